This design comes from an exercise in tuning for small area and a short achievable clock period on the open sky130 flow, not from production work.
Function was checked by simulation only, so behaviour that the tests miss may differ from the original.
Runs are listed by start time; runs that overlapped did not see each other's results, and the first one shown may already differ from the original design.
Some runs may be left out. An edit can pass the tests and still lose a function that they never use.

<file path="design/flow/run.sh">
#!/bin/bash
# synth_recipe.tcl (not shown) runs the flow's synth.tcl, then flattens the netlist and writes it again
# the make line also repeats each setting of config.mk as NAME=value (left out here)
make -C /OpenROAD-flow-scripts/flow DESIGN_CONFIG=/design/flow/config.mk WORK_HOME=/design/flow/orfs CLKGATE_MAP_FILE= SYNTH_SCRIPT=/design/flow/synth_recipe.tcl finish
</file>
<file path="design/flow/config.mk">
export PLATFORM = sky130hd
export DESIGN_NAME = trail_core
export DESIGN_NICKNAME = trail_core
export VERILOG_FILES = /design/flow/design.v
export SDC_FILE = /design/flow/constraint.sdc
export NUM_CORES = 4
export LEC_CHECK = 0
export CAP_MARGIN = 20
export CORE_MARGIN = 2
export CORE_UTILIZATION = 40
export SLEW_MARGIN = 20
</file>
<file path="design/flow/constraint.sdc">
create_clock -name core_clock -period 220.0 [get_ports {clk}]
set_input_delay 44.0000 -clock core_clock [delete_from_list [all_inputs] [get_ports {clk}]]
set_output_delay 44.0000 -clock core_clock [all_outputs]
set_load 0.01 [all_outputs]
</file>
<file path="design/flow/design.v">
module trail_core (
    input  wire        clk,
    input  wire        rst,
    input  wire [7:0]  cfg_filt_n,
    input  wire [1:0]  cfg_decode,    
    input  wire        cfg_invert,
    input  wire [4:0]  cfg_pint,      
    input  wire [23:0] cfg_still,     
    input  wire        enc_a,
    input  wire        enc_b,
    input  wire        preset,        
    input  wire [55:0] preset_val,
    output wire [63:0] pos,
    output wire [31:0] spd,
    output wire [1:0]  spd_state,     
    output wire        speed_valid,
    output wire        dir,           
    output wire        illegal,       
    output wire [15:0] illegal_cnt
);
    localparam [1:0] ST_STILL    = 2'd0;
    localparam [1:0] ST_STARTING = 2'd1;
    localparam [1:0] ST_RUNNING  = 2'd2;
    localparam [1:0] ST_REVERSED = 2'd3;
    localparam [23:0] DT_MAX = 24'hffffff;
    wire [7:0] filt_n = (cfg_filt_n < 8'd2) ? 8'd2 : cfg_filt_n;
    wire [4:0] pint   = (cfg_pint == 5'd0) ? 5'd1 :
                        (cfg_pint > 5'd16) ? 5'd16 : cfg_pint;
    wire [23:0] still_n = (cfg_still == 24'd0) ? 24'd1 : cfg_still;
    reg       fa, fb;
    reg [7:0] ca, cb;
    wire ea = (enc_a != fa) && (ca + 8'd1 >= filt_n);
    wire eb = (enc_b != fb) && (cb + 8'd1 >= filt_n);
    always @(posedge clk) begin
        if (rst) begin
            fa <= 1'b0;
            fb <= 1'b0;
            ca <= 8'd0;
            cb <= 8'd0;
        end else begin
            if (enc_a == fa || ea) ca <= 8'd0;
            else                   ca <= ca + 8'd1;
            if (ea) fa <= enc_a;
            if (enc_b == fb || eb) cb <= 8'd0;
            else                   cb <= cb + 8'd1;
            if (eb) fb <= enc_b;
        end
    end
    wire fa_new = enc_a;      
    wire fb_new = enc_b;      
    wire is_illegal = ea && eb;
    reg count_ev;
    reg raw_dir;
    always @(*) begin
        count_ev = 1'b0;
        raw_dir  = 1'b0;
        if (!is_illegal) begin
            if (ea) begin
                raw_dir = (fa_new == fb);
                case (cfg_decode)
                    2'd0, 2'd1: count_ev = 1'b1;
                    default:    count_ev = fa_new;
                endcase
            end else if (eb) begin
                raw_dir  = (fb_new != fa);
                count_ev = (cfg_decode == 2'd0);
            end
        end
    end
    wire ev_dir = raw_dir ^ cfg_invert;
    reg [31:0] now;
    always @(posedge clk) begin
        if (rst) now <= 32'd0;
        else     now <= now + 32'd1;
    end
    reg signed [55:0] cnt;
    reg signed [55:0] bnd;
    reg               pdir;
    reg        [23:0] dt;
    always @(posedge clk) begin
        if (rst) begin
            cnt  <= 56'sd0;
            bnd  <= 56'sd0;
            pdir <= 1'b1;
            dt   <= 24'd0;
        end else if (preset) begin
            bnd <= preset_val;
            cnt <= pdir ? preset_val : preset_val - 56'sd1;
            dt  <= 24'd0;
        end else if (count_ev) begin
            if (ev_dir) begin
                cnt <= cnt + 56'sd1;
                bnd <= cnt + 56'sd1;
            end else begin
                cnt <= cnt - 56'sd1;
                bnd <= cnt;
            end
            pdir <= ev_dir;
            dt   <= 24'd0;
        end else if (dt != DT_MAX) begin
            dt <= dt + 24'd1;
        end
    end
    reg [31:0] hist [0:15];       
    reg [4:0]  nint;              
    reg [1:0]  state;
    reg        sdir_ok;           
    reg        sdir;
    reg signed [31:0] ispd;
    reg [23:0] last_int;
    reg [23:0] idle;
    wire [4:0]  nint_next = (nint == 5'd16) ? 5'd16 : nint + 5'd1;
    wire [4:0]  k         = (nint_next < pint) ? nint_next : pint;
    wire [31:0] span      = now - hist[k - 5'd1];
    wire [36:0] num       = 37'd8000000000 * k;
    wire [36:0] quo       = num / span;
    wire [30:0] mag       = (quo > 37'h7fffffff) ? 31'h7fffffff : quo[30:0];
    wire signed [31:0] meas = ev_dir ? $signed({1'b0, mag}) : -$signed({1'b0, mag});
    wire [23:0] dt_next  = (dt == DT_MAX) ? DT_MAX : dt + 24'd1;
    wire [32:0] dlim     = 33'd8000000000 / dt_next;
    wire [30:0] dlim_sat = (dlim > 33'h7fffffff) ? 31'h7fffffff : dlim[30:0];
    wire [30:0] ispd_abs = ispd[31] ? -ispd[30:0] : ispd[30:0];
    wire [23:0] idle_next = (idle == DT_MAX) ? DT_MAX : idle + 24'd1;
    integer h;
    always @(posedge clk) begin
        if (rst) begin
            nint     <= 5'd0;
            state    <= ST_STILL;
            sdir_ok  <= 1'b0;
            sdir     <= 1'b0;
            ispd     <= 32'sd0;
            last_int <= 24'd0;
            idle     <= 24'd0;
            for (h = 0; h < 16; h = h + 1)
                hist[h] <= 32'd0;
        end else if (is_illegal) begin
            state   <= ST_STARTING;
            sdir_ok <= 1'b0;
            ispd    <= 32'sd0;
            idle    <= 24'd0;
        end else if (count_ev) begin
            idle <= 24'd0;
            last_int <= dt_next;
            for (h = 15; h > 0; h = h - 1)
                hist[h] <= hist[h-1];
            hist[0] <= now;
            case (state)
                ST_STILL: begin
                    state   <= ST_STARTING;
                    sdir_ok <= 1'b1;
                    sdir    <= ev_dir;
                    ispd    <= 32'sd0;
                    nint    <= 5'd0;
                end
                ST_STARTING: begin
                    if (!sdir_ok) begin
                        sdir_ok <= 1'b1;
                        sdir    <= ev_dir;
                        nint    <= 5'd0;
                    end else if (ev_dir == sdir) begin
                        state <= ST_RUNNING;
                        ispd  <= meas;
                        nint  <= nint_next;
                    end else begin
                        state <= ST_REVERSED;
                        sdir  <= ev_dir;
                        ispd  <= 32'sd0;
                        nint  <= 5'd0;
                    end
                end
                ST_RUNNING: begin
                    if (ev_dir == sdir) begin
                        ispd <= meas;
                        nint <= nint_next;
                    end else begin
                        state <= ST_REVERSED;
                        sdir  <= ev_dir;
                        ispd  <= 32'sd0;
                        nint  <= 5'd0;
                    end
                end
                default: begin  
                    if (ev_dir == sdir) begin
                        state <= ST_RUNNING;
                        ispd  <= meas;
                        nint  <= nint_next;
                    end else begin
                        sdir <= ev_dir;
                        nint <= 5'd0;
                    end
                end
            endcase
        end else begin
            idle <= idle_next;
            if (state != ST_STILL && idle_next >= still_n) begin
                state <= ST_STILL;
                ispd  <= 32'sd0;
            end else if (dt_next > last_int && dlim_sat < ispd_abs) begin
                ispd <= ispd[31] ? -$signed({1'b0, dlim_sat}) : $signed({1'b0, dlim_sat});
            end
        end
    end
    reg signed [31:0] spd_d   [0:3];
    reg        [1:0]  state_d [0:3];
    always @(posedge clk) begin
        if (rst) begin
            for (h = 0; h < 4; h = h + 1) begin
                spd_d[h]   <= 32'sd0;
                state_d[h] <= ST_STILL;
            end
        end else begin
            spd_d[0]   <= ispd;
            state_d[0] <= state;
            for (h = 1; h < 4; h = h + 1) begin
                spd_d[h]   <= spd_d[h-1];
                state_d[h] <= state_d[h-1];
            end
        end
    end
    wire signed [31:0] spd_vis   = spd_d[3];
    wire        [1:0]  state_vis = state_d[3];
    wire               valid_vis = (state_vis == ST_STILL) || (state_vis == ST_RUNNING);
    wire [30:0] spd_abs = spd_vis[31] ? -spd_vis[30:0] : spd_vis[30:0];
    wire [54:0] prod    = spd_abs * dt;
    wire [54:0] trav_q  = prod / 55'd31250000;
    wire [7:0]  travel  = !valid_vis ? 8'd0 :
                          (trav_q > 55'd255) ? 8'd255 : trav_q[7:0];
    wire signed [63:0] base = {bnd, 8'd0};
    assign pos = pdir ? base + {56'd0, travel} : base - {56'd0, travel};
    reg        ill_q;
    reg [15:0] ill_cnt;
    always @(posedge clk) begin
        if (rst) begin
            ill_q   <= 1'b0;
            ill_cnt <= 16'd0;
        end else begin
            ill_q <= is_illegal;
            if (is_illegal)
                ill_cnt <= ill_cnt + 16'd1;
        end
    end
    assign spd         = spd_vis;
    assign spd_state   = state_vis;
    assign speed_valid = valid_vis;
    assign dir         = pdir;
    assign illegal     = ill_q;
    assign illegal_cnt = ill_cnt;
endmodule
</file>
==> summary.md, run 1 <==
| Metric | Value |
|---|---|
| End of the critical path | ispd[30] |
| Row count | 238 |
| CP dominant cell by count | o21a_1 |
| Final period util | 93.5% |
| Slew at the pin closest to its max-slew limit | roughly 1.1 ns |
| Die height | 654 um |
| P&R area growth vs syn | 6.19% |
| Routed vias/inst | 5.82 |
| Worst Hold Depth | 1 |
| Worst-path maximum fanout | 57 |
| DP Wirelength | 420,000 um |
| CTS Sinks | 941 |
| Filler instances | 43,200 |
| CTS tree | built |
| Worst path required time | 220.69 ns |
| Fin. max-slew vios | 0 |
| Max Cap Viol | 0 |
| Vias in the first global route | 155,000 |
| HP Class | flop to flop |
| Reg2reg start | nint[0] |
| Most frequent cell after synthesis | nand2_1 |
| Final WL | around 550,000 um |
| WL/cell | 19.5 um |
| Worst setup path start | cfg_pint[4] |
| Final worst path period need | 205.76 ns |
| Crit path depth | about 910 |
| Die X | 654 um |
| Most used DFF post-synth | dfxtp_1 |
| Synth cell count leaders | nand2_1, a21oi_1, nor2_1, ha_1, inv_1 |
| Clock Skew | 0.0714 ns |
| R2R Setup Slk | between 50 and 60 ns |
| DRC Markers | 0 |
| CP endpoint kind | flop |
| Synth Register Bits | 941 |
| Die area | 427,000 um2 |
| Clk Latency, worst-skew pair | 0.78 ns |
| Setup CP Type | input pin to flop |
| Hold WS | 0.380 ns |
| H-tree levels | 3 |
| Routed Antenna Nets | 0 |
| Fraction of registers with async set/reset | 0% |
| Pin count of the biggest net entering global routing | 198 |
| First-pass GRT wire length | 872,000 um |
| Syn nets | about 25,000 |
| YS warnings | 4 |
| Post-Syn Area | 169,000 um2 |
| Initial Util | 40.2% |
| Total GRT Usage | ~25% |
| I/O Pins | 218 |
| WHS Endpoint | spd_d[2][9] |
| Mapped Cells | between 20,000 and 25,000 |
| Port bufs | roughly 220 |
| Initial antenna violation count | 6 |
| Largest delay contributor family on the critical path | compound AO/OA/AOI/OAI gates |
| Synth area leaders | ha_1, dfxtp_1, fa_1 |
| CTS max path bufs | 3 |
| Crit-path max cell delay | 0.56 ns |
| Post-synth top area share | 11.4% |
| Seq/Total Area, Yosys | roughly 11% |
| Distinct cells, synth | 219 |
| RD Place Congestion | 0.941 |
| Share of layout cells above drive strength 1 | 8.57% |
| Crit path buffers/inverters | 34 |
| CORE AREA | 420,000 um2 |
| Synth area leader | ha_1 |
| Hold Vio Cnt, Final | 0 |
| Status | complete, no violations |
| Fin nets | 25,000 |
| Worst r2r path cells | 878 |
| Source of the worst hold timing path | spd_d[1][9] |
| 1st-iter DRT viols | approximately 13,000 |
| Clock Pin Slew Worst Setup and Hold Paths | ~0.060 ns |
| Mean Syn Cell Area | 7.29 um2 |
| Rel. slew slack | 23.1% |
| Slowest stage cell, crit path | or4_1 |
| 1st-pass router iterations | 6 |
| TritonCTS Buffers | a little over 100 |
| EDFF count, synth | 0 |
| Vias | 165,000 |
| Capturing point of the worst reg2reg path | ispd[30] |
| WP data arrival | 206.45 ns |
| Finish-stage setup viols | 0 |
| F_max | 4.86 MHz |
| GRT Residual Overflow | 0 |
| Clock root buffer | clkbuf_16 |
| Worst Setup Start Kind | input pin |
## placed cells by master, fill, tap and decap left out, types with 177 or more instances in the layout
master and instances:
xor2_1 470, o31ai_1 309, nand4_1 289, o21a_1 428, inv_1 1335, a21o_1 491
fa_1 652, nor3_1 675, o21ai_0 1148, ha_1 1538, nor2b_1 336, xnor2_1 1130
nand2_1 3197, o21bai_1 217, mux2i_1 177, nor2_1 1881, a21oi_1 2090, nand3_1 475
a211oi_1 214, and2_1 400, nand2b_1 295, clkdlybuf4s50_1 215, buf_4 334, mux2_2 258
dfxtp_1 939
## area by class of cell
cell class | instances | area [um2] | share of cell area (%)
Clock inverter | 63 | 876 | 0.489
Antenna cell | 2 | 5.00 | 0.00279
Sequential cell | 941 | 18800 | 10.5
Timing Repair Buffer | 565 | 4880 | 2.72
Inverter | 1359 | 5160 | 2.88
Multi-Input combinational cell | 19700 | 140000 | 77.9
Clock buffer | 126 | 2730 | 1.52
Tap cell | 5640 | 7060 | 3.94
## what timing repair did
item                                    in CTS  in global routing
endpoints found under the setup margin       0                 32
setup buffers                                0                  8
hold buffers                                 0                  0
gates resized for setup                      0                 33
## metrics by stage
stage	util (%)	setup slack, ns	instances	cell area [um2]	TNS [ns]
finish	42.7	14.24	28400	179000	0
global route	42.7	-0.0715	28400	179000	-0.121
CTS	42.6	11.85	28400	179000	0
detailed placement	41.8	12.04	28200	175000	0
global placement	41.8	14.34	28200	175000	0
floorplan	-	21.21	23100	169000	0
## state kept, by name, summed over array words and instances, names as in the netlist, 16 cells and up
signal,count
spd_d,128
last_int,24
ill_cnt,16
ispd,32
dt,24
cnt,56
hist,512
bnd,56
idle,24
now,32
## per-layer routing
| metal | up-vias | routed length [um] | GRT usage (%) |
|---|---|---|---|
| met2 | 4789 | 253000 | 41.0 |
| met4 | 2 | 20700 | 8.52 |
| met5 | - | 14 | 0 |
| met3 | 914 | 30000 | 2.19 |
| li1 | 80800 | - | - |
| met1 | 78900 | 251000 | 33.9 |
## cells by family (layout without fill, tap and decap cells)
kind of cell / after synthesis / count (layout) / share of synthesized area (%)
flops: 941 / 941 / 11.2
fa+ha+maj: 2200 / 2200 / 19.2
compound gates: 6548 / 6549 / 25.7
other cells: 0 / 2 / 0
simple gates: 8782 / 8782 / 25.0
buf+inv: 2492 / 2113 / 6.77
mux: 471 / 471 / 3.06
xor+xnor: 1709 / 1709 / 9.10
Power of run 1 is not shown: the default activity estimate is doubtful for this run.
==> run 2, diff against run 1 <==
==> design/flow/design.v (replaced) <==
module trail_core (
    input  wire        clk,
    input  wire        rst,
    input  wire [7:0]  cfg_filt_n,
    input  wire [1:0]  cfg_decode,    
    input  wire        cfg_invert,
    input  wire [4:0]  cfg_pint,      
    input  wire [23:0] cfg_still,     
    input  wire        enc_a,
    input  wire        enc_b,
    input  wire        preset,        
    input  wire [55:0] preset_val,
    output wire [63:0] pos,
    output wire [31:0] spd,
    output wire [1:0]  spd_state,     
    output wire        speed_valid,
    output wire        dir,           
    output wire        illegal,       
    output wire [15:0] illegal_cnt
);
    localparam [1:0] ST_STILL    = 2'd0;
    localparam [1:0] ST_STARTING = 2'd1;
    localparam [1:0] ST_RUNNING  = 2'd2;
    localparam [1:0] ST_REVERSED = 2'd3;
    localparam [1:0] OP_HOLD  = 2'd0;
    localparam [1:0] OP_ZERO  = 2'd1;
    localparam [1:0] OP_MEAS  = 2'd2;
    localparam [1:0] OP_DECAY = 2'd3;
    localparam [23:0] DT_MAX = 24'hffffff;
    integer h, i, j;
    reg [7:0] nm1;        
    reg [1:0] dec;
    reg       inv;
    reg [4:0] pint;
    always @(posedge clk) begin
        nm1  <= (cfg_filt_n < 8'd2) ? 8'd1 : cfg_filt_n - 8'd1;
        dec  <= cfg_decode;
        inv  <= cfg_invert;
        pint <= (cfg_pint == 5'd0) ? 5'd1 : (cfg_pint > 5'd16) ? 5'd16 : cfg_pint;
    end
    wire [23:0] still_n = (cfg_still == 24'd0) ? 24'd1 : cfg_still;
    reg       fa, fb;
    reg [7:0] ca, cb;
    wire rdy_a = (ca >= nm1);
    wire rdy_b = (cb >= nm1);
    wire da = enc_a ^ fa;
    wire db = enc_b ^ fb;
    wire ea = da & rdy_a;
    wire eb = db & rdy_b;
    always @(posedge clk) begin
        if (rst) begin
            fa <= 1'b0;
            fb <= 1'b0;
            ca <= 8'd0;
            cb <= 8'd0;
        end else begin
            ca <= (da && !rdy_a) ? ca + 8'd1 : 8'd0;
            cb <= (db && !rdy_b) ? cb + 8'd1 : 8'd0;
            if (ea) fa <= enc_a;
            if (eb) fb <= enc_b;
        end
    end
    wire ok_a  = !dec[1] || !fa;          
    wire ok_b  = (dec == 2'd0);
    wire dir_a = (fa ^ fb) ^ inv;
    wire dir_b = !(fa ^ fb) ^ inv;
    wire is_ill = ea && eb;
    wire cev    = (ea && !eb && ok_a) || (eb && !ea && ok_b);
    wire ev_dir = ea ? dir_a : dir_b;
    reg  [23:0] dt;
    wire        dt_sat = (dt == DT_MAX);
    wire [23:0] s_next = dt_sat ? DT_MAX : dt + 24'd1;
    wire        dt_rst = preset || cev;
    always @(posedge clk) begin
        if (rst)         dt <= 24'd0;
        else if (dt_rst) dt <= 24'd0;
        else             dt <= s_next;
    end
    reg [31:0] now;
    reg [31:0] hist [0:15];       
    reg [4:0]  nint;
    reg [1:0]  state;
    reg        sdir_ok, sdir;
    reg [23:0] last_int;
    reg [23:0] idle_rem;          
    wire [4:0] nint_next = (nint == 5'd16) ? 5'd16 : nint + 5'd1;
    wire [4:0] k         = (nint_next < pint) ? nint_next : pint;
    wire [31:0] span     = now - hist[k - 5'd1];
    wire same    = (ev_dir == sdir);
    wire st_new  = (state == ST_STILL) || (state == ST_STARTING && !sdir_ok);
    wire e_meas  = !st_new && same;
    wire e_hold  = (state == ST_STARTING && !sdir_ok) || (state == ST_REVERSED && !same);
    wire timeout = (state != ST_STILL) && (idle_rem <= 24'd1);
    wire decay   = (s_next > last_int);
    reg [1:0] op;
    always @(*) begin
        if (is_ill)       op = OP_ZERO;
        else if (cev)     op = e_meas ? OP_MEAS : e_hold ? OP_HOLD : OP_ZERO;
        else if (timeout) op = OP_ZERO;
        else if (decay)   op = OP_DECAY;
        else              op = OP_HOLD;
    end
    always @(posedge clk) begin
        now <= now + 32'd1;
        if (cev) begin
            for (h = 15; h > 0; h = h - 1)
                hist[h] <= hist[h-1];
            hist[0] <= now;
        end
    end
    always @(posedge clk) begin
        if (rst) begin
            state <= ST_STILL;
        end else if (is_ill) begin
            state    <= ST_STARTING;
            sdir_ok  <= 1'b0;
            idle_rem <= still_n;
        end else if (cev) begin
            state    <= st_new ? ST_STARTING : same ? ST_RUNNING : ST_REVERSED;
            sdir_ok  <= 1'b1;
            sdir     <= ev_dir;
            nint     <= e_meas ? nint_next : 5'd0;
            last_int <= s_next;
            idle_rem <= still_n;
        end else begin
            if (idle_rem != 24'd0) idle_rem <= idle_rem - 24'd1;
            if (timeout) state <= ST_STILL;
        end
    end
    reg [1:0]  a_op;
    reg        a_sgn;
    reg [31:0] a_d;
    reg [3:0]  a_k;               
    always @(posedge clk) begin
        if (rst) a_op <= OP_HOLD;
        else     a_op <= op;
        a_sgn <= ev_dir;
        a_d   <= cev ? span : {8'd0, s_next};
        a_k   <= cev ? k[3:0] - 4'd1 : 4'd0;
    end
    reg [24:0] a_nh;
    reg [5:0]  a_slim;
    always @(*) begin
        case (a_k)
            4'd0: a_nh = 25'd1953125;
            4'd1: a_nh = 25'd3906250;
            4'd2: a_nh = 25'd5859375;
            4'd3: a_nh = 25'd7812500;
            4'd4: a_nh = 25'd9765625;
            4'd5: a_nh = 25'd11718750;
            4'd6: a_nh = 25'd13671875;
            4'd7: a_nh = 25'd15625000;
            4'd8: a_nh = 25'd17578125;
            4'd9: a_nh = 25'd19531250;
            4'd10: a_nh = 25'd21484375;
            4'd11: a_nh = 25'd23437500;
            4'd12: a_nh = 25'd25390625;
            4'd13: a_nh = 25'd27343750;
            4'd14: a_nh = 25'd29296875;
            default: a_nh = 25'd31250000;
        endcase
        case (a_k)
            4'd0:  a_slim = 6'd3;
            4'd1:  a_slim = 6'd7;
            4'd2:  a_slim = 6'd11;
            4'd3:  a_slim = 6'd14;
            4'd4:  a_slim = 6'd18;
            4'd5:  a_slim = 6'd22;
            4'd6:  a_slim = 6'd26;
            4'd7:  a_slim = 6'd29;
            4'd8:  a_slim = 6'd33;
            4'd9:  a_slim = 6'd37;
            4'd10: a_slim = 6'd40;
            4'd11: a_slim = 6'd44;
            4'd12: a_slim = 6'd48;
            4'd13: a_slim = 6'd52;
            4'd14: a_slim = 6'd55;
            default: a_slim = 6'd59;
        endcase
    end
    wire a_sat = (a_d[31:6] == 26'd0) && (a_d[5:0] <= a_slim);
    wire [36:0] rr [0:31];        
    wire [30:0] qq;
    reg [1:0]  b_op;
    reg        b_sgn, b_sat;
    reg [31:0] b_d;
    reg [36:12] b_r;
    reg [30:16] b_q;
    reg [1:0]  c_op;
    reg        c_sgn, c_sat;
    reg [31:0] c_d;
    reg [36:7] c_r;
    reg [30:7] c_q;
    assign rr[31] = {a_nh, 12'd0};
    genvar gi;
    generate
        for (gi = 30; gi >= 0; gi = gi - 1) begin : row
            localparam integer W = (gi <= 4) ? 33 : 37 - gi;
            wire [36:0] rin = (gi == 15) ? {b_r, 12'd0} :
                              (gi == 6)  ? {c_r, 7'd0}  : rr[gi + 1];
            wire [31:0] dv  = (gi >= 16) ? a_d : (gi >= 7) ? b_d : c_d;
            wire [W-1:0] dw;
            wire         hz;
            if (W == 33) begin : wide
                assign dw = {1'b0, dv};
                assign hz = 1'b1;
            end else if (W == 32) begin : full
                assign dw = dv;
                assign hz = 1'b1;
            end else begin : narrow
                assign dw = dv[W-1:0];
                assign hz = ~|dv[31:W];
            end
            wire [W-1:0] y;
            wire         nb;
            trail_divrow #(.W(W)) u (.x(rin[gi +: W]), .d(dw), .nb(nb), .y(y));
            wire take = hz & nb;
            assign qq[gi] = take;
            if (gi + W < 37) begin : hi
                assign rr[gi][36:gi + W] = rin[36:gi + W];
            end
            assign rr[gi][gi + W - 1:gi] = take ? y : rin[gi + W - 1:gi];
            if (gi > 0) begin : lo
                assign rr[gi][gi - 1:0] = rin[gi - 1:0];
            end
        end
    endgenerate
    always @(posedge clk) begin
        if (rst) b_op <= OP_HOLD;
        else     b_op <= a_op;
        b_sgn <= a_sgn;
        b_sat <= a_sat;
        b_d   <= a_d;
        b_r   <= rr[16][36:12];
        b_q   <= qq[30:16];
    end
    always @(posedge clk) begin
        if (rst) c_op <= OP_HOLD;
        else     c_op <= b_op;
        c_sgn <= b_sgn;
        c_sat <= b_sat;
        c_d   <= b_d;
        c_r   <= rr[7][36:7];
        c_q   <= {b_q, qq[15:7]};
    end
    wire [1:0]  q_op  = c_op;
    wire        q_sgn = c_sgn;
    wire [30:0] q_q   = c_sat ? 31'h7fffffff : {c_q, qq[6:0]};
    reg        x_s;
    reg [30:0] x_m;
    reg        x_ch;              
    reg        xs_n;
    reg [30:0] xm_n;
    always @(*) begin
        xs_n = x_s;
        xm_n = x_m;
        case (q_op)
            OP_ZERO:  begin xs_n = 1'b0;  xm_n = 31'd0; end
            OP_MEAS:  begin xs_n = !q_sgn; xm_n = q_q;  end
            OP_DECAY: if (q_q < x_m) xm_n = q_q;
            default: ;
        endcase
    end
    reg [31:0] spd_r;
    always @(posedge clk) begin
        if (rst) begin
            x_s   <= 1'b0;
            x_m   <= 31'd0;
            x_ch  <= 1'b0;
            spd_r <= 32'd0;
        end else begin
            x_s   <= xs_n;
            x_m   <= xm_n;
            x_ch  <= (xm_n != x_m);
            spd_r <= x_s ? -{1'b0, x_m} : {1'b0, x_m};
        end
    end
    reg [1:0] state_d [0:3];
    always @(posedge clk) begin
        if (rst) begin
            for (h = 0; h < 4; h = h + 1)
                state_d[h] <= ST_STILL;
        end else begin
            state_d[0] <= state;
            for (h = 1; h < 4; h = h + 1)
                state_d[h] <= state_d[h-1];
        end
    end
    reg [33:0] pacc;
    reg        psat;
    wire [30:0] a = x_m;
    reg [33:0] px, py;
    reg        psat_in;
    always @(*) begin
        psat_in = 1'b0;
        px = 34'd0;
        py = 34'd0;
        if (!x_ch) begin
            psat_in = psat;
            px = pacc;
            py = dt_sat ? 34'd0 : {3'd0, a};
        end else begin
            case (dt)
                24'd0: begin px = 34'd0;          py = {3'd0, a}; end
                24'd1: begin px = {2'd0, a, 1'b0}; py = 34'd0;     end
                24'd2: begin px = {2'd0, a, 1'b0}; py = {3'd0, a}; end
                24'd3: begin px = {1'd0, a, 2'b0}; py = 34'd0;     end
                default: psat_in = (a != 31'd0);
            endcase
        end
    end
    wire [33:0] psum = px + py;
    reg [33:0] pr;
    reg [8:0]  pq;
    always @(*) begin
        pr = psum;
        for (j = 8; j >= 0; j = j - 1) begin
            if (pr >= (34'd31250000 << j)) begin
                pr = pr - (34'd31250000 << j);
                pq[j] = 1'b1;
            end else
                pq[j] = 1'b0;
        end
    end
    wire       psat_n = psat_in || (pq >= 9'd255);
    wire [7:0] trav_n = psat_n ? 8'd255 : pq[7:0];
    always @(posedge clk) begin
        if (rst || dt_rst) begin
            pacc <= 34'd0;
            psat <= 1'b0;
        end else begin
            pacc <= psum;
            psat <= psat_n;
        end
    end
    reg [55:0] pos_hi;
    reg [7:0]  pos_lo;
    reg        pf;
    reg        pdir;
    wire       valid_n = !state_d[2][0];
    wire       tr_nz   = valid_n && (trav_n != 8'd0);
    wire       pf_n    = !pdir && tr_nz;
    wire [55:0] ph_inc = pos_hi + 56'd1;
    wire [55:0] ph_dec = pos_hi - 56'd1;
    always @(posedge clk) begin
        if (rst) begin
            pos_hi <= 56'd0;
            pos_lo <= 8'd0;
            pf     <= 1'b0;
            pdir   <= 1'b1;
        end else if (preset) begin
            pos_hi <= preset_val;
            pos_lo <= 8'd0;
            pf     <= 1'b0;
        end else if (cev) begin
            pdir   <= ev_dir;
            pos_lo <= 8'd0;
            pf     <= 1'b0;
            if (pdir) pos_hi <= ev_dir ? ph_inc : pos_hi;
            else      pos_hi <= ev_dir ? (pf ? ph_inc : pos_hi) : (pf ? pos_hi : ph_dec);
        end else begin
            pf     <= pf_n;
            pos_lo <= !tr_nz ? 8'd0 : pdir ? trav_n : -trav_n;
            if (pf && !pf_n)      pos_hi <= ph_inc;
            else if (!pf && pf_n) pos_hi <= ph_dec;
        end
    end
    reg        ill_q;
    reg [15:0] ill_cnt;
    always @(posedge clk) begin
        if (rst) begin
            ill_q   <= 1'b0;
            ill_cnt <= 16'd0;
        end else begin
            ill_q <= is_ill;
            if (is_ill)
                ill_cnt <= ill_cnt + 16'd1;
        end
    end
    assign pos         = {pos_hi, pos_lo};
    assign spd         = spd_r;
    assign spd_state   = state_d[3];
    assign speed_valid = !state_d[3][0];
    assign dir         = pdir;
    assign illegal     = ill_q;
    assign illegal_cnt = ill_cnt;
endmodule
module trail_divrow #(
    parameter integer W = 33
) (
    input  wire [W-1:0] x,
    input  wire [W-1:0] d,
    output wire         nb,
    output wire [W-1:0] y
);
    wire [W-1:0] g = ~x & d;
    wire [W-1:0] p = ~(x ^ d);
    wire [W:0]   b;
    assign b[0] = 1'b0;
    genvar j;
    generate
        for (j = 0; j < W; j = j + 2) begin : step
            assign b[j+1] = g[j] | (p[j] & b[j]);
            if (j + 1 < W) begin : pair
                assign b[j+2] = g[j+1] | (p[j+1] & g[j]) | (p[j+1] & p[j] & b[j]);
            end
        end
    endgenerate
    assign y  = x ^ d ^ b[W-1:0];
    assign nb = ~b[W];
endmodule
==> run 2 against run 1 <==
Compared with the run above: still clean on timing, DRC and antenna; utilization up 2.0 points; non-clock buffer count is 240 lower; register-to-register slack improved by 110 ns; die area is 48% lower; synthesized cell count is 59% lower; global-route usage fell by 2.1 points; clock skew is 0.0070 ns lower; synthesized area is 48% lower; maximum frequency rose to 4.0 times the previous value; via count down 56%; sequential share of layout area is 18 points higher; clock-buffer cell count increased by 29; critical path type is now flop to flop; critical endpoint is now c_r[34]; largest cell class unchanged.
==> summary.md, run 2 <==
| Metric | Value |
|---|---|
| CTS max path bufs | 3 |
| RD Place Congestion | 0.924 |
| Finish-stage setup viols | 0 |
| Clk Latency, worst-skew pair | 0.79 ns |
| CP dominant cell by count | a21o_1 |
| 1st-iter DRT viols | 6,334 |
| CORE AREA | 217,000 um2 |
| Clock Skew | 0.0644 ns |
| Worst-path maximum fanout | 36 |
| Most frequent cell after synthesis | nand2_1 |
| Hold WS | 0.327 ns |
| Capturing point of the worst reg2reg path | c_r[34] |
| Vias | 72,500 |
| Fin. max-slew vios | 0 |
| CTS tree | built |
| First-pass GRT wire length | around 410,000 um |
| Setup CP Type | flop to flop |
| Die area | between 200,000 and 250,000 um2 |
| Largest delay contributor family on the critical path | compound AO/OA/AOI/OAI gates |
| Post-CTS Resized | 0 |
| WL/cell | 20.9 um |
| Mean Syn Cell Area | ~9.3 um2 |
| Clock root buffer | clkbuf_16 |
| Rel. slew slack | 27.0% |
| Synth Register Bits | 1,076 |
| Reg2reg start | b_d[1] |
| CTS Sinks | between 1,000 and 1,500 |
| Reg with most FFs | hist |
| P&R area growth vs syn | 10.9% |
| Cts hold-fix bufs | 0 |
| Worst path required time | 220.65 ns |
| Worst r2r path cells | 250 |
| Die X | about 470 um |
| Clock Pin Slew Worst Setup and Hold Paths | 0.06 ns |
| Status | complete, no violations |
| Port bufs | 217 |
| WHS Endpoint | c_q[24] |
| Vias in the first global route | 70,500 |
| Commonest cells after routing, fill and taps aside | nand2_1, ha_1, nor2_1 |
| Synth area leaders | edfxtp_1, dfxtp_1, ha_1 |
| DRC Markers | 0 |
| Commonest non-fill, non-tap cell in the layout | nand2_1 |
| F_max | a little under 20 MHz |
| HP Class | flop to flop |
| Syn nets | 10,700 |
| Routed Antenna Nets | 0 |
| Slew at the pin closest to its max-slew limit | 1.10 ns |
| Mapped Cells | 9,447 |
| Crit-path max cell delay | slightly below 0.7 ns |
| Hold Vio Cnt, Final | 0 |
| Final period util | a little under a quarter |
| H-tree levels | 3 |
| Biggest regs | hist: 512 flops, pos_hi: 56 flops, pacc: 34 flops |
| Post-synth top area share | 19.5% |
| Worst Hold Depth | 0 |
| Most used DFF post-synth | edfxtp_1 |
| Post-CTS setup buffer count | 0 |
| Unrepaired setup endpoints after global routing | no |
| Max reg flops | 512 |
| Initial antenna violation count | 8 |
| Fraction of registers with async set/reset | 0% |
| 1st-pass router iterations | 8 |
| Post-Syn Area | 87,400 um2 |
| Setup TNS Final | 0 ns |
| Distinct cells, synth | ~150 |
| DP Wirelength | 196,000 um |
| YS warnings | 3 |
| Fin nets | 10,700 |
| Worst Setup Start Kind | flop |
| Synth area leader | edfxtp_1 |
| Initial Util | between 40% and 50% |
| Source of the worst hold timing path | b_q[24] |
| Routed vias/inst | 5.82 |
| Share of layout cells above drive strength 1 | 7.41% |
| R2R Setup Slk | 168.62 ns |
| Total GRT Usage | 22.7% |
| TritonCTS Buffers | 118 |
| Final worst path period need | 51.38 ns |
| GRT Residual Overflow | 0 |
| Synth cell count leaders | nand2_1, ha_1, nor2_1, a21oi_1, edfxtp_1 |
| Pin count of the biggest net entering global routing | 204 |
| Seq/Total Area, Yosys | between 30% and 40% |
| WP data arrival | 52.02 ns |
| Die height | 471 um |
| CP endpoint kind | flop |
| Max Cap Viol | 0 |
| Final WL | around 260,000 um |
| I/O Pins | 218 |
| Row count | ~170 |
| EDFF count, synth | 567 |
| Slowest stage cell, crit path | inv_1 |
| Crit path buffers/inverters | 17 |
-- run 2: cell types whose count changed after synthesis, sizes merged, moves of 791 or more --
cell   before  now
a21oi    2179  605
inv      1349  471
nand2    3238  888
nor2     1972  792
o21ai    1336  545
xnor2    1219  427
-- run 2: cells by family (layout without fill, tap and decap cells) --
kind of cell             count (synthesis)  count (layout)  synth area share (%)
buffers and inverters                  889            1034                  3.98
other                                    0               3                     0
flip-flops                            1076            1076                  31.1
XOR/XNOR                               645             645                  6.52
AND/OR/NAND/NOR                       2780            2780                  15.1
adder cells (fa/ha/maj)               1123            1123                  18.9
AO/OA/AOI/OAI                         2603            2603                  20.4
multiplexers                           331             331                  4.06
-- run 2: worst max-delay path by stage --
stage | to | cells after the start | slack, ns | startpoint
2_1_floorplan | a_nh[15] | 10 | 159.27 | enc_b
3_3_place_gp | c_r[24] | 253 | 169.09 | b_d[0]
3_5_place_dp | c_r[24] | 251 | 168.56 | b_d[1]
4_1_cts | c_r[24] | 251 | 168.49 | b_d[1]
5_1_grt | b_r[21] | 239 | 164.90 | a_d[23]
6_report | c_r[34] | 250 | 168.62 | b_d[1]
-- run 2: per-stage QoR --
stage                     setup WS (ns)  instance area (um2)  instances  util, %
after floorplan                  159.27                87400       9447        -
after global placement           169.09                92500      12200     42.6
after detailed placement         168.56                92500      12200     42.6
after CTS                        168.49                96900      12400     44.6
after global routing             164.90                97000      12400     44.7
final                            168.62                97000      12400     44.7
-- run 2: layout make-up --
type                    count  area [um2]
inverters                 483        1820
diodes                      3        7.51
fillers                 20600      120000
repair buffers            325        3010
clock inverters            71        1030
flip-flops and latches   1076       27200
clock buffers             155        3410
well taps                2854        3570
multi-input cells        7482       56900
-- run 2: routing by layer --
metal  track usage (%)  vias up  wire length (um)
met4              5.66        8              5800
met3              2.77      352             14600
met2              37.1     2125            120000
met1              31.9    35500            119000
met5                 0        -                51
li1                  -    34500                 -
Power of run 2 is not shown: the default activity estimate is doubtful for this run.
==> run 3, diff against run 2 <==
--- a/design/flow/design.v
+++ b/design/flow/design.v
@@ -71,3 +71,5 @@
     wire        dt_sat = (dt == DT_MAX);
-    wire [23:0] s_next = dt_sat ? DT_MAX : dt + 24'd1;
+    wire [23:0] dt_inc;
+    trail_add #(.W(24)) u_dt (.a(dt), .b(24'd0), .ci(1'b1), .y(dt_inc));
+    wire [23:0] s_next = dt_sat ? DT_MAX : dt_inc;
     wire        dt_rst = preset || cev;
@@ -79,3 +81,6 @@
     reg [31:0] now;
-    reg [31:0] hist [0:15];       
+    reg [31:0] hist [0:15];
+    reg        hpend;
+    wire [31:0] now_inc;
+    trail_add #(.W(32)) u_now (.a(now), .b(32'd0), .ci(1'b1), .y(now_inc));
     reg [4:0]  nint;
@@ -87,3 +92,7 @@
     wire [4:0] k         = (nint_next < pint) ? nint_next : pint;
-    wire [31:0] span     = now - hist[k - 5'd1];
+    wire [3:0]  kidx     = k[3:0] - 4'd1;
+    wire [3:0]  hidx     = kidx - {3'd0, hpend};
+    wire [31:0] hsel     = (hpend && kidx == 4'd0) ? now : hist[hidx];
+    wire [31:0] span;
+    trail_add #(.W(32)) u_span (.a(now_inc), .b(~hsel), .ci(1'b1), .y(span));
     wire same    = (ev_dir == sdir);
@@ -94,2 +103,4 @@
     wire decay   = (s_next > last_int);
+    wire [23:0] idle_dec;
+    trail_add #(.W(24)) u_idle (.a(idle_rem), .b(~24'd0), .ci(1'b0), .y(idle_dec));
     reg [1:0] op;
@@ -103,4 +114,6 @@
     always @(posedge clk) begin
-        now <= now + 32'd1;
-        if (cev) begin
+        now <= now_inc;
+        if (rst) hpend <= 1'b0;
+        else     hpend <= cev;
+        if (hpend) begin
             for (h = 15; h > 0; h = h - 1)
@@ -125,3 +138,3 @@
         end else begin
-            if (idle_rem != 24'd0) idle_rem <= idle_rem - 24'd1;
+            if (idle_rem != 24'd0) idle_rem <= idle_dec;
             if (timeout) state <= ST_STILL;
@@ -264,2 +277,4 @@
     reg [31:0] spd_r;
+    wire [31:0] spd_neg;
+    trail_add #(.W(32)) u_neg (.a(32'd0), .b({1'b1, ~x_m}), .ci(1'b1), .y(spd_neg));
     always @(posedge clk) begin
@@ -274,3 +289,3 @@
             x_ch  <= (xm_n != x_m);
-            spd_r <= x_s ? -{1'b0, x_m} : {1'b0, x_m};
+            spd_r <= x_s ? spd_neg : {1'b0, x_m};
         end
@@ -312,16 +327,26 @@
     wire [33:0] psum = px + py;
-    reg [33:0] pr;
-    reg [8:0]  pq;
-    always @(*) begin
-        pr = psum;
-        for (j = 8; j >= 0; j = j - 1) begin
-            if (pr >= (34'd31250000 << j)) begin
-                pr = pr - (34'd31250000 << j);
-                pq[j] = 1'b1;
-            end else
-                pq[j] = 1'b0;
+    wire [29:0] pd = psum[33:4];
+    wire        p255;
+    trail_krow #(.W(30), .K(30'd498046875)) u_p255 (.x(pd), .nb(p255), .y());
+    wire [29:0] pk [0:8];
+    wire [7:0]  pq;
+    assign pk[8] = pd;
+    genvar gj;
+    generate
+        for (gj = 7; gj >= 0; gj = gj - 1) begin : prow
+            wire [21:0] y;
+            wire        nb;
+            trail_krow #(.W(22), .K(22'd1953125)) u (.x(pk[gj+1][gj +: 22]), .nb(nb), .y(y));
+            assign pq[gj] = nb;
+            if (gj + 22 < 30) begin : hi
+                assign pk[gj][29:gj + 22] = pk[gj+1][29:gj + 22];
+            end
+            assign pk[gj][gj + 21:gj] = nb ? y : pk[gj+1][gj + 21:gj];
+            if (gj > 0) begin : lo
+                assign pk[gj][gj - 1:0] = pk[gj+1][gj - 1:0];
+            end
         end
-    end
-    wire       psat_n = psat_in || (pq >= 9'd255);
-    wire [7:0] trav_n = psat_n ? 8'd255 : pq[7:0];
+    endgenerate
+    wire       psat_n = psat_in || p255;
+    wire [7:0] trav_n = psat_n ? 8'd255 : pq;
     always @(posedge clk) begin
@@ -342,4 +367,5 @@
     wire       pf_n    = !pdir && tr_nz;
-    wire [55:0] ph_inc = pos_hi + 56'd1;
-    wire [55:0] ph_dec = pos_hi - 56'd1;
+    wire [55:0] ph_inc, ph_dec;
+    trail_add #(.W(56)) u_phi (.a(pos_hi), .b(56'd0),  .ci(1'b1), .y(ph_inc));
+    trail_add #(.W(56)) u_phd (.a(pos_hi), .b(~56'd0), .ci(1'b0), .y(ph_dec));
     always @(posedge clk) begin
@@ -369,2 +395,4 @@
     reg [15:0] ill_cnt;
+    wire [15:0] ill_inc;
+    trail_add #(.W(16)) u_ill (.a(ill_cnt), .b(16'd0), .ci(1'b1), .y(ill_inc));
     always @(posedge clk) begin
@@ -376,3 +404,3 @@
             if (is_ill)
-                ill_cnt <= ill_cnt + 16'd1;
+                ill_cnt <= ill_inc;
         end
@@ -410,2 +438,44 @@
     assign nb = ~b[W];
+endmodule
+module trail_add #(
+    parameter integer W = 32
+) (
+    input  wire [W-1:0] a,
+    input  wire [W-1:0] b,
+    input  wire         ci,
+    output wire [W-1:0] y
+);
+    wire [W:0] c;
+    assign c[0] = ci;
+    genvar j;
+    generate
+        for (j = 0; j < W; j = j + 1) begin : bt
+            assign y[j]   = a[j] ^ b[j] ^ c[j];
+            assign c[j+1] = (a[j] & b[j]) | (c[j] & (a[j] ^ b[j]));
+        end
+    endgenerate
+endmodule
+module trail_krow #(
+    parameter integer W = 22,
+    parameter [W-1:0] K = 0
+) (
+    input  wire [W-1:0] x,
+    output wire         nb,
+    output wire [W-1:0] y
+);
+    wire [W:0] b;
+    assign b[0] = 1'b0;
+    genvar j;
+    generate
+        for (j = 0; j < W; j = j + 1) begin : bt
+            if (K[j]) begin : one
+                assign y[j]   = ~(x[j] ^ b[j]);
+                assign b[j+1] = ~x[j] | b[j];
+            end else begin : zero
+                assign y[j]   = x[j] ^ b[j];
+                assign b[j+1] = ~x[j] & b[j];
+            end
+        end
+    endgenerate
+    assign nb = ~b[W];
 endmodule
==> run 3 against run 2 <==
Compared with the run above: worst hold slack lost 0.0025 ns; first-iteration DRC count shrank 31%; clock skew increased by 0.0077 ns; via count down 13%; die area decreased by 5.6%; register-to-register slack gained 0.36 ns; maximum frequency rose by 0.70%; critical path type unchanged; largest cell class unchanged.
==> summary.md, run 3 <==
| Metric | Value |
|---|---|
| First-pass GRT wire length | 361,000 um |
| Clock root buffer | clkbuf_16 |
| CTS max path bufs | 3 |
| Routed Antenna Nets | 0 |
| Final WL | 227,000 um |
| Mean Syn Cell Area | 9.82 um2 |
| Setup TNS Final | 0 ns |
| Slowest stage cell, crit path | or4b_1 |
| Hold Vio Cnt, Final | 0 |
| CORE AREA | 205,000 um2 |
| Worst-path maximum fanout | 42 |
| RD Place Congestion | 0.909 |
| Initial Util | about 40% |
| Seq/Total Area, Yosys | 33.0% |
| Cts hold-fix bufs | 0 |
| Setup CP Type | flop to flop |
| Biggest regs | hist: 512 flops, pos_hi: 56 flops, pacc: 34 flops |
| Worst setup margin | 168.98 ns |
| Filler instances | 19,400 |
| Reg with most FFs | hist |
| Commonest cells after routing, fill and taps aside | ha_1, nor2_1, inv_1 |
| Port bufs | 217 |
| Worst r2r path cells | around 230 |
| Multiplexer share of the synthesized area | 4.74% |
| HP Class | flop to flop |
| Rel. slew slack | 27.4% |
| Most frequent cell after synthesis | ha_1 |
| DRC Markers | 0 |
| Worst path required time | 220.70 ns |
| CP dominant cell by count | a21o_1 |
| Final worst path period need | 51.02 ns |
| Post-synthesis simple-gate area fraction | a little under an eighth |
| YS warnings | 5 |
| Routed vias/inst | 5.59 |
| Commonest non-fill, non-tap cell in the layout | ha_1 |
| Clock Skew | 0.0721 ns |
| Die area | around 210,000 um2 |
| Vias in the first global route | 64,000 |
| 1st-pass router iterations | 6 |
| Most used DFF post-synth | edfxtp_1 |
| Clk Latency, worst-skew pair | 0.77 ns |
| Row count | 166 |
| WL met2 | 110,000 um |
| Synth Register Bits | 1,077 |
| Syn nets | 9,971 |
| Pin count of the biggest net entering global routing | 180 |
| Fin. max-slew vios | 0 |
| Post-CTS Resized | 0 |
| Unrepaired setup endpoints after global routing | no |
| Max reg flops | just over 500 |
| Met3 WL post-DR | 9940 um |
| Share of layout cells above drive strength 1 | 7.09% |
| Vias | 63,100 |
| TritonCTS Buffers | 113 |
| Synth area leaders | edfxtp_1, ha_1, dfxtp_1 |
| CP endpoint kind | flop |
| Post-synthesis xor/xnor area fraction | under 10% |
| Fin nets | 10,100 |
| Mapped Cells | roughly 8,400 |
| WP data arrival | 51.72 ns |
| Adder-Cell Fraction of Synth Area | roughly a quarter |
| Place WS | between 150 and 200 ns |
| Finish-stage setup viols | 0 |
| Total GRT Usage | 21.4% |
| Main combinational cell family by area after synthesis | adder cells |
| M1 wire length | 99,500 um |
| Die height | 458 um |
| DP Wirelength | roughly 170,000 um |
| Distinct cells, synth | 100 |
| Slew at the pin closest to its max-slew limit | 1.09 ns |
| CTS Sinks | 1,077 |
| Initial antenna violation count | 6 |
| Die X | 458 um |
| Fraction of registers with async set/reset | 0% |
| F_max | 19.6 MHz |
| EDFF count, synth | around 570 |
| CTS tree | built |
| Synth area leader | edfxtp_1 |
| Worst Hold Depth | 0 |
| Post-Route Utilization | between 40 and 50% |
| H-tree levels | 3 |
| Post-Syn Area | 82,500 um2 |
| I/O Pins | 218 |
| P&R area growth vs syn | 11.1% |
| Crit-path max cell delay | 0.75 ns |
| Post-synthesis compound-gate area fraction | 16.8% |
| 1st-iter DRT viols | 4,348 |
| Post-CTS setup buffer count | 0 |
| Max Cap Viol | 0 |
| WL/cell | between 20 and 25 um |
| Clock Pin Slew Worst Setup and Hold Paths | 0.07 ns |
| Status | complete, no violations |
| Post-synth top area share | 20.6% |
| Worst Setup Start Kind | flop |
| Max layer used | met4 |
| Final period util | between 20% and 30% |
| GRT Residual Overflow | 0 |
| Synth cell count leaders | ha_1, nor2_1, inv_1, edfxtp_1, dfxtp_1 |
==> run 3: changes by cell type in the layout (fill, tap and decap cells not counted), moves of 110 or more <==
cell	change
a21o_1	-206
nand2_1	-457
ha_1	+321
o21ai_0	-162
xnor2_1	-190
a22oi_1	+110
inv_1	+211
==> run 3: cell families after synthesis <==
logic type | count (synthesis)
compound gates | 2093
xor+xnor | 353
fa+ha+maj | 1472
buf+inv | 1033
flops | 1077
mux | 365
simple gates | 2005
==> run 3: final timing paths <==
kind / start / end / slack [ns]
worst max-delay path: a_d[13] / b_r[27] / 168.98
worst min register to register: a_sgn / b_sgn / 0.32
worst max register to register: a_d[13] / b_r[27] / 168.98
worst min-delay path: a_sgn / b_sgn / 0.32
==> run 3: stage by stage <==
step / std cells / hold WS (ns) / cell area (um2)
after floorplan: 8398 / 0.310 / 82500
after global placement: 11100 / 0.312 / 87800
after detailed placement: 11100 / 0.312 / 87800
after CTS: 11300 / 0.326 / 91600
after global routing: 11300 / 0.329 / 91700
final: 11300 / 0.324 / 91700
==> run 3: layout make-up <==
| class | count | area [um2] | area share [%] |
|---|---|---|---|
| Tap cell | 2688 | 3360 | 3.67 |
| Clock inverter | 53 | 599 | 0.654 |
| Clock buffer | 161 | 3190 | 3.48 |
| Antenna cell | 4 | 10.0 | 0.0109 |
| Timing Repair Buffer | 335 | 3090 | 3.37 |
| Sequential cell | 1077 | 27200 | 29.7 |
| Multi-Input combinational cell | 6288 | 51600 | 56.3 |
| Inverter | 685 | 2570 | 2.80 |
==> run 3: critical path, delay by kind of cell, from the launching register on <==
kind,cells,cell delay [ns]
AOI/OAI and AO/OA,166,31.27
adders and majority gates,21,5.52
buffers and inverters,15,3.59
DFF,1,0.49
muxes,6,2.18
and+or+nand+nor,24,7.85
==> run 3: metal layers <==
layer  vias up  GRT usage (%)
met5         -              0
met4         0           7.46
met3       306           2.35
met2      1393           37.0
met1     30800           27.7
li1      30500              -
Power of run 3 is not shown: the default activity estimate is doubtful for this run.
==> run 4, diff against run 3 <==
--- a/design/flow/design.v
+++ b/design/flow/design.v
@@ -200,3 +200,3 @@
     reg [36:12] b_r;
-    reg [30:16] b_q;
+    reg [30:17] b_q;
     reg [1:0]  c_op;
@@ -211,5 +211,5 @@
             localparam integer W = (gi <= 4) ? 33 : 37 - gi;
-            wire [36:0] rin = (gi == 15) ? {b_r, 12'd0} :
+            wire [36:0] rin = (gi == 16) ? {b_r, 12'd0} :
                               (gi == 6)  ? {c_r, 7'd0}  : rr[gi + 1];
-            wire [31:0] dv  = (gi >= 16) ? a_d : (gi >= 7) ? b_d : c_d;
+            wire [31:0] dv  = (gi >= 17) ? a_d : (gi >= 7) ? b_d : c_d;
             wire [W-1:0] dw;
@@ -246,4 +246,4 @@
         b_d   <= a_d;
-        b_r   <= rr[16][36:12];
-        b_q   <= qq[30:16];
+        b_r   <= rr[17][36:12];
+        b_q   <= qq[30:17];
     end
@@ -256,3 +256,3 @@
         c_r   <= rr[7][36:7];
-        c_q   <= {b_q, qq[15:7]};
+        c_q   <= {b_q, qq[16:7]};
     end
==> run 4 against run 3 <==
Compared with the run above: clock-buffer cell count increased by 3; register-to-register slack better by 3.7 ns; cell count is 0.19% lower; wire length is 0.59% lower; sequential share of layout area shrank 0.15 points; synthesized cell count is 0.77% lower; critical path type unchanged; clock skew grew 0.012 ns.
==> summary.md, run 4 <==
| Metric | Value |
|---|---|
| Multiplexer share of the synthesized area | under 10% |
| Clock root buffer | clkbuf_16 |
| Clk Latency, worst-skew pair | approximately 0.8 ns |
| Place WS | 171.87 ns |
| Reg with most FFs | hist |
| Worst path required time | about 220 ns |
| Synth cell count leaders | ha_1, nor2_1, inv_1, edfxtp_1, a21oi_1 |
| Post-synthesis simple-gate area fraction | around 11% |
| CTS max path bufs | 3 |
| Final period util | 21.5% |
| Final WL | 226,000 um |
| Vias | between 60,000 and 70,000 |
| RD Place Congestion | 0.904 |
| Fraction of registers with async set/reset | 0% |
| CTS tree | built |
| 1st-pass router iterations | 8 |
| Post-synthesis compound-gate area fraction | between 15 and 20% |
| Cts hold-fix bufs | 0 |
| Row count | 166 |
| WP data arrival | 47.94 ns |
| Post-CTS setup buffer count | 0 |
| Total GRT Usage | between 20% and 30% |
| Die height | 458 um |
| Max layer used | met5 |
| Syn nets | 9,906 |
| Capturing point of the worst reg2reg path | b_r[35] |
| M1 wire length | 97,800 um |
| R2R Setup Slk | 172.68 ns |
| Mean Syn Cell Area | 9.89 um2 |
| Post-synth top area share | roughly a fifth |
| CORE AREA | slightly above 200,000 um2 |
| Share of layout cells above drive strength 1 | 7.70% |
| Met3 WL post-DR | 11,500 um |
| Unrepaired setup endpoints after global routing | no |
| Clock Skew | 0.0838 ns |
| Max Cap Viol | 0 |
| Port bufs | between 200 and 250 |
| Most frequent cell after synthesis | ha_1 |
| Synth Register Bits | 1,076 |
| WL met2 | 111,000 um |
| Status | complete, no violations |
| GRT Residual Overflow | 0 |
| Distinct cells, synth | 103 |
| Fin. max-slew vios | 0 |
| Biggest regs | hist: 512 flops, pos_hi: 56 flops, pacc: 34 flops |
| Final worst path period need | 47.32 ns |
| Setup CP Type | flop to flop |
| I/O Pins | 218 |
| Crit-path max cell delay | 0.62 ns |
| 1st-iter DRT viols | ~4,100 |
| CP endpoint kind | flop |
| Die area | 210,000 um2 |
| Worst setup path start | a_d[0] |
| Vias in the first global route | 63,600 |
| Worst Setup Start Kind | flop |
| Initial antenna violation count | 13 |
| Post-synthesis xor/xnor area fraction | under 10% |
| Clock Pin Slew Worst Setup and Hold Paths | 0.06 ns |
| HP Class | flop to flop |
| Seq/Total Area, Yosys | 33.0% |
| Routed Antenna Nets | 0 |
| Commonest cells after routing, fill and taps aside | ha_1, nor2_1, inv_1 |
| TritonCTS Buffers | 120 |
| Initial Util | just over 40% |
| Dpl cells | 11,000 |
| H-tree levels | 3 |
| Hold WS | 0.312 ns |
| WHS Endpoint | c_q[20] |
| First-pass GRT wire length | 358,000 um |
| Rel. slew slack | 23.5% |
| Die X | about 460 um |
| CP dominant cell by count | a21o_1 |
| Max reg flops | 512 |
| Finish-stage setup viols | 0 |
| Routed vias/inst | approximately 5.6 |
| Worst r2r path cells | ~210 |
| DRC Markers | 0 |
| Adder-Cell Fraction of Synth Area | approximately 26% |
| WL/cell | 20.1 um |
| DP Wirelength | 171,000 um |
| Source of the worst hold timing path | b_q[20] |
| Setup TNS Final | 0 ns |
| Pin count of the biggest net entering global routing | 194 |
| Hold Vio Cnt, Final | 0 |
| Worst setup margin | 172.68 ns |
| Reg2reg start | a_d[0] |
| Mapped Cells | 8,333 |
| Synth area leader | edfxtp_1 |
| EDFF count, synth | about 570 |
| Synth area leaders | edfxtp_1, ha_1, dfxtp_1 |
| P&R area growth vs syn | 11.7% |
| YS warnings | 5 |
| Main combinational cell family by area after synthesis | adder cells |
| Slew at the pin closest to its max-slew limit | 1.14 ns |
| Slowest stage cell, crit path | inv_1 |
| Worst Hold Depth | 0 |
| Fin nets | 10,000 |
| Post-CTS Resized | 0 |
| Post-Syn Area | 82,400 um2 |
| F_max | 21.1 MHz |
| Worst-path maximum fanout | 25 |
| Commonest non-fill, non-tap cell in the layout | ha_1 |
| CTS Sinks | 1,076 |
| Final Non-Filler Cells | between 10,000 and 15,000 |
| Most used DFF post-synth | edfxtp_1 |
[run 4: cell types whose count changed after synthesis, sizes merged, moves of 23 or more]
cell	change
nor2	-35
nand4	-23
mux2	+46
nand2	+74
a22oi	-47
o2bb2ai	+26
clkbuf	-30
a21boi	-23
and2	-52
[run 4: worst max-delay path by stage]
stage | end | slack [ns]
2_1_floorplan | idle_rem[0] | 172.68
3_3_place_gp | idle_rem[18] | 172.00
3_5_place_dp | pos_hi[23] | 171.87
4_1_cts | pos_hi[23] | 172.70
5_1_grt | b_r[35] | 168.01
6_report | b_r[35] | 172.68
[run 4: cells by family (layout without fill, tap and decap cells)]
kind of cell | after synthesis | count (layout)
other cells | 0 | 11
fa+ha+maj | 1472 | 1472
simple gates | 1971 | 1971
xor+xnor | 352 | 352
compound gates | 2044 | 2044
mux | 426 | 426
flops | 1076 | 1076
buf+inv | 992 | 1230
[run 4: cell type report]
class	count	area, um2
clock buffer	164	3320
clock inverter	66	813
sequential	1076	27200
fill	19200	113000
inverter	668	2510
antenna	11	27.5
timing repair buffer	332	3100
tap	2688	3360
multi-input combinational	6265	51700
[run 4: layer usage]
layer | up-vias | global-route usage, %
met5 | - | 0
met4 | 8 | 6.08
met3 | 294 | 3.21
met2 | 1449 | 37.3
met1 | 30900 | 27.0
li1 | 30400 | -
[run 4: stage by stage]
stage                     area, um2  utilization [%]
after floorplan               82400                -
after global placement        87800             42.9
after detailed placement      87800             42.9
after CTS                     91900             44.9
after global routing          92000             45.0
final                         92100             45.0
[run 4: critical path, delay by kind of cell, from the launching register on]
family          cells  cell delay, ns
buf+inv            11            3.57
flops               1            0.29
mux                 7            2.53
simple gates       24            4.99
fa+ha+maj          23            6.87
compound gates    143           28.78
Power of run 4 is not shown: the default activity estimate is doubtful for this run.
==> run 5, diff against run 4 <==
--- a/design/flow/config.mk
+++ b/design/flow/config.mk
@@ -10,2 +10,3 @@
 export CORE_UTILIZATION = 40
+export CTS_BUF_LIST = sky130_fd_sc_hd__clkbuf_8
 export SLEW_MARGIN = 20
==> run 5 against run 4 <==
Compared with the run above: final area is 0.11% higher; critical path depth unchanged; clock skew is 0.0049 ns higher; sequential share of layout area about the same; highest routed layer unchanged; utilization about the same; clock-buffer cell count increased by 57; non-clock buffer count is the same.
==> summary.md, run 5 <==
| Metric | Value |
|---|---|
| Post-CTS Resized | 0 |
| Cts hold-fix bufs | 0 |
| Filler instances | 19,200 |
| WL/cell | around 20 um |
| End of the critical path | b_r[35] |
| Status | complete, no violations |
| Worst path required time | roughly 220 ns |
| Design area | 92,200 um2 |
| Row count | 166 |
| Worst-path maximum fanout | 25 |
| Pin count of the biggest net entering global routing | 194 |
| 1st-pass router iterations | 6 |
| Clock root buffer | clkbuf_8 |
| Clock Skew | just under 0.09 ns |
| H-tree levels | 4 |
| Clock Pin Slew Worst Setup and Hold Paths | 0.06 ns |
| Final WL | 227,000 um |
| DP Wirelength | roughly 170,000 um |
| Worst setup path start | a_d[0] |
| Dpl cells | 11,000 |
| DRC Markers | 0 |
| Port bufs | 217 |
| Worst Setup Start Kind | flop |
| Synth cell count leaders | ha_1, nor2_1, inv_1, edfxtp_1, a21oi_1 |
| Post-CTS setup buffer count | 0 |
| HP Class | flop to flop |
| Commonest non-fill, non-tap cell in the layout | ha_1 |
| Reg2reg start | a_d[0] |
| Die area | 210,000 um2 |
| Routed Antenna Nets | 0 |
| Rel. slew slack | 21.0% |
| 1st-iter DRT viols | 4,143 |
| Vias | 63,500 |
| Finish-stage setup viols | 0 |
| Vias in the first global route | 64,000 |
| Fin. max-slew vios | 0 |
| P&R area growth vs syn | 11.9% |
| Worst r2r path cells | 208 |
| CP dominant cell by count | a21o_1 |
| Crit-path max cell delay | between 0.6 and 0.7 ns |
| EDFF count, synth | between 500 and 600 |
| YS warnings | 5 |
| Final worst path period need | 47.32 ns |
| Placed instance area | 87,800 um2 |
| Fin nets | 10,100 |
| Crit path depth | 208 |
| Largest delay contributor family on the critical path | compound AO/OA/AOI/OAI gates |
| Die height | 458 um |
| Distinct cells, synth | 103 |
| Seq/Total Area, Yosys | 33.0% |
| Commonest cells after routing, fill and taps aside | ha_1, nor2_1, inv_1 |
| CTS max path bufs | 3 |
| Capturing point of the worst reg2reg path | b_r[35] |
| Most frequent cell after synthesis | ha_1 |
| Die X | 458 um |
| Hold Vio Cnt, Final | 0 |
| Max Cap Viol | 0 |
| Reg with most FFs | hist |
| Synth area leaders | edfxtp_1, ha_1, dfxtp_1 |
| Mapped Cells | 8,333 |
| Final Non-Filler Cells | around 11,000 |
| Crit path buffers/inverters | 11 |
| Post-synth top area share | 20.7% |
| Synth Register Bits | 1,076 |
| Most used DFF post-synth | edfxtp_1 |
| I/O Pins | 218 |
| Unrepaired setup endpoints after global routing | no |
| Synth area leader | edfxtp_1 |
| GRT Residual Overflow | 0 |
| Setup TNS Final | 0 ns |
| Routed vias/inst | 5.57 |
| TritonCTS Buffers | 189 |
| Syn nets | 9,906 |
| CORE AREA | 205,000 um2 |
| Setup CP Type | flop to flop |
| Slew at the pin closest to its max-slew limit | 1.19 ns |
| CTS tree | built |
| RD Place Congestion | about 0.9 |
| Slowest stage cell, crit path | inv_1 |
| Mean Syn Cell Area | 9.89 um2 |
| Initial antenna violation count | 17 |
| F_max | 21.1 MHz |
| Biggest regs | hist: 512 flops, pos_hi: 56 flops, pacc: 34 flops |
| WP data arrival | 48.12 ns |
| Final period util | 21.5% |
| First-pass GRT wire length | 360,000 um |
| CP endpoint kind | flop |
| Initial Util | 40.3% |
| Post-Syn Area | 82,400 um2 |
| CTS Sinks | ~1,100 |
| Total GRT Usage | 21.4% |
| R2R Setup Slk | 172.68 ns |
| Fraction of registers with async set/reset | 0% |
| Clk Latency, worst-skew pair | 0.99 ns |
| Max reg flops | 512 |
| Share of layout cells above drive strength 1 | 8.62% |
==> run 5: layout make-up <==
class,count,area [um2],share of cell area [%]
Antenna cell,16,40.0,0.0434
Clock buffer,221,3040,3.30
Clock inverter,135,1180,1.28
Inverter,668,2510,2.72
Multi-Input combinational cell,6265,51700,56.1
Sequential cell,1076,27200,29.5
Tap cell,2688,3360,3.65
Timing Repair Buffer,332,3100,3.37
==> run 5: worst min-delay path by stage <==
stage	start	end	cells after the start
2_1_floorplan	a_nh[0]	b_r[12]	0
3_3_place_gp	b_q[30]	c_q[30]	0
3_5_place_dp	b_q[24]	c_q[24]	0
4_1_cts	b_q[20]	c_q[20]	0
5_1_grt	b_q[26]	c_q[26]	0
6_report	b_q[20]	c_q[20]	0
==> run 5: cells by family (layout without fill, tap and decap cells) <==
family / count (synthesis) / in the layout / synth area share [%]
buf+inv: 992 / 1356 / 4.59
flops: 1076 / 1076 / 33.0
other cells: 0 / 16 / 0
xor+xnor: 352 / 352 / 3.74
mux: 426 / 426 / 5.56
compound gates: 2044 / 2044 / 16.6
simple gates: 1971 / 1971 / 10.9
fa+ha+maj: 1472 / 1472 / 25.6
==> run 5: layer usage <==
layer | vias to the layer above | part of all wire (%) | track usage, % | wire, um
met5 | - | 0.030 | 0 | 69
met4 | 10 | 2.3 | 6.32 | 5340
met3 | 316 | 5.6 | 3.69 | 12600
met2 | 1602 | 49 | 37.2 | 112000
met1 | 31000 | 43 | 27.0 | 97800
li1 | 30600 | - | - | -
==> run 5: per-stage QoR <==
stage	utilization [%]	setup WS [ns]	hold WS [ns]
2_1_floorplan	-	172.68	0.310
6_report	45.0	172.68	0.301
4_1_cts	45.0	172.84	0.324
5_1_grt	45.0	167.98	0.326
3_3_place_gp	42.9	172.00	0.312
3_5_place_dp	42.9	171.87	0.312
==> run 5: worst register-to-register path: cells and delay by family (launching register included) <==
| kind | cells | cell delay [ns] |
|---|---|---|
| and+or+nand+nor | 24 | 5.01 |
| DFF | 1 | 0.30 |
| muxes | 7 | 2.53 |
| AOI/OAI and AO/OA | 143 | 28.79 |
| buffers and inverters | 11 | 3.62 |
| adders and majority gates | 23 | 6.88 |
Power of run 5 is not shown: the default activity estimate is doubtful for this run.
==> run 6, diff against run 5 <==
--- a/design/flow/design.v
+++ b/design/flow/design.v
@@ -153,42 +153,34 @@
     end
-    reg [24:0] a_nh;
-    reg [5:0]  a_slim;
-    always @(*) begin
-        case (a_k)
-            4'd0: a_nh = 25'd1953125;
-            4'd1: a_nh = 25'd3906250;
-            4'd2: a_nh = 25'd5859375;
-            4'd3: a_nh = 25'd7812500;
-            4'd4: a_nh = 25'd9765625;
-            4'd5: a_nh = 25'd11718750;
-            4'd6: a_nh = 25'd13671875;
-            4'd7: a_nh = 25'd15625000;
-            4'd8: a_nh = 25'd17578125;
-            4'd9: a_nh = 25'd19531250;
-            4'd10: a_nh = 25'd21484375;
-            4'd11: a_nh = 25'd23437500;
-            4'd12: a_nh = 25'd25390625;
-            4'd13: a_nh = 25'd27343750;
-            4'd14: a_nh = 25'd29296875;
-            default: a_nh = 25'd31250000;
-        endcase
-        case (a_k)
-            4'd0:  a_slim = 6'd3;
-            4'd1:  a_slim = 6'd7;
-            4'd2:  a_slim = 6'd11;
-            4'd3:  a_slim = 6'd14;
-            4'd4:  a_slim = 6'd18;
-            4'd5:  a_slim = 6'd22;
-            4'd6:  a_slim = 6'd26;
-            4'd7:  a_slim = 6'd29;
-            4'd8:  a_slim = 6'd33;
-            4'd9:  a_slim = 6'd37;
-            4'd10: a_slim = 6'd40;
-            4'd11: a_slim = 6'd44;
-            4'd12: a_slim = 6'd48;
-            4'd13: a_slim = 6'd52;
-            4'd14: a_slim = 6'd55;
-            default: a_slim = 6'd59;
-        endcase
-    end
+    wire [24:0] a_nh   = (a_k == 4'd0) ? 25'd1953125 :
+                      (a_k == 4'd1) ? 25'd3906250 :
+                      (a_k == 4'd2) ? 25'd5859375 :
+                      (a_k == 4'd3) ? 25'd7812500 :
+                      (a_k == 4'd4) ? 25'd9765625 :
+                      (a_k == 4'd5) ? 25'd11718750 :
+                      (a_k == 4'd6) ? 25'd13671875 :
+                      (a_k == 4'd7) ? 25'd15625000 :
+                      (a_k == 4'd8) ? 25'd17578125 :
+                      (a_k == 4'd9) ? 25'd19531250 :
+                      (a_k == 4'd10) ? 25'd21484375 :
+                      (a_k == 4'd11) ? 25'd23437500 :
+                      (a_k == 4'd12) ? 25'd25390625 :
+                      (a_k == 4'd13) ? 25'd27343750 :
+                      (a_k == 4'd14) ? 25'd29296875 :
+                      25'd31250000;
+    wire [5:0]  a_slim = (a_k == 4'd0) ? 6'd3 :
+                      (a_k == 4'd1) ? 6'd7 :
+                      (a_k == 4'd2) ? 6'd11 :
+                      (a_k == 4'd3) ? 6'd14 :
+                      (a_k == 4'd4) ? 6'd18 :
+                      (a_k == 4'd5) ? 6'd22 :
+                      (a_k == 4'd6) ? 6'd26 :
+                      (a_k == 4'd7) ? 6'd29 :
+                      (a_k == 4'd8) ? 6'd33 :
+                      (a_k == 4'd9) ? 6'd37 :
+                      (a_k == 4'd10) ? 6'd40 :
+                      (a_k == 4'd11) ? 6'd44 :
+                      (a_k == 4'd12) ? 6'd48 :
+                      (a_k == 4'd13) ? 6'd52 :
+                      (a_k == 4'd14) ? 6'd55 :
+                      6'd59;
     wire a_sat = (a_d[31:6] == 26'd0) && (a_d[5:0] <= a_slim);
--- a/design/flow/config.mk
+++ b/design/flow/config.mk
@@ -10,3 +10,2 @@
 export CORE_UTILIZATION = 40
-export CTS_BUF_LIST = sky130_fd_sc_hd__clkbuf_8
 export SLEW_MARGIN = 20
==> run 6 against run 5 <==
Compared with the run above: still clean on timing, DRC and antenna; clock skew decreased by 0.011 ns; sequential share of layout area increased by 0.10 points; worst hold slack got worse by 0.031 ns; global-route usage decreased by 0.68 points; first-iteration DRC count decreased by 3.5%; critical path type is now input pin to flop; critical endpoint is now idle_rem[7].
==> summary.md, run 6 <==
| Metric | Value |
|---|---|
| Main combinational cell family by area after synthesis | adder cells |
| DRC Markers | 0 |
| Synth area leader | edfxtp_1 |
| Unrepaired setup endpoints after global routing | no |
| Critical Path, Cell by Cell | clkdlybuf4s50_1, xnor2_1, or2_2, nor2b_1, mux2_2, nand2_1, a21oi_1, a31oi_4, buf_4, and2_2, a31oi_2, buf_4 |
| Placed instance area | 86,300 um2 |
| Vias in the first global route | around 61,000 |
| WP data arrival | around 48 ns |
| Reg2reg start | a_k[3] |
| Source of the worst hold timing path | b_q[30] |
| Post-synthesis simple-gate area fraction | 10.2% |
| Cts hold-fix bufs | 0 |
| Post-CTS setup buffer count | 0 |
| Pin count of the biggest net entering global routing | 203 |
| Die area | 206,000 um2 |
| YS warnings | 5 |
| Design area | between 90,000 and 100,000 um2 |
| Seq/Total Area, Yosys | 33.1% |
| Clock Pin Slew Worst Setup and Hold Paths | 0.06 ns |
| Setup CP Type | input pin to flop |
| Most frequent cell after synthesis | ha_1 |
| Vias | 60,600 |
| Worst Hold Depth | 0 |
| CP endpoint kind | flop |
| Worst Setup Start Kind | input pin |
| Clock Skew | 0.0776 ns |
| Synth cell count leaders | ha_1, nor2_1, inv_1, edfxtp_1, dfxtp_1 |
| Worst-path maximum fanout | 69 |
| Max reg flops | 512 |
| F_max | 20.9 MHz |
| CTS max path bufs | 3 |
| Port bufs | between 200 and 250 |
| Syn nets | 9,612 |
| Adder-Cell Fraction of Synth Area | 25.9% |
| Finish-stage setup viols | 0 |
| Rel. slew slack | 20.0% |
| 1st-iter DRT viols | approximately 4,000 |
| Routed vias/inst | approximately 5.5 |
| WHS Endpoint | c_q[30] |
| Mean Syn Cell Area | 10.1 um2 |
| Synth area leaders | edfxtp_1, ha_1, dfxtp_1 |
| Total GRT Usage | 20.7% |
| Post-Syn Area | about 81,000 um2 |
| First-pass GRT wire length | about 340,000 um |
| Capturing point of the worst reg2reg path | b_r[29] |
| 1st-pass router iterations | 9 |
| Status | complete, no violations |
| Clock root buffer | clkbuf_16 |
| Biggest regs | hist: 512 flops, pos_hi: 56 flops, pacc: 34 flops |
| Setup TNS Final | 0 ns |
| Fraction of registers with async set/reset | 0% |
| Synth Register Bits | 1,055 |
| Reg with most FFs | hist |
| EDFF count, synth | about 570 |
| TritonCTS Buffers | 112 |
| Initial Util | 40.1% |
| R2R Setup Slk | 173.06 ns |
| CORE AREA | a little over 200,000 um2 |
| I/O Pins | 218 |
| Hold Vio Cnt, Final | 0 |
| Initial antenna violation count | 9 |
| Worst path required time | 220.48 ns |
| Share of layout cells above drive strength 1 | 8.31% |
| Fin. max-slew vios | 0 |
| Slowest stage cell, crit path | and2_2 |
| Mapped Cells | 8,047 |
| Max Cap Viol | 0 |
| Crit-path max cell delay | 0.89 ns |
| Fin nets | just under 10,000 |
| Most used DFF post-synth | edfxtp_1 |
| Row count | 165 |
| Commonest cells after routing, fill and taps aside | ha_1, nor2_1, inv_1 |
| H-tree levels | 3 |
| CP dominant cell by count | buf_4 |
| GRT Residual Overflow | 0 |
| Post-synthesis compound-gate area fraction | between 10% and 20% |
| Routed Antenna Nets | 0 |
| Clk Latency, worst-skew pair | 0.78 ns |
| HP Class | flop to flop |
| Worst setup path start | enc_b |
| P&R area growth vs syn | 11.7% |
| Post-synth top area share | roughly a fifth |
| Slew at the pin closest to its max-slew limit | around 1.2 ns |
| Post-synthesis xor/xnor area fraction | 3.94% |
| WL/cell | approximately 20 um |
| Distinct cells, synth | between 90 and 100 |
| Final WL | 216,000 um |
| CTS tree | built |
| Commonest non-fill, non-tap cell in the layout | ha_1 |
| DP Wirelength | 163,000 um |
| RD Place Congestion | around 0.89 |
| Final worst path period need | 47.89 ns |
| Multiplexer share of the synthesized area | 6.75% |
| CTS Sinks | 1,055 |
| Worst r2r path cells | 210 |
| Die X | around 450 um |
| Die height | between 400 and 500 um |
| Post-CTS Resized | 0 |
| Final period util | 21.8% |
[run 6: cell count changes after synthesis, moves of 40 or more]
cell and change:
a22oi_1 +59, o21ai_0 -40, mux2i_1 +52, a31oi_1 -49, a21oi_1 -65, nand2_1 -131
nand3_1 -66
[run 6: cells by family after synthesis]
kind of cell | Yosys count
mux | 511
buf+inv | 989
simple gates | 1794
flops | 1055
compound gates | 1868
xor+xnor | 364
fa+ha+maj | 1466
[run 6: routing by layer]
metal | track usage, % | wire [um] | vias to the layer above
met5 | 0 | 13 | -
met4 | 7.53 | 7710 | 2
met3 | 1.97 | 8710 | 312
met2 | 35.4 | 105000 | 1341
met1 | 27.1 | 94700 | 29700
li1 | - | - | 29200
[run 6: how the worst max path moves through the flow]
stage | to | cells after the start
after floorplan | idle_rem[0] | 9
after CTS | idle_rem[0] | 12
final | idle_rem[7] | 12
after global routing | b_r[29] | 210
after global placement | idle_rem[6] | 12
after detailed placement | idle_rem[20] | 12
[run 6: cell type report]
| cell class | count | area (um2) |
|---|---|---|
| Timing Repair Buffer | 322 | 3030 |
| Clock inverter | 58 | 818 |
| Multi-Input combinational cell | 6003 | 50700 |
| Sequential cell | 1055 | 26800 |
| Tap cell | 2672 | 3340 |
| Fill cell | 18800 | 111000 |
| Antenna cell | 7 | 17.5 |
| Inverter | 675 | 2530 |
| Clock buffer | 153 | 3200 |
[run 6: per-stage QoR]
step           hold WS [ns]  util [%]  worst slack, ns  std cells
2_1_floorplan         0.310         -           172.59       8047
3_3_place_gp          0.312      42.8           171.39      10700
3_5_place_dp          0.312      42.8           171.36      10700
4_1_cts               0.277      44.8           172.15      10900
5_1_grt               0.296      44.8           168.34      10900
6_report              0.271      44.8           172.11      10900
[run 6: worst max-delay path: cells and delay by family]
family                    cells  cell delay (ns)
and+or+nand+nor               4             1.44
buffers and inverters         3             1.42
AOI/OAI and AO/OA             3             0.94
muxes                         1             0.29
xor gates and xnor gates      1             0.14
Power of run 6 is not shown: the default activity estimate is doubtful for this run.
==> run 7, diff against run 6 <==
--- a/design/flow/config.mk
+++ b/design/flow/config.mk
@@ -9,3 +9,3 @@
 export CORE_MARGIN = 2
-export CORE_UTILIZATION = 40
+export CORE_UTILIZATION = 70
 export SLEW_MARGIN = 20
==> run 7 against run 6 <==
Compared with the run above: still clean on timing, DRC and antenna; die area shrank 43%; critical path depth is the same; maximum frequency grew 0.10%; clock-buffer cell count down 4; worst hold slack better by 0.040 ns; sequential cell count did not move; via count increased by 2.5%; worst setup slack improved by 0.049 ns; non-clock buffer count fell by 9; wire length is 2.3% lower; critical endpoint is now idle_rem[4].
==> summary.md, run 7 <==
| Metric | Value |
|---|---|
| Status | complete, no violations |
| Capturing point of the worst reg2reg path | b_r[29] |
| CTS max path bufs | 3 |
| Clock root buffer | clkbuf_16 |
| WP data arrival | 48.25 ns |
| Worst Hold Depth | 0 |
| Initial Util | about 71% |
| Worst r2r path cells | 213 |
| CTS tree | built |
| Unrepaired setup endpoints after global routing | no |
| Synth cell count leaders | ha_1, nor2_1, inv_1, edfxtp_1, dfxtp_1 |
| P&R area growth vs syn | 9.44% |
| Final WL | 211,000 um |
| Commonest non-fill, non-tap cell in the layout | ha_1 |
| R2R Setup Slk | 173.07 ns |
| CTS Sinks | ~1,100 |
| Synth Register Bits | approximately 1,100 |
| Mapped Cells | roughly 8,000 |
| Setup TNS Final | 0 ns |
| Clock Skew | 0.0568 ns |
| RD Place Congestion | 0.935 |
| Multi-input gate area | 50,700 um2 |
| Max Cap Viol | 0 |
| Fraction of registers with async set/reset | 0% |
| Seq/Total Area, Yosys | 33.1% |
| DP Wirelength | approximately 160,000 um |
| Commonest cells after routing, fill and taps aside | ha_1, nor2_1, inv_1 |
| Source of the worst hold timing path | b_q[30] |
| Synth area leader | edfxtp_1 |
| F_max | 20.9 MHz |
| CORE AREA | 115,000 um2 |
| Fin. max-slew vios | 0 |
| Most used DFF post-synth | edfxtp_1 |
| Routed vias/inst | 6.36 |
| Max reg flops | 512 |
| First-pass GRT wire length | 333,000 um |
| Routed Antenna Nets | 0 |
| Worst path required time | 220.41 ns |
| Cts hold-fix bufs | 0 |
| Final worst path period need | 47.84 ns |
| Slew at the pin closest to its max-slew limit | roughly 1.1 ns |
| Synth area leaders | edfxtp_1, ha_1, dfxtp_1 |
| Mean Syn Cell Area | 10.1 um2 |
| HP Class | flop to flop |
| Share of layout cells above drive strength 1 | 7.95% |
| Reg2reg start | a_k[3] |
| Vias in the first global route | approximately 60,000 |
| Worst-path maximum fanout | 69 |
| Post-CTS setup buffer count | 0 |
| Worst Setup Start Kind | input pin |
| Initial antenna violation count | 16 |
| Vias | 62,100 |
| Rel. slew slack | 23.3% |
| Row count | approximately 120 |
| Final period util | between 20% and 30% |
| 1st-pass router iterations | 8 |
| Syn nets | about 9,600 |
| DRC Markers | 0 |
| Pin count of the biggest net entering global routing | 189 |
| Fin nets | 9,720 |
| Distinct cells, synth | 98 |
| Post-CTS Resized | 0 |
| I/O Pins | 218 |
| Finish-stage setup viols | 0 |
| Die height | roughly 340 um |
| Reg with most FFs | hist |
| Die X | 344 um |
| Post-Syn Area | 81,000 um2 |
| Clk Latency, worst-skew pair | 0.74 ns |
| Total GRT Usage | 35.4% |
| EDFF count, synth | 567 |
| YS warnings | 5 |
| Most frequent cell after synthesis | ha_1 |
| CP endpoint kind | flop |
| Setup CP Type | input pin to flop |
| Storage cell area | 26,800 um2 |
| TritonCTS Buffers | 107 |
| H-tree levels | 3 |
| WHS Endpoint | c_q[30] |
| WL/cell | between 20 and 25 um |
| Filler instances | 7,814 |
| Die area | 118,000 um2 |
| Post-synth top area share | between 20% and 30% |
| Hold Vio Cnt, Final | 0 |
| GRT Residual Overflow | 0 |
| 1st-iter DRT viols | 5,159 |
| Biggest regs | hist: 512 flops, pos_hi: 56 flops, pacc: 34 flops |
| Clock Pin Slew Worst Setup and Hold Paths | approximately 0.060 ns |
| Port bufs | ~220 |
[run 7: cell count changes in the layout (fill, tap and decap cells not counted), moves of 3 or more]
cell / previous run / this run
nor2_2: 4 / 1
buf_4: 101 / 94
diode_2: 7 / 10
clkbuf_1: 18 / 31
clkbuf_16: 113 / 107
clkinv_1: 14 / 8
clkbuf_8: 22 / 11
clkinvlp_4: 6 / 3
[run 7: critical path: stages]
cell             delay, ns
clkdlybuf4s50_1       0.44
xnor2_1               0.15
or2_2                 0.32
nor2b_1               0.19
mux2_2                0.31
nand2_1               0.07
a21oi_1               0.09
a31oi_4               0.56
buf_4                 0.70
and2_2                0.87
a31oi_2               0.16
buf_4                 0.27
[run 7: how the worst max path moves through the flow]
stage	from	end	slack (ns)	depth (start not counted)
2_1_floorplan	enc_b	idle_rem[0]	172.59	9
3_5_place_dp	enc_b	idle_rem[6]	171.53	12
6_report	enc_b	idle_rem[4]	172.16	12
3_3_place_gp	enc_b	idle_rem[10]	171.59	12
4_1_cts	enc_b	idle_rem[6]	172.22	12
5_1_grt	a_k[3]	b_r[29]	169.16	215
[run 7: metal layers]
layer,track usage (%),up-vias,share of wire (%)
met2,57.9,2271,47
li1,-,29200,-
met3,4.88,505,7.2
met4,15.8,8,4.6
met1,47.3,30100,41
met5,0,-,0.020
[run 7: cells by family (layout without fill, tap and decap cells)]
logic type,count (synthesis),count (layout),synth area share (%)
other,0,10,0
adder cells (fa/ha/maj),1466,1466,25.9
AND/OR/NAND/NOR,1794,1794,10.2
buffers and inverters,989,1189,4.62
XOR/XNOR,364,364,3.94
multiplexers,511,511,6.75
flip-flops,1055,1055,33.1
AO/OA/AOI/OAI,1868,1868,15.5
[run 7: cell type report]
type | instances | share of cell area, %
clock inverters | 52 | 0.885
well taps | 1512 | 2.14
flip-flops and latches | 1055 | 30.3
clock buffers | 149 | 3.32
diodes | 10 | 0.0282
multi-input cells | 6003 | 57.2
repair buffers | 313 | 3.30
inverters | 675 | 2.86
[run 7: stage by stage]
step	util (%)	worst slack, ns	instance area (um2)	hold WS [ns]	instances
floorplan	-	172.59	81000	0.310	8047
global placement	74.1	171.59	84800	0.310	9558
detailed placement	74.1	171.53	84800	0.312	9558
CTS	77.3	172.22	88600	0.312	9759
global route	77.4	169.16	88600	0.326	9769
finish	77.4	172.16	88600	0.311	9769
Power of run 7 is not shown: the default activity estimate is doubtful for this run.
==> run 8, diff against run 7 <==
--- a/design/flow/config.mk
+++ b/design/flow/config.mk
@@ -7,2 +7,3 @@
 export LEC_CHECK = 0
+export ABC_AREA = 1
 export CAP_MARGIN = 20
==> run 8 against run 7 <==
Compared with the run above: still clean on timing, DRC and antenna; cell count is 12% higher; maximum frequency rose by 0.13%; non-clock buffer count grew 2; critical endpoint is now pos_hi[48]; clock skew rose by 0.029 ns; worst hold slack gained 0.013 ns.
==> summary.md, run 8 <==
| Metric | Value |
|---|---|
| 1st-iter DRT viols | roughly 5,000 |
| Setup CP Type | input pin to flop |
| Worst path required time | roughly 220 ns |
| Post-CTS Resized | 0 |
| Crit-path max cell delay | 0.53 ns |
| Final period util | 21.7% |
| Critical Path, Cell by Cell | clkdlybuf4s50_1, xor2_1, nand2_1, or4_1, nand2_1, inv_2, nor2_4, buf_4, nand2_1, o21ai_0, inv_2, buf_4, o21ai_0, a31oi_1 |
| DP Wirelength | 152,000 um |
| Most frequent cell after synthesis | nand2_1 |
| Worst Hold Depth | 0 |
| Clock root buffer | clkbuf_16 |
| Reg with most FFs | hist |
| Final WL | 206,000 um |
| Fin nets | 10,900 |
| Post-Syn Area | 80,600 um2 |
| Worst-path maximum fanout | 67 |
| Slew at the pin closest to its max-slew limit | 1.15 ns |
| Synth area leaders | edfxtp_1, ha_1, dfxtp_1 |
| Max reg flops | 512 |
| Worst r2r path cells | approximately 280 |
| Post-synth top area share | 21.1% |
| Hold Vio Cnt, Final | 0 |
| CP endpoint kind | flop |
| Clock Skew | 0.0854 ns |
| Rel. slew slack | 23.6% |
| Row count | 124 |
| CP dominant cell by count | nand2_1 |
| P&R area growth vs syn | 8.60% |
| Crit path buffers/inverters | 5 |
| Vias | 65,900 |
| R2R Setup Slk | 178.33 ns |
| EDFF count, synth | 567 |
| HP Class | flop to flop |
| Synth cell count leaders | nand2_1, ha_1, inv_1, o21ai_0, edfxtp_1 |
| Share of layout cells above drive strength 1 | approximately 4.8% |
| Commonest non-fill, non-tap cell in the layout | nand2_1 |
| DRC Markers | 0 |
| Die height | 343 um |
| Most used DFF post-synth | edfxtp_1 |
| Largest delay contributor family on the critical path | buffers and inverters |
| WHS Endpoint | c_q[28] |
| CTS tree | built |
| Port bufs | 217 |
| WL/cell | around 19 um |
| H-tree levels | 3 |
| Reg2reg start | dt[23] |
| Vias in the first global route | 65,100 |
| Mean Syn Cell Area | around 8.8 um2 |
| GRT Residual Overflow | 0 |
| Fraction of registers with async set/reset | 0% |
| Fin. max-slew vios | 0 |
| I/O Pins | around 220 |
| Max Cap Viol | 0 |
| Total GRT Usage | a little over a third |
| TritonCTS Buffers | 106 |
| Cts hold-fix bufs | 0 |
| CTS Sinks | 1,055 |
| Synth Register Bits | approximately 1,100 |
| Syn nets | 10,800 |
| CORE AREA | 114,000 um2 |
| Clk Latency, worst-skew pair | 0.76 ns |
| Setup TNS Final | 0 ns |
| Seq/Total Area, Yosys | approximately 33% |
| Worst Setup Start Kind | input pin |
| Final worst path period need | 47.78 ns |
| Pin count of the biggest net entering global routing | 203 |
| Distinct cells, synth | 79 |
| Finish-stage setup viols | 0 |
| Status | complete, no violations |
| Synth area leader | edfxtp_1 |
| Die area | 118,000 um2 |
| Routed vias/inst | 6.04 |
| Commonest cells after routing, fill and taps aside | nand2_1, ha_1, inv_1 |
| Post-CTS setup buffer count | 0 |
| YS warnings | 5 |
| Biggest regs | hist: 512 flops, pos_hi: 56 flops, pacc: 34 flops |
| Initial antenna violation count | 16 |
| Capturing point of the worst reg2reg path | pos_hi[48] |
| Die X | 343 um |
| Unrepaired setup endpoints after global routing | no |
| Routed Antenna Nets | 0 |
| WP data arrival | 48.30 ns |
| 1st-pass router iterations | 8 |
| Clock Pin Slew Worst Setup and Hold Paths | ~0.06 ns |
| F_max | roughly 21 MHz |
| Slowest stage cell, crit path | buf_4 |
| Source of the worst hold timing path | b_q[28] |
| Mapped Cells | 9,196 |
| Initial Util | 70.5% |
| RD Place Congestion | 0.934 |
| CTS max path bufs | 3 |
| First-pass GRT wire length | 331,000 um |
## run 8: per-layer routing
layer	GRT usage, %	vias up	part of all wire (%)
li1	-	31600	-
met3	4.52	676	6.4
met4	18.0	4	5.5
met5	0	-	0.013
met2	59.7	2263	48
met1	42.9	31300	40
## run 8: how the worst max path moves through the flow
stage                from           to  cells after the start
CTS                 enc_b   pos_hi[48]                     14
floorplan           enc_b  last_int[0]                      7
finish              enc_b   pos_hi[48]                     14
global route        enc_b   pos_hi[42]                     14
detailed placement  enc_b   pos_hi[11]                     14
global placement    enc_b   pos_hi[52]                     14
## run 8: cell type report
type	count	area (um2)
diodes	15	37.5
clock buffers	151	3050
clock inverters	50	552
fillers	8208	26800
inverters	929	3490
multi-input cells	6883	48800
flip-flops and latches	1055	26800
well taps	1512	1890
repair buffers	315	2940
## run 8: through the flow
| stage | hold WS (ns) | instances | worst slack (ns) | util [%] | instance area, um2 |
|---|---|---|---|---|---|
| 2_1_floorplan | 0.310 | 9196 | 173.13 | - | 80600 |
| 3_3_place_gp | 0.312 | 10700 | 171.33 | 73.4 | 83900 |
| 3_5_place_dp | 0.313 | 10700 | 171.27 | 73.4 | 83900 |
| 4_1_cts | 0.316 | 10900 | 171.94 | 76.5 | 87500 |
| 5_1_grt | 0.325 | 10900 | 171.84 | 76.6 | 87600 |
| 6_report | 0.324 | 10900 | 172.22 | 76.6 | 87600 |
## run 8: logic make-up after synthesis
family	count (synthesis)	share of synthesized area (%)
DFF	1055	33.2
adders and majority gates	1464	26.0
buffers and inverters	1258	6.45
muxes	75	0.931
AOI/OAI and AO/OA	1656	12.3
xor gates and xnor gates	346	3.76
and+or+nand+nor	3342	17.3
Power of run 8 is not shown: the default activity estimate is doubtful for this run.
==> run 9, diff against run 8 <==
--- a/design/flow/design.v
+++ b/design/flow/design.v
@@ -186,2 +186,3 @@
     wire a_sat = (a_d[31:6] == 26'd0) && (a_d[5:0] <= a_slim);
+    localparam [30:0] FASTROWS = 31'h7ffff7e;    
     wire [36:0] rr [0:31];        
@@ -220,3 +221,3 @@
             wire         nb;
-            trail_divrow #(.W(W)) u (.x(rin[gi +: W]), .d(dw), .nb(nb), .y(y));
+            trail_divrow #(.W(W), .FAST(FASTROWS[gi])) u (.x(rin[gi +: W]), .d(dw), .nb(nb), .y(y));
             wire take = hz & nb;
@@ -408,3 +409,4 @@
 module trail_divrow #(
-    parameter integer W = 33
+    parameter integer W = 33,
+    parameter         FAST = 1'b1
 ) (
@@ -421,6 +423,12 @@
     generate
-        for (j = 0; j < W; j = j + 2) begin : step
-            assign b[j+1] = g[j] | (p[j] & b[j]);
-            if (j + 1 < W) begin : pair
-                assign b[j+2] = g[j+1] | (p[j+1] & g[j]) | (p[j+1] & p[j] & b[j]);
+        if (FAST) begin : la
+            for (j = 0; j < W; j = j + 2) begin : step
+                assign b[j+1] = g[j] | (p[j] & b[j]);
+                if (j + 1 < W) begin : pair
+                    assign b[j+2] = g[j+1] | (p[j+1] & g[j]) | (p[j+1] & p[j] & b[j]);
+                end
+            end
+        end else begin : rip
+            for (j = 0; j < W; j = j + 1) begin : step
+                assign b[j+1] = g[j] | (p[j] & b[j]);
             end
==> run 9 against run 8 <==
Compared with the run above: critical path depth up 269; synthesized cell count down 4.0%; synthesized area down 2.3%; non-clock buffer count up 7; still clean on timing, DRC and antenna; first-iteration DRC count up 3.9%; cell count down 3.5%.
==> summary.md, run 9 <==
| Metric | Value |
|---|---|
| Routed vias/inst | 6.10 |
| Reg with most FFs | hist |
| DRC Markers | 0 |
| Cts hold-fix bufs | 0 |
| Share of layout cells above drive strength 1 | 4.68% |
| Status | complete, no violations |
| Commonest cells after routing, fill and taps aside | nand2_1, ha_1, inv_1 |
| Crit-path max cell delay | 0.63 ns |
| RD Place Congestion | 0.912 |
| Fraction of registers with async set/reset | 0% |
| Clock Skew | 0.0577 ns |
| DP Wirelength | 152,000 um |
| WP data arrival | roughly 48 ns |
| Multi-input gate area | 47,400 um2 |
| Slew at the pin closest to its max-slew limit | approximately 1.2 ns |
| CTS Sinks | 1,055 |
| Post-Syn Area | 78,800 um2 |
| CORE AREA | 112,000 um2 |
| Pin count of the biggest net entering global routing | 181 |
| Final period util | 21.6% |
| Final worst path period need | 47.58 ns |
| Most frequent cell after synthesis | nand2_1 |
| Port bufs | 217 |
| Worst Setup Start Kind | flop |
| TritonCTS Buffers | 108 |
| Initial antenna violation count | 4 |
| Syn nets | between 10,000 and 15,000 |
| First-pass GRT wire length | 331,000 um |
| Worst setup margin | between 150 and 200 ns |
| Mapped Cells | ~8,800 |
| Biggest regs | hist: 512 flops, pos_hi: 56 flops, pacc: 34 flops |
| Post-synth top area share | 21.6% |
| Post-CTS Resized | 0 |
| Synth area leader | edfxtp_1 |
| Vias | 64,300 |
| Hold Vio Cnt, Final | 0 |
| WL/cell | just under 20 um |
| Die area | about 120,000 um2 |
| Clock root buffer | clkbuf_16 |
| P&R area growth vs syn | 9.27% |
| R2R Setup Slk | 172.42 ns |
| Die X | 339 um |
| Seq/Total Area, Yosys | 34.0% |
| EDFF count, synth | 567 |
| Total GRT Usage | 35.5% |
| Routed Antenna Nets | 0 |
| I/O Pins | approximately 220 |
| Rel. slew slack | 20.7% |
| Filler instances | 8,058 |
| 1st-pass router iterations | 5 |
| Synth area leaders | edfxtp_1, ha_1, dfxtp_1 |
| Clk Latency, worst-skew pair | 0.74 ns |
| Finish-stage setup viols | 0 |
| Commonest non-fill, non-tap cell in the layout | nand2_1 |
| Row count | approximately 120 |
| Final WL | 205,000 um |
| HP Class | flop to flop |
| Distinct cells, synth | 76 |
| Storage cell area | 26,800 um2 |
| Synth Register Bits | 1,055 |
| CTS tree | built |
| F_max | about 21 MHz |
| Max reg flops | 512 |
| CP dominant cell by count | nand2_1 |
| 1st-iter DRT viols | about 5,300 |
| Fin. max-slew vios | 0 |
| Worst-path maximum fanout | 52 |
| YS warnings | 5 |
| GRT Residual Overflow | 0 |
| Post-CTS setup buffer count | 0 |
| Fin nets | 10,500 |
| Place WS | 171.86 ns |
| Setup TNS Final | 0 ns |
| Unrepaired setup endpoints after global routing | no |
| Worst path required time | roughly 220 ns |
| Setup CP Type | flop to flop |
| CTS max path bufs | 3 |
| H-tree levels | 3 |
| Slowest stage cell, crit path | clkinv_1 |
| Initial Util | between 70% and 80% |
| Vias in the first global route | 63,500 |
| CP endpoint kind | flop |
| Clock Pin Slew Worst Setup and Hold Paths | about 0.060 ns |
| Max Cap Viol | 0 |
| Die height | between 300 and 400 um |
| Most used DFF post-synth | edfxtp_1 |
| Mean Syn Cell Area | 8.93 um2 |
| Synth cell count leaders | nand2_1, ha_1, inv_1, o21ai_0, edfxtp_1 |
-- run 9: area by class of cell --
class | instances | share of cell area (%)
antenna | 3 | 0.00872
clock buffer | 155 | 3.56
clock inverter | 51 | 0.799
inverter | 855 | 3.75
multi-input combinational | 6591 | 55.1
sequential | 1055 | 31.1
tap | 1500 | 2.18
timing repair buffer | 322 | 3.45
-- run 9: path summary, 6_finish.rpt --
check        startpoint  endpoint  depth (start not counted)
max              b_d[0]    c_r[7]                        283
min reg2reg     b_q[26]   c_q[26]                          0
max reg2reg      b_d[0]    c_r[7]                        283
min             b_q[26]   c_q[26]                          0
-- run 9: metrics by stage --
stage / utilization [%] / cell area, um2 / std cells / hold slack (ns)
global route: 76.8 / 86100 / 10500 / 0.334
detailed placement: 73.5 / 82300 / 10300 / 0.314
CTS: 76.8 / 86100 / 10500 / 0.324
finish: 76.8 / 86100 / 10500 / 0.324
global placement: 73.5 / 82300 / 10300 / 0.313
floorplan: - / 78800 / 8826 / 0.310
-- run 9: cell families after synthesis --
logic type / share of synthesized area (%)
adders and majority gates: 26.5
DFF: 34.0
muxes: 1.16
and+or+nand+nor: 16.2
AOI/OAI and AO/OA: 12.6
xor gates and xnor gates: 3.61
buffers and inverters: 5.95
-- run 9: worst max-delay path: cells and delay by family (launching register included) --
| kind | cells | cell delay, ns |
|---|---|---|
| AOI/OAI and AO/OA | 21 | 3.70 |
| and+or+nand+nor | 187 | 18.40 |
| muxes | 2 | 0.92 |
| DFF | 1 | 0.59 |
| buffers and inverters | 29 | 6.71 |
| adders and majority gates | 44 | 16.89 |
-- run 9: routing by layer --
layer  vias up  track usage (%)  wire length [um]
met5         -                0                 0
met4         0             18.1             11100
met3       513             4.85             13800
met2      2285             60.5             98900
met1     30900             44.4             81500
li1      30500                -                 -
Power of run 9 is not shown: the default activity estimate is doubtful for this run.
==> run 10, diff against run 9 <==
--- a/design/flow/design.v
+++ b/design/flow/design.v
@@ -186,3 +186,2 @@
     wire a_sat = (a_d[31:6] == 26'd0) && (a_d[5:0] <= a_slim);
-    localparam [30:0] FASTROWS = 31'h7ffff7e;    
     wire [36:0] rr [0:31];        
@@ -221,3 +220,3 @@
             wire         nb;
-            trail_divrow #(.W(W), .FAST(FASTROWS[gi])) u (.x(rin[gi +: W]), .d(dw), .nb(nb), .y(y));
+            trail_divrow #(.W(W)) u (.x(rin[gi +: W]), .d(dw), .nb(nb), .y(y));
             wire take = hz & nb;
@@ -409,4 +408,3 @@
 module trail_divrow #(
-    parameter integer W = 33,
-    parameter         FAST = 1'b1
+    parameter integer W = 33
 ) (
@@ -423,12 +421,6 @@
     generate
-        if (FAST) begin : la
-            for (j = 0; j < W; j = j + 2) begin : step
-                assign b[j+1] = g[j] | (p[j] & b[j]);
-                if (j + 1 < W) begin : pair
-                    assign b[j+2] = g[j+1] | (p[j+1] & g[j]) | (p[j+1] & p[j] & b[j]);
-                end
-            end
-        end else begin : rip
-            for (j = 0; j < W; j = j + 1) begin : step
-                assign b[j+1] = g[j] | (p[j] & b[j]);
+        for (j = 0; j < W; j = j + 2) begin : step
+            assign b[j+1] = g[j] | (p[j] & b[j]);
+            if (j + 1 < W) begin : pair
+                assign b[j+2] = g[j+1] | (p[j+1] & g[j]) | (p[j+1] & p[j] & b[j]);
             end
--- a/design/flow/config.mk
+++ b/design/flow/config.mk
@@ -11,2 +11,4 @@
 export CORE_UTILIZATION = 70
+export CTS_CLUSTER_DIAMETER = 120
+export CTS_CLUSTER_SIZE = 25
 export SLEW_MARGIN = 20
==> run 10 against run 9 <==
Compared with the run above: maximum frequency fell by 0.30%; final area decreased by 0.75%; utilization shrank 2.1 points.
==> summary.md, run 10 <==
| Metric | Value |
|---|---|
| Vias | roughly 65,000 |
| H-tree levels | 2 |
| Worst-path maximum fanout | 67 |
| Global Route met1 Usage | 42.6% |
| HP Class | flop to flop |
| Share of layout cells above drive strength 1 | 3.59% |
| Final WL | 202,000 um |
| Routed Antenna Nets | 0 |
| CTS Sinks | 1,055 |
| Status | complete, no violations |
| Final worst path period need | 47.72 ns |
| Filler instances | approximately 8,600 |
| CTS tree | built |
| Cts hold-fix bufs | 0 |
| CP endpoint kind | flop |
| Die area | 118,000 um2 |
| Seq/Total Area, Yosys | 33.2% |
| Clock Skew | 0.0651 ns |
| I/O Pins | 218 |
| Commonest cells after routing, fill and taps aside | nand2_1, ha_1, inv_1 |
| TritonCTS Buffers | 49 |
| Multiplexer share of the synthesized area | 0.931% |
| Finish-stage setup viols | 0 |
| Slew at the pin closest to its max-slew limit | 1.13 ns |
| Max Cap Viol | 0 |
| YS warnings | 5 |
| Post-synthesis xor/xnor area fraction | under 10% |
| Row count | 124 |
| Fin nets | between 10,000 and 15,000 |
| Mean Syn Cell Area | approximately 8.8 um2 |
| Worst Setup Start Kind | input pin |
| Most frequent cell after synthesis | nand2_1 |
| Synth Register Bits | roughly 1,100 |
| GRT Residual Overflow | 0 |
| Post-CTS setup buffer count | 0 |
| Max reg flops | between 500 and 600 |
| Syn nets | 10,800 |
| WP data arrival | a little under 50 ns |
| Unrepaired setup endpoints after global routing | no |
| Most Crowded Layer GR | met2 |
| Initial Util | 70.5% |
| Die X | 343 um |
| Synth area leaders | edfxtp_1, ha_1, dfxtp_1 |
| Hold Vio Cnt, Final | 0 |
| WL/cell | ~19 um |
| Met3 Usage GRT | 3.70% |
| F_max | approximately 21 MHz |
| Clock root buffer | clkbuf_16 |
| Distinct cells, synth | 79 |
| P&R area growth vs syn | 5.95% |
| Fin. max-slew vios | 0 |
| Global-route met2 utilization | 59.0% |
| Post-synthesis simple-gate area fraction | approximately 17% |
| First-pass GRT wire length | between 300,000 and 400,000 um |
| Most used DFF post-synth | edfxtp_1 |
| Post-synthesis compound-gate area fraction | 12.3% |
| Pin count of the biggest net entering global routing | ~200 |
| Post-Syn Area | a little over 80,000 um2 |
| Post-synth top area share | 21.1% |
| CTS max path bufs | 3 |
| Clock Pin Slew Worst Setup and Hold Paths | between 0.1 and 0.15 ns |
| Reg with most FFs | hist |
| DRC Markers | 0 |
| Setup CP Type | input pin to flop |
| CORE AREA | ~110,000 um2 |
| Synth cell count leaders | nand2_1, ha_1, inv_1, o21ai_0, edfxtp_1 |
| Worst path required time | roughly 220 ns |
| DP Wirelength | 152,000 um |
| Synth area leader | edfxtp_1 |
| Biggest regs | hist: 512 flops, pos_hi: 56 flops, pacc: 34 flops |
| Post-CTS Resized | 0 |
| 1st-iter DRT viols | 5,042 |
| RD Place Congestion | 0.934 |
| Die height | between 300 and 400 um |
| 1st-pass router iterations | 8 |
| Vias in the first global route | 64,000 |
| Final period util | 21.7% |
| Routed vias/inst | 6.04 |
| Fraction of registers with async set/reset | 0% |
| Main combinational cell family by area after synthesis | adder cells |
| Adder-Cell Fraction of Synth Area | between 20% and 30% |
| Clk Latency, worst-skew pair | 0.72 ns |
| EDFF count, synth | 567 |
| Rel. slew slack | 24.6% |
| Total GRT Usage | 34.1% |
| Commonest non-fill, non-tap cell in the layout | nand2_1 |
| Initial antenna violation count | 15 |
| Setup TNS Final | 0 ns |
| Port bufs | approximately 220 |
| Mapped Cells | 9,196 |
-- run 10: cell types whose count changed after synthesis, moves of 16 or more --
cell,delta
a21oi_1,+42
clkbuf_8,+30
fa_1,-27
ha_1,+52
inv_1,+70
mux2i_1,-16
nand2_1,+163
nand2_2,+26
nand3_1,+19
nand3_2,+21
xor2_1,+24
-- run 10: worst max-delay path, cell delays in order --
cell	delay (ns)
clkdlybuf4s50_1	0.52
xor2_1	0.21
nand2_1	0.12
inv_1	0.07
or4_1	0.39
nand2_1	0.44
inv_2	0.29
nor2_4	0.14
buf_4	0.55
nand2_1	0.09
o21ai_0	0.24
inv_2	0.43
buf_4	0.44
o21ai_0	0.26
a31oi_1	0.06
-- run 10: per-stage QoR --
step           setup slack [ns]  cell area, um2  std cells  utilization (%)  hold WS, ns
6_report                 172.28           85400      10800             74.7        0.335
3_3_place_gp             171.33           83900      10700             73.4        0.312
4_1_cts                  172.00           85400      10800             74.7        0.335
3_5_place_dp             171.27           83900      10700             73.4        0.313
2_1_floorplan            173.13           80600       9196                -        0.310
5_1_grt                  171.93           85400      10800             74.7        0.338
-- run 10: cell families (layout without fill, tap and decap cells) --
family / Yosys count / after routing
XOR/XNOR: 346 / 346
AND/OR/NAND/NOR: 3342 / 3342
multiplexers: 75 / 75
AO/OA/AOI/OAI: 1656 / 1656
adder cells (fa/ha/maj): 1464 / 1464
buffers and inverters: 1258 / 1329
other: 0 / 14
flip-flops: 1055 / 1055
-- run 10: path summary, 6_finish.rpt --
check,from,to,slack [ns],cells past startpoint
hold / removal,b_sgn,c_sgn,0.34,0
setup / recovery,enc_a,pos_hi[4],172.28,15
hold reg to reg,b_sgn,c_sgn,0.34,0
setup reg to reg,dt[23],pos_hi[4],178.41,279
-- run 10: area by class of cell --
class / count / area, um2 / share of cell area (%)
Multi-Input combinational cell: 6883 / 48800 / 57.1
Antenna cell: 14 / 35.0 / 0.0410
Clock inverter: 8 / 150 / 0.176
Timing Repair Buffer: 314 / 2920 / 3.42
Sequential cell: 1055 / 26800 / 31.4
Tap cell: 1512 / 1890 / 2.21
Clock buffer: 78 / 1340 / 1.56
Inverter: 929 / 3490 / 4.09
-- run 10: per-layer routing --
metal  vias up  share of wire (%)  routed length [um]
met4         0                5.4               11000
met2      2184                 48               97800
met5         -                  0                   0
met1     31000                 40               81100
met3       581                6.1               12300
li1      31500                  -                   -
Power of run 10 is not shown: the default activity estimate is doubtful for this run.
==> run 11, diff against run 10 <==
--- a/design/flow/design.v
+++ b/design/flow/design.v
@@ -66,5 +66,9 @@
     wire dir_b = !(fa ^ fb) ^ inv;
-    wire is_ill = ea && eb;
-    wire cev    = (ea && !eb && ok_a) || (eb && !ea && ok_b);
-    wire ev_dir = ea ? dir_a : dir_b;
+    wire k_a    = rdy_a && ok_a;
+    wire k_b    = rdy_b && ok_b;
+    wire k_ab   = (rdy_a && !rdy_b && ok_a) || (rdy_b && !rdy_a && ok_b);
+    wire d_ab   = rdy_a ? dir_a : dir_b;
+    wire is_ill = da && db && rdy_a && rdy_b;
+    wire cev    = da ? (db ? k_ab : k_a) : (db && k_b);
+    wire ev_dir = da ? d_ab : dir_b;
     reg  [23:0] dt;
==> run 11 against run 10 <==
Compared with the run above: sequential share of layout area up 0.057 points; sequential cell count is the same; worst setup slack worse by 0.28 ns; largest cell class unchanged; utilization is essentially flat; highest routed layer is now met5; via count is 0.35% lower; clock-buffer cell count decreased by 2; worst hold slack worse by 0.020 ns; non-clock buffer count rose by 6; still clean on timing, DRC and antenna; synthesized cell count shrank 0.32%; register-to-register slack better by 0.88 ns; synthesized area is 0.28% lower.
==> summary.md, run 11 <==
| Metric | Value |
|---|---|
| Status | complete, no violations |
| I/O Pins | about 220 |
| WL/cell | 18.7 um |
| Seq/Total Area, Yosys | 33.3% |
| Die area | 118,000 um2 |
| YS warnings | 5 |
| Design area | 85,300 um2 |
| Post-Syn Area | around 80,000 um2 |
| HP Class | flop to flop |
| Slowest stage cell, crit path | buf_4 |
| Post-CTS setup buffer count | 0 |
| Rel. slew slack | between 20% and 30% |
| Fin. max-slew vios | 0 |
| TritonCTS Buffers | 48 |
| Crit-path max cell delay | 0.76 ns |
| Worst path required time | about 220 ns |
| Pin count of the biggest net entering global routing | 110 |
| Mean Syn Cell Area | 8.77 um2 |
| Filler instances | 8,589 |
| F_max | 20.8 MHz |
| Biggest regs | hist: 512 flops, pos_hi: 56 flops, pacc: 34 flops |
| Distinct cells, synth | 77 |
| Dpl cells | between 10,000 and 15,000 |
| Final period util | 21.8% |
| Clk Latency, worst-skew pair | 0.71 ns |
| Fraction of registers with async set/reset | 0% |
| Worst Setup Start Kind | input pin |
| Worst-path maximum fanout | 78 |
| Commonest non-fill, non-tap cell in the layout | nand2_1 |
| Synth area leader | edfxtp_1 |
| Most frequent cell after synthesis | nand2_1 |
| Final WL | 201,000 um |
| Fin nets | 10,800 |
| Initial Util | 70.4% |
| First-pass GRT wire length | between 300,000 and 400,000 um |
| Clock Pin Slew Worst Setup and Hold Paths | 0.11 ns |
| Post-synth top area share | 21.2% |
| CP endpoint kind | flop |
| Post-CTS Resized | 0 |
| CP dominant cell by count | nand2_1 |
| Initial antenna violation count | 3 |
| Share of layout cells above drive strength 1 | 3.42% |
| DRC Markers | 0 |
| Synth cell count leaders | nand2_1, ha_1, inv_1, edfxtp_1, o21ai_0 |
| Vias in the first global route | 64,100 |
| Storage cell area | 26,800 um2 |
| Synth Register Bits | 1,055 |
| Cts hold-fix bufs | 0 |
| Reg with most FFs | hist |
| WP data arrival | 48.57 ns |
| CTS max path bufs | 3 |
| CTS Sinks | 1,055 |
| Commonest cells after routing, fill and taps aside | nand2_1, ha_1, inv_1 |
| Critical Path, Cell by Cell | clkdlybuf4s50_1, xor2_1, nand2_1, inv_1, or4_1, nand2_1, inv_2, nor2_4, buf_4, nand2_1, o21ai_4, buf_4, inv_1, o21ai_0, a41oi_1 |
| 1st-pass router iterations | 7 |
| EDFF count, synth | 567 |
| Die height | roughly 340 um |
| Routed vias/inst | 6.04 |
| GRT Residual Overflow | 0 |
| P&R area growth vs syn | 6.04% |
| RD Place Congestion | about 0.94 |
| Placed instance area | 83,800 um2 |
| 1st-iter DRT viols | between 5,000 and 6,000 |
| CTS tree | built |
| Unrepaired setup endpoints after global routing | no |
| DP Wirelength | 151,000 um |
| Final worst path period need | 48.00 ns |
| Max Cap Viol | 0 |
| Clock root buffer | clkbuf_16 |
| Die X | between 300 and 400 um |
| Setup CP Type | input pin to flop |
| Finish-stage setup viols | 0 |
| Hold Vio Cnt, Final | 0 |
| H-tree levels | 2 |
| CORE AREA | approximately 110,000 um2 |
| Total GRT Usage | approximately a third |
| Max reg flops | 512 |
| Syn nets | 10,700 |
| Port bufs | 217 |
| Setup TNS Final | 0 ns |
| Synth area leaders | edfxtp_1, ha_1, dfxtp_1 |
| Vias | 65,000 |
| Routed Antenna Nets | 0 |
| Slew at the pin closest to its max-slew limit | 1.07 ns |
| Final Non-Filler Cells | ~11,000 |
| Most used DFF post-synth | edfxtp_1 |
| Mapped Cells | 9,167 |
| Multi-input gate area | 48,800 um2 |
| Clock Skew | 0.0339 ns |
| Row count | roughly 120 |
run 11: cell types whose count changed in the layout (fill, tap and decap cells not counted), sizes merged, moves of 9 or more:
cell,change
a221oi,+70
nor2,+39
a22oi,-52
o21ai,-33
a21oi,+9
a31oi,-52
nand4,-19
a211oi,+50
inv,-22
diode,-12
run 11: final cells by class:
cell class / count / area share [%]
Tap cell: 1512 / 2.22
Timing Repair Buffer: 320 / 3.46
Clock buffer: 76 / 1.53
Multi-Input combinational cell: 6877 / 57.2
Inverter: 904 / 4.00
Sequential cell: 1055 / 31.4
Clock inverter: 6 / 0.132
Antenna cell: 2 / 0.00587
run 11: cells by family (layout without fill, tap and decap cells):
| family | after synthesis | count (layout) | synth area share, % |
|---|---|---|---|
| flip-flops | 1055 | 1055 | 33.3 |
| XOR/XNOR | 344 | 344 | 3.75 |
| buffers and inverters | 1235 | 1306 | 6.23 |
| multiplexers | 68 | 68 | 0.846 |
| AND/OR/NAND/NOR | 3359 | 3359 | 17.3 |
| AO/OA/AOI/OAI | 1642 | 1642 | 12.5 |
| other | 0 | 2 | 0 |
| adder cells (fa/ha/maj) | 1464 | 1464 | 26.1 |
run 11: path summary, 6_finish.rpt:
| path | start | endpoint | slack [ns] | cells past startpoint |
|---|---|---|---|---|
| worst min register to register | b_sgn | c_sgn | 0.32 | 0 |
| worst min-delay path | b_sgn | c_sgn | 0.32 | 0 |
| worst max-delay path | enc_a | pos_hi[55] | 172.00 | 15 |
| worst max register to register | a_k[2] | b_r[32] | 179.29 | 218 |
run 11: stage by stage:
step / setup slack, ns / hold slack [ns] / util [%]
floorplan: 172.99 / 0.310 / -
global placement: 171.38 / 0.310 / 73.4
detailed placement: 171.33 / 0.313 / 73.4
CTS: 172.06 / 0.321 / 74.7
global route: 171.64 / 0.339 / 74.7
finish: 172.00 / 0.315 / 74.7
run 11: worst max-delay path: cells and delay by family:
kind | cells | cell delay (ns)
xor gates and xnor gates | 1 | 0.19
and+or+nand+nor | 5 | 1.15
AOI/OAI and AO/OA | 3 | 0.63
buffers and inverters | 6 | 2.50
run 11: metal layers:
| metal | global-route usage, % | vias to the layer above | part of all wire (%) |
|---|---|---|---|
| met5 | 0 | - | 0.0035 |
| met1 | 43.0 | 30900 | 40 |
| met3 | 3.05 | 523 | 5.6 |
| li1 | - | 31400 | - |
| met2 | 59.6 | 2105 | 49 |
| met4 | 15.2 | 2 | 4.9 |
Power of run 11 is not shown: the default activity estimate is doubtful for this run.
==> run 12, diff against run 11 <==
--- a/design/flow/design.v
+++ b/design/flow/design.v
@@ -66,9 +66,5 @@
     wire dir_b = !(fa ^ fb) ^ inv;
-    wire k_a    = rdy_a && ok_a;
-    wire k_b    = rdy_b && ok_b;
-    wire k_ab   = (rdy_a && !rdy_b && ok_a) || (rdy_b && !rdy_a && ok_b);
-    wire d_ab   = rdy_a ? dir_a : dir_b;
-    wire is_ill = da && db && rdy_a && rdy_b;
-    wire cev    = da ? (db ? k_ab : k_a) : (db && k_b);
-    wire ev_dir = da ? d_ab : dir_b;
+    wire is_ill = ea && eb;
+    wire cev    = (ea && !eb && ok_a) || (eb && !ea && ok_b);
+    wire ev_dir = ea ? dir_a : dir_b;
     reg  [23:0] dt;
--- a/design/flow/config.mk
+++ b/design/flow/config.mk
@@ -13,2 +13,3 @@
 export CTS_CLUSTER_SIZE = 25
+export GPL_TIMING_DRIVEN = 0
 export SLEW_MARGIN = 20
==> run 12 against run 11 <==
Compared with the run above: register-to-register slack gained 0.09 ns; critical path depth is the same; worst setup slack gained 0.97 ns; sequential share of layout area shrank 0.47 points; die area grew 0.27%; non-clock buffer count grew 240; worst hold slack gained 0.020 ns; utilization grew 1.1 points; critical endpoint is now pos_hi[50]; first-iteration DRC count grew 30%; final area grew 1.6%; sequential cell count is the same; global-route usage grew 4.1 points.
==> summary.md, run 12 <==
| Metric | Value |
|---|---|
| Routed vias/inst | 6.19 |
| Most frequent cell after synthesis | nand2_1 |
| Slew at the pin closest to its max-slew limit | roughly 1.3 ns |
| WL/cell | 20.6 um |
| Capturing point of the worst reg2reg path | pos_hi[4] |
| DP Wirelength | 177,000 um |
| Die height | 343 um |
| DRC Markers | 0 |
| Final period util | 21.4% |
| Worst Hold Depth | 0 |
| Most used DFF post-synth | edfxtp_1 |
| P&R area growth vs syn | 7.40% |
| Initial Util | 70.5% |
| Distinct cells, synth | 79 |
| Port bufs | 216 |
| Total GRT Usage | 38.2% |
| First-pass GRT wire length | approximately 360,000 um |
| I/O Pins | 218 |
| Final WL | 228,000 um |
| Initial antenna violation count | 15 |
| Final worst path period need | 47.03 ns |
| Biggest regs | hist: 512 flops, pos_hi: 56 flops, pacc: 34 flops |
| Finish-stage setup viols | 0 |
| CTS Sinks | between 1,000 and 1,500 |
| R2R Setup Slk | roughly 180 ns |
| HP Class | flop to flop |
| 1st-pass router iterations | 8 |
| Clk Latency, worst-skew pair | between 0.7 and 0.8 ns |
| Synth cell count leaders | nand2_1, ha_1, inv_1, o21ai_0, edfxtp_1 |
| Vias | between 60,000 and 70,000 |
| Fin. max-slew vios | 0 |
| GRT Residual Overflow | 0 |
| Storage cell area | 26,800 um2 |
| Share of layout cells above drive strength 1 | 3.09% |
| Unrepaired setup endpoints after global routing | no |
| Setup TNS Final | 0 ns |
| Mean Syn Cell Area | 8.77 um2 |
| Rel. slew slack | approximately an eighth |
| Worst Setup Start Kind | input pin |
| CP endpoint kind | flop |
| F_max | around 21 MHz |
| 1st-iter DRT viols | 6,763 |
| Routed Antenna Nets | 0 |
| Post-Route Utilization | between 70% and 80% |
| Worst r2r path cells | between 200 and 300 |
| Reg with most FFs | hist |
| CORE AREA | 114,000 um2 |
| EDFF count, synth | 567 |
| CTS tree | built |
| WP data arrival | 47.66 ns |
| YS warnings | 5 |
| Commonest non-fill, non-tap cell in the layout | nand2_1 |
| Clock Pin Slew Worst Setup and Hold Paths | 0.11 ns |
| Fraction of registers with async set/reset | 0% |
| Fin nets | about 11,000 |
| Vias in the first global route | roughly 67,000 |
| Synth area leaders | edfxtp_1, ha_1, dfxtp_1 |
| Seq/Total Area, Yosys | 33.2% |
| Post-Syn Area | 80,600 um2 |
| Post-synth top area share | 21.1% |
| Synth area leader | edfxtp_1 |
| RD Place Congestion | 0.976 |
| Commonest cells after routing, fill and taps aside | nand2_1, ha_1, inv_1 |
| Source of the worst hold timing path | b_sat |
| Mapped Cells | between 9,000 and 10,000 |
| Multi-input gate area | 48,700 um2 |
| Worst-path maximum fanout | 10 |
| Synth Register Bits | 1,055 |
| Die area | ~120,000 um2 |
| H-tree levels | 2 |
| Reg2reg start | dt[1] |
| Clock root buffer | clkbuf_16 |
| Pin count of the biggest net entering global routing | 65 |
| CTS max path bufs | 3 |
| Die X | 343 um |
| Status | complete, no violations |
| Post-CTS setup buffer count | 0 |
| Hold Vio Cnt, Final | 0 |
| Setup CP Type | input pin to flop |
| Cts hold-fix bufs | 0 |
| Post-CTS Resized | 0 |
| Clock Skew | just under 0.06 ns |
| Syn nets | around 11,000 |
| Row count | 124 |
| Max Cap Viol | 0 |
| Max reg flops | 512 |
| WHS Endpoint | c_sat |
| TritonCTS Buffers | 49 |
| Worst path required time | 220.62 ns |
| Filler instances | 8,327 |
==> run 12: kinds of logic after synthesis <==
kind of cell	count (synthesis)	share of synthesized area, %
buffers and inverters	1258	6.45
DFF	1055	33.2
AOI/OAI and AO/OA	1656	12.3
muxes	75	0.931
adders and majority gates	1464	26.0
and+or+nand+nor	3342	17.3
xor gates and xnor gates	346	3.76
==> run 12: worst max-delay path: stages <==
cell and delay, ns:
clkdlybuf4s50_1 0.50, xor2_1 0.19, nand2_1 0.11, inv_1 0.09, nand2_1 0.06, nand2_1 0.05
inv_1 0.05, or2_2 0.27, nand2_1 0.17, inv_1 0.17, nor2_1 0.71, clkbuf_1 0.48
clkbuf_1 0.45, o211ai_1 0.16, a31oi_1 0.21
==> run 12: final cells by class <==
cell class / instances / area share, %
clock inverter: 7 / 0.150
inverter: 929 / 4.03
clock buffer: 78 / 1.54
tap: 1512 / 2.18
antenna: 15 / 0.0433
buffer: 329 / 1.97
sequential: 1055 / 31.0
multi-input combinational: 6883 / 56.2
timing repair buffer: 231 / 2.91
==> run 12: layer usage <==
metal / track usage [%] / vias to the layer above / wire [um]
li1: - / 32000 / -
met1: 47.6 / 32400 / 87000
met2: 63.6 / 3265 / 108000
met3: 6.29 / 749 / 19300
met4: 21.0 / 0 / 13800
met5: 0 / - / 0
==> run 12: worst max path at each step <==
stage | from | end | slack [ns] | depth (start not counted)
floorplan | enc_b | last_int[0] | 173.13 | 7
detailed placement | enc_a | pos_hi[37] | 172.33 | 15
CTS | enc_a | pos_hi[37] | 173.04 | 15
global placement | enc_b | nint[1] | 171.61 | 8
global route | enc_a | pos_lo[5] | 172.68 | 13
finish | enc_a | pos_hi[50] | 172.97 | 15
==> run 12: per-stage QoR <==
stage	area, um2	setup slack, ns	std cells	hold WS [ns]
2_1_floorplan	80600	173.13	9196	0.310
3_3_place_gp	84700	171.61	10900	0.310
3_5_place_dp	85100	172.33	10900	0.312
4_1_cts	86600	173.04	11000	0.337
5_1_grt	86600	172.68	11000	0.340
6_report	86600	172.97	11000	0.336
Power of run 12 is not shown: the default activity estimate is doubtful for this run.
==> run 13, diff against run 12 <==
--- a/design/flow/config.mk
+++ b/design/flow/config.mk
@@ -10,6 +10,5 @@
 export CORE_MARGIN = 2
-export CORE_UTILIZATION = 70
+export CORE_UTILIZATION = 75
 export CTS_CLUSTER_DIAMETER = 120
 export CTS_CLUSTER_SIZE = 25
-export GPL_TIMING_DRIVEN = 0
 export SLEW_MARGIN = 20
==> run 13 against run 12 <==
Compared with the run above: worst setup slack lost 1.4 ns; synthesized area stayed put; final area fell by 1.4%; maximum frequency fell by 2.8%; via count is 2.8% lower; critical path depth is 1 lower; clock-buffer cell count rose by 2; cell count decreased by 3.1%; sequential cell count is the same; first-iteration DRC count fell by 18%; critical endpoint is now pos_hi[38]; clock skew increased by 0.029 ns.
==> summary.md, run 13 <==
| Metric | Value |
|---|---|
| Vias in the first global route | ~67,000 |
| Status | complete, no violations |
| Routed Antenna Nets | 0 |
| Commonest non-fill, non-tap cell in the layout | nand2_1 |
| Clk Latency, worst-skew pair | 0.73 ns |
| Mean Syn Cell Area | 8.77 um2 |
| Capturing point of the worst reg2reg path | pos_hi[25] |
| Share of layout cells above drive strength 1 | approximately 3.7% |
| Synth Register Bits | 1,055 |
| Reg2reg start | dt[19] |
| Routed vias/inst | roughly 6.2 |
| Setup TNS Final | 0 ns |
| Initial Util | 75.4% |
| Synth area leaders | edfxtp_1, ha_1, dfxtp_1 |
| Post-CTS Resized | 0 |
| 1st-iter DRT viols | 5,529 |
| Fin nets | between 10,000 and 15,000 |
| I/O Pins | around 220 |
| Clock root buffer | clkbuf_16 |
| Most frequent cell after synthesis | nand2_1 |
| Seq/Total Area, Yosys | 33.2% |
| Worst-path maximum fanout | 82 |
| Worst path required time | 220.53 ns |
| Filler instances | 7,304 |
| CTS max path bufs | 3 |
| Source of the worst hold timing path | b_q[20] |
| WP data arrival | 48.91 ns |
| Total GRT Usage | 36.8% |
| Multi-input gate area | ~49,000 um2 |
| Worst Setup Start Kind | input pin |
| Initial antenna violation count | 18 |
| Vias | 66,500 |
| DRC Markers | 0 |
| Post-synth top area share | 21.1% |
| Max Cap Viol | 0 |
| Final WL | between 200,000 and 250,000 um |
| First-pass GRT wire length | 332,000 um |
| Unrepaired setup endpoints after global routing | no |
| 1st-pass router iterations | 6 |
| CTS tree | built |
| Worst Hold Depth | 0 |
| Rel. slew slack | 25.2% |
| WHS Endpoint | c_q[20] |
| Setup CP Type | input pin to flop |
| Cts hold-fix bufs | 0 |
| Slew at the pin closest to its max-slew limit | 1.12 ns |
| CP endpoint kind | flop |
| CTS Sinks | 1,055 |
| Max reg flops | 512 |
| Final worst path period need | 48.38 ns |
| Biggest regs | hist: 512 flops, pos_hi: 56 flops, pacc: 34 flops |
| Storage cell area | 26,800 um2 |
| Die X | 332 um |
| GRT Residual Overflow | 0 |
| Dpl cells | between 10,000 and 15,000 |
| Syn nets | 10,800 |
| Port bufs | 217 |
| Hold Vio Cnt, Final | 0 |
| F_max | 20.7 MHz |
| Post-CTS setup buffer count | 0 |
| YS warnings | 5 |
| Final Non-Filler Cells | 10,700 |
| WL/cell | around 19 um |
| Clock Skew | 0.0870 ns |
| Die area | 110,000 um2 |
| Placed instance area | 83,800 um2 |
| Clock Pin Slew Worst Setup and Hold Paths | about 0.11 ns |
| RD Place Congestion | 0.947 |
| HP Class | flop to flop |
| Reg with most FFs | hist |
| Post-Route Utilization | 79.9% |
| Design area | 85,400 um2 |
| Worst r2r path cells | approximately 280 |
| R2R Setup Slk | 178.79 ns |
| Pin count of the biggest net entering global routing | 208 |
| H-tree levels | 2 |
| Fin. max-slew vios | 0 |
| Most used DFF post-synth | edfxtp_1 |
| Final period util | a little over a fifth |
| Post-Syn Area | around 80,000 um2 |
| Synth area leader | edfxtp_1 |
| Row count | 120 |
| DP Wirelength | 153,000 um |
| Commonest cells after routing, fill and taps aside | nand2_1, ha_1, inv_1 |
| Mapped Cells | 9,196 |
| P&R area growth vs syn | 5.88% |
| Distinct cells, synth | 79 |
| CORE AREA | 107,000 um2 |
| EDFF count, synth | between 500 and 600 |
| Die height | 332 um |
| Fraction of registers with async set/reset | 0% |
| Synth cell count leaders | nand2_1, ha_1, inv_1, o21ai_0, edfxtp_1 |
| TritonCTS Buffers | 50 |
| Finish-stage setup viols | 0 |
==> run 13: cell counts after synthesis <==
Identical to the previous run, type by type.
==> run 13: cell type report <==
class | instances | area share (%)
tap | 1403 | 2.06
inverter | 929 | 4.09
antenna | 16 | 0.0469
clock buffer | 80 | 1.63
sequential | 1055 | 31.4
clock inverter | 10 | 0.189
multi-input combinational | 6883 | 57.1
timing repair buffer | 319 | 3.44
==> run 13: worst max-delay path by stage <==
stage	startpoint	endpoint	slack, ns
3_3_place_gp	enc_b	pos_hi[19]	171.45
3_5_place_dp	enc_b	pos_hi[11]	171.31
4_1_cts	enc_b	pos_hi[38]	172.01
5_1_grt	enc_b	pos_hi[11]	171.17
2_1_floorplan	enc_b	last_int[0]	173.13
6_report	enc_b	pos_hi[38]	171.62
==> run 13: stage by stage <==
step                      setup slack, ns  hold slack [ns]
final                              171.62            0.337
after global routing               171.17            0.343
after CTS                          172.01            0.336
after detailed placement           171.31            0.313
after global placement             171.45            0.311
after floorplan                    173.13            0.310
==> run 13: critical path, cell delays in order <==
cell             delay (ns)
clkdlybuf4s50_1        0.51
xor2_1                 0.19
nand2_1                0.12
or4_1                  0.50
nand2_1                0.44
clkinv_2               0.82
nor2_4                 0.26
buf_4                  0.57
nand2_1                0.09
o21ai_0                0.25
inv_2                  0.32
buf_4                  0.44
o21ai_0                0.27
a31oi_1                0.07
==> run 13: cells by family (layout without fill, tap and decap cells) <==
| logic type | after synthesis | count (layout) | share of synthesized area, % |
|---|---|---|---|
| simple gates | 3342 | 3342 | 17.3 |
| buf+inv | 1258 | 1338 | 6.45 |
| other cells | 0 | 16 | 0 |
| fa+ha+maj | 1464 | 1464 | 26.0 |
| xor+xnor | 346 | 346 | 3.76 |
| flops | 1055 | 1055 | 33.2 |
| compound gates | 1656 | 1656 | 12.3 |
| mux | 75 | 75 | 0.931 |
==> run 13: per-layer routing <==
| metal | up-vias | GRT usage, % | wire length [um] |
|---|---|---|---|
| met5 | - | 0 | 0 |
| met2 | 2581 | 64.3 | 101000 |
| li1 | 31500 | - | - |
| met4 | 0 | 20.8 | 12400 |
| met1 | 31700 | 43.9 | 77800 |
| met3 | 749 | 4.55 | 13800 |
Power of run 13 is not shown: the default activity estimate is doubtful for this run.
==> run 14, diff against run 13 <==
--- a/design/flow/design.v
+++ b/design/flow/design.v
@@ -362,5 +362,13 @@
     trail_add #(.W(56)) u_phd (.a(pos_hi), .b(~56'd0), .ci(1'b0), .y(ph_dec));
+    wire up_ok   = pdir || pf;
+    wire ph_up   = cev ? (ev_dir && up_ok)   : (pf && !pf_n);
+    wire ph_dn   = cev ? (!ev_dir && !up_ok) : (!pf && pf_n);
+    always @(posedge clk) begin
+        if (rst)         pos_hi <= 56'd0;
+        else if (preset) pos_hi <= preset_val;
+        else if (ph_up)  pos_hi <= ph_inc;
+        else if (ph_dn)  pos_hi <= ph_dec;
+    end
     always @(posedge clk) begin
         if (rst) begin
-            pos_hi <= 56'd0;
             pos_lo <= 8'd0;
@@ -369,3 +377,2 @@
         end else if (preset) begin
-            pos_hi <= preset_val;
             pos_lo <= 8'd0;
@@ -376,4 +383,2 @@
             pf     <= 1'b0;
-            if (pdir) pos_hi <= ev_dir ? ph_inc : pos_hi;
-            else      pos_hi <= ev_dir ? (pf ? ph_inc : pos_hi) : (pf ? pos_hi : ph_dec);
         end else begin
@@ -381,4 +386,2 @@
             pos_lo <= !tr_nz ? 8'd0 : pdir ? trav_n : -trav_n;
-            if (pf && !pf_n)      pos_hi <= ph_inc;
-            else if (!pf && pf_n) pos_hi <= ph_dec;
         end
--- a/design/flow/config.mk
+++ b/design/flow/config.mk
@@ -10,3 +10,3 @@
 export CORE_MARGIN = 2
-export CORE_UTILIZATION = 75
+export CORE_UTILIZATION = 70
 export CTS_CLUSTER_DIAMETER = 120
==> run 14 against run 13 <==
Compared with the run above: global-route usage is 4.0 points lower; worst setup slack gained 0.43 ns; critical path depth is 1 higher; highest routed layer unchanged; still clean on timing, DRC and antenna; sequential share of layout area up 0.059 points; worst hold slack got worse by 0.046 ns; final area down 0.20%; wire length is 4.7% lower; synthesized cell count down 2.4%; first-iteration DRC count shrank 16%.
==> summary.md, run 14 <==
| Metric | Value |
|---|---|
| Share of layout cells above drive strength 1 | between 5 and 6% |
| Cts hold-fix bufs | 0 |
| Post-Syn Area | between 80,000 and 90,000 um2 |
| Commonest non-fill, non-tap cell in the layout | nand2_1 |
| R2R Setup Slk | around 180 ns |
| I/O Pins | ~220 |
| Seq/Total Area, Yosys | 33.3% |
| DRC Markers | 0 |
| Status | complete, no violations |
| Worst setup path start | enc_b |
| Mapped Cells | 8,975 |
| GRT Residual Overflow | 0 |
| Routed vias/inst | 6.00 |
| Rel. slew slack | between 20% and 30% |
| Post-Route Utilization | about 75% |
| CTS Sinks | between 1,000 and 1,500 |
| Hold Vio Cnt, Final | 0 |
| Fin. max-slew vios | 0 |
| Syn nets | 10,500 |
| Worst Setup Start Kind | input pin |
| Filler instances | 8,541 |
| Finish-stage setup viols | 0 |
| EDFF count, synth | 567 |
| Initial antenna violation count | 6 |
| HP Class | flop to flop |
| Synth Register Bits | roughly 1,100 |
| F_max | 20.9 MHz |
| 1st-pass router iterations | 8 |
| Max Cap Viol | 0 |
| Unrepaired setup endpoints after global routing | no |
| Crit path depth | 15 |
| Fin nets | roughly 11,000 |
| Most used DFF post-synth | edfxtp_1 |
| Synth area leader | edfxtp_1 |
| Commonest cells after routing, fill and taps aside | nand2_1, ha_1, inv_1 |
| Die X | 343 um |
| Worst Hold Depth | 0 |
| WP data arrival | 48.53 ns |
| Worst path required time | between 200 and 250 ns |
| Port bufs | 217 |
| Slowest stage cell, crit path | buf_4 |
| 1st-iter DRT viols | 4,628 |
| Clock root buffer | clkbuf_16 |
| RD Place Congestion | 0.910 |
| Setup TNS Final | 0 ns |
| Crit-path max cell delay | 0.72 ns |
| Max reg flops | 512 |
| Pin count of the biggest net entering global routing | 104 |
| End of the critical path | pos_hi[49] |
| Synth cell count leaders | nand2_1, ha_1, inv_1, edfxtp_1, a21oi_1 |
| Slew at the pin closest to its max-slew limit | between 1 and 1.5 ns |
| Total GRT Usage | 32.7% |
| Capturing point of the worst reg2reg path | b_r[21] |
| H-tree levels | 2 |
| Crit path buffers/inverters | 5 |
| Vias | 63,500 |
| TritonCTS Buffers | 50 |
| DP Wirelength | 148,000 um |
| Biggest regs | hist: 512 flops, pos_hi: 56 flops, pacc: 34 flops |
| Critical Path, Cell by Cell | clkdlybuf4s50_1, xor2_1, nand2_1, or4_1, nand2_1, inv_2, buf_4, nor2_1, a211oi_1, nor2_1, nand2_4, inv_4, buf_4, a21oi_1, a221oi_1 |
| Distinct cells, synth | 82 |
| CTS max path bufs | 3 |
| CTS tree | built |
| Fraction of registers with async set/reset | 0% |
| CORE AREA | 114,000 um2 |
| YS warnings | 5 |
| Final worst path period need | 47.96 ns |
| Worst r2r path cells | 219 |
| Final period util | 21.8% |
| WL/cell | 18.4 um |
| Worst-path maximum fanout | 68 |
| Die height | 343 um |
| Initial Util | 70.4% |
| Setup CP Type | input pin to flop |
| Most frequent cell after synthesis | nand2_1 |
| P&R area growth vs syn | 5.94% |
| Mean Syn Cell Area | 8.96 um2 |
| Hold WS | 0.291 ns |
| Die area | 118,000 um2 |
| Reg2reg start | a_k[2] |
| Post-synth top area share | 21.2% |
| Clock Skew | 0.0842 ns |
| Final WL | around 200,000 um |
| Clk Latency, worst-skew pair | 0.73 ns |
| Post-CTS Resized | 0 |
| Reg with most FFs | hist |
| First-pass GRT wire length | 314,000 um |
| Row count | 124 |
| Clock Pin Slew Worst Setup and Hold Paths | approximately 0.11 ns |
| Synth area leaders | edfxtp_1, ha_1, dfxtp_1 |
| Routed Antenna Nets | 0 |
| Vias in the first global route | 62,200 |
| Post-CTS setup buffer count | 0 |
| CP endpoint kind | flop |
| Largest delay contributor family on the critical path | buffers and inverters |
run 14: worst min-delay path by stage:
stage                  from       to  slack [ns]
CTS                 b_q[27]  c_q[27]        0.29
detailed placement  b_q[30]  c_q[30]        0.31
global route        b_q[27]  c_q[27]        0.31
global placement      b_sgn    c_sgn        0.31
floorplan             a_sgn    b_sgn        0.31
finish              b_q[27]  c_q[27]        0.29
run 14: metrics by stage:
stage	std cells	instance area [um2]	worst slack [ns]
6_report	10600	85200	172.04
5_1_grt	10600	85200	171.60
4_1_cts	10600	85200	172.10
3_5_place_dp	10500	83600	171.45
3_3_place_gp	10500	83600	171.53
2_1_floorplan	8975	80400	172.89
run 14: layout make-up:
cell class	count	area, um2	share of cell area (%)
multi-input cells	6705	48700	57.1
flip-flops and latches	1055	26800	31.5
inverters	900	3390	3.98
repair buffers	314	2900	3.41
well taps	1512	1890	2.22
clock buffers	80	1370	1.61
clock inverters	9	166	0.195
diodes	11	27.5	0.0323
run 14: layer usage:
metal / wire [um] / vias up / GRT usage [%]
li1: - / 30800 / -
met1: 79900 / 30400 / 42.4
met2: 95500 / 1912 / 56.8
met3: 12500 / 398 / 3.38
met4: 7170 / 0 / 12.2
met5: 0 / - / 0
run 14: cells by family (layout without fill, tap and decap cells):
group	after synthesis	in the layout	share of synthesized area, %
adder cells (fa/ha/maj)	1461	1461	26.0
other	0	11	0
buffers and inverters	1215	1303	6.39
AND/OR/NAND/NOR	3237	3237	17.3
XOR/XNOR	345	345	3.76
flip-flops	1055	1055	33.3
multiplexers	73	73	0.908
AO/OA/AOI/OAI	1589	1589	12.3
Power of run 14 is not shown: the default activity estimate is doubtful for this run.
==> run 15, diff against run 14 <==
--- a/design/flow/design.v
+++ b/design/flow/design.v
@@ -114,3 +114,4 @@
     always @(posedge clk) begin
-        now <= now_inc;
+        if (rst) now <= 32'd0;
+        else     now <= now_inc;
         if (rst) hpend <= 1'b0;
@@ -125,3 +126,8 @@
         if (rst) begin
-            state <= ST_STILL;
+            state    <= ST_STILL;
+            sdir_ok  <= 1'b0;
+            sdir     <= 1'b0;
+            nint     <= 5'd0;
+            last_int <= 24'd0;
+            idle_rem <= still_n;
         end else if (is_ill) begin
==> run 15 against run 14 <==
Compared with the run above: still clean on timing, DRC and antenna; synthesized area fell by 0.66%; critical endpoint is now pos_hi[29]; final area fell by 0.66%; wire length rose by 2.0%; sequential cell count did not move; maximum frequency fell by 1.4%; first-iteration DRC count rose by 10%; worst hold slack improved by 0.018 ns; global-route usage rose by 1.1 points; critical path type unchanged; die area fell by 0.65%; largest cell class unchanged.
==> summary.md, run 15 <==
| Metric | Value |
|---|---|
| P&R area growth vs syn | 5.94% |
| Syn nets | around 11,000 |
| Vias | 64,300 |
| Filler instances | between 8,000 and 9,000 |
| Worst r2r path cells | ~220 |
| Worst Hold Depth | 0 |
| Final period util | 22.1% |
| F_max | 20.6 MHz |
| Clock root buffer | clkbuf_16 |
| DP Wirelength | 150,000 um |
| Final Non-Filler Cells | ~11,000 |
| WP data arrival | 49.28 ns |
| YS warnings | 5 |
| Place WS | 171.05 ns |
| Storage cell area | approximately 26,000 um2 |
| HP Class | flop to flop |
| Max Cap Viol | 0 |
| Reg2reg start | a_k[2] |
| Synth area leader | edfxtp_1 |
| Post-CTS Resized | 0 |
| Rel. slew slack | 25.8% |
| Most frequent cell after synthesis | nand2_1 |
| Finish-stage setup viols | 0 |
| Worst Setup Start Kind | input pin |
| Post-synthesis xor/xnor area fraction | between 3 and 4% |
| Post-synth top area share | 20.1% |
| Hold Vio Cnt, Final | 0 |
| DRC Markers | 0 |
| Multiplexer share of the synthesized area | 0.777% |
| Share of layout cells above drive strength 1 | under 10% |
| Final worst path period need | slightly below 50 ns |
| Fin nets | 10,700 |
| Final WL | 199,000 um |
| Port bufs | 217 |
| Synth area leaders | edfxtp_1, ha_1, dfxtp_1 |
| Worst-path maximum fanout | 61 |
| RD Place Congestion | 0.932 |
| Reg with most FFs | hist |
| Post-CTS setup buffer count | 0 |
| Worst path required time | 220.65 ns |
| Post-synthesis compound-gate area fraction | approximately 12% |
| Routed vias/inst | around 6 |
| Row count | 123 |
| CTS Sinks | 1,055 |
| Capturing point of the worst reg2reg path | b_r[24] |
| Die height | 342 um |
| Dpl cells | roughly 11,000 |
| I/O Pins | around 220 |
| Synth Register Bits | 1,055 |
| Cts hold-fix bufs | 0 |
| Main combinational cell family by area after synthesis | adder cells |
| Post-synthesis simple-gate area fraction | 17.4% |
| Mean Syn Cell Area | 8.75 um2 |
| Status | complete, no violations |
| Setup TNS Final | 0 ns |
| Seq/Total Area, Yosys | 33.1% |
| CTS tree | built |
| 1st-iter DRT viols | 5,103 |
| H-tree levels | 2 |
| First-pass GRT wire length | 322,000 um |
| Initial antenna violation count | 7 |
| Fin. max-slew vios | 0 |
| Commonest non-fill, non-tap cell in the layout | nand2_1 |
| CORE AREA | 113,000 um2 |
| TritonCTS Buffers | 50 |
| Clock Skew | between 0.05 and 0.06 ns |
| Multi-input gate area | about 48,000 um2 |
| CP endpoint kind | flop |
| Commonest cells after routing, fill and taps aside | nand2_1, ha_1, inv_1 |
| Distinct cells, synth | between 80 and 90 |
| CTS max path bufs | 3 |
| Slew at the pin closest to its max-slew limit | 1.11 ns |
| Post-Route Utilization | between 70% and 80% |
| Source of the worst hold timing path | b_q[23] |
| Adder-Cell Fraction of Synth Area | 26.2% |
| GRT Residual Overflow | 0 |
| Initial Util | 70.8% |
| WHS Endpoint | c_q[23] |
| Die area | 117,000 um2 |
| Most used DFF post-synth | edfxtp_1 |
| Post-Syn Area | 79,900 um2 |
| EDFF count, synth | 536 |
| WL/cell | between 15 and 20 um |
| Worst setup margin | between 150 and 200 ns |
| Die X | 342 um |
| R2R Setup Slk | 177.90 ns |
| Max reg flops | 512 |
| Fraction of registers with async set/reset | 0% |
| Clock Pin Slew Worst Setup and Hold Paths | 0.12 ns |
| Clk Latency, worst-skew pair | 0.72 ns |
| Biggest regs | hist: 512 flops, pos_hi: 56 flops, pacc: 34 flops |
| Total GRT Usage | 33.8% |
| Pin count of the biggest net entering global routing | around 200 |
| 1st-pass router iterations | 7 |
| Setup CP Type | input pin to flop |
| Synth cell count leaders | nand2_1, ha_1, inv_1, o21ai_0, edfxtp_1 |
| Mapped Cells | 9,128 |
| Vias in the first global route | 63,600 |
| Routed Antenna Nets | 0 |
| Unrepaired setup endpoints after global routing | no |
## run 15: worst max-delay path, cell delays in order
cell and delay, ns:
clkdlybuf4s50_1 0.49, xor2_1 0.19, nand2_1 0.14, or4_1 0.52, nand2_2 0.60, inv_1 0.58
nor2_1 0.33, nand2_1 0.10, nand2_2 0.24, inv_2 0.09, nand2_4 0.42, clkinv_2 0.88
nor2_1 0.35, o21ai_1 0.10, a21oi_1 0.14
## run 15: cell families after synthesis
family                   after synthesis
adder cells (fa/ha/maj)             1461
XOR/XNOR                             344
AO/OA/AOI/OAI                       1636
multiplexers                          62
buffers and inverters               1247
AND/OR/NAND/NOR                     3323
flip-flops                          1055
## run 15: worst max-delay path by stage
stage	startpoint	to	slack, ns	cells past startpoint
3_5_place_dp	enc_b	pos_hi[35]	171.05	14
2_1_floorplan	enc_a	idle_rem[0]	173.86	7
4_1_cts	enc_b	pos_hi[35]	171.79	14
5_1_grt	enc_b	pos_hi[35]	170.92	15
6_report	enc_b	pos_hi[29]	171.37	15
3_3_place_gp	enc_b	pos_hi[55]	171.18	14
## run 15: final cells by class
| cell class | instances | share of cell area [%] |
|---|---|---|
| multi-input combinational | 6826 | 57.1 |
| sequential | 1055 | 31.3 |
| inverter | 930 | 4.13 |
| timing repair buffer | 307 | 3.37 |
| tap | 1500 | 2.22 |
| clock buffer | 78 | 1.61 |
| clock inverter | 9 | 0.231 |
| antenna | 7 | 0.0207 |
## run 15: layer usage
layer	global-route usage (%)	wire [um]
met5	0	0
met1	41.8	79400
met2	59.7	99100
met3	3.37	11000
met4	15.3	9460
## run 15: metrics by stage
stage | hold WS [ns] | instance area (um2)
after global placement | 0.310 | 83100
after global routing | 0.338 | 84700
final | 0.308 | 84700
after detailed placement | 0.314 | 83100
after CTS | 0.324 | 84600
after floorplan | 0.310 | 79900
Power of run 15 is not shown: the default activity estimate is doubtful for this run.
==> run 16, diff against run 15 <==
--- a/design/flow/design.v
+++ b/design/flow/design.v
@@ -69,3 +69,5 @@
     wire ev_dir = ea ? dir_a : dir_b;
-    reg  [23:0] dt;
+    reg  [23:0] dt_n;
+    reg         dt_z;
+    wire [23:0] dt     = dt_z ? 24'd0 : dt_n;
     wire        dt_sat = (dt == DT_MAX);
@@ -76,5 +78,4 @@
     always @(posedge clk) begin
-        if (rst)         dt <= 24'd0;
-        else if (dt_rst) dt <= 24'd0;
-        else             dt <= s_next;
+        dt_z <= rst || dt_rst;
+        dt_n <= s_next;
     end
@@ -311,4 +312,4 @@
         if (!x_ch) begin
-            psat_in = psat;
-            px = pacc;
+            psat_in = psat && !dt_z;
+            px = dt_z ? 34'd0 : pacc;
             py = dt_sat ? 34'd0 : {3'd0, a};
@@ -350,9 +351,4 @@
     always @(posedge clk) begin
-        if (rst || dt_rst) begin
-            pacc <= 34'd0;
-            psat <= 1'b0;
-        end else begin
-            pacc <= psum;
-            psat <= psat_n;
-        end
+        pacc <= psum;
+        psat <= psat_n;
     end
==> run 16 against run 15 <==
Compared with the run above: via count grew 0.95%; die area is essentially flat; cell count grew 0.69%; worst setup slack gained 0.45 ns; register-to-register slack lost 0.32 ns; synthesized cell count grew 0.70%; first-iteration DRC count grew 0.80%; sequential cell count grew 1; maximum frequency grew 0.94%; largest cell class unchanged.
==> summary.md, run 16 <==
| Metric | Value |
|---|---|
| Status | complete, no violations |
| Syn nets | 10,800 |
| Fin. max-slew vios | 0 |
| WL/cell | 18.8 um |
| Final period util | 21.9% |
| Setup CP Type | input pin to flop |
| Post-Route Utilization | 74.5% |
| CTS Sinks | around 1,100 |
| Fin nets | 10,800 |
| Max Cap Viol | 0 |
| First-pass GRT wire length | 326,000 um |
| H-tree levels | 2 |
| Worst path required time | 220.58 ns |
| Slew at the pin closest to its max-slew limit | 1.05 ns |
| Cts hold-fix bufs | 0 |
| Seq/Total Area, Yosys | 33.1% |
| TritonCTS Buffers | 52 |
| F_max | roughly 21 MHz |
| Clock Skew | 0.0719 ns |
| Synth area leaders | edfxtp_1, ha_1, dfxtp_1 |
| GRT Residual Overflow | 0 |
| Max reg flops | 512 |
| I/O Pins | 218 |
| Row count | 124 |
| Distinct cells, synth | 73 |
| Die area | 117,000 um2 |
| RD Place Congestion | 0.904 |
| Synth Register Bits | 1,056 |
| 1st-pass router iterations | 7 |
| Fraction of registers with async set/reset | 0% |
| Finish-stage setup viols | 0 |
| Unrepaired setup endpoints after global routing | no |
| Vias in the first global route | 62,900 |
| Routed Antenna Nets | 0 |
| Initial antenna violation count | 6 |
| 1st-iter DRT viols | between 5,000 and 6,000 |
| CORE AREA | 114,000 um2 |
| Mapped Cells | 9,192 |
| Commonest cells after routing, fill and taps aside | nand2_1, ha_1, inv_1 |
| Worst Setup Start Kind | input pin |
| Pin count of the biggest net entering global routing | 95 |
| Clk Latency, worst-skew pair | 0.74 ns |
| Setup TNS Final | 0 ns |
| DRC Markers | 0 |
| Worst-path maximum fanout | 94 |
| CP endpoint kind | flop |
| WP data arrival | 48.75 ns |
| Port bufs | ~220 |
| EDFF count, synth | around 540 |
| Synth area leader | edfxtp_1 |
| Total GRT Usage | 34.3% |
| Reg with most FFs | hist |
| Final worst path period need | 48.18 ns |
| Routed vias/inst | 6.02 |
| Initial Util | 70.2% |
| Clock Pin Slew Worst Setup and Hold Paths | 0.11 ns |
| Rel. slew slack | approximately 30% |
| YS warnings | 5 |
| Die height | 342 um |
| Biggest regs | hist: 512 flops, pos_hi: 56 flops, pacc: 34 flops |
| DP Wirelength | 150,000 um |
| Most frequent cell after synthesis | nand2_1 |
| CTS max path bufs | 3 |
| Clock root buffer | clkbuf_16 |
| CTS tree | built |
| Post-synth top area share | 20.1% |
| Synth cell count leaders | nand2_1, ha_1, inv_1, o21ai_0, edfxtp_1 |
| Share of layout cells above drive strength 1 | 3.21% |
| Mean Syn Cell Area | 8.70 um2 |
| Vias | roughly 65,000 |
| Post-CTS Resized | 0 |
| Hold Vio Cnt, Final | 0 |
| Commonest non-fill, non-tap cell in the layout | nand2_1 |
| Die X | roughly 340 um |
| Post-Syn Area | approximately 80,000 um2 |
| Post-CTS setup buffer count | 0 |
| Most used DFF post-synth | edfxtp_1 |
| HP Class | flop to flop |
| P&R area growth vs syn | 6.01% |
| Final WL | 203,000 um |
-- run 16: cell types whose count changed after synthesis, moves of 9 or more --
cell	before	now
o21ai_1	23	7
nand4_1	75	86
o221ai_1	33	0
xnor2_1	194	206
o211ai_1	51	65
o21ai_0	580	630
o22ai_1	31	56
xor2_1	148	138
nor2_1	462	450
nand3_2	29	8
a31oi_1	83	74
nand2_2	63	37
inv_1	885	928
nand3_1	399	425
-- run 16: kinds of logic after synthesis --
family                     after synthesis  synth area share, %
and+or+nand+nor                       3303                 17.1
AOI/OAI and AO/OA                     1671                 12.3
adders and majority gates             1461                 26.2
buffers and inverters                 1294                 6.75
DFF                                   1056                 33.1
xor gates and xnor gates               345                 3.79
muxes                                   62                0.776
-- run 16: routing by layer --
metal  part of all wire (%)  track usage (%)  vias up  wire length (um)
met5                  0.012                0        -                25
met2                     47             57.8     2148             96200
met3                    6.6             3.60      412             13400
met1                     42             45.9    31000             85300
li1                       -                -    31300                 -
met4                    3.8             12.6        4              7680
-- run 16: path summary, 6_finish.rpt --
path,start,to,slack [ns],cells after the start
worst max-delay path,enc_a,pos_hi[55],171.82,17
worst min-delay path,b_q[24],c_q[24],0.32,0
worst max register to register,dt_z,pos_hi[44],177.58,276
worst min register to register,b_q[24],c_q[24],0.32,0
-- run 16: worst max-delay path: stages --
cell             delay, ns
clkdlybuf4s50_1       0.50
xor2_1                0.22
nand2_1               0.15
nor2_1                0.32
inv_1                 0.14
nand3_1               0.09
buf_4                 0.34
nor2_1                0.15
nand2_1               0.10
nand2_2               0.22
inv_2                 0.09
buf_4                 0.73
nand2_4               0.56
clkinv_2              0.81
nor2_1                0.08
o21ai_0               0.11
a21oi_1               0.08
-- run 16: final cells by class --
type                            instances  area, um2
Antenna cell                            2       5.00
Clock buffer                           77       1400
Clock inverter                         14        258
Fill cell                            8497      29100
Inverter                              976       3670
Multi-Input combinational cell       6842      48200
Sequential cell                      1056      26500
Tap cell                             1512       1890
Timing Repair Buffer                  307       2840
-- run 16: through the flow --
| step | setup slack [ns] | area [um2] | hold slack, ns | cells |
|---|---|---|---|---|
| after floorplan | 173.57 | 80000 | 0.310 | 9192 |
| after global placement | 170.67 | 83100 | 0.311 | 10700 |
| after detailed placement | 170.55 | 83100 | 0.312 | 10700 |
| after CTS | 171.30 | 84800 | 0.320 | 10800 |
| after global routing | 171.38 | 84800 | 0.327 | 10800 |
| final | 171.82 | 84800 | 0.321 | 10800 |
Power of run 16 is not shown: the default activity estimate is doubtful for this run.
==> run 17, diff against run 16 <==
--- a/design/flow/design.v
+++ b/design/flow/design.v
@@ -69,5 +69,3 @@
     wire ev_dir = ea ? dir_a : dir_b;
-    reg  [23:0] dt_n;
-    reg         dt_z;
-    wire [23:0] dt     = dt_z ? 24'd0 : dt_n;
+    reg  [23:0] dt;
     wire        dt_sat = (dt == DT_MAX);
@@ -78,4 +76,5 @@
     always @(posedge clk) begin
-        dt_z <= rst || dt_rst;
-        dt_n <= s_next;
+        if (rst)         dt <= 24'd0;
+        else if (dt_rst) dt <= 24'd0;
+        else             dt <= s_next;
     end
@@ -312,4 +311,4 @@
         if (!x_ch) begin
-            psat_in = psat && !dt_z;
-            px = dt_z ? 34'd0 : pacc;
+            psat_in = psat;
+            px = pacc;
             py = dt_sat ? 34'd0 : {3'd0, a};
@@ -351,4 +350,9 @@
     always @(posedge clk) begin
-        pacc <= psum;
-        psat <= psat_n;
+        if (rst || dt_rst) begin
+            pacc <= 34'd0;
+            psat <= 1'b0;
+        end else begin
+            pacc <= psum;
+            psat <= psat_n;
+        end
     end
--- a/design/flow/config.mk
+++ b/design/flow/config.mk
@@ -8,3 +8,3 @@
 export ABC_AREA = 1
-export CAP_MARGIN = 20
+export CAP_MARGIN = 50
 export CORE_MARGIN = 2
@@ -13,2 +13,2 @@
 export CTS_CLUSTER_SIZE = 25
-export SLEW_MARGIN = 20
+export SLEW_MARGIN = 70
==> run 17 against run 16 <==
Compared with the run above: register-to-register slack improved by 4.4 ns; synthesized cell count fell by 0.70%; die area barely moved; maximum frequency rose by 2.1%; still clean on timing, DRC and antenna; non-clock buffer count rose by 27; sequential share of layout area fell by 0.30 points; wire length fell by 1.3%; worst setup slack improved by 1.0 ns; sequential cell count fell by 1; synthesized area barely moved; final area rose by 1.1%.
==> summary.md, run 17 <==
| Metric | Value |
|---|---|
| WL/cell | 18.6 um |
| Final WL | approximately 200,000 um |
| Fraction of registers with async set/reset | 0% |
| Row count | 123 |
| Vias in the first global route | roughly 64,000 |
| CTS tree | built |
| Placed instance area | 83,900 um2 |
| Most used DFF post-synth | edfxtp_1 |
| Worst Hold Depth | 0 |
| Synth Register Bits | between 1,000 and 1,500 |
| Initial Util | 70.8% |
| Reg2reg start | x_ch |
| GRT Residual Overflow | 0 |
| Clock Skew | 0.0795 ns |
| Seq/Total Area, Yosys | 33.1% |
| Setup TNS Final | 0 ns |
| Synth cell count leaders | nand2_1, ha_1, inv_1, o21ai_0, edfxtp_1 |
| Cts hold-fix bufs | 0 |
| HP Class | flop to flop |
| Most frequent cell after synthesis | nand2_1 |
| Worst Setup Start Kind | input pin |
| Worst-path maximum fanout | between 60 and 70 |
| Mean Syn Cell Area | 8.75 um2 |
| Slowest stage cell, crit path | or4_1 |
| CTS max path bufs | 3 |
| Worst path required time | 220.59 ns |
| Crit-path max cell delay | 0.62 ns |
| First-pass GRT wire length | 323,000 um |
| Commonest cells after routing, fill and taps aside | nand2_1, ha_1, inv_1 |
| CP endpoint kind | flop |
| F_max | 21.2 MHz |
| Total GRT Usage | 33.9% |
| Routed Antenna Nets | 0 |
| Filler instances | just over 8,000 |
| Initial antenna violation count | 10 |
| H-tree levels | 2 |
| RD Place Congestion | 0.932 |
| Fin nets | 10,800 |
| Pin count of the biggest net entering global routing | 73 |
| Capturing point of the worst reg2reg path | pos_hi[29] |
| 1st-pass router iterations | 8 |
| 1st-iter DRT viols | 4,972 |
| I/O Pins | 218 |
| Unrepaired setup endpoints after global routing | no |
| DP Wirelength | 153,000 um |
| Synth area leader | edfxtp_1 |
| Die area | 117,000 um2 |
| Post-Syn Area | 79,900 um2 |
| Final worst path period need | 47.18 ns |
| Post-synth top area share | 20.1% |
| Source of the worst hold timing path | b_q[17] |
| Clk Latency, worst-skew pair | ~0.75 ns |
| R2R Setup Slk | 181.94 ns |
| Critical Path, Cell by Cell | clkdlybuf4s50_1, xor2_1, nand2_1, or4_1, nand2_8, clkinv_2, nor2_1, a211oi_1, nor2_1, nand2_8, inv_8, nor2_1, o21ai_1, a21oi_1 |
| Reg with most FFs | hist |
| CTS Sinks | 1,055 |
| CORE AREA | ~110,000 um2 |
| P&R area growth vs syn | 7.27% |
| Clock Pin Slew Worst Setup and Hold Paths | 0.11 ns |
| Syn nets | 10,700 |
| Port bufs | 217 |
| Slew at the pin closest to its max-slew limit | 0.468 ns |
| EDFF count, synth | 536 |
| Share of layout cells above drive strength 1 | under 10% |
| Biggest regs | hist: 512 flops, pos_hi: 56 flops, pacc: 34 flops |
| Vias | 64,700 |
| Synth area leaders | edfxtp_1, ha_1, dfxtp_1 |
| Fin. max-slew vios | 0 |
| Max Cap Viol | 0 |
| Status | complete, no violations |
| Hold Vio Cnt, Final | 0 |
| Routed vias/inst | 6.02 |
| Post-CTS setup buffer count | 0 |
| Mapped Cells | 9,128 |
| WHS Endpoint | c_q[17] |
| Distinct cells, synth | 82 |
| TritonCTS Buffers | 50 |
| Rel. slew slack | 68.8% |
| WP data arrival | roughly 48 ns |
| Design area | 85,700 um2 |
| Die height | 342 um |
| CP dominant cell by count | nor2_1 |
| Post-CTS Resized | 0 |
| Die X | 342 um |
| Commonest non-fill, non-tap cell in the layout | nand2_1 |
| Setup CP Type | input pin to flop |
| DRC Markers | 0 |
| Final period util | 21.4% |
| Finish-stage setup viols | 0 |
| Worst r2r path cells | 271 |
| Max reg flops | 512 |
| Clock root buffer | clkbuf_16 |
| YS warnings | 5 |
run 17: cell families after synthesis:
family,count (synthesis),synth area share [%]
AO/OA/AOI/OAI,1636,12.2
buffers and inverters,1247,6.48
multiplexers,62,0.777
AND/OR/NAND/NOR,3323,17.4
XOR/XNOR,344,3.79
flip-flops,1055,33.1
adder cells (fa/ha/maj),1461,26.2
run 17: worst max-delay path by stage:
stage	start	endpoint	slack [ns]	cells past startpoint
CTS	enc_b	pos_hi[29]	172.93	14
detailed placement	enc_b	pos_hi[47]	172.19	14
global placement	enc_b	pos_hi[55]	171.18	14
global route	enc_b	pos_hi[47]	172.54	15
floorplan	enc_a	idle_rem[0]	173.86	7
finish	enc_b	pos_hi[29]	172.82	14
run 17: final cells by class:
class	instances	area [um2]	area share, %
well taps	1500	1880	2.19
multi-input cells	6826	48800	57.0
clock inverters	9	195	0.228
inverters	930	3540	4.13
repair buffers	334	3350	3.90
clock buffers	78	1360	1.58
flip-flops and latches	1055	26600	31.0
diodes	7	17.5	0.0204
run 17: through the flow:
stage	std cells	hold WS (ns)	util, %	setup WS, ns
after global routing	10700	0.338	76.0	172.54
after floorplan	9128	0.310	-	173.86
after global placement	10600	0.310	73.6	171.18
after detailed placement	10600	0.312	74.4	172.19
after CTS	10700	0.335	75.7	172.93
final	10700	0.335	76.0	172.82
run 17: routing by layer:
layer | GRT usage, % | routed length, um | up-vias
met5 | 0 | 26 | -
met1 | 41.4 | 78400 | 30700
met2 | 60.0 | 99800 | 2131
met3 | 3.93 | 11800 | 577
met4 | 15.8 | 9970 | 4
li1 | - | - | 31200
run 17: worst max-delay path, delay by kind of cell:
kind | cells | cell delay [ns]
AO/OA/AOI/OAI | 3 | 0.25
XOR/XNOR | 1 | 0.19
buffers and inverters | 3 | 1.23
AND/OR/NAND/NOR | 7 | 2.01
Power of run 17 is not shown: the default activity estimate is doubtful for this run.
==> run 18, diff against run 17 <==
--- a/design/flow/design.v
+++ b/design/flow/design.v
@@ -69,3 +69,5 @@
     wire ev_dir = ea ? dir_a : dir_b;
-    reg  [23:0] dt;
+    reg  [23:0] dt_n;
+    reg         dt_z;
+    wire [23:0] dt     = dt_z ? 24'd0 : dt_n;
     wire        dt_sat = (dt == DT_MAX);
@@ -76,5 +78,4 @@
     always @(posedge clk) begin
-        if (rst)         dt <= 24'd0;
-        else if (dt_rst) dt <= 24'd0;
-        else             dt <= s_next;
+        dt_z <= rst || dt_rst;
+        dt_n <= s_next;
     end
@@ -311,4 +312,4 @@
         if (!x_ch) begin
-            psat_in = psat;
-            px = pacc;
+            psat_in = psat && !dt_z;
+            px = dt_z ? 34'd0 : pacc;
             py = dt_sat ? 34'd0 : {3'd0, a};
@@ -350,9 +351,4 @@
     always @(posedge clk) begin
-        if (rst || dt_rst) begin
-            pacc <= 34'd0;
-            psat <= 1'b0;
-        end else begin
-            pacc <= psum;
-            psat <= psat_n;
-        end
+        pacc <= psum;
+        psat <= psat_n;
     end
==> run 18 against run 17 <==
Compared with the run above: still clean; synthesized area is essentially flat; first-iteration DRC count rose by 4.2%; global-route usage rose by 0.40 points; non-clock buffer count is 16 higher; synthesized cell count grew 0.70%; maximum frequency rose by 0.22%; die area barely moved; register-to-register slack worse by 2.5 ns; utilization is 0.36 points lower; sequential share of layout area fell by 0.082 points; critical path type unchanged.
==> summary.md, run 18 <==
| Metric | Value |
|---|---|
| WP data arrival | between 40 and 50 ns |
| I/O Pins | 218 |
| Post-synthesis xor/xnor area fraction | 3.79% |
| Worst Setup Start Kind | input pin |
| Worst path required time | 220.63 ns |
| Final period util | approximately a fifth |
| Critical Path, Cell by Cell | clkdlybuf4s50_1, xor2_1, nand2_1, nor2_2, inv_1, nand3_1, buf_4, nor2_1, nand2_1, nand2_2, inv_2, buf_8, nand2_8, inv_8, buf_12, a21oi_1, a21oi_1 |
| Hold Vio Cnt, Final | 0 |
| GRT Residual Overflow | 0 |
| Worst-path maximum fanout | 57 |
| Worst setup path start | enc_a |
| Fraction of registers with async set/reset | 0% |
| EDFF count, synth | approximately 540 |
| Setup TNS Final | 0 ns |
| 1st-iter DRT viols | slightly above 5,000 |
| Unrepaired setup endpoints after global routing | no |
| Commonest non-fill, non-tap cell in the layout | nand2_1 |
| Synth area leaders | edfxtp_1, ha_1, dfxtp_1 |
| DRC Markers | 0 |
| Final Non-Filler Cells | ~11,000 |
| CORE AREA | 114,000 um2 |
| Filler instances | 8,256 |
| Reg2reg start | dt_z |
| Commonest cells after routing, fill and taps aside | nand2_1, ha_1, inv_1 |
| Syn nets | 10,800 |
| Cts hold-fix bufs | 0 |
| Main combinational cell family by area after synthesis | adder cells |
| Die height | roughly 340 um |
| Initial Util | 70.2% |
| Mapped Cells | ~9,000 |
| Placed instance area | 84,200 um2 |
| Largest delay contributor family on the critical path | buffers and inverters |
| P&R area growth vs syn | 7.69% |
| Adder-Cell Fraction of Synth Area | 26.2% |
| Fin nets | 10,800 |
| Most frequent cell after synthesis | nand2_1 |
| Post-synthesis compound-gate area fraction | between 10% and 20% |
| HP Class | flop to flop |
| Clock Skew | 0.0627 ns |
| CP endpoint kind | flop |
| CTS Sinks | 1,056 |
| Distinct cells, synth | 73 |
| Post-Syn Area | 80,000 um2 |
| Share of layout cells above drive strength 1 | 4.89% |
| Final worst path period need | roughly 47 ns |
| Worst Hold Depth | 0 |
| DP Wirelength | between 150,000 and 200,000 um |
| Initial antenna violation count | 7 |
| Finish-stage setup viols | 0 |
| YS warnings | 5 |
| Post-CTS Resized | 0 |
| Slew at the pin closest to its max-slew limit | 0.480 ns |
| H-tree levels | 2 |
| Post-synth top area share | roughly 20% |
| Port bufs | around 220 |
| Clock Pin Slew Worst Setup and Hold Paths | roughly 0.1 ns |
| Pin count of the biggest net entering global routing | 66 |
| Die X | 342 um |
| Clk Latency, worst-skew pair | around 0.74 ns |
| Seq/Total Area, Yosys | about a third |
| Worst setup margin | 172.93 ns |
| Mean Syn Cell Area | 8.70 um2 |
| Vias in the first global route | 63,300 |
| Max Cap Viol | 0 |
| Crit path buffers/inverters | 7 |
| Synth area leader | edfxtp_1 |
| Post-synthesis simple-gate area fraction | approximately 17% |
| TritonCTS Buffers | 52 |
| Final WL | 204,000 um |
| Total GRT Usage | 34.3% |
| CTS max path bufs | 3 |
| Multiplexer share of the synthesized area | 0.776% |
| Rel. slew slack | between 60% and 70% |
| Biggest regs | hist: 512 flops, pos_hi: 56 flops, pacc: 34 flops |
| Vias | 65,100 |
| CTS tree | built |
| Dpl cells | 10,700 |
| Synth cell count leaders | nand2_1, ha_1, inv_1, o21ai_0, edfxtp_1 |
| Routed Antenna Nets | 0 |
| Max reg flops | between 500 and 600 |
| 1st-pass router iterations | 6 |
| Reg with most FFs | hist |
| Row count | 124 |
| Slowest stage cell, crit path | clkdlybuf4s50_1 |
| Fin. max-slew vios | 0 |
| Clock root buffer | clkbuf_16 |
| Worst r2r path cells | 278 |
| WL/cell | 18.8 um |
| F_max | 21.2 MHz |
| Crit path depth | 17 |
| Status | complete, no violations |
| First-pass GRT wire length | around 330,000 um |
| Crit-path max cell delay | 0.49 ns |
| Post-CTS setup buffer count | 0 |
| Source of the worst hold timing path | b_sat |
| Die area | ~120,000 um2 |
| RD Place Congestion | 0.904 |
| Synth Register Bits | 1,056 |
| Design area | 86,100 um2 |
| Routed vias/inst | 6.01 |
| Place WS | between 150 and 200 ns |
| Setup CP Type | input pin to flop |
| Most used DFF post-synth | edfxtp_1 |
## run 18: path summary, 6_finish.rpt
| check | to | slack, ns |
|---|---|---|
| worst max-delay path | pos_hi[34] | 172.93 |
| worst max register to register | pos_hi[34] | 179.45 |
| worst min-delay path | c_sat | 0.33 |
| worst min register to register | c_sat | 0.33 |
## run 18: cells by family after synthesis
logic type,Yosys count
adders and majority gates,1461
DFF,1056
and+or+nand+nor,3303
AOI/OAI and AO/OA,1671
buffers and inverters,1294
xor gates and xnor gates,345
muxes,62
## run 18: layout make-up
cell class,instances,area [um2],area share [%]
antenna,3,7.51,0.00872
multi-input combinational,6842,48600,56.4
sequential,1056,26600,30.9
tap,1512,1890,2.20
timing repair buffer,350,3670,4.26
clock inverter,15,238,0.276
inverter,976,3710,4.30
clock buffer,78,1400,1.62
## run 18: worst register-to-register path: cells and delay by family, from the launching register on
kind	cells	cell delay (ns)
fa+ha+maj	143	25.59
buf+inv	93	6.50
xor+xnor	6	1.44
flops	1	0.34
simple gates	24	4.32
compound gates	12	2.26
## run 18: through the flow
stage	hold WS, ns	util [%]
finish	0.333	75.6
global route	0.342	75.6
CTS	0.334	75.3
detailed placement	0.314	73.9
global placement	0.311	73.0
floorplan	0.310	-
## run 18: metal layers
layer	vias up	track usage [%]	part of all wire, %	routed length [um]
met1	31100	45.7	42	84900
met4	2	13.3	3.9	7860
met2	2188	57.7	48	96700
li1	31400	-	-	-
met3	431	3.86	6.9	14000
met5	-	0	0.0064	13
Power of run 18 is not shown: the default activity estimate is doubtful for this run.
==> run 19, diff against run 18 <==
--- a/design/flow/config.mk
+++ b/design/flow/config.mk
@@ -8,3 +8,3 @@
 export ABC_AREA = 1
-export CAP_MARGIN = 50
+export CAP_MARGIN = 40
 export CORE_MARGIN = 2
@@ -13,2 +13,2 @@
 export CTS_CLUSTER_SIZE = 25
-export SLEW_MARGIN = 70
+export SLEW_MARGIN = 60
==> run 19 against run 18 <==
Compared with the run above: clock skew increased by 0.0098 ns; worst setup slack got worse by 0.089 ns; non-clock buffer count decreased by 31; die area unchanged; utilization decreased by 0.73 points.
==> summary.md, run 19 <==
| Metric | Value |
|---|---|
| YS warnings | 5 |
| Source of the worst hold timing path | b_q[24] |
| Setup TNS Final | 0 ns |
| Die height | 342 um |
| Setup CP Type | input pin to flop |
| Routed vias/inst | between 6 and 7 |
| RD Place Congestion | 0.904 |
| Worst path required time | around 220 ns |
| First-pass GRT wire length | 325,000 um |
| Die X | ~340 um |
| Commonest cells after routing, fill and taps aside | nand2_1, ha_1, inv_1 |
| Synth area leader | edfxtp_1 |
| DP Wirelength | 151,000 um |
| Reg2reg start | dt_z |
| WL/cell | approximately 19 um |
| Rel. slew slack | 57.2% |
| Adder-Cell Fraction of Synth Area | a little over a quarter |
| F_max | 21.2 MHz |
| Max Cap Viol | 0 |
| Mean Syn Cell Area | 8.70 um2 |
| Biggest regs | hist: 512 flops, pos_hi: 56 flops, pacc: 34 flops |
| 1st-pass router iterations | 6 |
| Post-synth top area share | 20.1% |
| Distinct cells, synth | between 70 and 80 |
| 1st-iter DRT viols | 5,194 |
| Synth cell count leaders | nand2_1, ha_1, inv_1, o21ai_0, edfxtp_1 |
| HP Class | flop to flop |
| Hold Vio Cnt, Final | 0 |
| Initial antenna violation count | 4 |
| Share of layout cells above drive strength 1 | 3.97% |
| Worst Setup Start Kind | input pin |
| CORE AREA | 114,000 um2 |
| Unrepaired setup endpoints after global routing | no |
| GRT Residual Overflow | 0 |
| CTS tree | built |
| Post-Syn Area | 80,000 um2 |
| Post-synthesis simple-gate area fraction | approximately 17% |
| I/O Pins | about 220 |
| Synth Register Bits | 1,056 |
| Port bufs | 217 |
| EDFF count, synth | about 540 |
| Most frequent cell after synthesis | nand2_1 |
| Fraction of registers with async set/reset | 0% |
| Clock Skew | 0.0725 ns |
| Final WL | about 200,000 um |
| Finish-stage setup viols | 0 |
| Status | complete, no violations |
| Final worst path period need | 47.16 ns |
| Total GRT Usage | between 30% and 40% |
| Syn nets | roughly 11,000 |
| Synth area leaders | edfxtp_1, ha_1, dfxtp_1 |
| Cts hold-fix bufs | 0 |
| CTS Sinks | 1,056 |
| Commonest non-fill, non-tap cell in the layout | nand2_1 |
| Routed Antenna Nets | 0 |
| Slowest stage cell, crit path | clkdlybuf4s50_1 |
| Max reg flops | 512 |
| TritonCTS Buffers | 52 |
| Vias | 65,000 |
| Worst setup path start | enc_a |
| Critical Path, Cell by Cell | clkdlybuf4s50_1, xor2_1, nand2_1, nor2_1, inv_1, nand3_1, buf_4, nor2_1, nand2_1, nand2_2, inv_2, buf_8, nand2_8, inv_6, nor2_1, o21ai_0, a21oi_1 |
| H-tree levels | 2 |
| Post-CTS Resized | 0 |
| Final period util | a little over a fifth |
| Fin nets | 10,800 |
| Main combinational cell family by area after synthesis | adder cells |
| CP endpoint kind | flop |
| Most used DFF post-synth | edfxtp_1 |
| Clock Pin Slew Worst Setup and Hold Paths | 0.11 ns |
| Vias in the first global route | 62,700 |
| Largest delay contributor family on the critical path | buffers and inverters |
| WP data arrival | around 48 ns |
| Worst-path maximum fanout | 57 |
| Slew at the pin closest to its max-slew limit | 0.642 ns |
| DRC Markers | 0 |
| Crit-path max cell delay | 0.49 ns |
| P&R area growth vs syn | 6.65% |
| Mapped Cells | 9,192 |
| Pin count of the biggest net entering global routing | 95 |
| Fin. max-slew vios | 0 |
| Post-synthesis compound-gate area fraction | ~12% |
| Initial Util | 70.2% |
| Die area | approximately 120,000 um2 |
| Row count | 124 |
| Clk Latency, worst-skew pair | 0.74 ns |
| CP dominant cell by count | nor2_1 |
| Reg with most FFs | hist |
| CTS max path bufs | 3 |
| Crit path buffers/inverters | 6 |
| Multiplexer share of the synthesized area | 0.776% |
| Post-CTS setup buffer count | 0 |
| Seq/Total Area, Yosys | 33.1% |
| Clock root buffer | clkbuf_16 |
| Post-synthesis xor/xnor area fraction | 3.79% |
[run 19: cell counts after synthesis]
No cell type changed its count.
[run 19: cells by family after synthesis]
family | count (synthesis)
compound gates | 1671
fa+ha+maj | 1461
mux | 62
buf+inv | 1294
flops | 1056
xor+xnor | 345
simple gates | 3303
[run 19: path summary, 6_finish.rpt]
check	endpoint	slack (ns)	cells after the start
hold reg to reg	c_q[24]	0.32	0
setup reg to reg	pos_hi[13]	179.45	276
setup / recovery	pos_hi[55]	172.84	17
hold / removal	c_q[24]	0.32	0
[run 19: stage by stage]
stage / setup WS [ns] / util [%] / cells / cell area, um2 / hold slack [ns]
floorplan: 173.57 / - / 9192 / 80000 / 0.310
global placement: 170.67 / 73.0 / 10700 / 83100 / 0.311
detailed placement: 171.87 / 73.3 / 10700 / 83500 / 0.315
CTS: 172.60 / 74.8 / 10800 / 85200 / 0.327
global route: 172.45 / 74.9 / 10800 / 85300 / 0.329
finish: 172.84 / 74.9 / 10800 / 85300 / 0.319
[run 19: layer usage]
layer  global-route usage [%]  vias up  part of all wire [%]
met2                     57.1     2215                    47
met4                     13.0        2                   4.1
met5                        0        -                0.0049
met3                     3.26      443                   6.9
met1                     46.3    31000                    42
li1                         -    31300                     -
[run 19: cell type report]
type | count | area [um2]
clock buffer | 80 | 1420
clock inverter | 12 | 226
timing repair buffer | 319 | 3130
fill | 8440 | 28600
multi-input combinational | 6842 | 48400
sequential | 1056 | 26600
antenna | 1 | 2.50
inverter | 976 | 3680
tap | 1512 | 1890
Power of run 19 is not shown: the default activity estimate is doubtful for this run.
==> run 20, diff against run 19 <==
--- a/design/flow/config.mk
+++ b/design/flow/config.mk
@@ -8,3 +8,3 @@
 export ABC_AREA = 1
-export CAP_MARGIN = 40
+export CAP_MARGIN = 30
 export CORE_MARGIN = 2
@@ -13,2 +13,2 @@
 export CTS_CLUSTER_SIZE = 25
-export SLEW_MARGIN = 60
+export SLEW_MARGIN = 50
==> run 20 against run 19 <==
Compared with the run above: maximum frequency is 1.5% lower; synthesized area stayed put; non-clock buffer count is 10 lower; still clean on timing, DRC and antenna; critical endpoint unchanged; die area stayed put; clock-buffer cell count is 2 lower; highest routed layer unchanged; utilization is 0.27 points lower; worst hold slack better by 0.0093 ns; synthesized cell count stayed put; sequential cell count stayed put; register-to-register slack worse by 1.0 ns; clock skew is 0.012 ns lower.
==> summary.md, run 20 <==
| Metric | Value |
|---|---|
| Status | complete, no violations |
| Post-synth top area share | 20.1% |
| Finish-stage setup viols | 0 |
| Syn nets | 10,800 |
| Share of layout cells above drive strength 1 | between 3 and 4% |
| Most frequent cell after synthesis | nand2_1 |
| Reg with most FFs | hist |
| Port bufs | 217 |
| Most used DFF post-synth | edfxtp_1 |
| Commonest cells after routing, fill and taps aside | nand2_1, ha_1, inv_1 |
| Die area | 117,000 um2 |
| Filler instances | 8,423 |
| Mapped Cells | between 9,000 and 10,000 |
| Fin. max-slew vios | 0 |
| WP data arrival | 48.44 ns |
| F_max | 20.9 MHz |
| Die height | about 340 um |
| Setup TNS Final | 0 ns |
| Unrepaired setup endpoints after global routing | no |
| CTS tree | built |
| EDFF count, synth | about 540 |
| CTS max path bufs | 3 |
| HP Class | flop to flop |
| DP Wirelength | roughly 150,000 um |
| Seq/Total Area, Yosys | 33.1% |
| CP endpoint kind | flop |
| Biggest regs | hist: 512 flops, pos_hi: 56 flops, pacc: 34 flops |
| Clock Skew | 0.0607 ns |
| Synth area leaders | edfxtp_1, ha_1, dfxtp_1 |
| Distinct cells, synth | 73 |
| Worst setup path start | enc_a |
| Synth cell count leaders | nand2_1, ha_1, inv_1, o21ai_0, edfxtp_1 |
| Synth Register Bits | 1,056 |
| Max Cap Viol | 0 |
| CTS Sinks | 1,056 |
| TritonCTS Buffers | 52 |
| P&R area growth vs syn | 6.27% |
| Setup CP Type | input pin to flop |
| Post-CTS setup buffer count | 0 |
| CORE AREA | 114,000 um2 |
| Vias | 64,900 |
| Routed vias/inst | 6.01 |
| Vias in the first global route | 62,500 |
| Initial antenna violation count | 6 |
| First-pass GRT wire length | 325,000 um |
| Reg2reg start | dt_z |
| Routed Antenna Nets | 0 |
| Total GRT Usage | 34.1% |
| Clk Latency, worst-skew pair | 0.72 ns |
| Max reg flops | 512 |
| Worst Hold Depth | 0 |
| WL/cell | approximately 19 um |
| Worst-path maximum fanout | 94 |
| Pin count of the biggest net entering global routing | 95 |
| 1st-pass router iterations | 6 |
| Worst path required time | 220.57 ns |
| Final WL | 202,000 um |
| Fin nets | 10,800 |
| Rel. slew slack | between 50% and 60% |
| Fraction of registers with async set/reset | 0% |
| 1st-iter DRT viols | 4,901 |
| Crit-path max cell delay | 0.66 ns |
| DRC Markers | 0 |
| RD Place Congestion | between 0.9 and 1 |
| Hold Vio Cnt, Final | 0 |
| YS warnings | 5 |
| Multi-input gate area | around 48,000 um2 |
| Slowest stage cell, crit path | inv_4 |
| Final period util | 21.8% |
| Clock root buffer | clkbuf_16 |
| Worst Setup Start Kind | input pin |
| CP dominant cell by count | nor2_1 |
| Clock Pin Slew Worst Setup and Hold Paths | 0.11 ns |
| Commonest non-fill, non-tap cell in the layout | nand2_1 |
| Initial Util | 70.2% |
| Post-CTS Resized | 0 |
| Slew at the pin closest to its max-slew limit | 0.733 ns |
| Source of the worst hold timing path | b_q[20] |
| Row count | around 120 |
| H-tree levels | 2 |
| I/O Pins | 218 |
| Synth area leader | edfxtp_1 |
| Cts hold-fix bufs | 0 |
| Final worst path period need | ~48 ns |
| Storage cell area | 26,500 um2 |
| Mean Syn Cell Area | 8.70 um2 |
| Die X | 342 um |
| Worst r2r path cells | 275 |
| Critical Path, Cell by Cell | clkdlybuf4s50_1, xor2_1, nand2_1, nor2_1, inv_1, nand3_1, buf_4, nor2_1, nand2_1, nand2_2, inv_2, clkbuf_8, nand2_4, inv_4, nor2_1, o21ai_0, a21oi_1 |
| GRT Residual Overflow | 0 |
| Post-Syn Area | between 70,000 and 80,000 um2 |
run 20: cell counts after synthesis:
Identical to the previous run, type by type.
run 20: logic make-up after synthesis:
kind of cell,after synthesis,share of synthesized area (%)
XOR/XNOR,345,3.79
flip-flops,1056,33.1
AO/OA/AOI/OAI,1671,12.3
AND/OR/NAND/NOR,3303,17.1
multiplexers,62,0.776
buffers and inverters,1294,6.75
adder cells (fa/ha/maj),1461,26.2
run 20: stage by stage:
stage | instances | utilization [%] | setup WS, ns | hold slack [ns] | instance area (um2)
2_1_floorplan | 9192 | - | 173.57 | 0.310 | 80000
4_1_cts | 10800 | 74.6 | 172.27 | 0.335 | 84900
3_5_place_dp | 10700 | 73.1 | 171.53 | 0.312 | 83300
3_3_place_gp | 10700 | 73.0 | 170.67 | 0.311 | 83100
6_report | 10800 | 74.6 | 172.13 | 0.328 | 85000
5_1_grt | 10800 | 74.6 | 171.75 | 0.339 | 85000
run 20: worst max-delay path: cells and delay by family:
kind | cells | cell delay (ns)
and+or+nand+nor | 8 | 1.66
xor gates and xnor gates | 1 | 0.23
AOI/OAI and AO/OA | 2 | 0.19
buffers and inverters | 6 | 2.28
run 20: final timing paths:
check,slack (ns),endpoint
setup / recovery,172.13,pos_hi[55]
hold / removal,0.33,c_q[20]
setup reg to reg,178.43,pos_hi[55]
hold reg to reg,0.33,c_q[20]
run 20: metal layers:
metal  share of wire [%]  global-route usage (%)  vias up
met2                  47                    57.1     2093
met1                  42                    46.1    31000
met3                 6.4                    3.37      430
li1                    -                       -    31300
met5              0.0064                       0        -
met4                 3.9                    12.7        2
run 20: final cells by class:
cell class	count	area share, %
timing repair buffer	309	3.44
clock inverter	13	0.269
clock buffer	78	1.66
antenna	3	0.00883
sequential	1056	31.2
inverter	976	4.33
multi-input combinational	6842	56.8
tap	1512	2.23
Power of run 20 is not shown: the default activity estimate is doubtful for this run.

[re-timing with driven ports]
Ports are ideal in the flow. The routed layouts listed here were re-timed in OpenROAD. Step 1 (the two cells are an assumption about what drives the block):
set clk [get_ports {clk}]
set_driving_cell -lib_cell sky130_fd_sc_hd__clkbuf_16 $clk
set_driving_cell -lib_cell sky130_fd_sc_hd__buf_2 [delete_from_list [all_inputs] $clk]
Step 2 times the ports against the registers' clock, not the clock port: input delays grow and output delays shrink by t, the midpoint of the rising clock arrivals with the driver on. Three values: ideal ports, drivers, drivers and shift; two values: the first two.
run	t, ns	setup WS [ns]	pins driven straight from the clock port
run 1	0.831	14.235 / 14.297 / 13.467	1
run 2	0.853	168.622 / 168.622 / 168.622	1
run 3	0.819	168.981 / 168.981 / 168.981	1
run 4	0.854	172.683 / 172.683 / 171.899	1
run 5	1.039	172.675 / 172.675 / 171.904	1
run 6	0.825	172.111 / 172.122 / 171.297	1
run 7	0.787	172.160 / 172.209 / 171.421	1
run 8	0.802	172.224 / 172.235 / 171.433	1
run 9	0.797	172.424 / 172.424 / 171.683	1
run 10	0.769	172.279 / 172.297 / 171.528	1
run 11	0.767	171.997 / 172.034 / 171.267	1
run 12	0.772	172.966 / 172.979 / 172.208	1
run 13	0.771	171.615 / 171.615 / 170.844	1
run 14	0.775	172.043 / 172.091 / 171.315	1
run 15	0.778	171.370 / 171.414 / 170.636	1
run 16	0.792	171.823 / 171.871 / 171.079	1
run 17	0.781	172.824 / 172.862 / 172.081	1
run 18	0.792	172.928 / 172.979 / 172.187	1
run 19	0.781	172.839 / 172.889 / 172.108	1
run 20	0.774	172.132 / 172.182 / 171.409	1
After both steps every run listed still meets setup and hold. The setup slack of run 6, which loses most, moves by +0.011 ns with the drivers and by -0.814 ns with both steps.
